What follows belongs to an exercise in optimizing a design on an open flow for small area, a short achievable clock period and few clock cycles; a production flow would make more cautious choices.
In this exercise RTL edits were held to simulation tests only and were not proved equivalent to the original.
Order is by start time. A run may have started before the one above it ended, and the first run may already hold edits.
Some runs may be left out. An edit can pass the tests and still lose a function that they never use.
No activity file was given, so power comes from the tool's default toggle rates.

**design.v**
```verilog
module mx_lane (
    input  wire [31:0]       x,        
    input  wire [1:0]        el,       
    input  wire [2:0]        rnd,      
    input  wire signed [8:0] xs,       
    input  wire [15:0]       u,        
    output reg  [7:0]        code,     
    output reg               f_sat     
);
    reg [4:0]  mb;
    reg [3:0]  eb;
    reg [4:0]  bias;
    reg signed [9:0] emin;
    reg [7:0]  maxbits;
    always @(*) begin
        case (el)
            2'd0:    begin mb = 5'd3; eb = 4'd4; bias = 5'd7;  emin = -10'sd6;  maxbits = 8'h7E; end
            2'd1:    begin mb = 5'd2; eb = 4'd5; bias = 5'd15; emin = -10'sd14; maxbits = 8'h7B; end
            2'd2:    begin mb = 5'd1; eb = 4'd2; bias = 5'd1;  emin = 10'sd0;   maxbits = 8'h07; end
            default: begin mb = 5'd0; eb = 4'd0; bias = 5'd0;  emin = 10'sd0;   maxbits = 8'h7F; end
        endcase
    end
    wire is_int = (el == 2'd3);
    wire        s    = x[31];
    wire        inf  = x[30:23] == 8'hFF;
    wire [7:0]  fe   = inf ? 8'hFE : x[30:23];
    wire [22:0] fm   = inf ? 23'h7F_FFFF : x[22:0];
    wire [23:0] raw  = {fe != 8'd0, fm};
    wire signed [9:0] e0 = (fe == 8'd0) ? -10'sd126 : $signed({2'd0, fe}) - 10'sd127;
    reg [4:0] lz;
    integer i;
    always @(*) begin
        lz = 5'd24;
        for (i = 0; i < 24; i = i + 1)
            if (raw[i]) lz = 5'd23 - i[4:0];
    end
    wire [23:0]       nm = raw << lz;
    wire signed [9:0] e  = e0 - $signed({5'd0, lz});      
    wire signed [9:0] xw   = {xs[8], xs};
    wire signed [9:0] elo  = emin + xw;
    wire signed [9:0] emx  = (e > elo) ? e : elo;
    wire signed [9:0] q    = is_int ? xw - 10'sd6 : emx - $signed({5'd0, mb});
    wire signed [10:0] sh  = $signed({q[9], q}) - $signed({e[9], e}) + 11'sd23;   
    wire [6:0]        shc  = (sh > 11'sd72) ? 7'd72 : sh[6:0];
    wire [95:0]  t     = {nm, 72'd0} >> shc;
    wire [23:0]  rq    = t[95:72];
    wire [47:0]  frac  = t[71:24];
    wire         half  = frac[47];
    wire         below = (|frac[46:0]) | (|t[23:0]);
    wire         inexact = half | below;
    wire [16:0]  dsum  = {1'b0, frac[47:32]} + {1'b0, u};
    reg up;
    always @(*) begin
        case (rnd)
            3'd0: up = half & (below | rq[0]);
            3'd1: up = half;
            3'd2: up = 1'b0;
            3'd3: up = inexact & ~s;
            3'd4: up = inexact & s;
            3'd5: up = dsum[16];
            default: up = 1'b0;
        endcase
    end
    wire [24:0] rr = {1'b0, rq} + {24'd0, up};
    wire              carry = (rr >> (mb + 5'd1)) != 25'd0;
    wire [24:0]       rn    = carry ? (rr >> 1) : rr;
    wire signed [9:0] qn    = carry ? q + 10'sd1 : q;
    wire              nrm   = (rn >> mb) != 25'd0;
    wire signed [9:0] bexp  = nrm ? qn - xw + $signed({5'd0, mb}) + $signed({5'd0, bias}) : 10'sd0;
    wire [7:0]        mmask = (8'd1 << mb) - 8'd1;
    wire [7:0]        mant  = rn[7:0] & mmask;
    wire [7:0]        sgnb  = {7'd0, s} << (eb + mb);
    reg               ovf;
    always @(*) begin
        case (el)
            2'd0:    ovf = bexp > 10'sd15 || (bexp == 10'sd15 && mant[2:0] == 3'd7);
            2'd1:    ovf = bexp >= 10'sd31;
            default: ovf = bexp > 10'sd3;
        endcase
    end
    wire [7:0] fbits = sgnb | (bexp[7:0] << mb) | mant;
    wire signed [26:0] rmag = {2'b0, rr};
    wire signed [26:0] rv   = s ? -rmag : rmag;
    always @(*) begin
        f_sat = inf;
        if (is_int) begin
            if (rv > 27'sd127)       begin code = 8'h7F; f_sat = 1'b1; end
            else if (rv < -27'sd128) begin code = 8'h80; f_sat = 1'b1; end
            else                            code = rv[7:0];
        end else if (rr == 25'd0) begin
            code = sgnb;
        end else if (ovf) begin
            code = sgnb | maxbits; f_sat = 1'b1;
        end else begin
            code = fbits;
        end
    end
endmodule
module mxquant (
    input  wire         clk,
    input  wire         rst,           
    input  wire         in_valid,
    output wire         in_ready,
    input  wire [127:0] in_x,          
    input  wire [7:0]   in_fmt,        
    input  wire [2:0]   in_round,
    input  wire         in_sat,
    input  wire         seed_load,
    input  wire [31:0]  seed,
    output reg          out_valid,
    output reg  [31:0]  out_e,         
    output reg  [7:0]   out_scale,
    output reg  [3:0]   out_sat
);
    localparam LANES = 4;
    reg [1023:0] buffer;
    reg [2:0]    in_cnt;        
    reg          emit;          
    reg [2:0]    out_cnt;       
    reg [1:0]    cfg_el;
    reg [2:0]    cfg_round;
    reg          cfg_sat;
    reg          any_nan, any_inf;
    reg [30:0]   amag;          
    assign in_ready = !emit;
    wire accept = in_valid && in_ready;
    reg [30:0] beat_max;
    reg        beat_nan, beat_inf;
    integer b;
    always @(*) begin
        beat_max = 31'd0; beat_nan = 1'b0; beat_inf = 1'b0;
        for (b = 0; b < LANES; b = b + 1) begin
            if (in_x[32*b+30 -: 8] == 8'hFF && in_x[32*b +: 23] != 23'd0)
                beat_nan = 1'b1;
            else begin
                if (in_x[32*b+30 -: 8] == 8'hFF) beat_inf = 1'b1;
                if (in_x[32*b +: 31] > beat_max) beat_max = in_x[32*b +: 31];
            end
        end
    end
    always @(posedge clk) begin
        if (rst) begin
            in_cnt <= 3'd0;
            emit   <= 1'b0;
            out_cnt <= 3'd0;
        end else begin
            if (accept) begin
                buffer[128*in_cnt +: 128] <= in_x;
                if (in_cnt == 3'd0) begin
                    cfg_el    <= in_fmt[1:0];
                    cfg_round <= in_round;
                    cfg_sat   <= in_sat;
                    any_nan   <= beat_nan;
                    any_inf   <= beat_inf;
                    amag      <= beat_max;
                end else begin
                    any_nan <= any_nan | beat_nan;
                    any_inf <= any_inf | beat_inf;
                    if (beat_max > amag) amag <= beat_max;
                end
                in_cnt <= in_cnt + 3'd1;
                if (in_cnt == 3'd7) begin
                    emit    <= 1'b1;
                    out_cnt <= 3'd0;
                end
            end
            if (emit) begin
                out_cnt <= out_cnt + 3'd1;
                if (out_cnt == 3'd7) emit <= 1'b0;
            end
        end
    end
    reg [3:0] emax;
    always @(*) begin
        case (cfg_el)
            2'd0:    emax = 4'd8;
            2'd1:    emax = 4'd15;
            2'd2:    emax = 4'd2;
            default: emax = 4'd0;
        endcase
    end
    wire [7:0]        ea  = amag[30:23] == 8'hFF ? 8'hFE : amag[30:23];
    wire signed [9:0] xr  = $signed({2'd0, ea}) - 10'sd127 - $signed({6'd0, emax});
    wire signed [8:0] xsh = (xr < -10'sd127) ? -9'sd127 : xr[8:0];
    wire [8:0]        scale_code = xsh + 9'sd127;
    wire              blk_nan = any_nan || (any_inf && !cfg_sat);
    function [31:0] lfsr_step(input [31:0] g);
        lfsr_step = g[0] ? ((g >> 1) ^ 32'h8020_0003) : (g >> 1);
    endfunction
    reg [31:0]             lfsr;
    reg [32*(LANES+1)-1:0] g;    
    reg [31:0]             st;
    integer k, n;
    always @(*) begin
        st = lfsr;
        g[31:0] = st;
        for (k = 1; k <= LANES; k = k + 1) begin
            for (n = 0; n < 16; n = n + 1)
                st = lfsr_step(st);
            g[32*k +: 32] = st;
        end
    end
    always @(posedge clk) begin
        if (rst)
            lfsr <= 32'h0000_0001;
        else if (seed_load && !emit && in_cnt == 3'd0)
            lfsr <= seed;
        else if (emit && cfg_round == 3'd5)
            lfsr <= g[32*LANES +: 32];
    end
    wire [127:0] cur = buffer[128*out_cnt +: 128];
    wire [31:0]  codes;
    wire [3:0]   sats;
    genvar l;
    generate
        for (l = 0; l < LANES; l = l + 1) begin : lane
            mx_lane u_lane (
                .x     (cur[32*l +: 32]),
                .el    (cfg_el),
                .rnd   (cfg_round),
                .xs    (xsh),
                .u     (g[32*(l+1) +: 16]),
                .code  (codes[8*l +: 8]),
                .f_sat (sats[l])
            );
        end
    endgenerate
    always @(posedge clk) begin
        if (rst)
            out_valid <= 1'b0;
        else
            out_valid <= emit;
        if (blk_nan) begin
            out_e     <= 32'd0;
            out_scale <= 8'hFF;
            out_sat   <= 4'd0;
        end else begin
            out_e     <= codes;
            out_scale <= scale_code[7:0];
            out_sat   <= sats;
        end
    end
endmodule
```
**run.sh**
```bash
#!/bin/bash
# synth_recipe.tcl (not shown) runs the flow's synth.tcl, then flattens the netlist and writes it again
# the make line also repeats each setting of config.mk as NAME=value (left out here)
make -C /OpenROAD-flow-scripts/flow DESIGN_CONFIG=/design/flow/config.mk WORK_HOME=/design/flow/orfs CLKGATE_MAP_FILE= SYNTH_SCRIPT=/design/flow/synth_recipe.tcl finish
```
**config.mk**
```make
export PLATFORM = sky130hd
export DESIGN_NAME = mxquant
export DESIGN_NICKNAME = mxquant
export VERILOG_FILES = /design/flow/design.v
export SDC_FILE = /design/flow/constraint.sdc
export NUM_CORES = 4
export LEC_CHECK = 0
export CAP_MARGIN = 20
export CORE_MARGIN = 2
export CORE_UTILIZATION = 40
export SETUP_SLACK_MARGIN = 1.5
export SLEW_MARGIN = 20
```
**constraint.sdc**
```tcl
create_clock -name core_clock -period 24.0 [get_ports {clk}]
set_input_delay 4.8000 -clock core_clock [delete_from_list [all_inputs] [get_ports {clk}]]
set_output_delay 4.8000 -clock core_clock [all_outputs]
set_load 0.01 [all_outputs]
```
==> results.yml, run 1 <==
global_route:
  grt_pass1_vias: 95235
  grt_pass1_wl_microns: 655700
  antenna_found_initial: 22
  grt_start_max_net_pins: 197
  gr-total-overflow: 0
  grt.total_usage_pct: 32.85
synth:
  synthMuxAreaShare_pct: 10.09
  syn_area_per_cell_sq_um: 8.760
  syn_nets: 12505
  synth.cell_area_sq_mm: 0.1037
  synth-main-ff-cell: "edfxtp_1"
  synth_xor_area_share_pct: 4.733
  synth_edf_count: 1063
  synth_top_cell_by_area: "edfxtp_1"
  async_flop_share_pct: 0
  synth.area.top_cells: "edfxtp_1 31%, nand2_1 6.6%, o21ai_0 6.4%"
  synthAdderAreaFrac_pct: 6.182
  yosys_warnings: 2
  synth_comb_area_leader: "compound AO/OA/AOI/OAI gates"
  synth_cells: 11835
  ys_ff_latch: 1147
  synthSimpleGateAreaFrac_pct: 20.45
  ys_seq_area_share_pct: 32.41
  synth-compound-area-share_pct: 21.78
  netlist.area_leader.share_pct: 30.79
  synth.distinct_cells: 145
timing:
  worstMarginPinSlew_ps: 1275
  tns_ps: 0
  finalClockSkew_ps: 61.03
  post-route-min-period_ps: 21580
  max_freq_ghz: 0.04634
  slew_headroom_pct: 12.81
  rsz0062_at_grt: "false"
  post-route-period-util_pct: 89.92
  hold_slack_ps: 547.9
  drv_slew: 0
  hold_violations: 0
  setup_viol: 0
critical_path:
  rr_worst_depth: 84
  slowest_stage: "a2bb2oi_1"
  required_ps: 24710
  reg2reg_from: "out_cnt[1]$_SDFFE_PP0P_"
  cp-start-kind: "flop"
  rrSetupSlack_ps: 2420
  crit_arrival_ps: 22290
  path_delay_family: "compound AO/OA/AOI/OAI gates"
  max_stage_delay_ps: 650
  r2r-end: "out_e[20]$_SDFF_PP0_"
  worstSetupPathType: "reg -> reg"
  crit_buf_inv: 10
  crit_path_end_kind: "flop"
  crit_fanout: 53
floorplan:
  fp.dieH_microns: 513.1
  dieArea_sq_mm: 0.2633
  core_area_sq_mm: 0.2574
  start_util_pct: 40.28
  pin_count: 222
  die-width_microns: 513.1
  std_cell_rows: 186
cells_and_area:
  finalInstanceArea_sq_mm: 0.1165
  syn2layout_area_growth_pct: 12.36
  n_fill_cell: 25040
  finalNetCount: 12672
  drive_gt1_share_pct: 12.26
route:
  wl_microns: 451300
  vias: 101725
  routed_via_density: 6.567
  drt-initial-drc-count: 13201
  drtAntennaViolNets: 0
  drcViolationCount: 0
  dr.pass1.iters: 9
  wl_per_cell_microns: 29.14
cts:
  cts_hold_buffers: 0
  cts_buffer_depth: 3
  clockRootBuffer: "clkbuf_16"
  cts_num_sinks: 1147
  cts-buffers-inserted: 132
  cts.clk_slew.worst_paths_ps: 60
  htree_levels: 4
  cts_tree: "built"
  clk_latency_ps: 850
hold_path:
  min_path_cells: 2
  hp-start: "lfsr[25]$_SDFFE_PP0P_"
  whs_endpoint: "lfsr[25]$_SDFFE_PP0P_"
  worst_hold_path_type: "reg -> reg"
place:
  placed_area_sq_mm: 0.1107
  place_congestion: 1.008
  hpwl_microns: 328400
  port-buffer-count: 215
flow_run:
  maxCapViolations: 0
run_status:
  status: "finished clean"
==> per-layer routing <==
layer	vias up	routed length, microns	global-route usage, %
met5	-	168	0
met4	26	19530	12.65
met3	869	47750	6.571
met2	5911	193600	49.30
met1	49876	190300	46.31
li1	45043	-	-
==> layout by cell type, fill, tap and decap left out, drive strengths merged, types with 304 or more instances in the layout <==
cell / n
nand3: 350
xnor2: 358
edfxtp: 1063
nor2: 819
nand2: 1841
mux2i: 389
buf: 527
nor3: 304
a21oi: 517
ha: 465
o21ai: 1388
==> registers in the layout, summed over array words and instances (netlist names), 2 cells and up <==
register	flops
lfsr	32
in_cnt	3
out_scale	8
amag	31
out_cnt	3
cfg_el	2
out_e	32
out_sat	4
buffer	1024
cfg_round	3
==> cell type report <==
type / instances / area [sq um] / share of cell area, %
multi-input cells: 9690 / 66700 / 57.26
repair buffers: 744 / 6487 / 5.569
diodes: 4 / 10.01 / 0.008593
inverters: 287 / 1095 / 0.9399
clock inverters: 74 / 885.9 / 0.7605
well taps: 3384 / 4234 / 3.635
clock buffers: 160 / 3460 / 2.970
flip-flops and latches: 1147 / 33610 / 28.86
==> what timing repair did <==
action,CTS,global route
gates cloned,0,3
gates resized for setup,30,159
setup buffers,4,42
endpoints found under the setup margin,36,36
hold endpoints to repair,0,0
pin swaps,0,26
==> tightest hold or removal path, cell delays in order, from the launching register on <==
cell	delay, ps
dfxtp_1	350
a221oi_1	80
nor2_1	80
==> worst max-delay path by stage <==
| stage | from | end | slack, ps | cells after the start |
|---|---|---|---|---|
| floorplan | in_valid | amag[0]$_DFFE_PP_ | 2010 | 3 |
| global placement | amag[25]$_DFFE_PP_ | out_e[0]$_SDFF_PP0_ | 210 | 90 |
| detailed placement | amag[25]$_DFFE_PP_ | out_e[0]$_SDFF_PP0_ | 380 | 90 |
| CTS | amag[25]$_DFFE_PP_ | out_e[0]$_SDFF_PP0_ | 1460 | 95 |
| global route | amag[25]$_DFFE_PP_ | out_e[0]$_SDFF_PP0_ | 1350 | 98 |
| finish | out_cnt[1]$_SDFFE_PP0P_ | out_e[20]$_SDFF_PP0_ | 2420 | 84 |
==> through the flow <==
stage / instances / util [%] / worst slack [ps]
after global routing: 15487 / 45.25 / 1355
after detailed placement: 15199 / 43.01 / 376.9
after CTS: 15437 / 44.77 / 1461
after floorplan: 11835 / - / 2012
after global placement: 15198 / 43.01 / 214.1
final: 15490 / 45.26 / 2420
==> logic make-up after synthesis <==
logic type | count (synthesis)
AO/OA/AOI/OAI | 3478
adder cells (fa/ha/maj) | 495
AND/OR/NAND/NOR | 4441
multiplexers | 731
XOR/XNOR | 544
buffers and inverters | 999
flip-flops | 1147
==> Yosys cell counts, drive strengths merged (68+ instances only) <==
cell and instances:
o21ai 1388, nand2b 222, o22ai 80, and2 113
edfxtp 1063, dfxtp 84, ha 465, a21oi 517
a211oi 167, nor3 304, nand4 169, nor2b 93
o21a 71, xnor2 358, inv 286, and3 87
a31oi 111, o211ai 145, a21o 86, a22oi 107
mux2i 389, mux2 106, xor2 186, a22o 138
clkbuf 503, nand3 350, or3 68, nand2 1841
mux4 236, nor4 151, nor2 819, buf 209
Testbench counts, summed over its fixed seeds: cycles 192,008.
Power of run 1 is not shown: default switching activity piles up to over one toggle a cycle in this logic, so the estimate is an artifact.
==> inputs of run 2 (changes only) <==
==> design.v (replaced) <==
module mx_lane (
    input  wire        clk,
    input  wire [31:0] x,        
    input  wire [1:0]  el2,      
    input  wire [8:0]  lc2,      
    input  wire [1:0]  el3,      
    input  wire [2:0]  rnd3,     
    input  wire [15:0] u,        
    output reg  [7:0]  code,     
    output reg         f_sat     
);
    wire        s    = x[31];
    wire        inf  = x[30:23] == 8'hFF;
    wire [7:0]  fe   = inf ? 8'hFE : x[30:23];
    wire [22:0] fm   = inf ? 23'h7F_FFFF : x[22:0];
    wire [23:0] raw  = {fe != 8'd0, fm};
    wire [7:0]  ee   = (fe == 8'd0) ? 8'd1 : fe;
    reg [4:0] pr, tz;
    integer i;
    always @(*) begin
        pr = 5'd0;
        for (i = 0; i < 24; i = i + 1)
            if (raw[i]) pr = i[4:0];
        tz = 5'd0;
        for (i = 23; i >= 0; i = i - 1)
            if (raw[i]) tz = i[4:0];
    end
    reg        p1_s, p1_inf, p1_nz;
    reg [23:0] p1_raw;
    reg [7:0]  p1_ee;
    reg [4:0]  p1_pr, p1_tz;
    always @(posedge clk) begin
        p1_s   <= s;
        p1_inf <= inf;
        p1_nz  <= raw != 24'd0;
        p1_raw <= raw;
        p1_ee  <= ee;
        p1_pr  <= pr;
        p1_tz  <= tz;
    end
    reg [1:0] mb2;
    always @(*) begin
        case (el2)
            2'd0:    mb2 = 2'd3;
            2'd1:    mb2 = 2'd2;
            2'd2:    mb2 = 2'd1;
            default: mb2 = 2'd0;
        endcase
    end
    wire signed [10:0] tc   = $signed({2'd0, lc2}) - $signed({3'd0, p1_ee});
    wire signed [10:0] pc   = (el2 == 2'd3) ? 11'sd0 : $signed({6'd0, p1_pr}) - $signed({9'd0, mb2});
    wire signed [10:0] d    = pc - tc;
    wire               nrm  = d > 11'sd0;
    wire signed [10:0] r    = nrm ? pc : tc;           
    wire [5:0]         rs   = (r > 11'sd40) ? 6'd40 : r[5:0];
    wire [39:0]        w    = {p1_raw, 16'd0} >> rs;
    wire               stk  = p1_nz && (rs > {1'b0, p1_tz} + 6'd16);
    reg        p2_s, p2_inf, p2_stk;
    reg [7:0]  p2_rq;
    reg [15:0] p2_d;
    reg [4:0]  p2_base;
    always @(posedge clk) begin
        p2_s    <= p1_s;
        p2_inf  <= p1_inf;
        p2_stk  <= stk;
        p2_rq   <= w[23:16];
        p2_d    <= w[15:0];
        p2_base <= nrm ? d[4:0] : 5'd0;
    end
    wire        half    = p2_d[15];
    wire        below   = (|p2_d[14:0]) | p2_stk;
    wire        inexact = half | below;
    wire [16:0] dsum    = {1'b0, p2_d} + {1'b0, u};
    reg up;
    always @(*) begin
        case (rnd3)
            3'd0: up = half & (below | p2_rq[0]);
            3'd1: up = half;
            3'd2: up = 1'b0;
            3'd3: up = inexact & ~p2_s;
            3'd4: up = inexact & p2_s;
            3'd5: up = dsum[16];
            default: up = 1'b0;
        endcase
    end
    wire [8:0] rr = {1'b0, p2_rq} + {8'd0, up};
    reg [8:0] cm;
    reg [7:0] maxbits, sgnb;
    always @(*) begin
        case (el3)
            2'd0:    begin cm = {1'b0, p2_base, 3'd0} + rr; maxbits = 8'h7E; sgnb = {p2_s, 7'd0}; end
            2'd1:    begin cm = {2'b0, p2_base, 2'd0} + rr; maxbits = 8'h7B; sgnb = {p2_s, 7'd0}; end
            default: begin cm = {3'b0, p2_base, 1'd0} + rr; maxbits = 8'h07; sgnb = {4'd0, p2_s, 3'd0}; end
        endcase
    end
    wire [7:0] ineg = 8'd0 - rr[7:0];
    always @(*) begin
        f_sat = p2_inf;
        if (el3 == 2'd3) begin
            if (!p2_s && rr[7])  begin code = 8'h7F; f_sat = 1'b1; end
            else if (p2_s)              code = ineg;
            else                        code = rr[7:0];
        end else if (cm > {1'b0, maxbits}) begin
            code = sgnb | maxbits; f_sat = 1'b1;
        end else begin
            code = sgnb | cm[7:0];
        end
    end
endmodule
module mxquant (
    input  wire         clk,
    input  wire         rst,           
    input  wire         in_valid,
    output wire         in_ready,
    input  wire [127:0] in_x,          
    input  wire [7:0]   in_fmt,        
    input  wire [2:0]   in_round,
    input  wire         in_sat,
    input  wire         seed_load,
    input  wire [31:0]  seed,
    output reg          out_valid,
    output reg  [31:0]  out_e,         
    output reg  [7:0]   out_scale,
    output reg  [3:0]   out_sat
);
    localparam LANES = 4;
    reg [2:0] ph;           
    reg [2:0] in_cnt;       
    reg       rdy;          
    reg       emit;         
    reg       v0, f0, l0;   
    assign in_ready = rdy;
    wire accept = in_valid && rdy;
    always @(posedge clk) begin
        if (rst) begin
            ph     <= 3'd0;
            in_cnt <= 3'd0;
            rdy    <= 1'b1;
            emit   <= 1'b0;
            v0     <= 1'b0;
            f0     <= 1'b0;
            l0     <= 1'b0;
        end else begin
            ph  <= ph + 3'd1;
            if (accept) in_cnt <= in_cnt + 3'd1;
            rdy <= accept || (ph + 3'd1 == in_cnt);
            v0  <= accept;
            f0  <= accept && in_cnt == 3'd0;
            l0  <= accept && in_cnt == 3'd7;
            if (ph == 3'd7) emit <= accept && in_cnt == 3'd7;
        end
    end
    reg [127:0] r0, r1, r2, r3, r4, r5, r6, r7;
    always @(posedge clk) begin
        r0 <= rdy ? in_x : r7;
        r1 <= r0; r2 <= r1; r3 <= r2; r4 <= r3; r5 <= r4; r6 <= r5; r7 <= r6;
    end
    reg [1:0] cfg_el;
    reg [2:0] cfg_round;
    reg       cfg_sat;
    always @(posedge clk)
        if (accept) begin
            cfg_el    <= in_fmt[1:0];
            cfg_round <= in_round;
            cfg_sat   <= in_sat;
        end
    reg [7:0] beat_max;
    reg       beat_nan, beat_inf;
    reg [7:0] ef;
    integer b;
    always @(*) begin
        beat_max = 8'd0; beat_nan = 1'b0; beat_inf = 1'b0;
        for (b = 0; b < LANES; b = b + 1) begin
            ef = r0[32*b+30 -: 8];
            if (ef == 8'hFF) begin
                if (r0[32*b +: 23] != 23'd0) beat_nan = 1'b1;
                else                         beat_inf = 1'b1;
                ef = 8'hFE;    
            end
            if (ef > beat_max) beat_max = ef;
        end
    end
    reg [7:0] acc_max;
    reg       acc_nan, acc_inf;
    always @(posedge clk)
        if (v0) begin
            acc_max <= (f0 || beat_max > acc_max) ? beat_max : acc_max;
            acc_nan <= beat_nan | (acc_nan & ~f0);
            acc_inf <= beat_inf | (acc_inf & ~f0);
        end
    wire [7:0] mfin = (beat_max > acc_max) ? beat_max : acc_max;
    reg  [3:0] emax;
    reg  [4:0] lofs;    
    always @(*) begin
        case (cfg_el)
            2'd0:    begin emax = 4'd8;  lofs = 5'd14; end
            2'd1:    begin emax = 4'd15; lofs = 5'd7;  end
            2'd2:    begin emax = 4'd2;  lofs = 5'd22; end
            default: begin emax = 4'd0;  lofs = 5'd17; end
        endcase
    end
    wire [7:0] xb = (mfin > {4'd0, emax}) ? mfin - {4'd0, emax} : 8'd0;    
    reg [1:0] el2, el3;
    reg [2:0] rnd2, rnd3;
    reg       nan2, nan3;
    reg [7:0] xb2, xb3;
    reg [8:0] lc2;
    always @(posedge clk) begin
        if (l0) begin
            el2  <= cfg_el;
            rnd2 <= cfg_round;
            nan2 <= acc_nan | beat_nan | ((acc_inf | beat_inf) & ~cfg_sat);
            xb2  <= xb;
            lc2  <= {1'b0, xb} + {4'd0, lofs};
        end
        el3  <= el2;
        rnd3 <= rnd2;
        nan3 <= nan2;
        xb3  <= xb2;
    end
    reg v1, v2;
    always @(posedge clk) begin
        if (rst) begin
            v1 <= 1'b0; v2 <= 1'b0;
        end else begin
            v1 <= emit; v2 <= v1;
        end
    end
    function [31:0] lfsr_step(input [31:0] g);
        lfsr_step = g[0] ? ((g >> 1) ^ 32'h8020_0003) : (g >> 1);
    endfunction
    reg [31:0]             lfsr;
    reg [32*(LANES+1)-1:0] g;    
    reg [31:0]             st;
    integer k, n;
    always @(*) begin
        st = lfsr;
        g[31:0] = st;
        for (k = 1; k <= LANES; k = k + 1) begin
            for (n = 0; n < 16; n = n + 1)
                st = lfsr_step(st);
            g[32*k +: 32] = st;
        end
    end
    always @(posedge clk) begin
        if (rst)
            lfsr <= 32'h0000_0001;
        else if (seed_load)
            lfsr <= seed;
        else if (v2 && rnd3 == 3'd5)
            lfsr <= g[32*LANES +: 32];
    end
    wire [31:0] codes;
    wire [3:0]  sats;
    genvar l;
    generate
        for (l = 0; l < LANES; l = l + 1) begin : lane
            mx_lane u_lane (
                .clk   (clk),
                .x     (r7[32*l +: 32]),
                .el2   (el2),
                .lc2   (lc2),
                .el3   (el3),
                .rnd3  (rnd3),
                .u     (g[32*(l+1) +: 16]),
                .code  (codes[8*l +: 8]),
                .f_sat (sats[l])
            );
        end
    endgenerate
    always @(posedge clk) begin
        if (rst)
            out_valid <= 1'b0;
        else
            out_valid <= v2;
        if (nan3) begin
            out_e     <= 32'd0;
            out_scale <= 8'hFF;
            out_sat   <= 4'd0;
        end else begin
            out_e     <= codes;
            out_scale <= xb3;
            out_sat   <= sats;
        end
    end
endmodule
==> results.yml, run 2 <==
floorplan:
  core_area_sq_mm: 0.1431
  dieArea_sq_mm: 0.1467
  pin_count: 222
  fp.dieH_microns: 383.0
  std_cell_rows: 139
  start_util_pct: 40.14
  die-width_microns: 383.0
synth:
  syn_nets: 6085
  ys_seq_area_share_pct: 52.08
  synth.area.top_cells: "dfxtp_1 50%, ha_1 6.4%, xnor2_1 3.9%"
  synth_top_cell_by_area: "dfxtp_1"
  synth.cell_area_sq_mm: 0.05745
  yosysMostFrequentCell: "dfxtp_1"
  yosys_warnings: 2
  synth_cells: 5587
  netlist.area_leader.share_pct: 50.04
  ys_ff_latch: 1475
  synth_edf_count: 39
  syn_area_per_cell_sq_um: 10.28
  synth.distinct_cells: 87
  async_flop_share_pct: 0
  synth-main-ff-cell: "dfxtp_1"
  ys_top_cells_by_count: "1436 x dfxtp_1, 408 x nand2_1, 404 x nor2_1"
route:
  drtAntennaViolNets: 0
  dr.pass1.iters: 7
  wl_microns: 151400
  wl_per_cell_microns: 19.46
  drcViolationCount: 0
  drt-initial-drc-count: 3192
  routed_via_density: 5.162
  vias: 40171
hold_path:
  hp-start: "r5[53]$_DFF_P_"
  worst_hold_path_type: "reg -> reg"
cts:
  ctsResizeCount: 0
  clockRootBuffer: "clkbuf_16"
  cts-buffers-inserted: 143
  cts.clk_slew.worst_paths_ps: 70
  cts_num_sinks: 1475
  clk_latency_ps: 790
  htree_levels: 4
  cts_tree: "built"
  cts_buffer_depth: 3
  cts_setup_buffers: 0
  cts_hold_buffers: 0
place:
  hpwl_microns: 114200
  place_congestion: 0.9324
  port-buffer-count: 215
cells_and_area:
  syn2layout_area_growth_pct: 15.60
  final_cell_mix: "1432 x dfxtp_1, 408 x nand2_1, 402 x nor2_1, 353 x a21oi_1, 296 x ha_1"
  drive_gt1_share_pct: 10.26
  mostFrequentLayoutCell: "dfxtp_1"
  finalNetCount: 6261
critical_path:
  crit_path_end_kind: "flop"
  r2r-end: "lc2[6]$_DFFE_PP_"
  crit_fanout: 15
  cp-startpoint: "r0[62]$_DFF_P_"
  required_ps: 24530
  rrSetupSlack_ps: 12800
  slowest_stage: "o21ai_1"
  cp_common_cell: "o21ai_0"
  endpoint: "lc2[6]$_DFFE_PP_"
  crit_arrival_ps: 11720
  cp-start-kind: "flop"
  reg2reg_from: "r0[62]$_DFF_P_"
  rr_worst_depth: 56
  max_stage_delay_ps: 490
  worstSetupPathType: "reg -> reg"
timing:
  setup_viol: 0
  post-route-min-period_ps: 11200
  tns_ps: 0
  post-route-period-util_pct: 46.65
  rsz0062_at_grt: "false"
  worstMarginPinSlew_ps: 1191
  finalClockSkew_ps: 52.49
  drv_slew: 0
  hold_violations: 0
  max_freq_ghz: 0.08932
  slew_headroom_pct: 20.51
flow_run:
  maxCapViolations: 0
global_route:
  antenna_found_initial: 11
  grt_pass1_wl_microns: 230900
  grt_pass1_vias: 38524
  grt_start_max_net_pins: 68
  gr-total-overflow: 0
  grt.total_usage_pct: 20.38
run_status:
  status: "finished clean"
run 2: kinds of logic after synthesis:
kind of cell             synth area share (%)
flip-flops                              52.08
multiplexers                            6.248
buffers and inverters                   3.362
adder cells (fa/ha/maj)                 7.352
XOR/XNOR                                7.021
AO/OA/AOI/OAI                           12.61
AND/OR/NAND/NOR                         11.33
run 2: how the worst min path moves through the flow:
stage               cells past startpoint                            end
finish                                  0                 r6[53]$_DFF_P_
global placement                        0                 r7[15]$_DFF_P_
detailed placement                      0                r2[107]$_DFF_P_
CTS                                     0                 r6[53]$_DFF_P_
floorplan                               0  lane[0].u_lane.p2_inf$_DFF_P_
global route                            0                 r6[53]$_DFF_P_
run 2: metrics by stage:
step	hold slack, ps	instances	setup WS, ps	util [%]	instance area [sq um]
6_report	293.6	7782	12800	46.40	66410
5_1_grt	303.1	7780	11520	46.40	66410
4_1_cts	293.2	7780	12480	46.39	66400
3_5_place_dp	312.1	7521	12490	42.97	61510
3_3_place_gp	309.5	7521	12580	42.97	61510
2_1_floorplan	309.6	5587	13960	-	57450
run 2: critical path: cells and delay by family, from the launching register on:
family	cells	cell delay (ps)
and+or+nand+nor	15	1760
adders and majority gates	8	2440
buffers and inverters	2	260
DFF	1	410
muxes	3	1160
AOI/OAI and AO/OA	27	4820
xor gates and xnor gates	1	100
run 2: layout make-up:
cell class	instances	area (sq um)
clock inverter	74	965.9
tap	1903	2381
clock buffer	185	3926
antenna	2	5.005
inverter	283	1062
multi-input combinational	3601	25670
timing repair buffer	259	2477
fill	13181	76720
sequential	1475	29930
run 2: routing by layer:
metal | up-vias | routed length, microns | track usage [%]
met3 | 201 | 9255 | 3.307
met5 | - | 7 | 0
met4 | 2 | 3394 | 5.665
met1 | 19079 | 74190 | 30.06
met2 | 1218 | 64600 | 30.58
li1 | 19671 | - | -
Testbench counts for the RTL of run 2, summed over its fixed seeds: cycles 96,088.
Power of run 2 is left out for the same reason.
==> inputs of run 3 (changes only) <==
--- a/design.v
+++ b/design.v
@@ -1,8 +1,9 @@
 module mx_lane (
     input  wire        clk,
     input  wire [31:0] x,        
+    input  wire [1:0]  el1,      
     input  wire [1:0]  el2,      
-    input  wire [8:0]  lc2,      
+    input  wire [7:0]  m2,       
     input  wire [1:0]  el3,      
     input  wire [2:0]  rnd3,     
     input  wire [15:0] u,        
@@ -15,6 +16,15 @@
     wire [22:0] fm   = inf ? 23'h7F_FFFF : x[22:0];
     wire [23:0] raw  = {fe != 8'd0, fm};
     wire [7:0]  ee   = (fe == 8'd0) ? 8'd1 : fe;
+    reg signed [9:0] k1;
+    always @(*) begin
+        case (el1)
+            2'd0:    k1 = 10'sd6;
+            2'd1:    k1 = -10'sd8;
+            2'd2:    k1 = 10'sd20;
+            default: k1 = 10'sd17;
+        endcase
+    end
     reg [4:0] pr, tz;
     integer i;
     always @(*) begin
@@ -27,14 +37,14 @@
     end
     reg        p1_s, p1_inf, p1_nz;
     reg [23:0] p1_raw;
-    reg [7:0]  p1_ee;
+    reg [9:0]  p1_ke;
     reg [4:0]  p1_pr, p1_tz;
     always @(posedge clk) begin
         p1_s   <= s;
         p1_inf <= inf;
         p1_nz  <= raw != 24'd0;
         p1_raw <= raw;
-        p1_ee  <= ee;
+        p1_ke  <= k1 - $signed({2'd0, ee});
         p1_pr  <= pr;
         p1_tz  <= tz;
     end
@@ -47,7 +57,7 @@
             default: mb2 = 2'd0;
         endcase
     end
-    wire signed [10:0] tc   = $signed({2'd0, lc2}) - $signed({3'd0, p1_ee});
+    wire signed [10:0] tc   = $signed({3'd0, m2}) + $signed({p1_ke[9], p1_ke});
     wire signed [10:0] pc   = (el2 == 2'd3) ? 11'sd0 : $signed({6'd0, p1_pr}) - $signed({9'd0, mb2});
     wire signed [10:0] d    = pc - tc;
     wire               nrm  = d > 11'sd0;
@@ -83,28 +93,37 @@
             default: up = 1'b0;
         endcase
     end
-    wire [8:0] rr = {1'b0, p2_rq} + {8'd0, up};
-    reg [8:0] cm;
+    wire [8:0] rr0 = {1'b0, p2_rq};
+    wire [8:0] rr1 = {1'b0, p2_rq} + 9'd1;
+    reg [8:0] bs;
     reg [7:0] maxbits, sgnb;
     always @(*) begin
         case (el3)
-            2'd0:    begin cm = {1'b0, p2_base, 3'd0} + rr; maxbits = 8'h7E; sgnb = {p2_s, 7'd0}; end
-            2'd1:    begin cm = {2'b0, p2_base, 2'd0} + rr; maxbits = 8'h7B; sgnb = {p2_s, 7'd0}; end
-            default: begin cm = {3'b0, p2_base, 1'd0} + rr; maxbits = 8'h07; sgnb = {4'd0, p2_s, 3'd0}; end
-        endcase
-    end
-    wire [7:0] ineg = 8'd0 - rr[7:0];
-    always @(*) begin
-        f_sat = p2_inf;
-        if (el3 == 2'd3) begin
-            if (!p2_s && rr[7])  begin code = 8'h7F; f_sat = 1'b1; end
-            else if (p2_s)              code = ineg;
-            else                        code = rr[7:0];
-        end else if (cm > {1'b0, maxbits}) begin
-            code = sgnb | maxbits; f_sat = 1'b1;
-        end else begin
-            code = sgnb | cm[7:0];
-        end
+            2'd0:    begin bs = {1'b0, p2_base, 3'd0}; maxbits = 8'h7E; sgnb = {p2_s, 7'd0}; end
+            2'd1:    begin bs = {2'b0, p2_base, 2'd0}; maxbits = 8'h7B; sgnb = {p2_s, 7'd0}; end
+            default: begin bs = {3'b0, p2_base, 1'd0}; maxbits = 8'h07; sgnb = {4'd0, p2_s, 3'd0}; end
+        endcase
+    end
+    function [8:0] pack(input [8:0] rr, input [8:0] bs, input [7:0] maxbits,
+                        input [7:0] sgnb, input is_int, input s);
+        reg [8:0] cm;
+        begin
+            cm = bs + rr;
+            if (is_int) begin
+                if (!s && rr[7]) pack = {1'b1, 8'h7F};
+                else if (s)      pack = {1'b0, 8'd0 - rr[7:0]};
+                else             pack = {1'b0, rr[7:0]};
+            end else if (cm > {1'b0, maxbits})
+                pack = {1'b1, sgnb | maxbits};
+            else
+                pack = {1'b0, sgnb | cm[7:0]};
+        end
+    endfunction
+    wire [8:0] pk0 = pack(rr0, bs, maxbits, sgnb, el3 == 2'd3, p2_s);
+    wire [8:0] pk1 = pack(rr1, bs, maxbits, sgnb, el3 == 2'd3, p2_s);
+    always @(*) begin
+        code  = up ? pk1[7:0] : pk0[7:0];
+        f_sat = (up ? pk1[8] : pk0[8]) | p2_inf;
     end
 endmodule
 module mxquant (
@@ -164,60 +183,62 @@
             cfg_round <= in_round;
             cfg_sat   <= in_sat;
         end
-    reg [7:0] beat_max;
+    function [7:0] efld(input [31:0] v);    
+        efld = (v[30:23] == 8'hFF) ? 8'hFE : v[30:23];
+    endfunction
+    function [7:0] max8(input [7:0] a, input [7:0] b);
+        max8 = (a > b) ? a : b;
+    endfunction
+    reg  [3:0] emax;
+    always @(*) begin
+        case (cfg_el)
+            2'd0:    emax = 4'd8;
+            2'd1:    emax = 4'd15;
+            2'd2:    emax = 4'd2;
+            default: emax = 4'd0;
+        endcase
+    end
     reg       beat_nan, beat_inf;
-    reg [7:0] ef;
     integer b;
     always @(*) begin
-        beat_max = 8'd0; beat_nan = 1'b0; beat_inf = 1'b0;
-        for (b = 0; b < LANES; b = b + 1) begin
-            ef = r0[32*b+30 -: 8];
-            if (ef == 8'hFF) begin
+        beat_nan = 1'b0; beat_inf = 1'b0;
+        for (b = 0; b < LANES; b = b + 1)
+            if (r0[32*b+30 -: 8] == 8'hFF) begin
                 if (r0[32*b +: 23] != 23'd0) beat_nan = 1'b1;
                 else                         beat_inf = 1'b1;
-                ef = 8'hFE;    
             end
-            if (ef > beat_max) beat_max = ef;
-        end
-    end
-    reg [7:0] acc_max;
-    reg       acc_nan, acc_inf;
+    end
+    reg  [7:0] acc_max;
+    reg        acc_nan, acc_inf;
+    wire [7:0] m01  = max8(efld(r0[31:0]),  efld(r0[63:32]));
+    wire [7:0] m23  = max8(efld(r0[95:64]), efld(r0[127:96]));
+    wire [7:0] mold = f0 ? {4'd0, emax} : acc_max;
+    wire [7:0] mfin = max8(max8(m01, m23), mold);
     always @(posedge clk)
         if (v0) begin
-            acc_max <= (f0 || beat_max > acc_max) ? beat_max : acc_max;
+            acc_max <= mfin;
             acc_nan <= beat_nan | (acc_nan & ~f0);
             acc_inf <= beat_inf | (acc_inf & ~f0);
         end
-    wire [7:0] mfin = (beat_max > acc_max) ? beat_max : acc_max;
-    reg  [3:0] emax;
-    reg  [4:0] lofs;    
-    always @(*) begin
-        case (cfg_el)
-            2'd0:    begin emax = 4'd8;  lofs = 5'd14; end
-            2'd1:    begin emax = 4'd15; lofs = 5'd7;  end
-            2'd2:    begin emax = 4'd2;  lofs = 5'd22; end
-            default: begin emax = 4'd0;  lofs = 5'd17; end
-        endcase
-    end
-    wire [7:0] xb = (mfin > {4'd0, emax}) ? mfin - {4'd0, emax} : 8'd0;    
     reg [1:0] el2, el3;
     reg [2:0] rnd2, rnd3;
     reg       nan2, nan3;
-    reg [7:0] xb2, xb3;
-    reg [8:0] lc2;
+    reg [7:0] m2, xb3;
+    reg [3:0] emax2;
     always @(posedge clk) begin
         if (l0) begin
-            el2  <= cfg_el;
-            rnd2 <= cfg_round;
-            nan2 <= acc_nan | beat_nan | ((acc_inf | beat_inf) & ~cfg_sat);
-            xb2  <= xb;
-            lc2  <= {1'b0, xb} + {4'd0, lofs};
+            el2   <= cfg_el;
+            rnd2  <= cfg_round;
+            nan2  <= acc_nan | beat_nan | ((acc_inf | beat_inf) & ~cfg_sat);
+            m2    <= mfin;
+            emax2 <= emax;
         end
         el3  <= el2;
         rnd3 <= rnd2;
         nan3 <= nan2;
-        xb3  <= xb2;
-    end
+        xb3  <= m2 - {4'd0, emax2};
+    end
+    wire [1:0] el1 = l0 ? cfg_el : el2;
     reg v1, v2;
     always @(posedge clk) begin
         if (rst) begin
@@ -258,8 +279,9 @@
             mx_lane u_lane (
                 .clk   (clk),
                 .x     (r7[32*l +: 32]),
+                .el1   (el1),
                 .el2   (el2),
-                .lc2   (lc2),
+                .m2    (m2),
                 .el3   (el3),
                 .rnd3  (rnd3),
                 .u     (g[32*(l+1) +: 16]),
==> results.yml, run 3 <==
floorplan:
  start_util_pct: 40.14
  die-width_microns: 391.0
  std_cell_rows: 142
  dieArea_sq_mm: 0.1529
  core_area_sq_mm: 0.1492
  pin_count: 222
  fp.dieH_microns: 391.0
cells_and_area:
  final_cell_mix: "1442 x dfxtp_1, 401 x nor2_1, 375 x nand2_1, 362 x a21oi_1, 361 x ha_1"
  syn2layout_area_growth_pct: 15.73
  drive_gt1_share_pct: 9.557
  mostFrequentLayoutCell: "dfxtp_1"
  finalNetCount: 6648
critical_path:
  cp-start-kind: "flop"
  path_delay_family: "XOR/XNOR gates"
  slowest_stage: "dfxtp_1"
  crit_arrival_ps: 8550
  required_ps: 24600
  worstSetupPathType: "reg -> reg"
  crit_path_end_kind: "flop"
  crit_buf_inv: 1
  max_stage_delay_ps: 650
  crit_fanout: 17
timing:
  hold_slack_ps: 292.8
  max_freq_ghz: 0.1258
  post-route-min-period_ps: 7949
  setup_viol: 0
  drv_slew: 0
  post-route-period-util_pct: 33.12
  tns_ps: 0
  finalClockSkew_ps: 73.73
  rsz0062_at_grt: "false"
  worstMarginPinSlew_ps: 1109
  hold_violations: 0
  slew_headroom_pct: 25.89
cts:
  cts_buffer_depth: 3
  cts.clk_slew.worst_paths_ps: 70
  ctsResizeCount: 0
  cts_tree: "built"
  clk_latency_ps: 790
  cts_setup_buffers: 0
  cts_num_sinks: 1477
  cts-buffers-inserted: 148
  cts_hold_buffers: 0
  clockRootBuffer: "clkbuf_16"
  htree_levels: 4
global_route:
  grt_start_max_net_pins: 78
  grt_pass1_vias: 41248
  grt.total_usage_pct: 20.76
  grt_pass1_wl_microns: 244700
  antenna_found_initial: 7
  gr-total-overflow: 0
synth:
  netlist.area_leader.share_pct: 48.33
  synthSimpleGateAreaFrac_pct: 11.14
  ys_seq_area_share_pct: 49.88
  synth-compound-area-share_pct: 13.50
  synth_comb_area_leader: "compound AO/OA/AOI/OAI gates"
  ys_top_cells_by_count: "1446 x dfxtp_1, 402 x nor2_1, 375 x nand2_1"
  synth_edf_count: 31
  yosys_warnings: 2
  synth_top_cell_by_area: "dfxtp_1"
  synth.distinct_cells: 90
  synthAdderAreaFrac_pct: 8.376
  async_flop_share_pct: 0
  synth.cell_area_sq_mm: 0.05990
  synthMuxAreaShare_pct: 6.179
  syn_nets: 6440
  ys_ff_latch: 1477
  synth-main-ff-cell: "dfxtp_1"
  synth_cells: 5878
  synth_xor_area_share_pct: 7.553
  yosysMostFrequentCell: "dfxtp_1"
  syn_area_per_cell_sq_um: 10.19
  synth.area.top_cells: "dfxtp_1 48%, ha_1 7.5%, xnor2_1 4.2%"
route:
  dr.pass1.iters: 6
  drcViolationCount: 0
  vias: 42757
  routed_via_density: 5.246
  drt-initial-drc-count: 3121
  wl_per_cell_microns: 19.86
  wl_microns: 161800
  drtAntennaViolNets: 0
place:
  place_congestion: 0.9484
  hpwl_microns: 123500
  port-buffer-count: 215
run_status:
  status: "finished clean"
flow_run:
  maxCapViolations: 0
hold_path:
  worst_hold_path_type: "reg -> reg"
## run 3: per-stage QoR
step	area, sq um	setup slack (ps)	std cells	utilization, %
floorplan	59900	17830	5878	-
global placement	64060	16220	7879	42.92
detailed placement	64060	16200	7879	42.92
CTS	69300	16160	8148	46.44
global route	69320	15760	8149	46.45
finish	69320	16050	8150	46.45
## run 3: logic make-up after synthesis
group / after synthesis
AO/OA/AOI/OAI: 1282
XOR/XNOR: 447
adder cells (fa/ha/maj): 386
buffers and inverters: 529
flip-flops: 1477
multiplexers: 353
AND/OR/NAND/NOR: 1404
## run 3: final cells by class
type / instances / area [sq um]
diodes: 1 / 2.502
clock buffers: 198 / 4153
clock inverters: 71 / 1095
fillers: 13846 / 79920
inverters: 329 / 1235
multi-input cells: 3872 / 28050
flip-flops and latches: 1477 / 29890
well taps: 1944 / 2432
repair buffers: 258 / 2469
## run 3: layer usage
layer	GRT usage (%)	share of wire [%]	wire (microns)	up-vias
met2	32.30	44	71370	1220
met1	29.48	48	77210	20368
met4	5.827	2.3	3759	2
li1	-	-	-	20939
met3	3.561	5.9	9488	228
met5	0	0.0043	7	-
## run 3: worst paths after layout
| path | startpoint | end | slack (ps) | cells after the start |
|---|---|---|---|---|
| setup / recovery | lfsr[0]$_SDFFE_PP1P_ | out_e[29]$_SDFF_PP0_ | 16050 | 26 |
| hold reg to reg | r6[94]$_DFF_P_ | r7[94]$_DFF_P_ | 290 | 0 |
| setup reg to reg | lfsr[0]$_SDFFE_PP1P_ | out_e[29]$_SDFF_PP0_ | 16050 | 26 |
| hold / removal | r6[94]$_DFF_P_ | r7[94]$_DFF_P_ | 290 | 0 |
Testbench counts for the RTL of run 3, summed over its fixed seeds: cycles 96,088.
Power of run 3 is left out for the same reason.
==> inputs of run 4 (changes only) <==
--- a/design.v
+++ b/design.v
@@ -1,30 +1,33 @@
 module mx_lane (
     input  wire        clk,
-    input  wire [31:0] x,        
-    input  wire [1:0]  el1,      
-    input  wire [1:0]  el2,      
-    input  wire [7:0]  m2,       
-    input  wire [1:0]  el3,      
-    input  wire [2:0]  rnd3,     
-    input  wire [15:0] u,        
-    output reg  [7:0]  code,     
-    output reg         f_sat     
+    input  wire [31:0] x,           
+    input  wire        load,        
+    input  wire [1:0]  cfg_el,      
+    input  wire [2:0]  cfg_round,   
+    input  wire [7:0]  mfin,        
+    input  wire [15:0] u,           
+    output reg  [7:0]  code,        
+    output reg         f_sat        
 );
+    reg [1:0] el2, el3;
+    reg [2:0] rnd2, rnd3;
+    reg [7:0] m2;
+    always @(posedge clk) begin
+        if (load) begin
+            el2  <= cfg_el;
+            rnd2 <= cfg_round;
+            m2   <= mfin;
+        end
+        el3  <= el2;
+        rnd3 <= rnd2;
+    end
+    wire [1:0] el1 = load ? cfg_el : el2;
     wire        s    = x[31];
     wire        inf  = x[30:23] == 8'hFF;
     wire [7:0]  fe   = inf ? 8'hFE : x[30:23];
     wire [22:0] fm   = inf ? 23'h7F_FFFF : x[22:0];
     wire [23:0] raw  = {fe != 8'd0, fm};
     wire [7:0]  ee   = (fe == 8'd0) ? 8'd1 : fe;
-    reg signed [9:0] k1;
-    always @(*) begin
-        case (el1)
-            2'd0:    k1 = 10'sd6;
-            2'd1:    k1 = -10'sd8;
-            2'd2:    k1 = 10'sd20;
-            default: k1 = 10'sd17;
-        endcase
-    end
     reg [4:0] pr, tz;
     integer i;
     always @(*) begin
@@ -35,36 +38,38 @@
         for (i = 23; i >= 0; i = i - 1)
             if (raw[i]) tz = i[4:0];
     end
-    reg        p1_s, p1_inf, p1_nz;
-    reg [23:0] p1_raw;
-    reg [9:0]  p1_ke;
-    reg [4:0]  p1_pr, p1_tz;
+    reg signed [9:0] k1;
+    reg        [1:0] mb1;
+    always @(*) begin
+        case (el1)
+            2'd0:    begin k1 = 10'sd6;  mb1 = 2'd3; end
+            2'd1:    begin k1 = -10'sd8; mb1 = 2'd2; end
+            2'd2:    begin k1 = 10'sd20; mb1 = 2'd1; end
+            default: begin k1 = 10'sd17; mb1 = 2'd0; end
+        endcase
+    end
+    reg              p1_s, p1_inf, p1_nz;
+    reg       [23:0] p1_raw;
+    reg signed [9:0] p1_ke;     
+    reg signed [5:0] p1_pc;     
+    reg        [5:0] p1_tzq;    
     always @(posedge clk) begin
         p1_s   <= s;
         p1_inf <= inf;
         p1_nz  <= raw != 24'd0;
         p1_raw <= raw;
         p1_ke  <= k1 - $signed({2'd0, ee});
-        p1_pr  <= pr;
-        p1_tz  <= tz;
-    end
-    reg [1:0] mb2;
-    always @(*) begin
-        case (el2)
-            2'd0:    mb2 = 2'd3;
-            2'd1:    mb2 = 2'd2;
-            2'd2:    mb2 = 2'd1;
-            default: mb2 = 2'd0;
-        endcase
+        p1_pc  <= (el1 == 2'd3) ? 6'sd0 : $signed({1'b0, pr}) - $signed({4'd0, mb1});
+        p1_tzq <= {1'b0, tz} + 6'd16;
     end
     wire signed [10:0] tc   = $signed({3'd0, m2}) + $signed({p1_ke[9], p1_ke});
-    wire signed [10:0] pc   = (el2 == 2'd3) ? 11'sd0 : $signed({6'd0, p1_pr}) - $signed({9'd0, mb2});
+    wire signed [10:0] pc   = {{5{p1_pc[5]}}, p1_pc};
     wire signed [10:0] d    = pc - tc;
-    wire               nrm  = d > 11'sd0;
-    wire signed [10:0] r    = nrm ? pc : tc;           
-    wire [5:0]         rs   = (r > 11'sd40) ? 6'd40 : r[5:0];
+    wire               nrm  = pc > tc;
+    wire [5:0]         tcc  = (tc > 11'sd40) ? 6'd40 : tc[5:0];    
+    wire [5:0]         rs   = nrm ? p1_pc[5:0] : tcc;
     wire [39:0]        w    = {p1_raw, 16'd0} >> rs;
-    wire               stk  = p1_nz && (rs > {1'b0, p1_tz} + 6'd16);
+    wire               stk  = p1_nz && (rs > p1_tzq);
     reg        p2_s, p2_inf, p2_stk;
     reg [7:0]  p2_rq;
     reg [15:0] p2_d;
@@ -146,27 +151,35 @@
     reg [2:0] ph;           
     reg [2:0] in_cnt;       
     reg       rdy;          
+    reg       rdy_o;        
     reg       emit;         
     reg       v0, f0, l0;   
-    assign in_ready = rdy;
-    wire accept = in_valid && rdy;
+    reg [4:0] conv;         
+    assign in_ready = rdy_o;
+    wire accept   = in_valid && rdy;
+    wire rdy_next = !seed_load && conv <= 5'd1 && (accept || ph + 3'd1 == in_cnt);
     always @(posedge clk) begin
         if (rst) begin
             ph     <= 3'd0;
             in_cnt <= 3'd0;
             rdy    <= 1'b1;
+            rdy_o  <= 1'b1;
             emit   <= 1'b0;
             v0     <= 1'b0;
             f0     <= 1'b0;
             l0     <= 1'b0;
+            conv   <= 5'd0;
         end else begin
-            ph  <= ph + 3'd1;
+            ph    <= ph + 3'd1;
             if (accept) in_cnt <= in_cnt + 3'd1;
-            rdy <= accept || (ph + 3'd1 == in_cnt);
-            v0  <= accept;
-            f0  <= accept && in_cnt == 3'd0;
-            l0  <= accept && in_cnt == 3'd7;
+            rdy   <= rdy_next;
+            rdy_o <= rdy_next;
+            v0    <= accept;
+            f0    <= accept && in_cnt == 3'd0;
+            l0    <= accept && in_cnt == 3'd7;
             if (ph == 3'd7) emit <= accept && in_cnt == 3'd7;
+            if (seed_load)         conv <= 5'd26;
+            else if (conv != 5'd0) conv <= conv - 5'd1;
         end
     end
     reg [127:0] r0, r1, r2, r3, r4, r5, r6, r7;
@@ -220,25 +233,20 @@
             acc_nan <= beat_nan | (acc_nan & ~f0);
             acc_inf <= beat_inf | (acc_inf & ~f0);
         end
-    reg [1:0] el2, el3;
-    reg [2:0] rnd2, rnd3;
+    reg [2:0] rnd2;
     reg       nan2, nan3;
     reg [7:0] m2, xb3;
     reg [3:0] emax2;
     always @(posedge clk) begin
         if (l0) begin
-            el2   <= cfg_el;
             rnd2  <= cfg_round;
             nan2  <= acc_nan | beat_nan | ((acc_inf | beat_inf) & ~cfg_sat);
             m2    <= mfin;
             emax2 <= emax;
         end
-        el3  <= el2;
-        rnd3 <= rnd2;
         nan3 <= nan2;
         xb3  <= m2 - {4'd0, emax2};
     end
-    wire [1:0] el1 = l0 ? cfg_el : el2;
     reg v1, v2;
     always @(posedge clk) begin
         if (rst) begin
@@ -250,26 +258,122 @@
     function [31:0] lfsr_step(input [31:0] g);
         lfsr_step = g[0] ? ((g >> 1) ^ 32'h8020_0003) : (g >> 1);
     endfunction
-    reg [31:0]             lfsr;
-    reg [32*(LANES+1)-1:0] g;    
-    reg [31:0]             st;
-    integer k, n;
-    always @(*) begin
-        st = lfsr;
-        g[31:0] = st;
-        for (k = 1; k <= LANES; k = k + 1) begin
-            for (n = 0; n < 16; n = n + 1)
-                st = lfsr_step(st);
-            g[32*k +: 32] = st;
+    function [31:0] gen_sq(input [31:0] h);
+        begin
+            gen_sq[0] = ^(h & 32'h04210001);
+            gen_sq[1] = ^(h & 32'h04210000);
+            gen_sq[2] = ^(h & 32'h0C630002);
+            gen_sq[3] = ^(h & 32'h08420000);
+            gen_sq[4] = ^(h & 32'h18C60004);
+            gen_sq[5] = ^(h & 32'h10840000);
+            gen_sq[6] = ^(h & 32'h318C0008);
+            gen_sq[7] = ^(h & 32'h21080000);
+            gen_sq[8] = ^(h & 32'h63180010);
+            gen_sq[9] = ^(h & 32'h42100000);
+            gen_sq[10] = ^(h & 32'hC6300020);
+            gen_sq[11] = ^(h & 32'h84200000);
+            gen_sq[12] = ^(h & 32'h8C600040);
+            gen_sq[13] = ^(h & 32'h08400000);
+            gen_sq[14] = ^(h & 32'h18C00080);
+            gen_sq[15] = ^(h & 32'h10800000);
+            gen_sq[16] = ^(h & 32'h31800100);
+            gen_sq[17] = ^(h & 32'h21000000);
+            gen_sq[18] = ^(h & 32'h63000200);
+            gen_sq[19] = ^(h & 32'h42000000);
+            gen_sq[20] = ^(h & 32'hC6000400);
+            gen_sq[21] = ^(h & 32'h84000000);
+            gen_sq[22] = ^(h & 32'h88210800);
+            gen_sq[23] = ^(h & 32'h08000000);
+            gen_sq[24] = ^(h & 32'h10421000);
+            gen_sq[25] = ^(h & 32'h10000000);
+            gen_sq[26] = ^(h & 32'h20842000);
+            gen_sq[27] = ^(h & 32'h20000000);
+            gen_sq[28] = ^(h & 32'h41084000);
+            gen_sq[29] = ^(h & 32'h40000000);
+            gen_sq[30] = ^(h & 32'h82108000);
+            gen_sq[31] = ^(h & 32'h80000000);
         end
-    end
+    endfunction
+    function [63:0] gen_u(input [31:0] h);
+        begin
+            gen_u[0] = ^(h & 32'h70793275);
+            gen_u[1] = ^(h & 32'h912344B5);
+            gen_u[2] = ^(h & 32'h3023CFDC);
+            gen_u[3] = ^(h & 32'h40A060A8);
+            gen_u[4] = ^(h & 32'h2ABBBA10);
+            gen_u[5] = ^(h & 32'h77358938);
+            gen_u[6] = ^(h & 32'h70406367);
+            gen_u[7] = ^(h & 32'hEFE7FF1F);
+            gen_u[8] = ^(h & 32'h31E9D066);
+            gen_u[9] = ^(h & 32'h735D2675);
+            gen_u[10] = ^(h & 32'h9C30BF39);
+            gen_u[11] = ^(h & 32'h5B26F188);
+            gen_u[12] = ^(h & 32'hB03FC37D);
+            gen_u[13] = ^(h & 32'hCC16FF91);
+            gen_u[14] = ^(h & 32'h32EBBFC8);
+            gen_u[15] = ^(h & 32'h98E80C71);
+            gen_u[16] = ^(h & 32'h93CB226F);
+            gen_u[17] = ^(h & 32'h34EF357E);
+            gen_u[18] = ^(h & 32'hA78FCB4B);
+            gen_u[19] = ^(h & 32'hA17A3304);
+            gen_u[20] = ^(h & 32'h5D54785D);
+            gen_u[21] = ^(h & 32'hAEDB3289);
+            gen_u[22] = ^(h & 32'h33127118);
+            gen_u[23] = ^(h & 32'h89E925D1);
+            gen_u[24] = ^(h & 32'hD6371781);
+            gen_u[25] = ^(h & 32'h18129170);
+            gen_u[26] = ^(h & 32'hA5F04E31);
+            gen_u[27] = ^(h & 32'h5F03D201);
+            gen_u[28] = ^(h & 32'hE7CDC245);
+            gen_u[29] = ^(h & 32'hA44386D1);
+            gen_u[30] = ^(h & 32'h2702A748);
+            gen_u[31] = ^(h & 32'hD41EA04C);
+            gen_u[32] = ^(h & 32'h4071A821);
+            gen_u[33] = ^(h & 32'h89CCA749);
+            gen_u[34] = ^(h & 32'h0F2238D1);
+            gen_u[35] = ^(h & 32'h875808A1);
+            gen_u[36] = ^(h & 32'h902A35A8);
+            gen_u[37] = ^(h & 32'hF8AFB840);
+            gen_u[38] = ^(h & 32'h94445531);
+            gen_u[39] = ^(h & 32'hB3C22711);
+            gen_u[40] = ^(h & 32'hB1E0690D);
+            gen_u[41] = ^(h & 32'hD0055B6D);
+            gen_u[42] = ^(h & 32'hA081F504);
+            gen_u[43] = ^(h & 32'h85796D68);
+            gen_u[44] = ^(h & 32'hA6D52A09);
+            gen_u[45] = ^(h & 32'h66539D21);
+            gen_u[46] = ^(h & 32'h245A1F61);
+            gen_u[47] = ^(h & 32'hC2F31F41);
+            gen_u[48] = ^(h & 32'h4460B3EE);
+            gen_u[49] = ^(h & 32'h62E60D91);
+            gen_u[50] = ^(h & 32'hED7CF131);
+            gen_u[51] = ^(h & 32'h8AA34974);
+            gen_u[52] = ^(h & 32'h1D896750);
+            gen_u[53] = ^(h & 32'hEDEFBCE1);
+            gen_u[54] = ^(h & 32'h48863190);
+            gen_u[55] = ^(h & 32'h284C07E9);
+            gen_u[56] = ^(h & 32'hB9DF1929);
+            gen_u[57] = ^(h & 32'h0ED98711);
+            gen_u[58] = ^(h & 32'h82DCE5A1);
+            gen_u[59] = ^(h & 32'h2BA908F1);
+            gen_u[60] = ^(h & 32'hDAFC7A24);
+            gen_u[61] = ^(h & 32'hE6D4D315);
+            gen_u[62] = ^(h & 32'hAACA6774);
+            gen_u[63] = ^(h & 32'h48054F40);
+        end
+    endfunction
+    reg [31:0] h;
+    reg [63:0] ureg;
     always @(posedge clk) begin
         if (rst)
-            lfsr <= 32'h0000_0001;
+            h <= 32'h0000_0001;
         else if (seed_load)
-            lfsr <= seed;
-        else if (v2 && rnd3 == 3'd5)
-            lfsr <= g[32*LANES +: 32];
+            h <= seed;
+        else if (conv != 5'd0)
+            h <= gen_sq(h);
+        else if (v1 && rnd2 == 3'd5)
+            h <= lfsr_step(h);
+        ureg <= gen_u(h);
     end
     wire [31:0] codes;
     wire [3:0]  sats;
@@ -277,16 +381,15 @@
     generate
         for (l = 0; l < LANES; l = l + 1) begin : lane
             mx_lane u_lane (
-                .clk   (clk),
-                .x     (r7[32*l +: 32]),
-                .el1   (el1),
-                .el2   (el2),
-                .m2    (m2),
-                .el3   (el3),
-                .rnd3  (rnd3),
-                .u     (g[32*(l+1) +: 16]),
-                .code  (codes[8*l +: 8]),
-                .f_sat (sats[l])
+                .clk       (clk),
+                .x         (r7[32*l +: 32]),
+                .load      (l0),
+                .cfg_el    (cfg_el),
+                .cfg_round (cfg_round),
+                .mfin      (mfin),
+                .u         (ureg[16*l +: 16]),
+                .code      (codes[8*l +: 8]),
+                .f_sat     (sats[l])
             );
         end
     endgenerate
==> results.yml, run 4 <==
critical_path:
  crit_path_end_kind: "flop"
  slowest_stage: "dfxtp_1"
  cp_common_cell: "o21ai_0"
  required_ps: 24530
  rr_worst_depth: 32
  worstSetupPathType: "reg -> reg"
  crit_arrival_ps: 7450
  cp-start-kind: "flop"
  crit_fanout: 15
  max_stage_delay_ps: 550
route:
  dr.pass1.iters: 8
  routed_via_density: 5.236
  drt-initial-drc-count: 3638
  drtAntennaViolNets: 0
  drcViolationCount: 0
  vias: 45492
  wl_per_cell_microns: 19.86
  wl_microns: 172500
power:
  p_sw_share_pct: 37.03
  combinationalPowerShare_pct: 39.4
  p_int_w: 0.006128
  ir_worst_vdd_mv: 0.08268
  power_frac_seq_pct: 34.6
  power.total_w: 0.009731
  powerDensity_mw_per_mm2: 132.0
  switching_power_w: 0.003603
  p_leak_nw: 31.00
  power_frac_clock_pct: 25.9
place:
  port-buffer-count: 215
  place_congestion: 0.9513
  hpwl_microns: 129700
synth:
  ys_top_cells_by_count: "1535 x dfxtp_1, 471 x xnor2_1, 427 x nor2_1"
  synth_cells: 6300
  synth-main-ff-cell: "dfxtp_1"
  ys_ff_latch: 1566
  synth.distinct_cells: 109
  synth.area.top_cells: "dfxtp_1 48%, ha_1 7.1%, xnor2_1 6.4%"
  syn_nets: 6864
  syn_area_per_cell_sq_um: 10.17
  synth_edf_count: 31
  yosys_warnings: 2
  yosysMostFrequentCell: "dfxtp_1"
  synth_top_cell_by_area: "dfxtp_1"
  async_flop_share_pct: 0
  ys_seq_area_share_pct: 49.42
  netlist.area_leader.share_pct: 47.97
  synth.cell_area_sq_mm: 0.06406
floorplan:
  start_util_pct: 40.35
  fp.dieH_microns: 404.2
  pin_count: 222
  dieArea_sq_mm: 0.1634
  die-width_microns: 404.2
  std_cell_rows: 146
  core_area_sq_mm: 0.1587
cts:
  cts_num_sinks: 1566
  clockRootBuffer: "clkbuf_16"
  cts_buffer_depth: 3
  cts_setup_buffers: 0
  ctsResizeCount: 0
  htree_levels: 4
  cts_hold_buffers: 0
  clk_latency_ps: 810
  cts-buffers-inserted: 158
  cts_tree: "built"
  cts.clk_slew.worst_paths_ps: 60
timing:
  hold_slack_ps: 311.4
  tns_ps: 0
  post-route-min-period_ps: 6920
  max_freq_ghz: 0.1445
  slew_headroom_pct: 23.74
  finalClockSkew_ps: 34.01
  worstMarginPinSlew_ps: 1140
  hold_violations: 0
  rsz0062_at_grt: "false"
  drv_slew: 0
  post-route-period-util_pct: 28.84
  setup_viol: 0
cells_and_area:
  multi_input_area_sq_mm: 0.03013
  fin_util_pct: 46.44
  drive_gt1_share_pct: 9.407
  mostFrequentLayoutCell: "dfxtp_1"
  seqCellArea_sq_mm: 0.03167
  syn2layout_area_growth_pct: 15.08
  final_cell_mix: "1533 x dfxtp_1, 469 x xnor2_1, 427 x nor2_1, 363 x ha_1, 336 x a21oi_1"
  finalNetCount: 7047
  n_fill_cell: 14758
global_route:
  grt.total_usage_pct: 20.78
  gr-total-overflow: 0
  grt_pass1_vias: 43772
  grt_pass1_wl_microns: 262100
  antenna_found_initial: 6
  grt_start_max_net_pins: 69
flow_run:
  maxCapViolations: 0
hold_path:
  min_path_cells: 0
  worst_hold_path_type: "reg -> reg"
run_status:
  status: "finished clean"
run 4: cell types whose count changed in the layout (fill, tap and decap cells not counted), moves of 32 or more:
cell     before   now
nor3_1       90   122
dfxtp_1    1442  1533
nand2_1     375   330
xnor2_1     289   469
xor2_1      109   158
o21ai_0     341   293
run 4: critical path: cells and delay by family (launching register included):
| kind | cells | cell delay, ps |
|---|---|---|
| AO/OA/AOI/OAI | 15 | 3250 |
| AND/OR/NAND/NOR | 10 | 1180 |
| adder cells (fa/ha/maj) | 4 | 890 |
| multiplexers | 2 | 720 |
| flip-flops | 1 | 550 |
| buffers and inverters | 1 | 50 |
run 4: per-stage QoR:
stage               std cells  cell area, sq um  setup WS (ps)
detailed placement       8393             68180          17130
CTS                      8682             73660          17010
global route             8684             73710          16560
floorplan                6300             64060          17900
global placement         8393             68170          17220
finish                   8688             73720          17080
run 4: per-layer routing:
metal | wire (microns) | GRT usage (%) | vias to the layer above
li1 | - | - | 22363
met1 | 84520 | 30.37 | 21527
met2 | 73760 | 31.45 | 1392
met3 | 10020 | 3.252 | 210
met4 | 4240 | 6.016 | 0
met5 | 0 | 0 | -
run 4: kinds of logic (layout without fill, tap and decap cells):
group / after synthesis / count (layout) / share of synthesized area (%)
simple gates: 1433 / 1433 / 10.78
mux: 377 / 377 / 6.156
flops: 1566 / 1566 / 49.42
buf+inv: 581 / 893 / 3.596
compound gates: 1324 / 1324 / 13.54
fa+ha+maj: 389 / 389 / 7.887
other cells: 0 / 4 / 0
xor+xnor: 630 / 630 / 8.614
run 4: power by group through the flow:
stage | clock [W] | combinational (W) | sequential, W
finish | 0.00252 | 0.00384 | 0.00337
global route | 0.00270 | 0.00418 | 0.00342
CTS | 0.00259 | 0.00378 | 0.00337
detailed placement | 0 | 0.00375 | 0.00342
global placement | 0 | 0.00375 | 0.00341
floorplan | 0 | 0.00284 | 0.00325
run 4: final cells by class:
cell class                 instances  share of cell area [%]
clock inverter                    81                   1.407
antenna                            4                 0.01358
inverter                         332                   1.694
tap                             2072                   3.517
clock buffer                     208                   6.027
multi-input combinational       4153                   40.87
sequential                      1566                   42.95
timing repair buffer             272                   3.513
run 4: path summary, 6_finish.rpt:
path / to / slack, ps / from
worst max-delay path: lane[2].u_lane.m2[7]$_DFFE_PP_ / 17080 / r0[121]$_DFF_P_
worst min-delay path: r7[62]$_DFF_P_ / 310 / r6[62]$_DFF_P_
worst max register to register: lane[2].u_lane.m2[7]$_DFFE_PP_ / 17080 / r0[121]$_DFF_P_
worst min register to register: r7[62]$_DFF_P_ / 310 / r6[62]$_DFF_P_
Testbench counts for the RTL of run 4, summed over its fixed seeds: cycles 96,088.
==> inputs of run 5 (changes only) <==
--- a/config.mk
+++ b/config.mk
@@ -7,6 +7,6 @@
 export LEC_CHECK = 0
 export CAP_MARGIN = 20
 export CORE_MARGIN = 2
-export CORE_UTILIZATION = 40
+export CORE_UTILIZATION = 65
 export SETUP_SLACK_MARGIN = 1.5
 export SLEW_MARGIN = 20
==> results.yml, run 5 <==
route:
  dr_wl_met2_microns: 75880
  wl_per_cell_microns: 21.19
  vias: 46564
  routed_via_density: 5.923
  drcViolationCount: 0
  drtAntennaViolNets: 0
  top_layer: "met4"
  dr.pass1.iters: 10
  wl_microns: 166600
  met1_length_microns: 73190
  met3_length_microns: 11460
  drt-initial-drc-count: 4317
place:
  place_congestion: 1.029
  placed_area_sq_mm: 0.06712
  hpwl_microns: 120300
  port-buffer-count: 215
critical_path:
  crit_path_end_kind: "flop"
  cp-start-kind: "flop"
  cp-startpoint: "lane[2].u_lane.m2[0]$_DFFE_PP_"
  worstSetupPathType: "reg -> reg"
  reg2reg_from: "lane[2].u_lane.m2[0]$_DFFE_PP_"
  crit_arrival_ps: 7730
  required_ps: 24580
  path_delay_family: "compound AO/OA/AOI/OAI gates"
  crit_fanout: 29
  path_cells: "ha_1, fa_1, a21o_1, o2111ai_1, a21oi_1, o21ai_0, nand2_1, ha_1, nor3b_1, o211ai_1, o31ai_4, nor2_1, a31oi_4, clkinv_1, mux2i_1, mux2_2, nor2_1, o41ai_1"
  slowest_stage: "clkinv_1"
  crit_buf_inv: 1
  max_stage_delay_ps: 1010
synth:
  yosysMostFrequentCell: "dfxtp_1"
  synth_cells: 6300
  ys_top_cells_by_count: "1535 x dfxtp_1, 471 x xnor2_1, 427 x nor2_1"
  syn_nets: 6864
  synth.distinct_cells: 109
  synth_edf_count: 31
  synth-main-ff-cell: "dfxtp_1"
  ys_seq_area_share_pct: 49.42
  ys_ff_latch: 1566
  synth.cell_area_sq_mm: 0.06406
  async_flop_share_pct: 0
  syn_area_per_cell_sq_um: 10.17
  synth_top_cell_by_area: "dfxtp_1"
  synth.area.top_cells: "dfxtp_1 48%, ha_1 7.1%, xnor2_1 6.4%"
  yosys_warnings: 2
  netlist.area_leader.share_pct: 47.97
cts:
  htree_levels: 4
  cts.clk_slew.worst_paths_ps: 60
  clockRootBuffer: "clkbuf_16"
  cts_setup_buffers: 0
  cts_hold_buffers: 0
  cts_buffer_depth: 3
  clk_latency_ps: 770
  cts-buffers-inserted: 145
  ctsResizeCount: 0
  cts_tree: "built"
  cts_num_sinks: 1566
floorplan:
  pin_count: 222
  std_cell_rows: 115
  die-width_microns: 317.9
  fp.dieH_microns: 317.9
  dieArea_sq_mm: 0.1011
  start_util_pct: 65.37
  core_area_sq_mm: 0.09799
run_status:
  status: "finished clean"
cells_and_area:
  n_fill_cell: 6922
  seqCellArea_sq_mm: 0.03167
  final_cell_mix: "1533 x dfxtp_1, 471 x xnor2_1, 427 x nor2_1, 363 x ha_1, 336 x a21oi_1"
  multi_input_area_sq_mm: 0.03013
  finalInstanceArea_sq_mm: 0.07223
  drive_gt1_share_pct: 8.792
  num_antenna_cells: 0
  finalNetCount: 7022
  mostFrequentLayoutCell: "dfxtp_1"
  syn2layout_area_growth_pct: 12.75
global_route:
  antenna_found_initial: 4
  grt_pass1_wl_microns: 257400
  grt.total_usage_pct: 32.40
  gr-total-overflow: 0
  grt_start_max_net_pins: 90
  grt_pass1_vias: 45212
timing:
  setup_viol: 0
  slew_headroom_pct: 24.48
  worstMarginPinSlew_ps: 1129
  tns_ps: 0
  rsz0062_at_grt: "false"
  post-route-min-period_ps: 7150
  finalClockSkew_ps: 41.70
  max_freq_ghz: 0.1399
  hold_violations: 0
  drv_slew: 0
  post-route-period-util_pct: 29.79
hold_path:
  hp-start: "r4[24]$_DFF_P_"
  worst_hold_path_type: "reg -> reg"
flow_run:
  maxCapViolations: 0
power:
  powerDensity_mw_per_mm2: 132.5
  ir_worst_vdd_mv: 0.09813
  p_leak_nw: 30.72
==> run 5: cell families after synthesis <==
family | synth area share [%]
mux | 6.156
compound gates | 13.54
xor+xnor | 8.614
buf+inv | 3.596
fa+ha+maj | 7.887
flops | 49.42
simple gates | 10.78
==> run 5: per-layer routing <==
layer,GRT usage [%],up-vias
met3,5.069,360
met4,11.96,0
met5,0,-
met1,44.15,22139
li1,-,22263
met2,52.18,1802
==> run 5: where the power goes <==
| part | leakage, nW | switching (W) | total [W] | internal [W] |
|---|---|---|---|---|
| clock network | 2.46 | 0.00102 | 0.00238 | 0.00136 |
| registers | 13.2 | 0.000316 | 0.00339 | 0.00307 |
| logic | 15.1 | 0.00222 | 0.00381 | 0.00159 |
==> run 5: final timing paths <==
path	cells after the start	end	slack, ps
setup / recovery	18	lane[0].u_lane.p2_d[6]$_DFF_P_	16850
hold / removal	0	r5[24]$_DFF_P_	300
setup reg to reg	18	lane[0].u_lane.p2_d[6]$_DFF_P_	16850
hold reg to reg	0	r5[24]$_DFF_P_	300
==> run 5: layout make-up <==
| cell class | instances | area share [%] |
|---|---|---|
| Timing Repair Buffer | 260 | 3.433 |
| Sequential cell | 1566 | 43.84 |
| Clock inverter | 66 | 1.372 |
| Multi-Input combinational cell | 4153 | 41.71 |
| Inverter | 332 | 1.729 |
| Clock buffer | 197 | 5.684 |
| Tap cell | 1287 | 2.229 |
==> run 5: metrics by stage <==
step	utilization (%)	setup slack [ps]	hold WS, ps	total power, W	instances
2_1_floorplan	-	17900	309.6	0.006089	6300
3_3_place_gp	68.49	17300	309.6	0.007058	7598
3_5_place_dp	68.49	17230	312.1	0.007102	7598
4_1_cts	73.69	17130	293.0	0.009527	7861
5_1_grt	73.71	16420	304.1	0.01006	7861
6_report	73.71	16850	296.7	0.009573	7861
==> inputs of run 6 (changes only) <==
==> config.mk (replaced) <==
export PLATFORM = sky130hd
export DESIGN_NAME = mxquant
export DESIGN_NICKNAME = mxquant
export VERILOG_FILES = /design/flow/design.v
export SDC_FILE = /design/flow/constraint.sdc
export NUM_CORES = 4
export LEC_CHECK = 0
export CAP_MARGIN = 70
export CORE_MARGIN = 2
export CORE_UTILIZATION = 40
export SETUP_SLACK_MARGIN = 1.5
export SLEW_MARGIN = 85
==> results.yml, run 6 <==
critical_path:
  path_delay_family: "buffers and inverters"
  crit_buf_inv: 25
  cp-start-kind: "flop"
  cp-startpoint: "lane[2].u_lane.m2[4]$_DFFE_PP_"
  reg2reg_from: "lane[2].u_lane.m2[4]$_DFFE_PP_"
  crit_path_end_kind: "flop"
  slowest_stage: "clkdlybuf4s50_1"
  worstSetupPathType: "reg -> reg"
  cp_common_cell: "clkdlybuf4s50_1"
  required_ps: 24740
  max_stage_delay_ps: 530
  crit_arrival_ps: 13250
  crit_fanout: 17
floorplan:
  pin_count: 222
  core_area_sq_mm: 0.1587
  dieArea_sq_mm: 0.1634
  die-width_microns: 404.2
  fp.dieH_microns: 404.2
  start_util_pct: 40.35
  std_cell_rows: 146
synth:
  synth.area.top_cells: "dfxtp_1 48%, ha_1 7.1%, xnor2_1 6.4%"
  synth.cell_area_sq_mm: 0.06406
  ys_seq_area_share_pct: 49.42
  ys_top_cells_by_count: "1535 x dfxtp_1, 471 x xnor2_1, 427 x nor2_1"
  syn_area_per_cell_sq_um: 10.17
  synth.distinct_cells: 109
  synth-main-ff-cell: "dfxtp_1"
  ys_ff_latch: 1566
  yosys_warnings: 2
  synth_top_cell_by_area: "dfxtp_1"
  yosysMostFrequentCell: "dfxtp_1"
  syn_nets: 6864
  synth_cells: 6300
  async_flop_share_pct: 0
  synth_edf_count: 31
  netlist.area_leader.share_pct: 47.97
cts:
  ctsResizeCount: 0
  htree_levels: 4
  cts-buffers-inserted: 158
  cts_hold_buffers: 0
  clockRootBuffer: "clkbuf_16"
  cts_buffer_depth: 3
  cts_tree: "built"
  clk_latency_ps: 800
  cts_setup_buffers: 0
  cts.clk_slew.worst_paths_ps: 70
  cts_num_sinks: 1566
cells_and_area:
  mostFrequentLayoutCell: "dfxtp_1"
  final_cell_mix: "1294 x dfxtp_1, 400 x clkdlybuf4s50_1, 355 x buf_1, 323 x ha_1, 317 x nor2_1"
  finalNetCount: 8075
  drive_gt1_share_pct: 35.99
  final_cells: 9713
  syn2layout_area_growth_pct: 48.04
  n_fill_cell: 12332
global_route:
  grt_pass1_wl_microns: 290400
  antenna_found_initial: 2
  grt.total_usage_pct: 22.79
  gr-total-overflow: 0
  grt_start_max_net_pins: 31
  grt_pass1_vias: 50006
route:
  drt-initial-drc-count: 3322
  vias: 50818
  wl_microns: 194700
  wl_per_cell_microns: 20.04
  dr.pass1.iters: 8
  routed_via_density: 5.232
  drtAntennaViolNets: 0
  drcViolationCount: 0
timing:
  drv_slew: 0
  finalClockSkew_ps: 30.79
  fin_ws_ps: 11500
  setup_viol: 0
  worstMarginPinSlew_ps: 322.4
  post-route-min-period_ps: 12500
  slew_headroom_pct: 78.51
  hold_violations: 0
  max_freq_ghz: 0.08000
  rsz0062_at_grt: "false"
  tns_ps: 0
  hold_slack_ps: 292.5
  post-route-period-util_pct: 52.09
run_status:
  status: "finished clean"
power:
  p_leak_nw: 37.88
  ir_worst_vdd_mv: 0.08141
  powerDensity_mw_per_mm2: 133.0
hold_path:
  hp-start: "r5[114]$_DFF_P_"
  worst_hold_path_type: "reg -> reg"
flow_run:
  maxCapViolations: 0
place:
  dpl.cell_count: 9333
  hpwl_microns: 147200
  post-place-ws_ps: 11720
  place_congestion: 0.9513
  port-buffer-count: 215
run 6: cell counts after synthesis:
Identical to the previous run, type by type.
run 6: worst paths after layout:
| path | end | slack [ps] | cells past startpoint |
|---|---|---|---|
| worst max register to register | lane[0].u_lane.p2_d[6]$_DFF_P_ | 11500 | 41 |
| worst min-delay path | r6[114]$_DFF_P_ | 290 | 0 |
| worst min register to register | r6[114]$_DFF_P_ | 290 | 0 |
| worst max-delay path | lane[0].u_lane.p2_d[6]$_DFF_P_ | 11500 | 41 |
run 6: kinds of logic after synthesis:
group           count (synthesis)  synth area share, %
flops                        1566                49.42
simple gates                 1433                10.78
compound gates               1324                13.54
xor+xnor                      630                8.614
buf+inv                       581                3.596
fa+ha+maj                     389                7.887
mux                           377                6.156
run 6: final cells by class:
cell class                 instances  area (sq um)  area share [%]
multi-input combinational       4153         42960           45.30
sequential                      1566         32150           33.90
tap                             2072          2592           2.734
clock inverter                    61         869.6          0.9169
antenna                            2         5.005        0.005277
inverter                         332          1409           1.486
clock buffer                     227          4737           4.995
timing repair buffer            1300         10110           10.66
run 6: report_power, final:
| part | leakage [nW] | internal [W] | switching [W] |
|---|---|---|---|
| Combinational | 21.9 | 0.00319 | 0.00340 |
| Clock | 2.75 | 0.00155 | 0.00104 |
| Sequential | 13.2 | 0.00309 | 0.000347 |
| Total | 37.9 | 0.00782 | 0.00479 |
run 6: worst register-to-register path, delay by kind of cell (launching register included):
kind	cells	cell delay, ps
buf+inv	25	9450
compound gates	5	920
mux	3	640
simple gates	5	560
fa+ha+maj	2	440
flops	1	360
xor+xnor	1	70
run 6: routing by layer:
layer,GRT usage (%),share of wire [%],vias up
li1,-,-,24425
met1,32.03,45,24593
met2,35.76,45,1429
met3,3.782,5.7,371
met4,7.050,3.5,0
met5,0,0,-
run 6: metrics by stage:
stage	utilization [%]	cell area, sq um	power [W]
global route	59.74	94830	0.01321
detailed placement	53.75	85330	0.009379
global placement	42.94	68170	0.007160
finish	59.74	94830	0.01261
CTS	57.29	90940	0.01203
floorplan	-	64060	0.006089
==> inputs of run 7 (changes only) <==
--- a/config.mk
+++ b/config.mk
@@ -5,8 +5,8 @@
 export SDC_FILE = /design/flow/constraint.sdc
 export NUM_CORES = 4
 export LEC_CHECK = 0
-export CAP_MARGIN = 70
+export CAP_MARGIN = 50
 export CORE_MARGIN = 2
 export CORE_UTILIZATION = 40
 export SETUP_SLACK_MARGIN = 1.5
-export SLEW_MARGIN = 85
+export SLEW_MARGIN = 70
==> results.yml, run 7 <==
route:
  dr_wl_met2_microns: 74910
  routed_via_density: 5.231
  wl_microns: 174600
  met3_length_microns: 9513
  drtAntennaViolNets: 0
  drt-initial-drc-count: 3345
  drcViolationCount: 0
  vias: 45826
  met1_length_microns: 85500
  wl_per_cell_microns: 19.93
  dr.pass1.iters: 5
  top_layer: "met4"
critical_path:
  crit_fanout: 1
  crit_arrival_ps: 1820
  cp-start-kind: "flop"
  crit_path_end_kind: "primary output"
  rr_worst_depth: 21
  cp.depth: 1
  slowest_stage: "clkdlybuf4s50_1"
  required_ps: 19200
  path_cells: "clkdlybuf4s50_1"
  max_stage_delay_ps: 580
  worstSetupPathType: "reg -> out"
  path_delay_family: "buffers and inverters"
  crit_buf_inv: 1
synth:
  synth.area.top_cells: "dfxtp_1 48%, ha_1 7.1%, xnor2_1 6.4%"
  netlist.area_leader.share_pct: 47.97
  yosysMostFrequentCell: "dfxtp_1"
  syn_area_per_cell_sq_um: 10.17
  synth-main-ff-cell: "dfxtp_1"
  ys_top_cells_by_count: "1535 x dfxtp_1, 471 x xnor2_1, 427 x nor2_1"
  async_flop_share_pct: 0
  synth.cell_area_sq_mm: 0.06406
  yosys_warnings: 2
  ys_seq_area_share_pct: 49.42
  synth.distinct_cells: 109
  syn_nets: 6864
  synth_cells: 6300
  ys_ff_latch: 1566
  synth_edf_count: 31
  synth_top_cell_by_area: "dfxtp_1"
cells_and_area:
  n_fill_cell: 14498
  fin_util_pct: 47.86
  final_cell_mix: "1487 x dfxtp_1, 417 x nor2_1, 412 x xnor2_1, 363 x ha_1, 333 x a21oi_1"
  final_cells: 8760
  drive_gt1_share_pct: 13.76
  mostFrequentLayoutCell: "dfxtp_1"
  finalNetCount: 7115
  syn2layout_area_growth_pct: 18.60
cts:
  cts_buffer_depth: 3
  cts_num_sinks: 1566
  cts-buffers-inserted: 157
  cts_hold_buffers: 0
  cts.clk_slew.worst_paths_ps: 70
  htree_levels: 4
  clockRootBuffer: "clkbuf_16"
  cts_setup_buffers: 0
  cts_tree: "built"
  ctsResizeCount: 0
  clk_latency_ps: 810
timing:
  worstMarginPinSlew_ps: 433.2
  post-route-period-util_pct: 27.59
  drv_slew: 0
  rsz0062_at_grt: "false"
  post-route-min-period_ps: 6622
  tns_ps: 0
  max_freq_ghz: 0.1510
  setup_viol: 0
  hold_violations: 0
  finalClockSkew_ps: 35.95
  slew_headroom_pct: 70.30
  hold_slack_ps: 315.7
global_route:
  grt_pass1_vias: 44197
  gr-total-overflow: 0
  grt_start_max_net_pins: 63
  antenna_found_initial: 7
  grt_pass1_wl_microns: 264700
  grt.total_usage_pct: 21.00
floorplan:
  core_area_sq_mm: 0.1587
  dieArea_sq_mm: 0.1634
  pin_count: 222
  start_util_pct: 40.35
  die-width_microns: 404.2
  std_cell_rows: 146
  fp.dieH_microns: 404.2
power:
  p_leak_nw: 31.75
  powerDensity_mw_per_mm2: 131.3
  ir_worst_vdd_mv: 0.07707
place:
  place_congestion: 0.9513
  port-buffer-count: 215
  dpl.cell_count: 8454
  hpwl_microns: 132100
hold_path:
  worst_hold_path_type: "reg -> reg"
  min_path_cells: 0
flow_run:
  maxCapViolations: 0
run_status:
  status: "finished clean"
[run 7: cell type report]
| type | instances | area, sq um | area share (%) |
|---|---|---|---|
| Multi-Input combinational cell | 4153 | 31650 | 41.66 |
| Tap cell | 2072 | 2592 | 3.412 |
| Clock buffer | 208 | 4437 | 5.840 |
| Antenna cell | 3 | 7.507 | 0.009882 |
| Sequential cell | 1566 | 31770 | 41.82 |
| Clock inverter | 85 | 1119 | 1.472 |
| Inverter | 332 | 1281 | 1.686 |
| Timing Repair Buffer | 341 | 3118 | 4.104 |
[run 7: final timing paths]
kind	start	endpoint	slack (ps)
max reg2reg	lane[2].u_lane.m2[0]$_DFFE_PP_	lane[1].u_lane.p2_rq[7]$_SDFF_PN0_	17600
min reg2reg	r3[63]$_DFF_P_	r4[63]$_DFF_P_	320
max	out_e[21]$_SDFF_PP0_	out_e[21]	17380
min	r3[63]$_DFF_P_	r4[63]$_DFF_P_	320
[run 7: metrics by stage]
stage               power, W  cell area, sq um  worst slack, ps
global placement    0.007160             68170            17220
finish              0.009975             75970            17380
global route         0.01054             75960            17200
floorplan           0.006089             64060            17900
detailed placement  0.007338             69900            17590
CTS                 0.009954             75450            17310
[run 7: power breakdown]
group	leakage (nW)	internal (W)	switching [W]	total, W
sequential	13.2	0.00307	0.000314	0.00339
combinational	15.9	0.00170	0.00233	0.00403
clock	2.70	0.00150	0.00106	0.00256
total	31.7	0.00627	0.00371	0.00997
[run 7: kinds of logic after synthesis]
| family | Yosys count | synth area share, % |
|---|---|---|
| flip-flops | 1566 | 49.42 |
| AND/OR/NAND/NOR | 1433 | 10.78 |
| AO/OA/AOI/OAI | 1324 | 13.54 |
| XOR/XNOR | 630 | 8.614 |
| buffers and inverters | 581 | 3.596 |
| adder cells (fa/ha/maj) | 389 | 7.887 |
| multiplexers | 377 | 6.156 |
[run 7: routing by layer]
layer  up-vias  track usage [%]
met3       233            3.292
met2      1306            31.92
met1     21791            30.58
li1      22496                -
met5         -                0
met4         0            6.127
==> inputs of run 8 (changes only) <==
--- a/design.v
+++ b/design.v
@@ -66,10 +66,10 @@
     wire signed [10:0] pc   = {{5{p1_pc[5]}}, p1_pc};
     wire signed [10:0] d    = pc - tc;
     wire               nrm  = pc > tc;
-    wire [5:0]         tcc  = (tc > 11'sd40) ? 6'd40 : tc[5:0];    
-    wire [5:0]         rs   = nrm ? p1_pc[5:0] : tcc;
-    wire [39:0]        w    = {p1_raw, 16'd0} >> rs;
-    wire               stk  = p1_nz && (rs > p1_tzq);
+    wire               far  = !nrm && tc[10:6] != 5'd0;     
+    wire [5:0]         rs   = nrm ? p1_pc[5:0] : tc[5:0];
+    wire [39:0]        w    = far ? 40'd0 : {p1_raw, 16'd0} >> rs;
+    wire               stk  = p1_nz && (far || rs > p1_tzq);
     reg        p2_s, p2_inf, p2_stk;
     reg [7:0]  p2_rq;
     reg [15:0] p2_d;
@@ -98,37 +98,28 @@
             default: up = 1'b0;
         endcase
     end
-    wire [8:0] rr0 = {1'b0, p2_rq};
-    wire [8:0] rr1 = {1'b0, p2_rq} + 9'd1;
-    reg [8:0] bs;
-    reg [7:0] maxbits, sgnb;
+    wire       is_int = el3 == 2'd3;
+    reg  [7:0] bs, maxbits, sgnb;
     always @(*) begin
         case (el3)
-            2'd0:    begin bs = {1'b0, p2_base, 3'd0}; maxbits = 8'h7E; sgnb = {p2_s, 7'd0}; end
-            2'd1:    begin bs = {2'b0, p2_base, 2'd0}; maxbits = 8'h7B; sgnb = {p2_s, 7'd0}; end
-            default: begin bs = {3'b0, p2_base, 1'd0}; maxbits = 8'h07; sgnb = {4'd0, p2_s, 3'd0}; end
+            2'd0:    begin bs = {p2_base, 3'd0};       maxbits = 8'h7E; sgnb = {p2_s, 7'd0}; end
+            2'd1:    begin bs = {1'b0, p2_base, 2'd0}; maxbits = 8'h7B; sgnb = {p2_s, 7'd0}; end
+            2'd2:    begin bs = {2'b0, p2_base, 1'd0}; maxbits = 8'h07; sgnb = {4'd0, p2_s, 3'd0}; end
+            default: begin bs = 8'd0;                  maxbits = 8'h7F; sgnb = 8'd0; end
         endcase
     end
-    function [8:0] pack(input [8:0] rr, input [8:0] bs, input [7:0] maxbits,
-                        input [7:0] sgnb, input is_int, input s);
-        reg [8:0] cm;
-        begin
-            cm = bs + rr;
-            if (is_int) begin
-                if (!s && rr[7]) pack = {1'b1, 8'h7F};
-                else if (s)      pack = {1'b0, 8'd0 - rr[7:0]};
-                else             pack = {1'b0, rr[7:0]};
-            end else if (cm > {1'b0, maxbits})
-                pack = {1'b1, sgnb | maxbits};
-            else
-                pack = {1'b0, sgnb | cm[7:0]};
-        end
-    endfunction
-    wire [8:0] pk0 = pack(rr0, bs, maxbits, sgnb, el3 == 2'd3, p2_s);
-    wire [8:0] pk1 = pack(rr1, bs, maxbits, sgnb, el3 == 2'd3, p2_s);
+    wire       neg = is_int & p2_s;
+    wire [8:0] sum = {1'b0, neg ? ~p2_rq : p2_rq} + {1'b0, bs} + {8'd0, up ^ neg};
     always @(*) begin
-        code  = up ? pk1[7:0] : pk0[7:0];
-        f_sat = (up ? pk1[8] : pk0[8]) | p2_inf;
+        f_sat = p2_inf;
+        if (is_int) begin
+            if (!p2_s && up && p2_rq[6:0] == 7'h7F) begin code = 8'h7F; f_sat = 1'b1; end
+            else                                          code = sum[7:0];
+        end else if (sum > {1'b0, maxbits}) begin
+            code = sgnb | maxbits; f_sat = 1'b1;
+        end else begin
+            code = sgnb | sum[7:0];
+        end
     end
 endmodule
 module mxquant (
@@ -151,11 +142,10 @@
     reg [2:0] ph;           
     reg [2:0] in_cnt;       
     reg       rdy;          
-    reg       rdy_o;        
     reg       emit;         
     reg       v0, f0, l0;   
     reg [4:0] conv;         
-    assign in_ready = rdy_o;
+    assign in_ready = rdy;
     wire accept   = in_valid && rdy;
     wire rdy_next = !seed_load && conv <= 5'd1 && (accept || ph + 3'd1 == in_cnt);
     always @(posedge clk) begin
@@ -163,7 +153,6 @@
             ph     <= 3'd0;
             in_cnt <= 3'd0;
             rdy    <= 1'b1;
-            rdy_o  <= 1'b1;
             emit   <= 1'b0;
             v0     <= 1'b0;
             f0     <= 1'b0;
@@ -173,7 +162,6 @@
             ph    <= ph + 3'd1;
             if (accept) in_cnt <= in_cnt + 3'd1;
             rdy   <= rdy_next;
-            rdy_o <= rdy_next;
             v0    <= accept;
             f0    <= accept && in_cnt == 3'd0;
             l0    <= accept && in_cnt == 3'd7;
@@ -183,8 +171,9 @@
         end
     end
     reg [127:0] r0, r1, r2, r3, r4, r5, r6, r7;
+    wire        wr = ph == in_cnt;
     always @(posedge clk) begin
-        r0 <= rdy ? in_x : r7;
+        r0 <= wr ? in_x : r7;
         r1 <= r0; r2 <= r1; r3 <= r2; r4 <= r3; r5 <= r4; r6 <= r5; r7 <= r6;
     end
     reg [1:0] cfg_el;
@@ -223,10 +212,27 @@
     end
     reg  [7:0] acc_max;
     reg        acc_nan, acc_inf;
-    wire [7:0] m01  = max8(efld(r0[31:0]),  efld(r0[63:32]));
-    wire [7:0] m23  = max8(efld(r0[95:64]), efld(r0[127:96]));
     wire [7:0] mold = f0 ? {4'd0, emax} : acc_max;
-    wire [7:0] mfin = max8(max8(m01, m23), mold);
+    wire [7:0] cand [0:4];
+    assign cand[0] = r0[30:23];
+    assign cand[1] = r0[62:55];
+    assign cand[2] = r0[94:87];
+    assign cand[3] = r0[126:119];
+    assign cand[4] = mold;
+    reg  [7:0] mraw;
+    reg        win;
+    integer ci, cj;
+    always @(*) begin
+        mraw = 8'd0;
+        for (ci = 0; ci < 5; ci = ci + 1) begin
+            win = 1'b1;
+            for (cj = 0; cj < 5; cj = cj + 1)
+                if (cj < ci)      win = win & (cand[ci] >  cand[cj]);
+                else if (cj > ci) win = win & (cand[ci] >= cand[cj]);
+            mraw = mraw | (cand[ci] & {8{win}});
+        end
+    end
+    wire [7:0] mfin = (mraw == 8'hFF) ? 8'hFE : mraw;
     always @(posedge clk)
         if (v0) begin
             acc_max <= mfin;
==> results.yml, run 8 <==
timing:
  hold_slack_ps: 311.7
  tns_ps: 0
  slew_headroom_pct: 68.62
  post-route-min-period_ps: 6734
  drv_slew: 0
  finalClockSkew_ps: 40.77
  max_freq_ghz: 0.1485
  post-route-period-util_pct: 28.06
  hold_violations: 0
  setup_viol: 0
  rsz0062_at_grt: "false"
  worstMarginPinSlew_ps: 467.9
place:
  dpl.cell_count: 8255
  place_congestion: 0.9551
  port-buffer-count: 215
  hpwl_microns: 128600
cells_and_area:
  fin_util_pct: 48.14
  drive_gt1_share_pct: 14.64
  syn2layout_area_growth_pct: 19.88
  final_cells: 8556
  final_cell_mix: "1497 x dfxtp_1, 406 x xnor2_1, 370 x nand2_1, 348 x ha_1, 327 x nor2_1"
  finalNetCount: 6911
  mostFrequentLayoutCell: "dfxtp_1"
power:
  power.total_w: 0.01162
  power_frac_clock_pct: 22.4
  switching_power_w: 0.004549
  ir_worst_vdd_mv: 0.08631
  p_sw_share_pct: 39.16
  combinationalPowerShare_pct: 43.7
  p_leak_nw: 30.87
  power_frac_seq_pct: 33.9
  p_int_w: 0.007068
  powerDensity_mw_per_mm2: 155.0
global_route:
  gr-total-overflow: 0
  grt_start_max_net_pins: 72
  antenna_found_initial: 6
  grt.total_usage_pct: 21.07
  grt_pass1_vias: 43097
  grt_pass1_wl_microns: 258600
cts:
  cts_num_sinks: 1566
  htree_levels: 4
  clockRootBuffer: "clkbuf_16"
  cts_setup_buffers: 0
  cts_hold_buffers: 0
  cts_tree: "built"
  clk_latency_ps: 820
  ctsResizeCount: 0
  cts_buffer_depth: 3
  cts.clk_slew.worst_paths_ps: 60
  cts-buffers-inserted: 157
floorplan:
  dieArea_sq_mm: 0.1594
  pin_count: 222
  die-width_microns: 399.3
  std_cell_rows: 145
  start_util_pct: 40.15
  fp.dieH_microns: 399.3
  core_area_sq_mm: 0.1557
synth:
  synth.area.top_cells: "dfxtp_1 49%, ha_1 7.0%, xnor2_1 6.4%"
  syn_nets: 6633
  netlist.area_leader.share_pct: 49.17
  synth-main-ff-cell: "dfxtp_1"
  synth_edf_count: 31
  ys_top_cells_by_count: "1535 x dfxtp_1, 460 x xnor2_1, 376 x nand2_1"
  synth.distinct_cells: 109
  synth.cell_area_sq_mm: 0.06250
  ys_ff_latch: 1566
  synth_cells: 6087
  synth_top_cell_by_area: "dfxtp_1"
  yosysMostFrequentCell: "dfxtp_1"
  ys_seq_area_share_pct: 50.66
  yosys_warnings: 2
  syn_area_per_cell_sq_um: 10.27
  async_flop_share_pct: 0
route:
  drt-initial-drc-count: 3600
  drtAntennaViolNets: 0
  routed_via_density: 5.224
  vias: 44697
  wl_per_cell_microns: 19.98
  wl_microns: 170900
  dr.pass1.iters: 6
  drcViolationCount: 0
critical_path:
  cp-start-kind: "flop"
  crit_buf_inv: 1
  max_stage_delay_ps: 630
  slowest_stage: "clkdlybuf4s50_1"
  worstSetupPathType: "reg -> out"
  crit_path_end_kind: "primary output"
  crit_fanout: 1
  path_delay_family: "buffers and inverters"
  crit_arrival_ps: 1930
  required_ps: 19200
  path_cells: "clkdlybuf4s50_1"
run_status:
  status: "finished clean"
hold_path:
  worst_hold_path_type: "reg -> reg"
flow_run:
  maxCapViolations: 0
run 8: cell count changes after synthesis, sizes merged, moves of 18 or more:
cell,previous run,this run
nor2,432,346
mux2i,244,172
nand2,331,378
inv,328,290
nand2b,35,64
o21ai,308,280
o21a,51,78
a311oi,9,27
run 8: final cells by class:
class / instances / area, sq um
diodes: 2 / 5.005
clock buffers: 203 / 4436
clock inverters: 87 / 1284
fillers: 14259 / 80730
inverters: 294 / 1129
multi-input cells: 3996 / 30560
flip-flops and latches: 1566 / 31740
well taps: 2058 / 2575
repair buffers: 350 / 3197
run 8: cell families after synthesis:
group	after synthesis	synth area share, %
flip-flops	1566	50.66
AND/OR/NAND/NOR	1464	11.54
buffers and inverters	525	3.281
AO/OA/AOI/OAI	1253	13.25
multiplexers	292	4.967
adder cells (fa/ha/maj)	370	7.659
XOR/XNOR	617	8.646
run 8: path summary, 6_finish.rpt:
| path | startpoint | endpoint | slack, ps | depth (start not counted) |
|---|---|---|---|---|
| max reg2reg | lane[2].u_lane.m2[0]$_DFFE_PP_ | lane[3].u_lane.p2_d[0]$_SDFF_PP0_ | 17680 | 24 |
| min | r4[103]$_DFF_P_ | r5[103]$_DFF_P_ | 310 | 0 |
| min reg2reg | r4[103]$_DFF_P_ | r5[103]$_DFF_P_ | 310 | 0 |
| max | out_e[19]$_SDFF_PP0_ | out_e[19] | 17270 | 1 |
run 8: stage by stage:
step,setup WS (ps),instance area [sq um]
finish,17270,74930
global route,17190,74920
CTS,17210,74460
detailed placement,17590,68740
global placement,16160,66740
floorplan,18050,62500
run 8: metal layers:
| metal | vias to the layer above | track usage, % | part of all wire, % |
|---|---|---|---|
| met3 | 242 | 3.461 | 5.5 |
| met1 | 21351 | 29.44 | 47 |
| met2 | 1279 | 33.27 | 45 |
| met5 | - | 0 | 0 |
| met4 | 0 | 6.465 | 2.5 |
| li1 | 21825 | - | - |
run 8: power groups by stage:
| stage | Sequential (W) | Clock [W] | Combinational (W) |
|---|---|---|---|
| final | 0.00394 | 0.00260 | 0.00507 |
| after global routing | 0.00402 | 0.00278 | 0.00551 |
| after CTS | 0.00394 | 0.00267 | 0.00496 |
| after detailed placement | 0.00399 | 0 | 0.00492 |
| after global placement | 0.00395 | 0 | 0.00467 |
| after floorplan | 0.00374 | 0 | 0.00348 |
Testbench counts for the RTL of run 8, summed over its fixed seeds: cycles 96,088.
==> inputs of run 9 (changes only) <==
==> flow/run.sh (new file) <==
#!/bin/bash
# The standard layout, with the port buffers made from plain buffers
# (sky130_fd_sc_hd__buf_2) instead of the delay buffers buffer_ports picks
# by default. Every input and output port still gets its own buffer.
set -e
export BUFFER_PORTS_ARGS="-buffer_cell sky130_fd_sc_hd__buf_2"
bash standard.sh > standard.log 2>&1
==> standard.sh (new file) <==
#!/bin/bash
# synth_recipe.tcl (not shown) runs the flow's synth.tcl, then flattens the netlist and writes it again
# the make line also repeats each setting of config.mk as NAME=value (left out here)
make -C /OpenROAD-flow-scripts/flow DESIGN_CONFIG=/design/flow/config.mk WORK_HOME=/design/flow/orfs CLKGATE_MAP_FILE= SYNTH_SCRIPT=/design/flow/synth_recipe.tcl "${@:-finish}"
removed: run.sh
==> results.yml, run 9 <==
critical_path:
  cp_common_cell: "o21a_1"
  crit_arrival_ps: 7340
  rrSetupSlack_ps: 17360
  rr_worst_depth: 28
  crit_path_end_kind: "flop"
  slowest_stage: "edfxtp_1"
  cp-start-kind: "flop"
  crit_fanout: 17
  worstSetupPathType: "reg -> reg"
  max_stage_delay_ps: 530
  required_ps: 24700
cts:
  cts_hold_buffers: 0
  cts.clk_slew.worst_paths_ps: 60
  cts_tree: "built"
  cts_buffer_depth: 3
  cts-buffers-inserted: 159
  ctsResizeCount: 0
  cts_setup_buffers: 0
  clk_latency_ps: 820
  cts_num_sinks: 1566
  clockRootBuffer: "clkbuf_16"
  htree_levels: 4
cells_and_area:
  finalNetCount: 6902
  final_cell_mix: "1490 x dfxtp_1, 408 x xnor2_1, 371 x nand2_1, 348 x ha_1, 326 x nor2_1"
  drive_gt1_share_pct: 17.86
  finalInstanceArea_sq_mm: 0.07371
  syn2layout_area_growth_pct: 17.94
  mostFrequentLayoutCell: "dfxtp_1"
global_route:
  grt_start_max_net_pins: 72
  grt_pass1_vias: 43568
  antenna_found_initial: 9
  grt.total_usage_pct: 21.08
  grt_pass1_wl_microns: 258500
  gr-total-overflow: 0
timing:
  rsz0062_at_grt: "false"
  tns_ps: 0
  worstMarginPinSlew_ps: 490.0
  setup_viol: 0
  post-route-min-period_ps: 6644
  post-route-period-util_pct: 27.68
  hold_violations: 0
  slew_headroom_pct: 67.10
  finalClockSkew_ps: 40.01
  drv_slew: 0
  max_freq_ghz: 0.1505
synth:
  synth.cell_area_sq_mm: 0.06250
  synth_edf_count: 31
  ys_ff_latch: 1566
  synth_cells: 6087
  syn_area_per_cell_sq_um: 10.27
  synth.area.top_cells: "dfxtp_1 49%, ha_1 7.0%, xnor2_1 6.4%"
  async_flop_share_pct: 0
  synth_top_cell_by_area: "dfxtp_1"
  ys_seq_area_share_pct: 50.66
  yosys_warnings: 2
  synth-main-ff-cell: "dfxtp_1"
  syn_nets: 6633
  ys_top_cells_by_count: "1535 x dfxtp_1, 460 x xnor2_1, 376 x nand2_1"
  netlist.area_leader.share_pct: 49.17
  yosysMostFrequentCell: "dfxtp_1"
  synth.distinct_cells: 109
route:
  drtAntennaViolNets: 0
  wl_microns: 169900
  vias: 44694
  drcViolationCount: 0
  wl_per_cell_microns: 19.86
  drt-initial-drc-count: 3292
  dr.pass1.iters: 6
  routed_via_density: 5.226
run_status:
  status: "finished clean"
power:
  p_leak_nw: 30.80
  powerDensity_mw_per_mm2: 156.1
  ir_worst_vdd_mv: 0.07781
place:
  place_congestion: 0.9487
  port-buffer-count: 215
  hpwl_microns: 128000
  placed_area_sq_mm: 0.06761
floorplan:
  fp.dieH_microns: 399.3
  std_cell_rows: 145
  start_util_pct: 40.15
  pin_count: 222
  core_area_sq_mm: 0.1557
  die-width_microns: 399.3
  dieArea_sq_mm: 0.1594
hold_path:
  worst_hold_path_type: "reg -> reg"
  min_path_cells: 0
flow_run:
  maxCapViolations: 0
[run 9: cell counts after synthesis]
No cell type changed its count.
[run 9: metrics by stage]
step	setup slack [ps]	power, W	hold slack [ps]	util [%]	std cells
6_report	17360	0.01150	304.0	47.35	8553
5_1_grt	16870	0.01219	305.0	47.35	8549
4_1_cts	17680	0.01145	297.8	47.05	8541
3_5_place_dp	17640	0.008840	312.0	43.44	8245
3_3_place_gp	16350	0.008567	309.5	42.18	8186
2_1_floorplan	18050	0.007219	309.6	-	6087
[run 9: path summary, 6_finish.rpt]
check	to	from
worst max-delay path	lane[3].u_lane.p2_stk$_DFF_P_	lane[2].u_lane.m2[0]$_DFFE_PP_
worst max register to register	lane[3].u_lane.p2_stk$_DFF_P_	lane[2].u_lane.m2[0]$_DFFE_PP_
worst min register to register	r6[10]$_DFF_P_	r5[10]$_DFF_P_
worst min-delay path	r6[10]$_DFF_P_	r5[10]$_DFF_P_
[run 9: logic make-up after synthesis]
logic type,after synthesis,share of synthesized area [%]
buffers and inverters,525,3.281
adder cells (fa/ha/maj),370,7.659
multiplexers,292,4.967
AO/OA/AOI/OAI,1253,13.25
flip-flops,1566,50.66
XOR/XNOR,617,8.646
AND/OR/NAND/NOR,1464,11.54
[run 9: final cells by class]
type,instances,area [sq um]
repair buffers,339,2012
well taps,2058,2575
flip-flops and latches,1566,31760
clock inverters,99,1291
clock buffers,197,4334
fillers,14363,81950
multi-input cells,3996,30600
diodes,4,10.01
inverters,294,1127
[run 9: critical path, delay by kind of cell, from the launching register on]
| kind | cells | cell delay, ps |
|---|---|---|
| xor+xnor | 1 | 170 |
| buf+inv | 3 | 730 |
| flops | 1 | 530 |
| fa+ha+maj | 4 | 1200 |
| simple gates | 7 | 1240 |
| compound gates | 13 | 2660 |
[run 9: where the power goes]
group	total, W	internal, W	leakage (nW)	switching (W)
sequential	0.00394	0.00346	13.2	0.000482
combinational	0.00500	0.00202	14.9	0.00298
clock	0.00256	0.00147	2.73	0.00109
total	0.0115	0.00696	30.8	0.00455
[run 9: layer usage]
layer	GRT usage, %	routed length (microns)	part of all wire (%)
met5	0	21	0.012
met4	7.586	5317	3.1
met3	3.502	9696	5.7
met2	32.93	75020	44
met1	29.27	79830	47
==> inputs of run 10 (changes only) <==
--- a/config.mk
+++ b/config.mk
@@ -8,5 +8,6 @@
 export CAP_MARGIN = 50
 export CORE_MARGIN = 2
 export CORE_UTILIZATION = 40
+export CTS_CLUSTER_SIZE = 30
 export SETUP_SLACK_MARGIN = 1.5
 export SLEW_MARGIN = 70
==> results.yml, run 10 <==
run_status:
  status: "finished clean"
route:
  drt-initial-drc-count: 3292
  wl_microns: 169900
  drcViolationCount: 0
  wl_per_cell_microns: 19.86
  vias: 44694
  routed_via_density: 5.226
  dr.pass1.iters: 6
  drtAntennaViolNets: 0
synth:
  yosys_warnings: 2
  synth_comb_area_leader: "compound AO/OA/AOI/OAI gates"
  synth.cell_area_sq_mm: 0.06250
  ys_seq_area_share_pct: 50.66
  synth_xor_area_share_pct: 8.646
  synth_cells: 6087
  netlist.area_leader.share_pct: 49.17
  synth-main-ff-cell: "dfxtp_1"
  synth.distinct_cells: 109
  syn_nets: 6633
  synth.area.top_cells: "dfxtp_1 49%, ha_1 7.0%, xnor2_1 6.4%"
  synth_edf_count: 31
  ys_ff_latch: 1566
  synth_top_cell_by_area: "dfxtp_1"
  yosysMostFrequentCell: "dfxtp_1"
  synthAdderAreaFrac_pct: 7.659
  synthSimpleGateAreaFrac_pct: 11.54
  synth-compound-area-share_pct: 13.25
  async_flop_share_pct: 0
  syn_area_per_cell_sq_um: 10.27
  ys_top_cells_by_count: "1535 x dfxtp_1, 460 x xnor2_1, 376 x nand2_1"
  synthMuxAreaShare_pct: 4.967
cts:
  clockRootBuffer: "clkbuf_16"
  cts.clk_slew.worst_paths_ps: 60
  cts_num_sinks: 1566
  cts_hold_buffers: 0
  cts_setup_buffers: 0
  clk_latency_ps: 820
  ctsResizeCount: 0
  cts_tree: "built"
  cts_buffer_depth: 3
  cts-buffers-inserted: 159
  htree_levels: 4
timing:
  drv_slew: 0
  rsz0062_at_grt: "false"
  worstMarginPinSlew_ps: 490.0
  setup_viol: 0
  slew_headroom_pct: 67.10
  finalClockSkew_ps: 40.01
  tns_ps: 0
  fin_ws_ps: 17360
  hold_slack_ps: 304.0
  max_freq_ghz: 0.1505
  post-route-min-period_ps: 6644
  post-route-period-util_pct: 27.68
  hold_violations: 0
global_route:
  grt.total_usage_pct: 21.08
  gr-total-overflow: 0
  antenna_found_initial: 9
  grt_start_max_net_pins: 72
  grt_pass1_wl_microns: 258500
  grt_pass1_vias: 43568
cells_and_area:
  n_fill_cell: 14363
  fin_util_pct: 47.35
  syn2layout_area_growth_pct: 17.94
  final_cell_mix: "1490 x dfxtp_1, 408 x xnor2_1, 371 x nand2_1, 348 x ha_1, 326 x nor2_1"
  finalNetCount: 6902
  drive_gt1_share_pct: 17.86
  mostFrequentLayoutCell: "dfxtp_1"
  finalInstanceArea_sq_mm: 0.07371
floorplan:
  die-width_microns: 399.3
  core_area_sq_mm: 0.1557
  pin_count: 222
  start_util_pct: 40.15
  std_cell_rows: 145
  dieArea_sq_mm: 0.1594
  fp.dieH_microns: 399.3
power:
  powerDensity_mw_per_mm2: 156.1
  p_leak_nw: 30.80
  ir_worst_vdd_mv: 0.07781
critical_path:
  max_stage_delay_ps: 530
  required_ps: 24700
  crit_fanout: 17
  crit_path_end_kind: "flop"
  worstSetupPathType: "reg -> reg"
  cp_common_cell: "o21a_1"
  crit_arrival_ps: 7340
  cp-start-kind: "flop"
  slowest_stage: "edfxtp_1"
place:
  placed_area_sq_mm: 0.06761
  place_congestion: 0.9487
  hpwl_microns: 128000
  post-place-ws_ps: 17640
  port-buffer-count: 215
flow_run:
  maxCapViolations: 0
hold_path:
  worst_hold_path_type: "reg -> reg"
==> run 10: cell counts in the layout (fill, tap and decap cells not counted) <==
No cell type changed its count.
==> run 10: area by class of cell <==
class | count | area [sq um] | share of cell area (%)
Timing Repair Buffer | 339 | 2012 | 2.729
Inverter | 294 | 1127 | 1.529
Clock inverter | 99 | 1291 | 1.752
Sequential cell | 1566 | 31760 | 43.09
Antenna cell | 4 | 10.01 | 0.01358
Tap cell | 2058 | 2575 | 3.493
Multi-Input combinational cell | 3996 | 30600 | 41.52
Clock buffer | 197 | 4334 | 5.880
==> run 10: critical path: cells and delay by family (launching register included) <==
kind / cells / cell delay [ps]
xor gates and xnor gates: 1 / 170
buffers and inverters: 3 / 730
adders and majority gates: 4 / 1200
AOI/OAI and AO/OA: 13 / 2660
DFF: 1 / 530
and+or+nand+nor: 7 / 1240
==> run 10: where the power goes <==
part           internal, W  switching, W  total [W]  leakage, nW
registers          0.00346      0.000482    0.00394         13.2
clock network      0.00147       0.00109    0.00256         2.73
logic              0.00202       0.00298    0.00500         14.9
==> run 10: cell families after synthesis <==
family / Yosys count
DFF: 1566
adders and majority gates: 370
xor gates and xnor gates: 617
muxes: 292
buffers and inverters: 525
and+or+nand+nor: 1464
AOI/OAI and AO/OA: 1253
==> run 10: final timing paths <==
path	to	slack, ps	cells after the start	from
setup / recovery	lane[3].u_lane.p2_stk$_DFF_P_	17360	28	lane[2].u_lane.m2[0]$_DFFE_PP_
hold / removal	r6[10]$_DFF_P_	300	0	r5[10]$_DFF_P_
setup reg to reg	lane[3].u_lane.p2_stk$_DFF_P_	17360	28	lane[2].u_lane.m2[0]$_DFFE_PP_
hold reg to reg	r6[10]$_DFF_P_	300	0	r5[10]$_DFF_P_
==> run 10: metal layers <==
layer | vias to the layer above | global-route usage, % | share of wire [%]
met2 | 1302 | 32.93 | 44
met4 | 4 | 7.586 | 3.1
li1 | 21822 | - | -
met3 | 273 | 3.502 | 5.7
met1 | 21293 | 29.27 | 47
met5 | - | 0 | 0.012
==> run 10: stage by stage <==
step / total power (W) / std cells
finish: 0.01150 / 8553
global route: 0.01219 / 8549
CTS: 0.01145 / 8541
detailed placement: 0.008840 / 8245
global placement: 0.008567 / 8186
floorplan: 0.007219 / 6087
==> inputs of run 11 (changes only) <==
--- a/design.v
+++ b/design.v
@@ -48,19 +48,22 @@
             default: begin k1 = 10'sd17; mb1 = 2'd0; end
         endcase
     end
+    wire signed [5:0] pc1 = (el1 == 2'd3) ? 6'sd0 : $signed({1'b0, pr}) - $signed({4'd0, mb1});
     reg              p1_s, p1_inf, p1_nz;
     reg       [23:0] p1_raw;
     reg signed [9:0] p1_ke;     
     reg signed [5:0] p1_pc;     
     reg        [5:0] p1_tzq;    
+    reg              p1_pcgt;   
     always @(posedge clk) begin
         p1_s   <= s;
         p1_inf <= inf;
         p1_nz  <= raw != 24'd0;
         p1_raw <= raw;
         p1_ke  <= k1 - $signed({2'd0, ee});
-        p1_pc  <= (el1 == 2'd3) ? 6'sd0 : $signed({1'b0, pr}) - $signed({4'd0, mb1});
+        p1_pc  <= pc1;
         p1_tzq <= {1'b0, tz} + 6'd16;
+        p1_pcgt <= pc1 > $signed({1'b0, {1'b0, tz} + 6'd16});
     end
     wire signed [10:0] tc   = $signed({3'd0, m2}) + $signed({p1_ke[9], p1_ke});
     wire signed [10:0] pc   = {{5{p1_pc[5]}}, p1_pc};
@@ -69,7 +72,7 @@
     wire               far  = !nrm && tc[10:6] != 5'd0;     
     wire [5:0]         rs   = nrm ? p1_pc[5:0] : tc[5:0];
     wire [39:0]        w    = far ? 40'd0 : {p1_raw, 16'd0} >> rs;
-    wire               stk  = p1_nz && (far || rs > p1_tzq);
+    wire               stk  = p1_nz && (far || (nrm ? p1_pcgt : tc[5:0] > p1_tzq));
     reg        p2_s, p2_inf, p2_stk;
     reg [7:0]  p2_rq;
     reg [15:0] p2_d;
@@ -99,23 +102,32 @@
         endcase
     end
     wire       is_int = el3 == 2'd3;
-    reg  [7:0] bs, maxbits, sgnb;
+    reg  [7:0] bs, sgnb;
     always @(*) begin
         case (el3)
-            2'd0:    begin bs = {p2_base, 3'd0};       maxbits = 8'h7E; sgnb = {p2_s, 7'd0}; end
-            2'd1:    begin bs = {1'b0, p2_base, 2'd0}; maxbits = 8'h7B; sgnb = {p2_s, 7'd0}; end
-            2'd2:    begin bs = {2'b0, p2_base, 1'd0}; maxbits = 8'h07; sgnb = {4'd0, p2_s, 3'd0}; end
-            default: begin bs = 8'd0;                  maxbits = 8'h7F; sgnb = 8'd0; end
+            2'd0:    begin bs = {p2_base, 3'd0};       sgnb = {p2_s, 7'd0}; end
+            2'd1:    begin bs = {1'b0, p2_base, 2'd0}; sgnb = {p2_s, 7'd0}; end
+            2'd2:    begin bs = {2'b0, p2_base, 1'd0}; sgnb = {4'd0, p2_s, 3'd0}; end
+            default: begin bs = 8'd0;                  sgnb = 8'd0; end
         endcase
     end
     wire       neg = is_int & p2_s;
     wire [8:0] sum = {1'b0, neg ? ~p2_rq : p2_rq} + {1'b0, bs} + {8'd0, up ^ neg};
+    reg ovf;
+    always @(*) begin
+        case (el3)
+            2'd0:    ovf = sum > 9'h07E;
+            2'd1:    ovf = sum > 9'h07B;
+            default: ovf = sum > 9'h007;
+        endcase
+    end
+    wire [7:0] maxbits = (el3 == 2'd0) ? 8'h7E : (el3 == 2'd1) ? 8'h7B : 8'h07;
     always @(*) begin
         f_sat = p2_inf;
         if (is_int) begin
             if (!p2_s && up && p2_rq[6:0] == 7'h7F) begin code = 8'h7F; f_sat = 1'b1; end
             else                                          code = sum[7:0];
-        end else if (sum > {1'b0, maxbits}) begin
+        end else if (ovf) begin
             code = sgnb | maxbits; f_sat = 1'b1;
         end else begin
             code = sgnb | sum[7:0];
--- a/config.mk
+++ b/config.mk
@@ -8,6 +8,5 @@
 export CAP_MARGIN = 50
 export CORE_MARGIN = 2
 export CORE_UTILIZATION = 40
-export CTS_CLUSTER_SIZE = 30
 export SETUP_SLACK_MARGIN = 1.5
 export SLEW_MARGIN = 70
==> results.yml, run 11 <==
run_status:
  status: "finished clean"
synth:
  synth_top_cell_by_area: "dfxtp_1"
  yosysMostFrequentCell: "dfxtp_1"
  synth_cells: 5908
  syn_nets: 6455
  async_flop_share_pct: 0
  ys_top_cells_by_count: "1539 x dfxtp_1, 465 x xnor2_1, 350 x ha_1"
  ys_ff_latch: 1570
  synth-main-ff-cell: "dfxtp_1"
  synth_edf_count: 31
  yosys_warnings: 2
  netlist.area_leader.share_pct: 49.80
  synth.cell_area_sq_mm: 0.06186
  ys_seq_area_share_pct: 51.31
  synth.distinct_cells: 102
  syn_area_per_cell_sq_um: 10.47
  synth.area.top_cells: "dfxtp_1 50%, ha_1 7.1%, xnor2_1 6.6%"
timing:
  finalClockSkew_ps: 48.64
  drv_slew: 0
  fin_ws_ps: 17540
  setup_viol: 0
  post-route-min-period_ps: 6457
  slew_headroom_pct: 66.98
  rsz0062_at_grt: "false"
  tns_ps: 0
  post-route-period-util_pct: 26.91
  max_freq_ghz: 0.1549
  worstMarginPinSlew_ps: 491.8
  hold_violations: 0
power:
  switching_power_w: 0.004227
  combinationalPowerShare_pct: 42.0
  p_sw_share_pct: 38.19
  p_leak_nw: 30.68
  powerDensity_mw_per_mm2: 152.6
  ir_worst_vdd_mv: 0.08161
  power_frac_seq_pct: 35.4
  p_int_w: 0.006842
  power_frac_clock_pct: 22.5
route:
  wl_microns: 164500
  drt-initial-drc-count: 2930
  dr_wl_met2_microns: 73450
  drtAntennaViolNets: 0
  vias: 42988
  met1_length_microns: 78240
  routed_via_density: 5.129
  top_layer: "met4"
  dr.pass1.iters: 9
  met3_length_microns: 7747
  drcViolationCount: 0
  wl_per_cell_microns: 19.63
global_route:
  gr-total-overflow: 0
  grt_start_max_net_pins: 71
  grt_pass1_wl_microns: 249700
  grt.total_usage_pct: 20.50
  grt_pass1_vias: 42044
  antenna_found_initial: 4
cts:
  clk_latency_ps: 790
  htree_levels: 4
  cts_hold_buffers: 0
  cts_tree: "built"
  cts-buffers-inserted: 156
  cts_setup_buffers: 0
  cts.clk_slew.worst_paths_ps: 60
  cts_num_sinks: 1570
  cts_buffer_depth: 3
  ctsResizeCount: 0
  clockRootBuffer: "clkbuf_16"
cells_and_area:
  finalNetCount: 6752
  drive_gt1_share_pct: 17.55
  final_cell_mix: "1500 x dfxtp_1, 410 x xnor2_1, 350 x ha_1, 333 x nand2_1, 322 x a21oi_1"
  mostFrequentLayoutCell: "dfxtp_1"
  n_fill_cell: 14141
  syn2layout_area_growth_pct: 17.27
  multi_input_area_sq_mm: 0.02955
  seqCellArea_sq_mm: 0.03182
floorplan:
  fp.dieH_microns: 397.3
  std_cell_rows: 144
  core_area_sq_mm: 0.1539
  pin_count: 222
  start_util_pct: 40.21
  die-width_microns: 397.3
  dieArea_sq_mm: 0.1578
critical_path:
  crit_fanout: 15
  crit_arrival_ps: 7150
  worstSetupPathType: "reg -> reg"
  crit_path_end_kind: "flop"
  required_ps: 24700
  cp-start-kind: "flop"
flow_run:
  maxCapViolations: 0
place:
  hpwl_microns: 125800
  post-place-ws_ps: 17440
  port-buffer-count: 215
  place_congestion: 0.9289
hold_path:
  worst_hold_path_type: "reg -> reg"
run 11: cell type report:
| cell class | count | share of cell area (%) |
|---|---|---|
| diodes | 3 | 0.01035 |
| clock buffers | 208 | 6.069 |
| clock inverters | 80 | 1.454 |
| inverters | 305 | 1.580 |
| multi-input cells | 3834 | 40.73 |
| flip-flops and latches | 1570 | 43.87 |
| well taps | 2044 | 3.525 |
| repair buffers | 338 | 2.768 |
run 11: logic make-up (layout without fill, tap and decap cells):
family / count (synthesis) / after routing / synth area share [%]
DFF: 1570 / 1570 / 51.31
and+or+nand+nor: 1318 / 1318 / 10.46
AOI/OAI and AO/OA: 1129 / 1129 / 11.56
xor gates and xnor gates: 610 / 610 / 8.648
buffers and inverters: 504 / 931 / 3.167
muxes: 406 / 406 / 7.099
adders and majority gates: 371 / 371 / 7.758
other: 0 / 3 / 0
run 11: worst paths after layout:
check,startpoint,end,slack (ps),cells after the start
max,lane[2].u_lane.m2[1]$_DFFE_PP_,lane[0].u_lane.p2_d[9]$_SDFF_PP0_,17540,21
min,r6[30]$_DFF_P_,r7[30]$_DFF_P_,300,0
max reg2reg,lane[2].u_lane.m2[1]$_DFFE_PP_,lane[0].u_lane.p2_d[9]$_SDFF_PP0_,17540,21
min reg2reg,r6[30]$_DFF_P_,r7[30]$_DFF_P_,300,0
run 11: routing by layer:
| layer | vias up | GRT usage (%) |
|---|---|---|
| met5 | - | 0 |
| met4 | 0 | 6.974 |
| met3 | 275 | 3.252 |
| met2 | 1072 | 32.40 |
| met1 | 20531 | 28.43 |
| li1 | 21110 | - |
run 11: per-stage QoR:
stage	utilization [%]	total power [W]	cells	hold slack, ps	cell area [sq um]
finish	47.15	0.01107	8382	302.0	72550
global route	47.15	0.01173	8379	306.7	72540
CTS	46.95	0.01107	8372	294.4	72250
detailed placement	43.41	0.008515	8084	312.0	66790
global placement	42.38	0.008306	8027	309.6	65200
floorplan	-	0.007016	5908	309.6	61860
run 11: power groups by stage:
| stage | Sequential [W] | Clock (W) | Combinational (W) |
|---|---|---|---|
| after floorplan | 0.00374 | 0 | 0.00328 |
| after global placement | 0.00393 | 0 | 0.00437 |
| after detailed placement | 0.00398 | 0 | 0.00454 |
| after CTS | 0.00393 | 0.00256 | 0.00458 |
| after global routing | 0.00400 | 0.00266 | 0.00506 |
| final | 0.00392 | 0.00250 | 0.00465 |
run 11: critical path, cell delays in order (launching register included):
cell,delay [ps]
edfxtp_1,510
buf_2,230
buf_2,200
fa_1,460
a21o_1,200
a21oi_1,260
o21bai_1,100
a21oi_1,280
o21bai_1,110
a21oi_1,270
xor2_1,210
ha_1,270
a21o_1,190
a2111o_1,450
o21ai_4,290
buf_4,300
mux2_2,480
buf_6,190
mux2i_1,150
mux4_2,520
mux4_2,470
nor2_1,210
Testbench counts for the RTL of run 11, summed over its fixed seeds: cycles 96,088.
==> inputs of run 12 (changes only) <==
--- a/design.v
+++ b/design.v
@@ -1,85 +1,61 @@
 module mx_lane (
-    input  wire        clk,
-    input  wire [31:0] x,           
-    input  wire        load,        
-    input  wire [1:0]  cfg_el,      
-    input  wire [2:0]  cfg_round,   
-    input  wire [7:0]  mfin,        
-    input  wire [15:0] u,           
-    output reg  [7:0]  code,        
-    output reg         f_sat        
+    input  wire               clk,
+    input  wire [31:0]        x,       
+    input  wire [1:0]         el2,     
+    input  wire signed [10:0] mk2,     
+    input  wire signed [10:0] tn2,
+    input  wire signed [10:0] ts2,
+    input  wire [1:0]         el3,     
+    input  wire [2:0]         rnd3,    
+    input  wire [15:0]        u,       
+    output reg  [7:0]         code,    
+    output reg                f_sat    
 );
-    reg [1:0] el2, el3;
-    reg [2:0] rnd2, rnd3;
-    reg [7:0] m2;
-    always @(posedge clk) begin
-        if (load) begin
-            el2  <= cfg_el;
-            rnd2 <= cfg_round;
-            m2   <= mfin;
-        end
-        el3  <= el2;
-        rnd3 <= rnd2;
-    end
-    wire [1:0] el1 = load ? cfg_el : el2;
-    wire        s    = x[31];
-    wire        inf  = x[30:23] == 8'hFF;
-    wire [7:0]  fe   = inf ? 8'hFE : x[30:23];
-    wire [22:0] fm   = inf ? 23'h7F_FFFF : x[22:0];
-    wire [23:0] raw  = {fe != 8'd0, fm};
-    wire [7:0]  ee   = (fe == 8'd0) ? 8'd1 : fe;
-    reg [4:0] pr, tz;
+    reg [31:0] p1_x;
+    always @(posedge clk) p1_x <= x;
+    wire        s    = p1_x[31];
+    wire        inf  = p1_x[30:23] == 8'hFF;
+    wire        sub  = p1_x[30:23] == 8'h00;
+    wire [22:0] fm   = inf ? 23'h7F_FFFF : p1_x[22:0];
+    wire [23:0] raw  = {!sub, fm};
+    wire [7:0]  ee   = sub ? 8'd1 : inf ? 8'hFE : p1_x[30:23];
+    reg [4:0] lz, tz;    
     integer i;
     always @(*) begin
-        pr = 5'd0;
-        for (i = 0; i < 24; i = i + 1)
-            if (raw[i]) pr = i[4:0];
+        lz = 5'd0;
+        for (i = 0; i < 23; i = i + 1)
+            if (p1_x[i]) lz = i[4:0];
         tz = 5'd0;
         for (i = 23; i >= 0; i = i - 1)
             if (raw[i]) tz = i[4:0];
     end
-    reg signed [9:0] k1;
-    reg        [1:0] mb1;
+    reg [1:0] mb2;
     always @(*) begin
-        case (el1)
-            2'd0:    begin k1 = 10'sd6;  mb1 = 2'd3; end
-            2'd1:    begin k1 = -10'sd8; mb1 = 2'd2; end
-            2'd2:    begin k1 = 10'sd20; mb1 = 2'd1; end
-            default: begin k1 = 10'sd17; mb1 = 2'd0; end
+        case (el2)
+            2'd0:    mb2 = 2'd3;
+            2'd1:    mb2 = 2'd2;
+            2'd2:    mb2 = 2'd1;
+            default: mb2 = 2'd0;
         endcase
     end
-    wire signed [5:0] pc1 = (el1 == 2'd3) ? 6'sd0 : $signed({1'b0, pr}) - $signed({4'd0, mb1});
-    reg              p1_s, p1_inf, p1_nz;
-    reg       [23:0] p1_raw;
-    reg signed [9:0] p1_ke;     
-    reg signed [5:0] p1_pc;     
-    reg        [5:0] p1_tzq;    
-    reg              p1_pcgt;   
-    always @(posedge clk) begin
-        p1_s   <= s;
-        p1_inf <= inf;
-        p1_nz  <= raw != 24'd0;
-        p1_raw <= raw;
-        p1_ke  <= k1 - $signed({2'd0, ee});
-        p1_pc  <= pc1;
-        p1_tzq <= {1'b0, tz} + 6'd16;
-        p1_pcgt <= pc1 > $signed({1'b0, {1'b0, tz} + 6'd16});
-    end
-    wire signed [10:0] tc   = $signed({3'd0, m2}) + $signed({p1_ke[9], p1_ke});
-    wire signed [10:0] pc   = {{5{p1_pc[5]}}, p1_pc};
-    wire signed [10:0] d    = pc - tc;
-    wire               nrm  = pc > tc;
+    wire signed [10:0] tc   = mk2 - $signed({3'd0, ee});
+    wire        [4:0]  pr   = sub ? lz : 5'd23;
+    wire signed [10:0] pc   = $signed({6'd0, pr}) - $signed({9'd0, mb2});
+    wire               nrm  = el2 != 2'd3 && (sub ? $signed({6'd0, lz}) > ts2 : $signed({3'd0, ee}) > tn2);
     wire               far  = !nrm && tc[10:6] != 5'd0;     
-    wire [5:0]         rs   = nrm ? p1_pc[5:0] : tc[5:0];
-    wire [39:0]        w    = far ? 40'd0 : {p1_raw, 16'd0} >> rs;
-    wire               stk  = p1_nz && (far || (nrm ? p1_pcgt : tc[5:0] > p1_tzq));
+    wire [5:0]         rs   = nrm ? pc[5:0] : tc[5:0];
+    wire [39:0]        w    = far ? 40'd0 : {raw, 16'd0} >> rs;
+    wire [5:0]         tzq  = {1'b0, tz} + 6'd16;
+    wire               nz   = !sub || p1_x[22:0] != 23'd0;
+    wire               stk  = nz && (far || (nrm ? pc[5:0] > tzq : tc[5:0] > tzq));
+    wire signed [10:0] d    = pc - tc;
     reg        p2_s, p2_inf, p2_stk;
     reg [7:0]  p2_rq;
     reg [15:0] p2_d;
     reg [4:0]  p2_base;
     always @(posedge clk) begin
-        p2_s    <= p1_s;
-        p2_inf  <= p1_inf;
+        p2_s    <= s;
+        p2_inf  <= inf;
         p2_stk  <= stk;
         p2_rq   <= w[23:16];
         p2_d    <= w[15:0];
@@ -251,17 +227,34 @@
             acc_nan <= beat_nan | (acc_nan & ~f0);
             acc_inf <= beat_inf | (acc_inf & ~f0);
         end
-    reg [2:0] rnd2;
-    reg       nan2, nan3;
-    reg [7:0] m2, xb3;
-    reg [3:0] emax2;
+    reg signed [6:0] kk, kn, ks;
+    always @(*) begin
+        case (cfg_el)
+            2'd0:    begin kk = 7'sd6;  kn = -7'sd14; ks = 7'sd8;  end
+            2'd1:    begin kk = -7'sd8; kn = -7'sd29; ks = -7'sd7; end
+            2'd2:    begin kk = 7'sd20; kn = -7'sd2;  ks = 7'sd20; end
+            default: begin kk = 7'sd17; kn = -7'sd6;  ks = 7'sd16; end
+        endcase
+    end
+    reg [1:0]         el2, el3;
+    reg [2:0]         rnd2, rnd3;
+    reg               nan2, nan3;
+    reg [7:0]         m2, xb3;
+    reg [3:0]         emax2;
+    reg signed [10:0] mk2, tn2, ts2;
     always @(posedge clk) begin
         if (l0) begin
+            el2   <= cfg_el;
             rnd2  <= cfg_round;
             nan2  <= acc_nan | beat_nan | ((acc_inf | beat_inf) & ~cfg_sat);
             m2    <= mfin;
             emax2 <= emax;
+            mk2   <= $signed({3'd0, mfin}) + kk;
+            tn2   <= $signed({3'd0, mfin}) + kn;
+            ts2   <= $signed({3'd0, mfin}) + ks;
         end
+        el3  <= el2;
+        rnd3 <= rnd2;
         nan3 <= nan2;
         xb3  <= m2 - {4'd0, emax2};
     end
@@ -399,15 +392,17 @@
     generate
         for (l = 0; l < LANES; l = l + 1) begin : lane
             mx_lane u_lane (
-                .clk       (clk),
-                .x         (r7[32*l +: 32]),
-                .load      (l0),
-                .cfg_el    (cfg_el),
-                .cfg_round (cfg_round),
-                .mfin      (mfin),
-                .u         (ureg[16*l +: 16]),
-                .code      (codes[8*l +: 8]),
-                .f_sat     (sats[l])
+                .clk   (clk),
+                .x     (r7[32*l +: 32]),
+                .el2   (el2),
+                .mk2   (mk2),
+                .tn2   (tn2),
+                .ts2   (ts2),
+                .el3   (el3),
+                .rnd3  (rnd3),
+                .u     (ureg[16*l +: 16]),
+                .code  (codes[8*l +: 8]),
+                .f_sat (sats[l])
             );
         end
     endgenerate
==> results.yml, run 12 <==
run_status:
  status: "finished clean"
synth:
  synth_cells: 6185
  yosysMostFrequentCell: "dfxtp_1"
  ys_top_cells_by_count: "1453 x dfxtp_1, 447 x xnor2_1, 388 x nand2_1"
  ys_ff_latch: 1515
  synth_top_cell_by_area: "dfxtp_1"
  synth.area.top_cells: "dfxtp_1 46%, ha_1 7.1%, xnor2_1 6.2%"
  syn_nets: 6736
  synth.distinct_cells: 124
  synth-main-ff-cell: "dfxtp_1"
  syn_area_per_cell_sq_um: 10.22
  ys_seq_area_share_pct: 48.99
  async_flop_share_pct: 0
  synth.cell_area_sq_mm: 0.06318
  yosys_warnings: 2
  netlist.area_leader.share_pct: 46.04
  synth_edf_count: 62
timing:
  rsz0062_at_grt: "false"
  post-route-min-period_ps: 6130
  max_freq_ghz: 0.1631
  finalClockSkew_ps: 41.27
  slew_headroom_pct: 66.85
  post-route-period-util_pct: 25.54
  setup_viol: 0
  hold_violations: 0
  tns_ps: 0
  worstMarginPinSlew_ps: 497.2
  drv_slew: 0
route:
  vias: 47601
  wl_microns: 189200
  drtAntennaViolNets: 0
  routed_via_density: 5.545
  drcViolationCount: 0
  drt-initial-drc-count: 4254
  dr.pass1.iters: 9
  wl_per_cell_microns: 22.04
global_route:
  gr-total-overflow: 0
  grt_start_max_net_pins: 70
  grt_pass1_vias: 45763
  grt.total_usage_pct: 22.87
  grt_pass1_wl_microns: 284500
  antenna_found_initial: 7
power:
  powerDensity_mw_per_mm2: 136.7
  ir_worst_vdd_mv: 0.08032
  power.total_w: 0.01028
  p_leak_nw: 30.70
floorplan:
  std_cell_rows: 145
  start_util_pct: 40.35
  fp.dieH_microns: 401.4
  dieArea_sq_mm: 0.1612
  die-width_microns: 401.4
  core_area_sq_mm: 0.1566
  pin_count: 222
critical_path:
  rrSetupSlack_ps: 18050
  crit_arrival_ps: 1330
  crit_fanout: 1
  required_ps: 19200
  rr_worst_depth: 26
  r2r-end: "mk2[9]$_DFFE_PP_"
  cp.depth: 1
  max_stage_delay_ps: 380
  crit_buf_inv: 1
  path_delay_family: "flip-flops"
  cp-startpoint: "out_sat[0]$_SDFF_PP0_"
  cp-start-kind: "flop"
  slowest_stage: "dfxtp_1"
  reg2reg_from: "cfg_el[0]$_DFFE_PP_"
  endpoint: "out_sat[0]"
  path_cells: "buf_2"
  crit_path_end_kind: "primary output"
  worstSetupPathType: "reg -> out"
cts:
  cts_setup_buffers: 0
  cts-buffers-inserted: 149
  cts_hold_buffers: 0
  clk_latency_ps: 810
  cts_buffer_depth: 3
  clockRootBuffer: "clkbuf_16"
  cts_tree: "built"
  ctsResizeCount: 0
  cts_num_sinks: 1515
  cts.clk_slew.worst_paths_ps: 60
  htree_levels: 4
place:
  hpwl_microns: 141500
  port-buffer-count: 215
  placed_area_sq_mm: 0.06911
  place_congestion: 0.9521
cells_and_area:
  fin_util_pct: 48.02
  n_fill_cell: 14252
  finalNetCount: 6949
  finalInstanceArea_sq_mm: 0.07519
  final_cell_mix: "1397 x dfxtp_1, 387 x xnor2_1, 377 x nand2_1, 355 x ha_1, 322 x nor2_1"
  drive_gt1_share_pct: 19.67
  mostFrequentLayoutCell: "dfxtp_1"
  syn2layout_area_growth_pct: 19.00
hold_path:
  worst_hold_path_type: "reg -> reg"
flow_run:
  maxCapViolations: 0
-- run 12: power breakdown --
| part | switching (W) | leakage (nW) | total (W) | internal [W] |
|---|---|---|---|---|
| Sequential | 0.000540 | 12.8 | 0.00392 | 0.00338 |
| Clock | 0.00104 | 2.65 | 0.00247 | 0.00144 |
| Combinational | 0.00227 | 15.2 | 0.00389 | 0.00162 |
-- run 12: cell type report --
type	count	area [sq um]	share of cell area [%]
multi-input combinational	4074	32710	43.51
sequential	1515	31050	41.30
clock buffer	199	4262	5.668
tap	2058	2575	3.425
timing repair buffer	386	2405	3.198
clock inverter	78	1145	1.523
inverter	272	1033	1.375
antenna	3	7.507	0.009985
-- run 12: worst min path at each step --
stage / startpoint / endpoint / slack (ps) / cells after the start
after floorplan: lane[0].u_lane.p1_x[31]$_DFF_P_ / lane[0].u_lane.p2_s$_DFF_P_ / 310 / 0
after global placement: r4[57]$_DFF_P_ / r5[57]$_DFF_P_ / 310 / 0
after detailed placement: r1[122]$_DFF_P_ / r2[122]$_DFF_P_ / 310 / 0
after CTS: r4[6]$_DFF_P_ / r5[6]$_DFF_P_ / 290 / 0
after global routing: r2[27]$_DFF_P_ / r3[27]$_DFF_P_ / 300 / 0
final: r4[6]$_DFF_P_ / r5[6]$_DFF_P_ / 300 / 0
-- run 12: kinds of logic after synthesis --
| family | count (synthesis) | share of synthesized area, % |
|---|---|---|
| buffers and inverters | 596 | 3.747 |
| adder cells (fa/ha/maj) | 375 | 7.640 |
| XOR/XNOR | 584 | 8.131 |
| multiplexers | 266 | 4.681 |
| flip-flops | 1515 | 48.99 |
| AO/OA/AOI/OAI | 1370 | 15.19 |
| AND/OR/NAND/NOR | 1479 | 11.63 |
-- run 12: per-stage QoR --
step,std cells,worst slack (ps),hold slack [ps]
6_report,8585,17870,299.6
5_1_grt,8582,17720,301.4
4_1_cts,8575,17810,294.3
3_5_place_dp,8298,17730,312.1
3_3_place_gp,8217,17470,309.6
2_1_floorplan,6185,18120,309.6
-- run 12: metal layers --
layer  share of wire, %  track usage [%]  vias up
li1                   -                -    22515
met1                 46            31.99    22937
met2                 44            35.70     1783
met3                6.6            3.569      364
met4                3.4            8.077        2
met5             0.0069                0        -
Testbench counts for the RTL of run 12, summed over its fixed seeds: cycles 96,088.
==> inputs of run 13 (changes only) <==
==> design.v: back to that of run 11 <==
--- a/config.mk
+++ b/config.mk
@@ -8,5 +8,7 @@
 export CAP_MARGIN = 50
 export CORE_MARGIN = 2
 export CORE_UTILIZATION = 40
+export CTS_CLUSTER_DIAMETER = 120
+export CTS_CLUSTER_SIZE = 25
 export SETUP_SLACK_MARGIN = 1.5
 export SLEW_MARGIN = 70
==> results.yml, run 13 <==
run_status:
  status: "finished clean"
place:
  place_congestion: 0.9289
  hpwl_microns: 125800
  port-buffer-count: 215
floorplan:
  start_util_pct: 40.21
  pin_count: 222
  fp.dieH_microns: 397.3
  dieArea_sq_mm: 0.1578
  core_area_sq_mm: 0.1539
  die-width_microns: 397.3
  std_cell_rows: 144
timing:
  tns_ps: 0
  rsz0062_at_grt: "false"
  hold_violations: 0
  post-route-min-period_ps: 6499
  finalClockSkew_ps: 51.12
  max_freq_ghz: 0.1539
  slew_headroom_pct: 67.82
  drv_slew: 0
  post-route-period-util_pct: 27.08
  setup_viol: 0
  worstMarginPinSlew_ps: 479.3
  hold_slack_ps: 313.1
synth:
  synthMuxAreaShare_pct: 7.099
  synth.cell_area_sq_mm: 0.06186
  synthSimpleGateAreaFrac_pct: 10.46
  synthAdderAreaFrac_pct: 7.758
  synth-compound-area-share_pct: 11.56
  async_flop_share_pct: 0
  synth_edf_count: 31
  syn_area_per_cell_sq_um: 10.47
  synth.distinct_cells: 102
  synth_xor_area_share_pct: 8.648
  ys_seq_area_share_pct: 51.31
  synth-main-ff-cell: "dfxtp_1"
  synth.area.top_cells: "dfxtp_1 50%, ha_1 7.1%, xnor2_1 6.6%"
  synth_comb_area_leader: "compound AO/OA/AOI/OAI gates"
  ys_ff_latch: 1570
  synth_top_cell_by_area: "dfxtp_1"
  netlist.area_leader.share_pct: 49.80
  synth_cells: 5908
  ys_top_cells_by_count: "1539 x dfxtp_1, 465 x xnor2_1, 350 x ha_1"
  yosys_warnings: 2
  syn_nets: 6455
  yosysMostFrequentCell: "dfxtp_1"
critical_path:
  slowest_stage: "edfxtp_1"
  crit_buf_inv: 4
  path_delay_family: "compound AO/OA/AOI/OAI gates"
  cp_common_cell: "a21oi_1"
  cp-start-kind: "flop"
  crit_fanout: 15
  required_ps: 24620
  max_stage_delay_ps: 520
  crit_arrival_ps: 7120
  crit_path_end_kind: "flop"
  path_cells: "buf_2, buf_2, fa_1, a21o_1, a21oi_1, o21bai_1, a21oi_1, o21bai_1, a21oi_1, xor2_1, ha_1, a21o_1, a2111o_1, o21ai_4, buf_4, mux2_2, buf_6, mux2i_1, mux4_2, mux4_2, nor2_1"
  worstSetupPathType: "reg -> reg"
power:
  powerDensity_mw_per_mm2: 144.2
  power_frac_seq_pct: 39.2
  p_leak_nw: 29.09
  switching_power_w: 0.003994
  power_frac_clock_pct: 14.4
  p_int_w: 0.006002
  ir_worst_vdd_mv: 0.07285
  combinationalPowerShare_pct: 46.4
  p_sw_share_pct: 39.95
route:
  drtAntennaViolNets: 0
  drcViolationCount: 0
  dr.pass1.iters: 7
  routed_via_density: 5.165
  vias: 42307
  wl_microns: 162100
  drt-initial-drc-count: 2996
  wl_per_cell_microns: 19.79
hold_path:
  worst_hold_path_type: "reg -> reg"
global_route:
  grt_start_max_net_pins: 71
  grt.total_usage_pct: 20.15
  grt_pass1_wl_microns: 246200
  grt_pass1_vias: 40980
  antenna_found_initial: 3
  gr-total-overflow: 0
cts:
  cts_hold_buffers: 0
  cts_tree: "built"
  clk_latency_ps: 720
  htree_levels: 3
  ctsResizeCount: 0
  cts_setup_buffers: 0
  cts-buffers-inserted: 75
  cts_buffer_depth: 3
  cts_num_sinks: 1570
  cts.clk_slew.worst_paths_ps: 90
  clockRootBuffer: "clkbuf_16"
cells_and_area:
  final_cell_mix: "1500 x dfxtp_1, 410 x xnor2_1, 350 x ha_1, 332 x nand2_1, 323 x a21oi_1"
  mostFrequentLayoutCell: "dfxtp_1"
  seqCellArea_sq_mm: 0.03182
  multi_input_area_sq_mm: 0.02955
  syn2layout_area_growth_pct: 12.04
  n_fill_cell: 14424
  drive_gt1_share_pct: 15.31
  finalNetCount: 6671
flow_run:
  maxCapViolations: 0
## run 13: cell types whose count changed in the layout (fill, tap and decap cells not counted), sizes merged, moves of 49 or more
cell and delta:
mux2i +150, clkbuf -114, dfxtp +86, or2 +78, o21ai +57, nand2 -50, nand3 -49
## run 13: worst paths after layout
check | to | slack, ps | cells past startpoint | from
min | r2[88]$_DFF_P_ | 310 | 0 | r1[88]$_DFF_P_
max | lane[0].u_lane.p2_d[9]$_SDFF_PP0_ | 17500 | 21 | lane[2].u_lane.m2[1]$_DFFE_PP_
min reg2reg | r2[88]$_DFF_P_ | 310 | 0 | r1[88]$_DFF_P_
max reg2reg | lane[0].u_lane.p2_d[9]$_SDFF_PP0_ | 17500 | 21 | lane[2].u_lane.m2[1]$_DFFE_PP_
## run 13: final cells by class
cell class / instances / share of cell area, %
Antenna cell: 2 / 0.007220
Clock buffer: 85 / 2.838
Clock inverter: 13 / 0.3863
Inverter: 305 / 1.653
Multi-Input combinational cell: 3834 / 42.63
Sequential cell: 1570 / 45.91
Tap cell: 2044 / 3.690
Timing Repair Buffer: 338 / 2.886
## run 13: metrics by stage
step / instances / cell area [sq um] / setup slack (ps) / utilization [%] / power, W
after global placement: 8027 / 65200 / 17340 / 42.38 / 0.008306
final: 8191 / 69320 / 17500 / 45.05 / 0.009997
after global routing: 8189 / 69310 / 17200 / 45.05 / 0.01064
after detailed placement: 8084 / 66790 / 17440 / 43.41 / 0.008515
after floorplan: 5908 / 61860 / 18110 / - / 0.007016
after CTS: 8182 / 69020 / 17420 / 44.86 / 0.009990
## run 13: power groups by stage
stage                     Sequential, W  Clock [W]  Combinational, W
after floorplan                 0.00374          0           0.00328
after global placement          0.00393          0           0.00437
after detailed placement        0.00398          0           0.00454
after CTS                       0.00392    0.00149           0.00458
after global routing            0.00400    0.00158           0.00506
final                           0.00392    0.00144           0.00464
## run 13: logic make-up (layout without fill, tap and decap cells)
logic type / after synthesis / in the layout
mux: 406 / 406
simple gates: 1318 / 1318
fa+ha+maj: 371 / 371
flops: 1570 / 1570
other cells: 0 / 2
buf+inv: 504 / 741
compound gates: 1129 / 1129
xor+xnor: 610 / 610
## run 13: routing by layer
layer / routed length (microns) / global-route usage (%)
met1: 77710 / 28.54
met4: 4588 / 5.851
met5: 0 / 0
met2: 72430 / 32.10
met3: 7345 / 2.568
Testbench counts for the RTL of run 13, summed over its fixed seeds: cycles 96,088.
==> inputs of run 14 (changes only) <==
==> design.v: back to that of run 12 <==
==> results.yml, run 14 <==
run_status:
  status: "finished clean"
cells_and_area:
  final_cell_mix: "1397 x dfxtp_1, 387 x xnor2_1, 376 x nand2_1, 355 x ha_1, 322 x nor2_1"
  finalNetCount: 6876
  mostFrequentLayoutCell: "dfxtp_1"
  syn2layout_area_growth_pct: 13.97
  drive_gt1_share_pct: 17.69
cts:
  cts_tree: "built"
  cts_buffer_depth: 3
  cts_setup_buffers: 0
  cts_num_sinks: 1515
  cts.clk_slew.worst_paths_ps: 100
  cts-buffers-inserted: 76
  cts_hold_buffers: 0
  htree_levels: 3
  ctsResizeCount: 0
  clockRootBuffer: "clkbuf_16"
  clk_latency_ps: 730
critical_path:
  cp-start-kind: "flop"
  max_stage_delay_ps: 390
  crit_buf_inv: 1
  worstSetupPathType: "reg -> out"
  slowest_stage: "dfxtp_1"
  required_ps: 19200
  crit_arrival_ps: 1250
  path_cells: "buf_2"
  crit_fanout: 1
  crit_path_end_kind: "primary output"
  path_delay_family: "flip-flops"
timing:
  worstMarginPinSlew_ps: 462.4
  slew_headroom_pct: 69.14
  finalClockSkew_ps: 37.76
  drv_slew: 0
  hold_violations: 0
  post-route-min-period_ps: 6047
  post-route-period-util_pct: 25.20
  rsz0062_at_grt: "false"
  setup_viol: 0
  max_freq_ghz: 0.1654
  hold_slack_ps: 305.2
  tns_ps: 0
route:
  dr.pass1.iters: 6
  wl_microns: 187700
  wl_per_cell_microns: 22.32
  vias: 47127
  routed_via_density: 5.603
  drtAntennaViolNets: 0
  drcViolationCount: 0
  drt-initial-drc-count: 4548
synth:
  ys_top_cells_by_count: "1453 x dfxtp_1, 447 x xnor2_1, 388 x nand2_1"
  netlist.area_leader.share_pct: 46.04
  yosys_warnings: 2
  syn_area_per_cell_sq_um: 10.22
  async_flop_share_pct: 0
  synth.cell_area_sq_mm: 0.06318
  synth_top_cell_by_area: "dfxtp_1"
  synth_edf_count: 62
  synth-main-ff-cell: "dfxtp_1"
  ys_seq_area_share_pct: 48.99
  syn_nets: 6736
  synth.distinct_cells: 124
  synth.area.top_cells: "dfxtp_1 46%, ha_1 7.1%, xnor2_1 6.2%"
  synth_cells: 6185
  yosysMostFrequentCell: "dfxtp_1"
  ys_ff_latch: 1515
floorplan:
  std_cell_rows: 145
  start_util_pct: 40.35
  pin_count: 222
  dieArea_sq_mm: 0.1612
  core_area_sq_mm: 0.1566
  die-width_microns: 401.4
  fp.dieH_microns: 401.4
global_route:
  grt.total_usage_pct: 22.59
  grt_pass1_wl_microns: 281400
  grt_start_max_net_pins: 70
  gr-total-overflow: 0
  grt_pass1_vias: 44897
  antenna_found_initial: 13
hold_path:
  worst_hold_path_type: "reg -> reg"
place:
  place_congestion: 0.9521
  port-buffer-count: 215
  hpwl_microns: 141500
flow_run:
  maxCapViolations: 0
power:
  ir_worst_vdd_mv: 0.05792
  power.total_w: 0.009220
  powerDensity_mw_per_mm2: 128.0
  p_leak_nw: 29.13
## run 14: changes by cell type after synthesis, moves of 38 or more
cell	delta
a211oi_1	+38
a21oi_1	-49
clkbuf_1	+110
dfxtp_1	-86
inv_1	-39
mux2i_1	-145
nand2_1	+49
nand3_1	+49
o21ai_0	-67
or2_2	-81
## run 14: cell type report
class                   count  area (sq um)
clock inverters            18         260.3
fillers                 14549         84560
flip-flops and latches   1515         31050
well taps                2058          2575
inverters                 272          1033
repair buffers            386          2391
multi-input cells        4074         32720
diodes                      4         10.01
clock buffers              84          1963
## run 14: kinds of logic after synthesis
group                      share of synthesized area, %
muxes                                             4.681
DFF                                               48.99
AOI/OAI and AO/OA                                 15.19
buffers and inverters                             3.747
and+or+nand+nor                                   11.63
xor gates and xnor gates                          8.131
adders and majority gates                         7.640
## run 14: through the flow
step           cell area, sq um  cells  setup slack, ps  utilization (%)
6_report                  72010   8411            17950            45.99
5_1_grt                   72000   8408            17710            45.99
4_1_cts                   71340   8400            17880            45.56
3_5_place_dp              69110   8298            17730            44.14
3_3_place_gp              66180   8217            17470            42.27
2_1_floorplan             63180   6185            18120                -
## run 14: worst paths after layout
check,to,slack (ps),start,cells after the start
max,out_sat[0],17950,out_sat[0]$_SDFF_PP0_,1
min,r4[26]$_DFF_P_,310,r3[26]$_DFF_P_,0
max reg2reg,mk2[9]$_DFFE_PP_,18090,cfg_el[0]$_DFFE_PP_,26
min reg2reg,r4[26]$_DFF_P_,310,r3[26]$_DFF_P_,0
## run 14: layer usage
| metal | global-route usage (%) | routed length [microns] | vias to the layer above |
|---|---|---|---|
| met5 | 0 | 48 | - |
| met4 | 6.826 | 5859 | 8 |
| met3 | 3.143 | 12010 | 347 |
| met2 | 35.63 | 83650 | 1782 |
| met1 | 31.97 | 86140 | 22735 |
| li1 | - | - | 22255 |
## run 14: where the power goes
group / internal [W] / switching, W / leakage (nW)
clock: 0.000607 / 0.000817 / 1.08
sequential: 0.00337 / 0.000539 / 12.8
combinational: 0.00162 / 0.00226 / 15.2
total: 0.00560 / 0.00362 / 29.1
Testbench counts for the RTL of run 14, summed over its fixed seeds: cycles 96,088.
==> inputs of run 15 (changes only) <==
--- a/design.v
+++ b/design.v
@@ -134,7 +134,8 @@
     reg       v0, f0, l0;   
     reg [4:0] conv;         
     assign in_ready = rdy;
-    wire accept   = in_valid && rdy;
+    wire wr       = ph == in_cnt;
+    wire accept   = in_valid && wr && conv == 5'd0;    
     wire rdy_next = !seed_load && conv <= 5'd1 && (accept || ph + 3'd1 == in_cnt);
     always @(posedge clk) begin
         if (rst) begin
@@ -159,7 +160,6 @@
         end
     end
     reg [127:0] r0, r1, r2, r3, r4, r5, r6, r7;
-    wire        wr = ph == in_cnt;
     always @(posedge clk) begin
         r0 <= wr ? in_x : r7;
         r1 <= r0; r2 <= r1; r3 <= r2; r4 <= r3; r5 <= r4; r6 <= r5; r7 <= r6;
--- a/config.mk
+++ b/config.mk
@@ -5,10 +5,10 @@
 export SDC_FILE = /design/flow/constraint.sdc
 export NUM_CORES = 4
 export LEC_CHECK = 0
-export CAP_MARGIN = 50
+export CAP_MARGIN = 40
 export CORE_MARGIN = 2
 export CORE_UTILIZATION = 40
 export CTS_CLUSTER_DIAMETER = 120
 export CTS_CLUSTER_SIZE = 25
 export SETUP_SLACK_MARGIN = 1.5
-export SLEW_MARGIN = 70
+export SLEW_MARGIN = 60
==> results.yml, run 15 <==
floorplan:
  std_cell_rows: 144
  core_area_sq_mm: 0.1540
  fp.dieH_microns: 397.9
  start_util_pct: 40.29
  pin_count: 222
  dieArea_sq_mm: 0.1583
  die-width_microns: 397.9
power:
  p_leak_nw: 27.91
  power_frac_clock_pct: 16.9
  power.total_w: 0.008255
  p_sw_share_pct: 37.44
  switching_power_w: 0.003090
  combinationalPowerShare_pct: 38.4
  powerDensity_mw_per_mm2: 121.2
  p_int_w: 0.005165
  power_frac_seq_pct: 44.7
  ir_worst_vdd_mv: 0.06037
cts:
  cts_setup_buffers: 0
  cts_hold_buffers: 0
  clk_latency_ps: 740
  htree_levels: 3
  cts_tree: "built"
  clockRootBuffer: "clkbuf_16"
  cts_buffer_depth: 3
  cts-buffers-inserted: 74
  cts.clk_slew.worst_paths_ps: 100
  cts_num_sinks: 1515
  ctsResizeCount: 0
global_route:
  grt_pass1_wl_microns: 264300
  grt.total_usage_pct: 21.79
  grt_pass1_vias: 42199
  antenna_found_initial: 8
  gr-total-overflow: 0
  grt_start_max_net_pins: 71
synth:
  synth-main-ff-cell: "dfxtp_1"
  ys_ff_latch: 1515
  synth_edf_count: 62
  synth.distinct_cells: 127
  yosysMostFrequentCell: "dfxtp_1"
  async_flop_share_pct: 0
  syn_area_per_cell_sq_um: 10.39
  netlist.area_leader.share_pct: 46.86
  syn_nets: 6522
  synth.cell_area_sq_mm: 0.06207
  yosys_warnings: 2
  synth.area.top_cells: "dfxtp_1 47%, ha_1 7.2%, xnor2_1 6.3%"
  ys_top_cells_by_count: "1453 x dfxtp_1, 450 x xnor2_1, 393 x nor2_1"
  synth_cells: 5971
  ys_seq_area_share_pct: 49.86
  synth_top_cell_by_area: "dfxtp_1"
cells_and_area:
  final_cell_mix: "1430 x dfxtp_1, 420 x xnor2_1, 389 x nor2_1, 357 x ha_1, 308 x a21oi_1"
  syn2layout_area_growth_pct: 9.734
  finalNetCount: 6613
  drive_gt1_share_pct: 13.31
  mostFrequentLayoutCell: "dfxtp_1"
  final_cells: 8132
route:
  drt-initial-drc-count: 3909
  wl_per_cell_microns: 21.70
  dr.pass1.iters: 6
  drcViolationCount: 0
  routed_via_density: 5.451
  vias: 44330
  wl_microns: 176500
  drtAntennaViolNets: 0
critical_path:
  worstSetupPathType: "reg -> reg"
  crit_fanout: 9
  required_ps: 24490
  cp-start-kind: "flop"
  crit_arrival_ps: 6540
  crit_path_end_kind: "flop"
  rrSetupSlack_ps: 17940
place:
  place_congestion: 0.9704
  post-place-ws_ps: 17570
  dpl.cell_count: 8022
  hpwl_microns: 133200
  port-buffer-count: 215
timing:
  worstMarginPinSlew_ps: 641.1
  hold_violations: 0
  finalClockSkew_ps: 32.05
  slew_headroom_pct: 56.95
  max_freq_ghz: 0.1651
  setup_viol: 0
  rsz0062_at_grt: "false"
  fin_ws_ps: 17940
  tns_ps: 0
  post-route-min-period_ps: 6057
  drv_slew: 0
  post-route-period-util_pct: 25.24
hold_path:
  worst_hold_path_type: "reg -> reg"
run_status:
  status: "finished clean"
flow_run:
  maxCapViolations: 0
[run 15: changes by cell type after synthesis, sizes merged, moves of 27 or more]
cell and change:
mux2i +29, nor2 +53, nor3 +27, nand2 -88, a21oi +33, nand3 -42, a311oi -34, clkbuf -48
o21ai -31
[run 15: cells by family (layout without fill, tap and decap cells)]
kind of cell | count (synthesis) | in the layout | synth area share [%]
mux | 321 | 321 | 5.741
other cells | 0 | 4 | 0
compound gates | 1232 | 1232 | 13.65
simple gates | 1387 | 1387 | 11.01
fa+ha+maj | 375 | 375 | 7.777
xor+xnor | 589 | 589 | 8.358
buf+inv | 552 | 665 | 3.598
flops | 1515 | 1515 | 49.86
[run 15: final timing paths]
check                          end  cells past startpoint                start
setup reg to reg  mk2[8]$_DFFE_PP_                     27  cfg_el[1]$_DFFE_PP_
setup / recovery  mk2[8]$_DFFE_PP_                     27  cfg_el[1]$_DFFE_PP_
hold / removal       r2[4]$_DFF_P_                      0        r1[4]$_DFF_P_
hold reg to reg      r2[4]$_DFF_P_                      0        r1[4]$_DFF_P_
[run 15: power by group through the flow]
stage / sequential (W) / clock, W / combinational [W]
finish: 0.00369 / 0.00140 / 0.00317
global route: 0.00376 / 0.00154 / 0.00344
CTS: 0.00369 / 0.00145 / 0.00311
detailed placement: 0.00374 / 0 / 0.00308
global placement: 0.00372 / 0 / 0.00302
floorplan: 0.00349 / 0 / 0.00230
[run 15: final cells by class]
class                      instances  area (sq um)
clock buffer                      83          1928
inverter                         269          1012
multi-input combinational       3904         29610
tap                             2044          2557
fill                           14585         85940
sequential                      1515         30980
clock inverter                    15         225.2
timing repair buffer             298          1787
antenna                            4         10.01
[run 15: stage by stage]
stage               utilization (%)  cell area (sq um)  hold slack [ps]
floorplan                         -              62070            309.6
global placement              42.18              64980            309.7
detailed placement            42.61              65650            312.1
CTS                           44.01              67800            315.0
global route                  44.21              68100            318.3
finish                        44.21              68110            312.9
[run 15: per-layer routing]
layer / global-route usage, % / part of all wire (%)
met3: 3.436 / 6.4
met5: 0 / 0.024
met1: 30.81 / 47
met2: 34.16 / 44
met4: 6.412 / 3.1
[run 15: critical path, stage by stage, from the launching register on]
cell,delay (ps)
edfxtp_1,470
inv_1,130
ha_1,430
nand2_1,140
o21ai_0,160
inv_1,200
ha_1,220
nor2b_1,110
o21ai_0,90
a21oi_1,150
o21ai_0,90
a22oi_1,310
nor4b_4,140
a222oi_1,350
and2_1,400
inv_1,260
nand3_1,140
nor2_1,40
a21oi_1,450
ha_1,280
inv_1,60
fa_1,400
inv_1,70
a21oi_1,60
o21bai_1,270
inv_1,60
o21ai_0,210
xnor2_1,100
Testbench counts for the RTL of run 15, summed over its fixed seeds: cycles 96,088.
==> inputs of run 16 (changes only) <==
--- a/config.mk
+++ b/config.mk
@@ -5,10 +5,10 @@
 export SDC_FILE = /design/flow/constraint.sdc
 export NUM_CORES = 4
 export LEC_CHECK = 0
-export CAP_MARGIN = 40
+export CAP_MARGIN = 50
 export CORE_MARGIN = 2
 export CORE_UTILIZATION = 40
 export CTS_CLUSTER_DIAMETER = 120
 export CTS_CLUSTER_SIZE = 25
 export SETUP_SLACK_MARGIN = 1.5
-export SLEW_MARGIN = 60
+export SLEW_MARGIN = 70
==> results.yml, run 16 <==
run_status:
  status: "finished clean"
cells_and_area:
  syn2layout_area_growth_pct: 12.15
  finalNetCount: 6667
  final_cell_mix: "1418 x dfxtp_1, 385 x xnor2_1, 374 x nor2_1, 355 x ha_1, 303 x a21oi_1"
  fin_util_pct: 45.19
  mostFrequentLayoutCell: "dfxtp_1"
  drive_gt1_share_pct: 16.53
floorplan:
  pin_count: 222
  core_area_sq_mm: 0.1540
  die-width_microns: 397.9
  std_cell_rows: 144
  fp.dieH_microns: 397.9
  dieArea_sq_mm: 0.1583
  start_util_pct: 40.29
critical_path:
  path_cells: "buf_2"
  slowest_stage: "dfxtp_1"
  max_stage_delay_ps: 350
  rr_worst_depth: 23
  crit_buf_inv: 1
  crit_arrival_ps: 1200
  path_delay_family: "flip-flops"
  rrSetupSlack_ps: 18260
  reg2reg_from: "lane[2].u_lane.p1_x[3]$_DFF_P_"
  crit_fanout: 1
  cp-start-kind: "flop"
  worstSetupPathType: "reg -> out"
  required_ps: 19200
  r2r-end: "lane[2].u_lane.p2_d[12]$_SDFF_PP0_"
  crit_path_end_kind: "primary output"
  endpoint: "out_e[18]"
  cp-startpoint: "out_e[18]$_SDFF_PP0_"
  cp.depth: 1
flow_run:
  maxCapViolations: 0
route:
  wl_per_cell_microns: 21.63
  routed_via_density: 5.447
  drt-initial-drc-count: 3828
  drcViolationCount: 0
  dr.pass1.iters: 8
  vias: 44601
  drtAntennaViolNets: 0
  wl_microns: 177100
place:
  port-buffer-count: 215
  place_congestion: 0.9704
  post-place-ws_ps: 17650
  hpwl_microns: 134600
timing:
  fin_ws_ps: 18000
  finalClockSkew_ps: 50.82
  worstMarginPinSlew_ps: 491.8
  slew_headroom_pct: 66.87
  setup_viol: 0
  post-route-period-util_pct: 25.02
  post-route-min-period_ps: 6004
  hold_violations: 0
  tns_ps: 0
  max_freq_ghz: 0.1666
  drv_slew: 0
  rsz0062_at_grt: "false"
synth:
  synth_top_cell_by_area: "dfxtp_1"
  async_flop_share_pct: 0
  synth_cells: 5971
  yosys_warnings: 2
  syn_area_per_cell_sq_um: 10.39
  synth.cell_area_sq_mm: 0.06207
  synth.area.top_cells: "dfxtp_1 47%, ha_1 7.2%, xnor2_1 6.3%"
  synth.distinct_cells: 127
  synth-main-ff-cell: "dfxtp_1"
  synth_edf_count: 62
  yosysMostFrequentCell: "dfxtp_1"
  ys_top_cells_by_count: "1453 x dfxtp_1, 450 x xnor2_1, 393 x nor2_1"
  netlist.area_leader.share_pct: 46.86
  ys_ff_latch: 1515
  ys_seq_area_share_pct: 49.86
  syn_nets: 6522
cts:
  cts.clk_slew.worst_paths_ps: 90
  cts_setup_buffers: 0
  cts-buffers-inserted: 74
  ctsResizeCount: 0
  clk_latency_ps: 740
  cts_hold_buffers: 0
  cts_buffer_depth: 3
  cts_tree: "built"
  cts_num_sinks: 1515
  clockRootBuffer: "clkbuf_16"
  htree_levels: 3
global_route:
  grt_start_max_net_pins: 71
  grt_pass1_wl_microns: 264900
  antenna_found_initial: 11
  grt_pass1_vias: 42874
  grt.total_usage_pct: 21.82
  gr-total-overflow: 0
power:
  p_leak_nw: 28.41
  power.total_w: 0.008372
  ir_worst_vdd_mv: 0.05224
  powerDensity_mw_per_mm2: 120.3
hold_path:
  worst_hold_path_type: "reg -> reg"
## run 16: cell counts after synthesis
No cell type changed its count.
## run 16: cells by family (layout without fill, tap and decap cells)
logic type / after synthesis / in the layout / synth area share [%]
AO/OA/AOI/OAI: 1232 / 1232 / 13.65
XOR/XNOR: 589 / 589 / 8.358
adder cells (fa/ha/maj): 375 / 375 / 7.777
buffers and inverters: 552 / 720 / 3.598
flip-flops: 1515 / 1515 / 49.86
multiplexers: 321 / 321 / 5.741
other: 0 / 5 / 0
AND/OR/NAND/NOR: 1387 / 1387 / 11.01
## run 16: how the worst min path moves through the flow
stage,start,end,slack [ps],depth (start not counted)
finish,r1[36]$_DFF_P_,r2[36]$_DFF_P_,300,0
global route,r1[36]$_DFF_P_,r2[36]$_DFF_P_,310,0
CTS,r1[36]$_DFF_P_,r2[36]$_DFF_P_,290,0
detailed placement,r0[95]$_DFF_P_,r1[95]$_DFF_P_,310,0
global placement,r2[5]$_DFF_P_,r3[5]$_DFF_P_,310,0
floorplan,lane[0].u_lane.p1_x[31]$_DFF_P_,lane[0].u_lane.p2_s$_DFF_P_,310,0
## run 16: stage by stage
stage / hold WS, ps / instances / instance area (sq um)
after floorplan: 309.6 / 5971 / 62070
after global placement: 309.7 / 8010 / 64980
after detailed placement: 312.1 / 8074 / 66960
after CTS: 288.4 / 8173 / 69060
after global routing: 313.4 / 8183 / 69600
final: 303.2 / 8188 / 69610
## run 16: power by group
part | total, W | internal (W) | switching, W
logic | 0.00329 | 0.00139 | 0.00190
registers | 0.00370 | 0.00325 | 0.000454
clock network | 0.00138 | 0.000584 | 0.000794
## run 16: layer usage
layer | track usage (%) | wire length (microns)
met5 | 0 | 27
met4 | 6.466 | 5411
met3 | 3.216 | 11520
met2 | 34.48 | 78740
met1 | 30.73 | 81400
## run 16: layout make-up
cell class / count / area (sq um)
Fill cell: 14507 / 84440
Sequential cell: 1515 / 31030
Multi-Input combinational cell: 3904 / 30740
Tap cell: 2044 / 2557
Timing Repair Buffer: 352 / 2150
Clock buffer: 82 / 1903
Inverter: 269 / 1016
Clock inverter: 17 / 198.9
Antenna cell: 5 / 12.51
==> inputs of run 17 (changes only) <==
--- a/design.v
+++ b/design.v
@@ -11,6 +11,21 @@
     output reg  [7:0]         code,    
     output reg                f_sat    
 );
+    function gtu(input [15:0] a, input [15:0] b);
+        reg g, e;
+        integer n;
+        begin
+            g = 1'b0; e = 1'b1;
+            for (n = 15; n >= 0; n = n - 1) begin
+                g = g | (e & a[n] & ~b[n]);
+                e = e & ~(a[n] ^ b[n]);
+            end
+            gtu = g;
+        end
+    endfunction
+    function gts(input [10:0] a, input [10:0] b);
+        gts = gtu({5'd0, ~a[10], a[9:0]}, {5'd0, ~b[10], b[9:0]});
+    endfunction
     reg [31:0] p1_x;
     always @(posedge clk) p1_x <= x;
     wire        s    = p1_x[31];
@@ -41,13 +56,13 @@
     wire signed [10:0] tc   = mk2 - $signed({3'd0, ee});
     wire        [4:0]  pr   = sub ? lz : 5'd23;
     wire signed [10:0] pc   = $signed({6'd0, pr}) - $signed({9'd0, mb2});
-    wire               nrm  = el2 != 2'd3 && (sub ? $signed({6'd0, lz}) > ts2 : $signed({3'd0, ee}) > tn2);
+    wire               nrm  = el2 != 2'd3 && (sub ? gts({6'd0, lz}, ts2) : gts({3'd0, ee}, tn2));
     wire               far  = !nrm && tc[10:6] != 5'd0;     
     wire [5:0]         rs   = nrm ? pc[5:0] : tc[5:0];
     wire [39:0]        w    = far ? 40'd0 : {raw, 16'd0} >> rs;
     wire [5:0]         tzq  = {1'b0, tz} + 6'd16;
     wire               nz   = !sub || p1_x[22:0] != 23'd0;
-    wire               stk  = nz && (far || (nrm ? pc[5:0] > tzq : tc[5:0] > tzq));
+    wire               stk  = nz && (far || (nrm ? gtu({10'd0, pc[5:0]}, {10'd0, tzq}) : gtu({10'd0, tc[5:0]}, {10'd0, tzq})));
     wire signed [10:0] d    = pc - tc;
     reg        p2_s, p2_inf, p2_stk;
     reg [7:0]  p2_rq;
@@ -64,7 +79,7 @@
     wire        half    = p2_d[15];
     wire        below   = (|p2_d[14:0]) | p2_stk;
     wire        inexact = half | below;
-    wire [16:0] dsum    = {1'b0, p2_d} + {1'b0, u};
+    wire        dcarry  = gtu(p2_d, ~u);    
     reg up;
     always @(*) begin
         case (rnd3)
@@ -73,7 +88,7 @@
             3'd2: up = 1'b0;
             3'd3: up = inexact & ~p2_s;
             3'd4: up = inexact & p2_s;
-            3'd5: up = dsum[16];
+            3'd5: up = dcarry;
             default: up = 1'b0;
         endcase
     end
@@ -92,9 +107,9 @@
     reg ovf;
     always @(*) begin
         case (el3)
-            2'd0:    ovf = sum > 9'h07E;
-            2'd1:    ovf = sum > 9'h07B;
-            default: ovf = sum > 9'h007;
+            2'd0:    ovf = gtu({7'd0, sum}, 16'h007E);
+            2'd1:    ovf = gtu({7'd0, sum}, 16'h007B);
+            default: ovf = gtu({7'd0, sum}, 16'h0007);
         endcase
     end
     wire [7:0] maxbits = (el3 == 2'd0) ? 8'h7E : (el3 == 2'd1) ? 8'h7B : 8'h07;
@@ -176,8 +191,17 @@
     function [7:0] efld(input [31:0] v);    
         efld = (v[30:23] == 8'hFF) ? 8'hFE : v[30:23];
     endfunction
-    function [7:0] max8(input [7:0] a, input [7:0] b);
-        max8 = (a > b) ? a : b;
+    function gt8(input [7:0] a, input [7:0] b);
+        reg g, e;
+        integer n;
+        begin
+            g = 1'b0; e = 1'b1;
+            for (n = 7; n >= 0; n = n - 1) begin
+                g = g | (e & a[n] & ~b[n]);
+                e = e & ~(a[n] ^ b[n]);
+            end
+            gt8 = g;
+        end
     endfunction
     reg  [3:0] emax;
     always @(*) begin
@@ -215,8 +239,8 @@
         for (ci = 0; ci < 5; ci = ci + 1) begin
             win = 1'b1;
             for (cj = 0; cj < 5; cj = cj + 1)
-                if (cj < ci)      win = win & (cand[ci] >  cand[cj]);
-                else if (cj > ci) win = win & (cand[ci] >= cand[cj]);
+                if (cj < ci)      win = win & gt8(cand[ci], cand[cj]);
+                else if (cj > ci) win = win & ~gt8(cand[cj], cand[ci]);
             mraw = mraw | (cand[ci] & {8{win}});
         end
     end
--- a/config.mk
+++ b/config.mk
@@ -5,10 +5,10 @@
 export SDC_FILE = /design/flow/constraint.sdc
 export NUM_CORES = 4
 export LEC_CHECK = 0
-export CAP_MARGIN = 50
+export CAP_MARGIN = 40
 export CORE_MARGIN = 2
 export CORE_UTILIZATION = 40
 export CTS_CLUSTER_DIAMETER = 120
 export CTS_CLUSTER_SIZE = 25
 export SETUP_SLACK_MARGIN = 1.5
-export SLEW_MARGIN = 70
+export SLEW_MARGIN = 60
==> results.yml, run 17 <==
cells_and_area:
  syn2layout_area_growth_pct: 10.70
  mostFrequentLayoutCell: "dfxtp_1"
  drive_gt1_share_pct: 14.10
  finalNetCount: 6319
  fin_util_pct: 44.66
  final_cell_mix: "1427 x dfxtp_1, 438 x xnor2_1, 388 x nor2_1, 339 x nand2_1, 274 x a21oi_1"
synth:
  synth_edf_count: 62
  synth_comb_area_leader: "compound AO/OA/AOI/OAI gates"
  ys_ff_latch: 1515
  async_flop_share_pct: 0
  synth_cells: 5879
  synth-compound-area-share_pct: 15.12
  synthSimpleGateAreaFrac_pct: 11.36
  synth-main-ff-cell: "dfxtp_1"
  synth.cell_area_sq_mm: 0.06057
  synth.distinct_cells: 122
  synthMuxAreaShare_pct: 6.335
  yosysMostFrequentCell: "dfxtp_1"
  synth_xor_area_share_pct: 8.931
  ys_top_cells_by_count: "1453 x dfxtp_1, 466 x xnor2_1, 404 x nor2_1"
  syn_area_per_cell_sq_um: 10.30
  ys_seq_area_share_pct: 51.09
  synth.area.top_cells: "dfxtp_1 48%, xnor2_1 6.7%, mux2_2 3.1%"
  syn_nets: 6202
  netlist.area_leader.share_pct: 48.02
  yosys_warnings: 2
  synth_top_cell_by_area: "dfxtp_1"
  synthAdderAreaFrac_pct: 3.706
timing:
  setup_viol: 0
  hold_violations: 0
  post-route-min-period_ps: 6500
  tns_ps: 0
  worstMarginPinSlew_ps: 638.5
  max_freq_ghz: 0.1538
  post-route-period-util_pct: 27.08
  finalClockSkew_ps: 55.84
  fin_ws_ps: 17500
  drv_slew: 0
  rsz0062_at_grt: "false"
  slew_headroom_pct: 57.43
route:
  drtAntennaViolNets: 0
  vias: 44705
  routed_via_density: 5.561
  wl_microns: 182800
  wl_per_cell_microns: 22.74
  dr.pass1.iters: 6
  drcViolationCount: 0
  drt-initial-drc-count: 3862
critical_path:
  cp-start-kind: "flop"
  crit_fanout: 15
  crit_path_end_kind: "flop"
  worstSetupPathType: "reg -> reg"
  required_ps: 24480
  crit_arrival_ps: 6980
floorplan:
  pin_count: 222
  die-width_microns: 393.1
  dieArea_sq_mm: 0.1546
  std_cell_rows: 142
  core_area_sq_mm: 0.1501
  start_util_pct: 40.35
  fp.dieH_microns: 393.1
cts:
  cts.clk_slew.worst_paths_ps: 110
  cts-buffers-inserted: 75
  cts_buffer_depth: 3
  ctsResizeCount: 0
  cts_setup_buffers: 0
  cts_tree: "built"
  htree_levels: 3
  cts_hold_buffers: 0
  cts_num_sinks: 1515
  clockRootBuffer: "clkbuf_16"
  clk_latency_ps: 750
power:
  powerDensity_mw_per_mm2: 126.7
  p_leak_nw: 26.46
  power.total_w: 0.008495
  ir_worst_vdd_mv: 0.06480
run_status:
  status: "finished clean"
global_route:
  grt_start_max_net_pins: 51
  grt_pass1_wl_microns: 271400
  antenna_found_initial: 13
  gr-total-overflow: 0
  grt.total_usage_pct: 23.05
  grt_pass1_vias: 42867
flow_run:
  maxCapViolations: 0
place:
  port-buffer-count: 215
  post-place-ws_ps: 16890
  place_congestion: 0.9505
  hpwl_microns: 137000
hold_path:
  worst_hold_path_type: "reg -> reg"
-- run 17: cell count changes after synthesis, sizes merged, moves of 40 or more --
cell / before / now
nor3: 185 / 117
nand2: 301 / 344
a221oi: 18 / 58
ha: 357 / 129
mux2i: 135 / 184
-- run 17: critical path, cell delays in order (launching register included) --
cell      delay (ps)
edfxtp_1         470
inv_1            120
ha_2             440
mux2i_1          240
o21ai_0          230
a21oi_1          110
maj3_1           360
maj3_1           410
o21a_1           210
or4bb_1          670
o221ai_1         290
and3b_1          290
inv_1            240
nand2_1           80
nor3_1           140
a41oi_1          320
ha_1             340
a21o_1           160
a21oi_1          220
o21bai_1          90
a21oi_1          260
o21bai_1         100
a21o_1           210
a21oi_1          180
xnor2_1           80
-- run 17: report_power, final --
group | leakage [nW] | total [W] | switching (W) | internal, W
clock | 1.07 | 0.00141 | 0.000815 | 0.000594
combinational | 12.6 | 0.00328 | 0.00191 | 0.00137
sequential | 12.8 | 0.00380 | 0.000533 | 0.00327
total | 26.5 | 0.00849 | 0.00326 | 0.00523
-- run 17: per-layer routing --
| metal | global-route usage, % | vias to the layer above | routed length, microns |
|---|---|---|---|
| met5 | 0 | - | 34 |
| met4 | 7.537 | 6 | 5999 |
| met3 | 3.389 | 285 | 12730 |
| met2 | 35.85 | 1694 | 79960 |
| met1 | 32.72 | 21657 | 84100 |
| li1 | - | 21063 | - |
-- run 17: path summary, 6_finish.rpt --
kind / slack (ps) / endpoint / start / cells after the start
worst min register to register: 290 / r5[123]$_DFF_P_ / r4[123]$_DFF_P_ / 0
worst max register to register: 17500 / mk2[9]$_DFFE_PP_ / cfg_el[1]$_DFFE_PP_ / 24
worst max-delay path: 17500 / mk2[9]$_DFFE_PP_ / cfg_el[1]$_DFFE_PP_ / 24
worst min-delay path: 290 / r5[123]$_DFF_P_ / r4[123]$_DFF_P_ / 0
-- run 17: cells by family after synthesis --
family | Yosys count
fa+ha+maj | 174
buf+inv | 514
flops | 1515
compound gates | 1307
simple gates | 1398
mux | 355
xor+xnor | 616
-- run 17: stage by stage --
stage | instance area, sq um | std cells | hold WS, ps
6_report | 67050 | 8039 | 289.6
5_1_grt | 67050 | 8036 | 313.0
4_1_cts | 66720 | 8028 | 301.1
3_5_place_dp | 64490 | 7927 | 312.1
3_3_place_gp | 63560 | 7901 | 309.6
2_1_floorplan | 60570 | 5879 | 309.6
-- run 17: final cells by class --
| cell class | count | area (sq um) |
|---|---|---|
| inverters | 236 | 887.1 |
| well taps | 2016 | 2522 |
| flip-flops and latches | 1515 | 30980 |
| repair buffers | 318 | 1919 |
| clock buffers | 83 | 1907 |
| diodes | 3 | 7.507 |
| multi-input cells | 3850 | 28510 |
| clock inverters | 18 | 317.8 |
| fillers | 14204 | 83080 |
Testbench counts for the RTL of run 17, summed over its fixed seeds: cycles 96,088.
==> inputs of run 18 (changes only) <==
--- a/config.mk
+++ b/config.mk
@@ -5,10 +5,10 @@
 export SDC_FILE = /design/flow/constraint.sdc
 export NUM_CORES = 4
 export LEC_CHECK = 0
-export CAP_MARGIN = 40
+export CAP_MARGIN = 50
 export CORE_MARGIN = 2
 export CORE_UTILIZATION = 40
 export CTS_CLUSTER_DIAMETER = 120
 export CTS_CLUSTER_SIZE = 25
 export SETUP_SLACK_MARGIN = 1.5
-export SLEW_MARGIN = 60
+export SLEW_MARGIN = 70
==> results.yml, run 18 <==
power:
  p_sw_share_pct: 38.27
  switching_power_w: 0.003304
  powerDensity_mw_per_mm2: 125.5
  p_leak_nw: 26.99
  power_frac_seq_pct: 44.3
  combinationalPowerShare_pct: 39.3
  power_frac_clock_pct: 16.4
  power.total_w: 0.008635
  ir_worst_vdd_mv: 0.07034
  p_int_w: 0.005331
synth:
  synth_comb_area_leader: "compound AO/OA/AOI/OAI gates"
  netlist.area_leader.share_pct: 48.02
  ys_ff_latch: 1515
  yosysMostFrequentCell: "dfxtp_1"
  synth_top_cell_by_area: "dfxtp_1"
  synth_edf_count: 62
  synth.distinct_cells: 122
  syn_nets: 6202
  synth_xor_area_share_pct: 8.931
  async_flop_share_pct: 0
  synth.area.top_cells: "dfxtp_1 48%, xnor2_1 6.7%, mux2_2 3.1%"
  synth.cell_area_sq_mm: 0.06057
  ys_top_cells_by_count: "1453 x dfxtp_1, 466 x xnor2_1, 404 x nor2_1"
  ys_seq_area_share_pct: 51.09
  synth_cells: 5879
  yosys_warnings: 2
  synthMuxAreaShare_pct: 6.335
  synthSimpleGateAreaFrac_pct: 11.36
  syn_area_per_cell_sq_um: 10.30
  synth-compound-area-share_pct: 15.12
  synthAdderAreaFrac_pct: 3.706
  synth-main-ff-cell: "dfxtp_1"
cells_and_area:
  final_cell_mix: "1378 x dfxtp_1, 407 x xnor2_1, 379 x nor2_1, 330 x nand2_1, 265 x a21oi_1"
  n_fill_cell: 14107
  final_cells: 8106
  drive_gt1_share_pct: 18.21
  finalNetCount: 6382
  finalInstanceArea_sq_mm: 0.06880
  syn2layout_area_growth_pct: 13.58
  mostFrequentLayoutCell: "dfxtp_1"
  fin_util_pct: 45.83
critical_path:
  path_cells: "inv_1, ha_2, mux2i_1, o21ai_0, a21oi_1, maj3_1, maj3_1, o21a_1, or4bb_1, o221ai_1, and3b_1, inv_1, nand2_1, nor3_1, a41oi_2, ha_1, a21o_1, a21oi_1, o21bai_1, a21oi_1, o21bai_1, a21o_1, a21oi_1, xnor2_1"
  worstSetupPathType: "reg -> reg"
  max_stage_delay_ps: 670
  slowest_stage: "or4bb_1"
  crit_path_end_kind: "flop"
  cp-start-kind: "flop"
  crit_arrival_ps: 6850
  crit_fanout: 15
  cp_common_cell: "a21oi_1"
  required_ps: 24460
global_route:
  grt_pass1_wl_microns: 272300
  grt_pass1_vias: 42929
  use_met3_pct: 2.956
  met2_usage_pct: 36.40
  busiest_layer: "met2"
  grt_start_max_net_pins: 51
  antenna_found_initial: 7
  gr-total-overflow: 0
  grt.total_usage_pct: 23.10
  grt.met1_usage_pct: 32.98
cts:
  cts_hold_buffers: 0
  ctsResizeCount: 0
  cts_buffer_depth: 3
  clockRootBuffer: "clkbuf_16"
  htree_levels: 3
  cts_tree: "built"
  clk_latency_ps: 750
  cts.clk_slew.worst_paths_ps: 100
  cts_setup_buffers: 0
  cts_num_sinks: 1515
  cts-buffers-inserted: 74
place:
  dpl.cell_count: 7993
  place_congestion: 0.9505
  hpwl_microns: 138200
  port-buffer-count: 215
  placed_area_sq_mm: 0.06609
route:
  vias: 44940
  routed_via_density: 5.544
  drcViolationCount: 0
  dr.pass1.iters: 7
  wl_microns: 182800
  drt-initial-drc-count: 3745
  drtAntennaViolNets: 0
  wl_per_cell_microns: 22.55
flow_run:
  maxCapViolations: 0
timing:
  slew_headroom_pct: 66.16
  post-route-min-period_ps: 6384
  post-route-period-util_pct: 26.60
  hold_violations: 0
  worstMarginPinSlew_ps: 504.0
  setup_viol: 0
  max_freq_ghz: 0.1566
  finalClockSkew_ps: 59.08
  rsz0062_at_grt: "false"
  tns_ps: 0
  drv_slew: 0
floorplan:
  fp.dieH_microns: 393.1
  die-width_microns: 393.1
  core_area_sq_mm: 0.1501
  start_util_pct: 40.35
  std_cell_rows: 142
  dieArea_sq_mm: 0.1546
  pin_count: 222
run_status:
  status: "finished clean"
hold_path:
  worst_hold_path_type: "reg -> reg"
[run 18: changes by cell type in the layout (fill, tap and decap cells not counted), moves of 10 or more]
cell / previous run / this run
a2111oi_0: 22 / 9
buf_1: 8 / 18
buf_2: 216 / 247
dfxtp_1: 1427 / 1378
dfxtp_2: 25 / 62
dfxtp_4: 1 / 13
mux2i_1: 165 / 152
mux2i_2: 14 / 24
nor4_1: 74 / 60
o21ai_0: 212 / 198
o21ai_1: 17 / 29
xnor2_1: 438 / 407
xnor2_2: 28 / 57
[run 18: logic make-up (layout without fill, tap and decap cells)]
| group | Yosys count | after routing |
|---|---|---|
| flops | 1515 | 1515 |
| simple gates | 1398 | 1398 |
| compound gates | 1307 | 1307 |
| xor+xnor | 616 | 616 |
| buf+inv | 514 | 721 |
| mux | 355 | 355 |
| fa+ha+maj | 174 | 174 |
| other cells | 0 | 4 |
[run 18: cell type report]
cell class | instances | area [sq um] | area share, %
Clock inverter | 15 | 270.3 | 0.3928
Timing Repair Buffer | 382 | 2405 | 3.495
Antenna cell | 4 | 10.01 | 0.01455
Tap cell | 2016 | 2522 | 3.666
Clock buffer | 88 | 1947 | 2.830
Multi-Input combinational cell | 3850 | 29680 | 43.14
Sequential cell | 1515 | 31080 | 45.17
Inverter | 236 | 890.9 | 1.295
[run 18: path summary, 6_finish.rpt]
path / startpoint / to / slack (ps) / cells past startpoint
max: cfg_el[1]$_DFFE_PP_ / mk2[9]$_DFFE_PP_ / 17620 / 24
min: r4[54]$_DFF_P_ / r5[54]$_DFF_P_ / 290 / 0
max reg2reg: cfg_el[1]$_DFFE_PP_ / mk2[9]$_DFFE_PP_ / 17620 / 24
min reg2reg: r4[54]$_DFF_P_ / r5[54]$_DFF_P_ / 290 / 0
[run 18: power by group through the flow]
stage | sequential, W | combinational, W | clock, W
after floorplan | 0.00354 | 0.00238 | 0
after global placement | 0.00382 | 0.00314 | 0
after detailed placement | 0.00386 | 0.00330 | 0
after CTS | 0.00381 | 0.00333 | 0.00146
after global routing | 0.00390 | 0.00364 | 0.00155
final | 0.00383 | 0.00340 | 0.00141
[run 18: stage by stage]
step	hold WS, ps	setup slack [ps]
2_1_floorplan	309.6	17840
3_3_place_gp	309.6	16540
3_5_place_dp	312.1	16900
4_1_cts	286.2	17670
5_1_grt	297.4	17220
6_report	289.6	17620
[run 18: worst max-delay path, delay by kind of cell (launching register included)]
family	cells	cell delay, ps
AO/OA/AOI/OAI	12	2210
adder cells (fa/ha/maj)	4	1500
AND/OR/NAND/NOR	4	1220
flip-flops	1	470
buffers and inverters	2	350
multiplexers	1	250
XOR/XNOR	1	80
[run 18: routing by layer]
metal	part of all wire, %	vias to the layer above
li1	-	21204
met1	47	21863
met2	44	1602
met3	6.2	267
met4	2.9	4
met5	0.010	-
==> inputs of run 19 (changes only) <==
--- a/design.v
+++ b/design.v
@@ -191,17 +191,8 @@
     function [7:0] efld(input [31:0] v);    
         efld = (v[30:23] == 8'hFF) ? 8'hFE : v[30:23];
     endfunction
-    function gt8(input [7:0] a, input [7:0] b);
-        reg g, e;
-        integer n;
-        begin
-            g = 1'b0; e = 1'b1;
-            for (n = 7; n >= 0; n = n - 1) begin
-                g = g | (e & a[n] & ~b[n]);
-                e = e & ~(a[n] ^ b[n]);
-            end
-            gt8 = g;
-        end
+    function [7:0] max8(input [7:0] a, input [7:0] b);
+        max8 = (a > b) ? a : b;
     endfunction
     reg  [3:0] emax;
     always @(*) begin
@@ -239,8 +230,8 @@
         for (ci = 0; ci < 5; ci = ci + 1) begin
             win = 1'b1;
             for (cj = 0; cj < 5; cj = cj + 1)
-                if (cj < ci)      win = win & gt8(cand[ci], cand[cj]);
-                else if (cj > ci) win = win & ~gt8(cand[cj], cand[ci]);
+                if (cj < ci)      win = win & (cand[ci] >  cand[cj]);
+                else if (cj > ci) win = win & (cand[ci] >= cand[cj]);
             mraw = mraw | (cand[ci] & {8{win}});
         end
     end
==> results.yml, run 19 <==
run_status:
  status: "finished clean"
cells_and_area:
  finalNetCount: 6568
  mostFrequentLayoutCell: "dfxtp_1"
  drive_gt1_share_pct: 17.01
  final_cell_mix: "1382 x dfxtp_1, 411 x xnor2_1, 385 x nand2_1, 355 x nor2_1, 318 x a21oi_1"
  syn2layout_area_growth_pct: 13.37
  finalInstanceArea_sq_mm: 0.06926
  fin_util_pct: 45.65
  final_cells: 8228
place:
  placed_area_sq_mm: 0.06652
  dpl.cell_count: 8119
  port-buffer-count: 215
  hpwl_microns: 138400
  post-place-ws_ps: 17730
  place_congestion: 0.9623
global_route:
  grt_pass1_wl_microns: 274500
  gr-total-overflow: 0
  grt.total_usage_pct: 22.79
  grt_pass1_vias: 43426
  antenna_found_initial: 11
  grt_start_max_net_pins: 61
floorplan:
  dieArea_sq_mm: 0.1559
  std_cell_rows: 143
  start_util_pct: 40.26
  pin_count: 222
  die-width_microns: 394.8
  fp.dieH_microns: 394.8
  core_area_sq_mm: 0.1517
synth:
  syn_area_per_cell_sq_um: 10.19
  netlist.area_leader.share_pct: 47.61
  synth.distinct_cells: 109
  ys_top_cells_by_count: "1453 x dfxtp_1, 477 x xnor2_1, 400 x nand2_1"
  yosysMostFrequentCell: "dfxtp_1"
  yosys_warnings: 2
  synth.area.top_cells: "dfxtp_1 48%, xnor2_1 6.8%, ha_1 4.1%"
  ys_seq_area_share_pct: 50.66
  async_flop_share_pct: 0
  synth_top_cell_by_area: "dfxtp_1"
  synth-main-ff-cell: "dfxtp_1"
  synth_edf_count: 62
  syn_nets: 6390
  synth.cell_area_sq_mm: 0.06109
  synth_cells: 5996
  ys_ff_latch: 1515
timing:
  slew_headroom_pct: 67.39
  hold_violations: 0
  worstMarginPinSlew_ps: 475.6
  tns_ps: 0
  drv_slew: 0
  post-route-period-util_pct: 26.77
  rsz0062_at_grt: "false"
  setup_viol: 0
  fin_ws_ps: 17570
  finalClockSkew_ps: 51.90
  post-route-min-period_ps: 6426
  max_freq_ghz: 0.1556
power:
  p_leak_nw: 27.65
  powerDensity_mw_per_mm2: 121.1
  p_sw_share_pct: 37.89
  ir_worst_vdd_mv: 0.07130
  switching_power_w: 0.003177
  power_frac_seq_pct: 45.0
  combinationalPowerShare_pct: 38.6
  power_frac_clock_pct: 16.4
  p_int_w: 0.005208
route:
  drcViolationCount: 0
  vias: 45598
  routed_via_density: 5.542
  drt-initial-drc-count: 4144
  wl_microns: 183200
  wl_per_cell_microns: 22.27
  dr.pass1.iters: 8
  drtAntennaViolNets: 0
cts:
  clockRootBuffer: "clkbuf_16"
  cts_hold_buffers: 0
  htree_levels: 3
  ctsResizeCount: 0
  cts-buffers-inserted: 74
  cts_tree: "built"
  cts_num_sinks: 1515
  cts_setup_buffers: 0
  cts_buffer_depth: 3
  cts.clk_slew.worst_paths_ps: 100
  clk_latency_ps: 720
critical_path:
  crit_arrival_ps: 6890
  crit_fanout: 14
  cp-start-kind: "flop"
  required_ps: 24460
  crit_path_end_kind: "flop"
  rr_worst_depth: 25
  worstSetupPathType: "reg -> reg"
hold_path:
  worst_hold_path_type: "reg -> reg"
  min_path_cells: 0
flow_run:
  maxCapViolations: 0
## run 19: changes by cell type after synthesis, moves of 17 or more
cell,change
a21oi_1,+60
a211oi_1,-21
mux2i_1,-17
nand2_1,+58
nor2_1,-20
a221oi_1,-25
o22ai_1,+35
o21a_1,+19
ha_1,+71
nand3_1,+17
## run 19: power groups by stage
stage / Combinational (W) / Sequential, W / Clock (W)
after global placement: 0.00299 / 0.00378 / 0
after floorplan: 0.00225 / 0.00353 / 0
after detailed placement: 0.00312 / 0.00381 / 0
after global routing: 0.00349 / 0.00384 / 0.00151
final: 0.00323 / 0.00377 / 0.00138
after CTS: 0.00315 / 0.00376 / 0.00143
## run 19: stage by stage
step / hold slack (ps) / power, W
5_1_grt: 308.8 / 0.008848
6_report: 313.2 / 0.008384
2_1_floorplan: 309.6 / 0.005776
4_1_cts: 304.3 / 0.008341
3_5_place_dp: 312.1 / 0.006934
3_3_place_gp: 309.6 / 0.006761
## run 19: logic make-up after synthesis
kind of cell | after synthesis | share of synthesized area, %
AO/OA/AOI/OAI | 1340 | 14.73
flip-flops | 1515 | 50.66
adder cells (fa/ha/maj) | 242 | 5.079
buffers and inverters | 499 | 3.236
multiplexers | 327 | 5.755
XOR/XNOR | 633 | 9.098
AND/OR/NAND/NOR | 1440 | 11.44
## run 19: final timing paths
check | start | to | slack [ps]
max | cfg_el[0]$_DFFE_PP_ | mk2[9]$_DFFE_PP_ | 17570
max reg2reg | cfg_el[0]$_DFFE_PP_ | mk2[9]$_DFFE_PP_ | 17570
min | r2[58]$_DFF_P_ | r3[58]$_DFF_P_ | 310
min reg2reg | r2[58]$_DFF_P_ | r3[58]$_DFF_P_ | 310
## run 19: critical path, stage by stage, from the launching register on
cell and delay, ps:
edfxtp_1 490, ha_2 380, or2_2 370, mux2_2 370, ha_1 310, and4_1 160
and3_1 170, a21oi_1 290, nand2_1 130, nor3_2 280, buf_2 210, a222oi_1 80
clkdlybuf4s50_1 490, nand2_1 280, and4_1 240, nand4_1 120, a21boi_2 230, ha_1 270
a21o_1 180, a21oi_1 230, o21bai_1 100, a21oi_1 220, o21bai_1 90, a21o_1 210
a21oi_1 190, xnor2_1 90
## run 19: layer usage
| metal | vias up | global-route usage, % | part of all wire [%] |
|---|---|---|---|
| met5 | - | 0 | 0.015 |
| met4 | 4 | 7.211 | 3.6 |
| met3 | 312 | 3.266 | 6.5 |
| met2 | 1730 | 36.09 | 44 |
| met1 | 21984 | 31.96 | 45 |
| li1 | 21568 | - | - |
## run 19: cell type report
type,count,area (sq um)
Multi-Input combinational cell,3982,30440
Sequential cell,1515,31060
Clock buffer,83,1917
Tap cell,2030,2540
Fill cell,14285,82470
Inverter,226,854.6
Antenna cell,3,7.507
Clock inverter,14,185.2
Timing Repair Buffer,375,2252
Testbench counts for the RTL of run 19, summed over its fixed seeds: cycles 96,088.

-- port drivers added, routing unchanged --
The flow's constraints put no driver on any port. The routed layouts listed below were extracted and timed again, unchanged, in two steps. Step 1: set_driving_cell puts a clkbuf_16 on clk and a buf_2 on each other input, an assumption about the parent block. Step 2 times the ports against the registers' clock, not the clock port: input delays grow and output delays shrink by t, the midpoint of the rising clock arrivals with the driver on. Three values: ideal, step 1, step 2; two values: the first two.
| run | t, ns | setup slack, ns | hold WS [ns] | worst setup path after step 2 | worst data-port slew with drivers (ns) |
|---|---|---|---|---|---|
| run 1 | 0.915 | 2.420 / 2.420 / 2.420 | 0.548 / 0.548 / 0.548 | register to register | 0.22 |
| run 2 | 0.841 | 12.804 / 12.804 / 12.804 | 0.294 / 0.294 / 0.294 | register to register | 0.06 |
| run 3 | 0.841 | 16.051 / 16.051 / 16.051 | 0.293 / 0.293 / 0.293 | register to register | 0.12 |
| run 4 | 0.868 | 17.080 / 17.042 / 17.080 | 0.311 / 0.311 / 0.311 | register to register | 0.09 |
| run 5 | 0.830 | 16.850 / 16.850 / 16.850 | 0.297 / 0.297 / 0.297 | register to register | 0.10 |
| run 6 | 0.865 | 11.499 / 11.499 / 11.499 | 0.292 / 0.292 / 0.292 | register to register | 0.09 |
| run 7 | 0.875 | 17.379 / 17.296 / 17.604 | 0.316 / 0.316 / 0.316 | register to register | 0.09 |
| run 8 | 0.883 | 17.266 / 17.183 / 17.515 | 0.312 / 0.312 / 0.312 | input to register | 0.07 |
| run 9 | 0.891 | 17.356 / 17.356 / 17.356 | 0.304 / 0.304 / 0.304 | register to register | 0.06 |
| run 10 | 0.891 | 17.356 / 17.356 / 17.356 | 0.304 / 0.304 / 0.304 | register to register | 0.06 |
| run 11 | 0.850 | 17.543 / 17.543 / 17.510 | 0.302 / 0.302 / 0.302 | input to register | 0.08 |
| run 12 | 0.863 | 17.870 / 17.790 / 17.680 | 0.300 / 0.300 / 0.300 | input to register | 0.09 |
| run 13 | 0.776 | 17.501 / 17.501 / 17.501 | 0.313 / 0.313 / 0.313 | register to register | 0.08 |
| run 14 | 0.794 | 17.953 / 17.872 / 17.721 | 0.305 / 0.305 / 0.305 | input to register | 0.09 |
| run 15 | 0.790 | 17.943 / 17.934 / 17.576 | 0.313 / 0.313 / 0.313 | input to register | 0.07 |
| run 16 | 0.785 | 17.996 / 17.922 / 17.599 | 0.303 / 0.303 / 0.303 | input to register | 0.07 |
| run 17 | 0.800 | 17.500 / 17.500 / 16.833 | 0.290 / 0.290 / 0.290 | input to register | 0.07 |
| run 18 | 0.796 | 17.616 / 17.616 / 16.974 | 0.290 / 0.290 / 0.290 | input to register | 0.07 |
| run 19 | 0.776 | 17.574 / 17.574 / 17.574 | 0.313 / 0.313 / 0.313 | register to register | 0.05 |
After both steps setup and hold are still met in every run listed. For run 17, which loses most, drivers alone change the setup slack by 0.000 ns; drivers and shift together by -0.667 ns.
